Context: an optimization exercise on an open-source flow, tuned for small area, a short achievable clock period and few clock cycles per item. The choices shown serve that exercise and are no tape-out recipe. Where RTL was checked, it was by simulation tests only, not by an equivalence proof against the original. Runs are listed by start time; runs that overlapped did not see each other's results, and the first one shown may already differ from the original design. Some runs may be left out. An edit can pass the tests and still lose a function that they never use. The RTL of runs 2 to 7, 9, 11, 20, 25, 27 and 28 was laid out without a check of its function.

==> flow/design.v <==
module sha256_core (
    input  wire         clk,
    input  wire         rst,          
    input  wire         in_valid,
    output wire         in_ready,
    input  wire         in_first,     
    input  wire [511:0] in_block,     
    output reg          out_valid,
    output wire [255:0] out_digest    
);
    localparam S_IDLE = 2'd0;
    localparam S_RUN  = 2'd1;
    localparam S_ADD  = 2'd2;
    reg [1:0]  state;
    reg [5:0]  round;
    reg [31:0] h0, h1, h2, h3, h4, h5, h6, h7;
    reg [31:0] a, b, c, d, e, f, g, h;
    reg [31:0] w [0:15];
    assign in_ready   = (state == S_IDLE);
    assign out_digest = {h0, h1, h2, h3, h4, h5, h6, h7};
    localparam [2047:0] KTAB = {
        32'hc67178f2, 32'hbef9a3f7, 32'ha4506ceb, 32'h90befffa, 32'h8cc70208, 32'h84c87814, 32'h78a5636f, 32'h748f82ee,
        32'h682e6ff3, 32'h5b9cca4f, 32'h4ed8aa4a, 32'h391c0cb3, 32'h34b0bcb5, 32'h2748774c, 32'h1e376c08, 32'h19a4c116,
        32'h106aa070, 32'hf40e3585, 32'hd6990624, 32'hd192e819, 32'hc76c51a3, 32'hc24b8b70, 32'ha81a664b, 32'ha2bfe8a1,
        32'h92722c85, 32'h81c2c92e, 32'h766a0abb, 32'h650a7354, 32'h53380d13, 32'h4d2c6dfc, 32'h2e1b2138, 32'h27b70a85,
        32'h14292967, 32'h06ca6351, 32'hd5a79147, 32'hc6e00bf3, 32'hbf597fc7, 32'hb00327c8, 32'ha831c66d, 32'h983e5152,
        32'h76f988da, 32'h5cb0a9dc, 32'h4a7484aa, 32'h2de92c6f, 32'h240ca1cc, 32'h0fc19dc6, 32'hefbe4786, 32'he49b69c1,
        32'hc19bf174, 32'h9bdc06a7, 32'h80deb1fe, 32'h72be5d74, 32'h550c7dc3, 32'h243185be, 32'h12835b01, 32'hd807aa98,
        32'hab1c5ed5, 32'h923f82a4, 32'h59f111f1, 32'h3956c25b, 32'he9b5dba5, 32'hb5c0fbcf, 32'h71374491, 32'h428a2f98
    };
    wire [31:0] s1   = {e[5:0], e[31:6]} ^ {e[10:0], e[31:11]} ^ {e[24:0], e[31:25]};
    wire [31:0] ch   = (e & f) ^ (~e & g);
    wire [31:0] t1   = h + s1 + ch + KTAB[{round, 5'd0} +: 32] + w[0];
    wire [31:0] s0   = {a[1:0], a[31:2]} ^ {a[12:0], a[31:13]} ^ {a[21:0], a[31:22]};
    wire [31:0] maj  = (a & b) ^ (a & c) ^ (b & c);
    wire [31:0] t2   = s0 + maj;
    wire [31:0] sig0 = {w[1][6:0], w[1][31:7]} ^ {w[1][17:0], w[1][31:18]} ^ (w[1] >> 3);
    wire [31:0] sig1 = {w[14][16:0], w[14][31:17]} ^ {w[14][18:0], w[14][31:19]} ^ (w[14] >> 10);
    wire [31:0] w_next = sig1 + w[9] + sig0 + w[0];
    integer i;
    always @(posedge clk) begin
        if (rst) begin
            state     <= S_IDLE;
            round     <= 6'd0;
            out_valid <= 1'b0;
        end else begin
            out_valid <= 1'b0;
            case (state)
                S_IDLE: begin
                    if (in_valid) begin
                        state <= S_RUN;
                        round <= 6'd0;
                    end
                end
                S_RUN: begin
                    round <= round + 6'd1;
                    if (round == 6'd63)
                        state <= S_ADD;
                end
                default: begin
                    state     <= S_IDLE;
                    out_valid <= 1'b1;
                end
            endcase
        end
    end
    always @(posedge clk) begin
        case (state)
            S_IDLE: begin
                if (in_valid && !rst) begin
                    for (i = 0; i < 16; i = i + 1)
                        w[i] <= in_block[511 - 32*i -: 32];
                    if (in_first) begin
                        h0 <= 32'h6a09e667; h1 <= 32'hbb67ae85;
                        h2 <= 32'h3c6ef372; h3 <= 32'ha54ff53a;
                        h4 <= 32'h510e527f; h5 <= 32'h9b05688c;
                        h6 <= 32'h1f83d9ab; h7 <= 32'h5be0cd19;
                        a  <= 32'h6a09e667; b  <= 32'hbb67ae85;
                        c  <= 32'h3c6ef372; d  <= 32'ha54ff53a;
                        e  <= 32'h510e527f; f  <= 32'h9b05688c;
                        g  <= 32'h1f83d9ab; h  <= 32'h5be0cd19;
                    end else begin
                        a <= h0; b <= h1; c <= h2; d <= h3;
                        e <= h4; f <= h5; g <= h6; h <= h7;
                    end
                end
            end
            S_RUN: begin
                h <= g;
                g <= f;
                f <= e;
                e <= d + t1;
                d <= c;
                c <= b;
                b <= a;
                a <= t1 + t2;
                for (i = 0; i < 15; i = i + 1)
                    w[i] <= w[i + 1];
                w[15] <= w_next;
            end
            S_ADD: begin
                h0 <= h0 + a; h1 <= h1 + b; h2 <= h2 + c; h3 <= h3 + d;
                h4 <= h4 + e; h5 <= h5 + f; h6 <= h6 + g; h7 <= h7 + h;
            end
            default: ;
        endcase
    end
endmodule
==> flow/run.sh <==
#!/bin/bash
# synth_recipe.tcl (not shown) runs the flow's synth.tcl, then flattens the netlist and writes it again
# the make line also repeats each setting of config.mk as NAME=value (left out here)
make -C /OpenROAD-flow-scripts/flow DESIGN_CONFIG=/design/flow/config.mk WORK_HOME=/design/flow/orfs CLKGATE_MAP_FILE= SYNTH_SCRIPT=/design/flow/synth_recipe.tcl finish
==> flow/config.mk <==
export PLATFORM = sky130hd
export DESIGN_NAME = sha256_core
export DESIGN_NICKNAME = sha256_core
export VERILOG_FILES = /design/flow/design.v
export SDC_FILE = /design/flow/constraint.sdc
export NUM_CORES = 4
export LEC_CHECK = 0
export CAP_MARGIN = 20
export CORE_MARGIN = 2
export CORE_UTILIZATION = 40
export SLEW_MARGIN = 20
==> flow/constraint.sdc <==
create_clock -name core_clock -period 10.0 [get_ports {clk}]
set_input_delay 2.0000 -clock core_clock [delete_from_list [all_inputs] [get_ports {clk}]]
set_output_delay 2.0000 -clock core_clock [all_outputs]
set_load 0.01 [all_outputs]
==> reports/metrics.yaml, run 1 <==
worst_hold_path:
  min_path_type: "reg -> reg"
  hold_path_depth: 2
  min_to: "w[4][26]$_DFFE_PP_"
  hp-start: "w[5][26]$_DFFE_PP_"
global_route:
  overflow: 0
  grt_pass1_wl_mm: 412.8
  antenna_found_initial: 27
  grt.total_usage: 0.3131
  grt_max_degree: 214
  grt_pass1_vias: 58860
sta:
  worstMarginPinSlew_ps: 1117
  final.period_utilization: 0.9070
  fmax_mhz: 110.2
  drv_slew: 0
  fin_crit_ps: 9070
  hold_slack_ps: 498.9
  setup_viol: 0
  slew_headroom: 0.2476
  hold_viol: 0
  skew_ps: 30.94
  rsz0062_at_grt: "no"
critical_path:
  cpMaxStageDelayCell: "ha_1"
  reg2reg_to: "a[31]$_DFFE_PP_"
  end_kind: "flip-flop"
  slowest_delay_ps: 850
  r2r-start: "round[1]$_SDFFE_PP0P_"
  cp.required_ps: 10550
  critPathMaxFanout: 17
  path_class: "reg -> reg"
  cp-start-kind: "flip-flop"
  reg2reg_slack_ps: 930
  crit_family: "compound AO/OA/AOI/OAI gates"
  cp.arrival_ps: 9620
  crit_buf_inv: 8
  r2r_cells: 35
finish:
  final_util: 0.4807
  multi_input_area_mm2: 0.03781
  nets: 9452
  nFillCells: 16970
  area_growth_pct: 19.81
  regArea_mm2: 0.03094
  drive_gt1_frac: 0.04208
  final_area_mm2: 0.08549
  stdcell_count: 10800
clock_tree:
  cts_tree: "done"
  insertion_delay_ps: 810
  clk_pin_slew_ps: 60
  cts_resized: 0
  cts_buffers: 120
  cts_sinks: 1033
  ctsRootBufferMaster: "clkbuf_16"
  post-cts-setup-buffer-count: 0
  htree_num_levels: 3
  cts.path.max_buffers: 3
  cts_hold_buf: 0
synth:
  yosysUniqueCellTypes: 96
  netlist_top_cells_count: "nand2_1, edfxtp_1, a21oi_1, nor2_1, o21ai_0"
  yosysMostFrequentCell: "nand2_1"
  synth-async-reset-ratio: 0
  synthCells: 7725
  yosysWarnings: 2
  syn_avg_cell_area_um2: 9.237
  yosysTopAreaCell: "edfxtp_1"
  synth_top_area_share: 0.4309
  synth_fp_nets: 8839
  ys_ff_latch: 1033
  synth_seq_area_share: 0.4335
  ys.flop_type: "edfxtp_1"
  synth_area_mm2: 0.07136
  yosys-top-cells-area: "edfxtp_1, nand2_1, ha_1"
  synth-edff-count: 1024
placement:
  dpl_cell_area_mm2: 0.08167
  port_buffers: 773
  dp_hpwl_mm: 224.4
  place_inst: 10570
  gp_congestion: 0.9865
floorplanning:
  die_area_mm2: 0.1818
  start_util: 0.4012
  core-area_mm2: 0.1778
  die_width_um: 426.4
  io-pin-count: 774
  rows: 155
  die_y_um: 426.4
job:
  drv_cap: 0
route:
  ant_nets: 0
  first_pass_iters: 6
  via_per_inst: 5.636
  first_iter_violations: 5953
  post_drt_wl_per_cell_um: 27.03
  totalWireLength_mm: 291.9
  vias: 60870
  drc: 0
run_status:
  status: "no timing/DRC/antenna violations"
state kept, by name, indices dropped and copies added (netlist names):
| signal | cells |
|---|---|
| state | 2 |
| e | 32 |
| h5 | 32 |
| round | 6 |
| h3 | 32 |
| d | 32 |
| h2 | 32 |
| out_valid | 1 |
| h6 | 32 |
| f | 32 |
| a | 32 |
| g | 32 |
| b | 32 |
| c | 32 |
| h1 | 32 |
| h0 | 32 |
| w | 512 |
| h | 32 |
| h7 | 32 |
| h4 | 32 |
how the worst max path moves through the flow:
stage / slack (ps) / from / to / cells after the start
after global placement: 1250 / round[1]$_SDFFE_PP0P_ / a[30]$_DFFE_PP_ / 32
after CTS: 1240 / round[1]$_SDFFE_PP0P_ / a[31]$_DFFE_PP_ / 37
after detailed placement: 1280 / round[1]$_SDFFE_PP0P_ / a[31]$_DFFE_PP_ / 37
final: 930 / round[1]$_SDFFE_PP0P_ / a[31]$_DFFE_PP_ / 35
after floorplan: -3960 / in_valid / a[0]$_DFFE_PP_ / 3
after global routing: 590 / round[1]$_SDFFE_PP0P_ / a[31]$_DFFE_PP_ / 37
cell families (layout without fill, tap and decap cells):
family,Yosys count,in the layout,share of synthesized area
XOR/XNOR,570,570,0.07035
buffers and inverters,715,1426,0.03761
AO/OA/AOI/OAI,1707,1707,0.1462
flip-flops,1033,1033,0.4335
other,0,9,0
multiplexers,73,73,0.01168
AND/OR/NAND/NOR,3026,3026,0.1749
adder cells (fa/ha/maj),601,601,0.1258
worst register-to-register path, delay by kind of cell, from the launching register on:
family                   cells  cell delay, ps
XOR/XNOR                     2             350
buffers and inverters        8             960
AO/OA/AOI/OAI               15            3420
adder cells (fa/ha/maj)      6            2630
AND/OR/NAND/NOR              4             830
flip-flops                   1             630
layer usage:
| metal | share of wire | track usage | vias up |
|---|---|---|---|
| met5 | 0.00088 | 0 | - |
| met4 | 0.061 | 0.1650 | 32 |
| met3 | 0.077 | 0.06542 | 603 |
| met2 | 0.47 | 0.5088 | 2687 |
| met1 | 0.39 | 0.3915 | 29360 |
| li1 | - | - | 28180 |
layout by cell type, fill, tap and decap left out, drive strengths merged, types with 15 or more instances in the layout:
cell	count
o21ai	491
nor3	189
a211oi	57
clkbuf	150
or2	15
nor2b	60
o211ai	32
nand2b	66
and3	36
xor2	197
o21bai	57
mux2	22
nand4	21
mux2i	45
fa	195
nand2	1933
o22ai	18
o21a	63
buf	114
or3	32
a21oi	547
nor2	518
clkinv	53
a21o	185
xnor2	371
nand3	109
ha	403
clkdlybuf4s50	772
a31oi	51
inv	323
edfxtp	1024
a311oi	17
o31ai	38
per-stage QoR:
step	setup TNS, ps	setup slack, ps
6_report	0	929.6
3_5_place_dp	0	1282
2_1_floorplan	-3979110	-3960
3_3_place_gp	0	1253
4_1_cts	0	1236
5_1_grt	0	588.9
layout make-up:
class,instances,area share
clock inverter,70,0.007391
sequential,1033,0.3619
multi-input combinational,5977,0.4422
timing repair buffer,886,0.1028
inverter,320,0.01408
clock buffer,150,0.03691
tap,2355,0.03447
antenna,9,0.0002634
Testbench counts, summed over its fixed seeds: cycles 25,352, blocks 384.
Power of run 1 is not shown: default switching activity piles up to over one toggle a cycle in this logic, so the estimate is an artifact.
==> run 2, diff against run 1 <==
==> flow/design.v (replaced) <==
module sha256_core (
    input  wire         clk,
    input  wire         rst,          
    input  wire         in_valid,
    output wire         in_ready,
    input  wire         in_first,     
    input  wire [511:0] in_block,     
    output reg          out_valid,
    output wire [255:0] out_digest    
);
    localparam [255:0] IV = {32'h6a09e667, 32'hbb67ae85, 32'h3c6ef372, 32'ha54ff53a,
                             32'h510e527f, 32'h9b05688c, 32'h1f83d9ab, 32'h5be0cd19};
    localparam [2047:0] KTAB = {
        32'hc67178f2, 32'hbef9a3f7, 32'ha4506ceb, 32'h90befffa, 32'h8cc70208, 32'h84c87814, 32'h78a5636f, 32'h748f82ee,
        32'h682e6ff3, 32'h5b9cca4f, 32'h4ed8aa4a, 32'h391c0cb3, 32'h34b0bcb5, 32'h2748774c, 32'h1e376c08, 32'h19a4c116,
        32'h106aa070, 32'hf40e3585, 32'hd6990624, 32'hd192e819, 32'hc76c51a3, 32'hc24b8b70, 32'ha81a664b, 32'ha2bfe8a1,
        32'h92722c85, 32'h81c2c92e, 32'h766a0abb, 32'h650a7354, 32'h53380d13, 32'h4d2c6dfc, 32'h2e1b2138, 32'h27b70a85,
        32'h14292967, 32'h06ca6351, 32'hd5a79147, 32'hc6e00bf3, 32'hbf597fc7, 32'hb00327c8, 32'ha831c66d, 32'h983e5152,
        32'h76f988da, 32'h5cb0a9dc, 32'h4a7484aa, 32'h2de92c6f, 32'h240ca1cc, 32'h0fc19dc6, 32'hefbe4786, 32'he49b69c1,
        32'hc19bf174, 32'h9bdc06a7, 32'h80deb1fe, 32'h72be5d74, 32'h550c7dc3, 32'h243185be, 32'h12835b01, 32'hd807aa98,
        32'hab1c5ed5, 32'h923f82a4, 32'h59f111f1, 32'h3956c25b, 32'he9b5dba5, 32'hb5c0fbcf, 32'h71374491, 32'h428a2f98
    };
    reg         run;         
    reg  [6:0]  kc;          
    reg         first;       
    reg  [31:0] a, b, c, d, e, f, g, h, hk;
    reg  [31:0] w [0:15];
    reg  [31:0] q0, q1, q2, q3, r0, r1, r2, r3;
    assign in_ready   = ~run;
    assign out_digest = {q3, q2, q1, q0, r3, r2, r1, r0};
    function [31:0] fa_s(input [31:0] x, input [31:0] y, input [31:0] z);
        fa_s = x ^ y ^ z;
    endfunction
    function [31:0] fa_c(input [31:0] x, input [31:0] y, input [31:0] z);
        fa_c = {(x[30:0] & y[30:0]) | (x[30:0] & z[30:0]) | (y[30:0] & z[30:0]), 1'b0};
    endfunction
    wire [31:0] s1  = {e[5:0], e[31:6]} ^ {e[10:0], e[31:11]} ^ {e[24:0], e[31:25]};
    wire [31:0] ch  = (e & f) | (~e & g);
    wire [31:0] s0  = {a[1:0], a[31:2]} ^ {a[12:0], a[31:13]} ^ {a[21:0], a[31:22]};
    wire [31:0] mj  = (a & b) | (a & c) | (b & c);
    wire [31:0] x1s = fa_s(s1, ch, hk), x1c = fa_c(s1, ch, hk);
    wire [31:0] x2s = fa_s(x1s, x1c, s0), x2c = fa_c(x1s, x1c, s0);
    wire [31:0] x3s = fa_s(x2s, x2c, mj), x3c = fa_c(x2s, x2c, mj);
    wire [31:0] a_new = x3s + x3c;
    wire [31:0] y2s = fa_s(x1s, x1c, d), y2c = fa_c(x1s, x1c, d);
    wire [31:0] e_new = y2s + y2c;
    wire [31:0] sig0 = {w[1][6:0], w[1][31:7]} ^ {w[1][17:0], w[1][31:18]} ^ (w[1] >> 3);
    wire [31:0] sig1 = {w[14][16:0], w[14][31:17]} ^ {w[14][18:0], w[14][31:19]} ^ (w[14] >> 10);
    wire [31:0] m1s = fa_s(sig0, sig1, w[0]), m1c = fa_c(sig0, sig1, w[0]);
    wire [31:0] m2s = fa_s(m1s, m1c, w[9]),  m2c = fa_c(m1s, m1c, w[9]);
    wire [31:0] w_next = m2s + m2c;
    wire [31:0] kn  = KTAB[{kc[5:0], 5'd0} +: 32];
    wire [31:0] p1s = fa_s(g, kn, w[1]), p1c = fa_c(g, kn, w[1]);
    wire [31:0] hk_next = p1s + p1c;
    wire [31:0] hk_init = (in_first ? IV[31:0] : r0) + 32'h428a2f98 + in_block[511:480];
    wire        addph = run & (kc[6] | (kc[5:1] == 5'b11111));
    reg  [31:0] iva, ive;
    always @(*) begin
        case (kc[1:0])
            2'b10: begin iva = IV[159:128]; ive = IV[31:0];   end
            2'b11: begin iva = IV[191:160]; ive = IV[63:32];  end
            2'b00: begin iva = IV[223:192]; ive = IV[95:64];  end
            default: begin iva = IV[255:224]; ive = IV[127:96]; end
        endcase
    end
    wire [31:0] qsum = (first ? iva : q0) + a;
    wire [31:0] rsum = (first ? ive : r0) + e;
    integer i;
    always @(posedge clk) begin
        if (rst) begin
            run       <= 1'b0;
            out_valid <= 1'b0;
        end else begin
            out_valid <= run & (kc == 7'd65);
            if (!run)
                run <= in_valid;
            else if (kc == 7'd65)
                run <= 1'b0;
        end
    end
    always @(posedge clk) begin
        if (!run) begin
            kc    <= 7'd1;
            first <= in_first;
            for (i = 0; i < 16; i = i + 1)
                w[i] <= in_block[511 - 32*i -: 32];
            if (in_first)
                {a, b, c, d, e, f, g, h} <= IV;
            else
                {a, b, c, d, e, f, g, h} <= {q3, q2, q1, q0, r3, r2, r1, r0};
            hk <= hk_init;
        end else begin
            kc <= kc + 7'd1;
            h <= g; g <= f; f <= e; e <= e_new;
            d <= c; c <= b; b <= a; a <= a_new;
            hk <= hk_next;
            for (i = 0; i < 15; i = i + 1)
                w[i] <= w[i + 1];
            w[15] <= w_next;
        end
        if (addph) begin
            q0 <= q1; q1 <= q2; q2 <= q3; q3 <= qsum;
            r0 <= r1; r1 <= r2; r2 <= r3; r3 <= rsum;
        end
    end
endmodule
--- a/flow/config.mk
+++ b/flow/config.mk
@@ -6,6 +6,8 @@
 export NUM_CORES = 4
 export LEC_CHECK = 0
+export ABC_CLOCK_PERIOD_IN_PS = 4000
 export CAP_MARGIN = 20
 export CORE_MARGIN = 2
 export CORE_UTILIZATION = 40
+export SETUP_SLACK_MARGIN = 5
 export SLEW_MARGIN = 20
==> reports/metrics.yaml, run 2 <==
run_status:
  status: "no timing/DRC/antenna violations"
finish:
  final_common_cell: "clkdlybuf4s50_1"
  largest_reg_flops: 512
  nets: 6804
  mostFrequentLayoutCells: "clkdlybuf4s50_1, dfxtp_1, mux2_2"
  drive_gt1_frac: 0.1764
  nFillCells: 12240
  top_register: "w"
  area_growth_pct: 27.46
critical_path:
  path_class: "reg -> reg"
  critPathMaxFanout: 6
  cp.required_ps: 10710
  slowest_delay_ps: 720
  crit_buf_inv: 2
  end_kind: "flip-flop"
  cpMaxStageDelayCell: "dfxtp_1"
  cp.arrival_ps: 5700
  crit_family: "adder cells"
  worstPathCellList: "xnor2_1, fa_1, xor2_2, xnor2_1, fa_1, inv_1, fa_2, nor2b_4, o31ai_4, a221oi_4, a211oi_4, buf_12, o21ai_4, and3_4, nor3_1, or4_1, nand3_1"
  reg2reg_slack_ps: 5000
  cp-start-kind: "flip-flop"
synth:
  synth_area_mm2: 0.05456
  ys.flop_type: "dfxtp_1"
  yosys-top-cells-area: "dfxtp_1, edfxtp_1, mux2_2"
  synth_seq_area_share: 0.4265
  synthCells: 5116
  ys_ff_latch: 1034
  syn_avg_cell_area_um2: 10.67
  synth_fp_nets: 6087
  yosysWarnings: 2
  yosysMostFrequentCell: "dfxtp_1"
  netlist_top_cells_count: "dfxtp_1, mux2_2, xnor2_1, inv_1, nand2_1"
  synth_top_area_share: 0.2851
  synth-edff-count: 257
  yosysTopAreaCell: "dfxtp_1"
  yosysUniqueCellTypes: 93
  synth-async-reset-ratio: 0
clock_tree:
  ctsRootBufferMaster: "clkbuf_16"
  htree_num_levels: 3
  cts_tree: "done"
  cts_buffers: 115
  insertion_delay_ps: 790
  cts_sinks: 1034
  cts.path.max_buffers: 3
  clk_pin_slew_ps: 60
route:
  totalWireLength_mm: 233.4
  vias: 42920
  first_iter_violations: 3994
  drc: 0
  post_drt_wl_per_cell_um: 30.23
  via_per_inst: 5.559
  ant_nets: 0
  first_pass_iters: 6
job:
  drv_cap: 0
sta:
  rsz0062_at_grt: "yes"
  setup_viol: 0
  fin_crit_ps: 4999
  skew_ps: 112.5
  slew_headroom: 0.3334
  fin_tns_setup_ps: 0
  hold_viol: 0
  final.period_utilization: 0.4999
  fmax_mhz: 200.0
  worstMarginPinSlew_ps: 1000
  drv_slew: 0
global_route:
  grt_pass1_wl_mm: 324.9
  grt_pass1_vias: 42860
  overflow: 0
  antenna_found_initial: 26
  grt.total_usage: 0.3262
  grt_max_degree: 178
floorplanning:
  die_width_um: 373.3
  start_util: 0.4028
  die_area_mm2: 0.1394
  rows: 135
  core-area_mm2: 0.1355
  die_y_um: 373.3
  io-pin-count: 774
placement:
  dp_hpwl_mm: 184.2
  port_buffers: 773
  gp_congestion: 1.071
worst_hold_path:
  min_path_type: "reg -> reg"
run 2: changes by cell type in the layout (fill, tap and decap cells not counted), moves of 129 or more:
cell      delta
nor2_1     -264
mux2_2     +469
edfxtp_1   -767
a21oi_1    -319
nand2_1   -1656
dfxtp_1    +732
nor3_1     -129
o21ai_0    -198
ha_1       -155
run 2: layout make-up:
cell class / count / area, um2 / area share
timing repair buffer: 878 / 8711 / 0.1253
inverter: 300 / 1149 / 0.01652
antenna: 9 / 22.52 / 0.0003239
multi-input combinational: 3504 / 30120 / 0.4331
clock buffer: 151 / 3197 / 0.04597
sequential: 1034 / 23340 / 0.3357
clock inverter: 64 / 772.0 / 0.01110
tap: 1781 / 2228 / 0.03204
run 2: layer usage:
layer | GRT usage | vias up | wire length (um)
met4 | 0.1967 | 22 | 15980
met3 | 0.05712 | 494 | 14710
met2 | 0.5510 | 1946 | 111700
met5 | 0 | - | 142
li1 | - | 19470 | -
met1 | 0.3875 | 20990 | 90840
run 2: cell families after synthesis:
kind of cell	synth area share
AO/OA/AOI/OAI	0.1349
flip-flops	0.4265
AND/OR/NAND/NOR	0.07563
buffers and inverters	0.03986
multiplexers	0.1092
adder cells (fa/ha/maj)	0.1394
XOR/XNOR	0.07448
run 2: final timing paths:
path                          from  depth (start not counted)          endpoint
hold reg to reg   w[11][0]$_DFF_P_                          1  w[10][0]$_DFF_P_
hold / removal    w[11][0]$_DFF_P_                          1  w[10][0]$_DFF_P_
setup reg to reg     e[27]$_DFF_P_                         17     a[31]$_DFF_P_
setup / recovery     e[27]$_DFF_P_                         17     a[31]$_DFF_P_
run 2: through the flow:
| step | hold slack, ps | cell area [um2] | setup slack, ps | utilization | std cells |
|---|---|---|---|---|---|
| detailed placement | 438.7 | 63910 | 3751 | 0.4718 | 7437 |
| floorplan | 430.1 | 54660 | 4755 | - | 5116 |
| CTS | 376.7 | 68730 | 4982 | 0.5074 | 7686 |
| finish | 383.1 | 69540 | 5001 | 0.5134 | 7721 |
| global route | 408.0 | 69530 | 4905 | 0.5133 | 7716 |
| global placement | 436.3 | 63910 | 3773 | 0.4718 | 7437 |
run 2: worst reg2reg max path, cell delays in order (launching register included):
cell and delay (ps):
dfxtp_1 720, xnor2_1 180, fa_1 650, xor2_2 230
xnor2_1 120, fa_1 540, inv_1 80, fa_2 430
nor2b_4 160, o31ai_4 100, a221oi_4 440, a211oi_4 130
buf_12 160, o21ai_4 180, and3_4 220, nor3_1 60
or4_1 470, nand3_1 70
run 2: timing repair:
action	4_1_cts	5_1_grt
resized for setup	145	136
hold buffers	0	0
setup buffers	34	25
setup endpoints to repair	62	43
pin swaps	15	42
Power of run 2 is left out for the same reason.
==> run 3, diff against run 2 <==
--- a/flow/config.mk
+++ b/flow/config.mk
@@ -6,8 +6,6 @@
 export NUM_CORES = 4
 export LEC_CHECK = 0
-export ABC_CLOCK_PERIOD_IN_PS = 4000
 export CAP_MARGIN = 20
 export CORE_MARGIN = 2
 export CORE_UTILIZATION = 40
-export SETUP_SLACK_MARGIN = 5
 export SLEW_MARGIN = 20
==> reports/metrics.yaml, run 3 <==
finish:
  nFillCells: 12410
  drive_gt1_frac: 0.1364
  area_growth_pct: 24.43
  final_common_cell: "dfxtp_1"
  multi_input_area_mm2: 0.02914
  top_register: "w"
  largest_reg_flops: 512
  regArea_mm2: 0.02328
  nets: 6752
  mostFrequentLayoutCells: "dfxtp_1, clkdlybuf4s50_1, mux2_2"
  stdcell_count: 7667
sta:
  fin_crit_ps: 6189
  slew_headroom: 0.1604
  setup_viol: 0
  final.period_utilization: 0.6189
  setup_slack_ps: 3811
  hold_slack_ps: 427.2
  fin_tns_setup_ps: 0
  drv_slew: 0
  skew_ps: 50.72
  hold_viol: 0
  fmax_mhz: 161.6
  worstMarginPinSlew_ps: 1252
  rsz0062_at_grt: "no"
synth:
  synth_seq_area_share: 0.4265
  yosysMostFrequentCell: "dfxtp_1"
  ys_ff_latch: 1034
  yosysWarnings: 2
  netlist_top_cells_count: "dfxtp_1, mux2_2, xnor2_1, inv_1, nand2_1"
  synth_top_area_share: 0.2851
  synth-edff-count: 257
  synth-async-reset-ratio: 0
  yosysTopAreaCell: "dfxtp_1"
  synth_fp_nets: 6087
  synthCells: 5116
  yosysUniqueCellTypes: 93
  yosys-top-cells-area: "dfxtp_1, edfxtp_1, mux2_2"
  ys.flop_type: "dfxtp_1"
  synth_area_mm2: 0.05456
  syn_avg_cell_area_um2: 10.67
worst_hold_path:
  min_path_type: "reg -> reg"
  hp-start: "w[15][16]$_DFF_P_"
critical_path:
  slowest_delay_ps: 800
  crit_start: "kc[2]$_SDFF_PN0_"
  cp-start-kind: "flip-flop"
  path_class: "reg -> reg"
  r2r-start: "kc[2]$_SDFF_PN0_"
  crit_path_frequent_cell: "a21oi_1"
  cp.required_ps: 10590
  cpMaxStageDelayCell: "o41ai_2"
  cp.arrival_ps: 6770
  worstPathCellList: "buf_4, inv_1, buf_4, nor2_1, nor2_1, o221ai_1, o21ai_0, a21oi_1, fa_1, inv_1, ha_1, a21oi_1, o21ai_0, a21oi_1, a21boi_1, o41ai_2, nor3_1, a211oi_1, mux2i_1, o211ai_1"
  critPathMaxFanout: 63
  end_kind: "flip-flop"
floorplanning:
  die_area_mm2: 0.1394
  die_width_um: 373.3
  rows: 135
  core-area_mm2: 0.1355
  die_y_um: 373.3
  start_util: 0.4028
  io-pin-count: 774
clock_tree:
  htree_num_levels: 3
  insertion_delay_ps: 780
  cts_buffers: 113
  cts_hold_buf: 0
  clk_pin_slew_ps: 60
  cts_resized: 0
  cts.path.max_buffers: 3
  cts_tree: "done"
  ctsRootBufferMaster: "clkbuf_16"
  post-cts-setup-buffer-count: 0
  cts_sinks: 1034
placement:
  place_inst: 7447
  port_buffers: 773
  preCtsSetupSlack_ps: 3767
  dp_hpwl_mm: 188.6
  gp_congestion: 1.008
route:
  via_per_inst: 5.497
  ant_nets: 0
  first_iter_violations: 3640
  post_drt_wl_per_cell_um: 30.68
  first_pass_iters: 6
  vias: 42150
  totalWireLength_mm: 235.2
  drc: 0
global_route:
  grt_max_degree: 145
  grt_pass1_vias: 42680
  overflow: 0
  grt_pass1_wl_mm: 326.4
  grt.total_usage: 0.3286
  antenna_found_initial: 19
job:
  drv_cap: 0
run_status:
  status: "no timing/DRC/antenna violations"
[run 3: cell families (layout without fill, tap and decap cells)]
| family | count (synthesis) | after routing | synth area share |
|---|---|---|---|
| mux | 530 | 530 | 0.1092 |
| xor+xnor | 464 | 464 | 0.07448 |
| other cells | 0 | 7 | 0 |
| buf+inv | 578 | 1341 | 0.03986 |
| fa+ha+maj | 502 | 502 | 0.1394 |
| simple gates | 901 | 901 | 0.07563 |
| flops | 1034 | 1034 | 0.4265 |
| compound gates | 1107 | 1107 | 0.1349 |
[run 3: cell type report]
type                       instances  area share
multi-input combinational       3504      0.4292
sequential                      1034      0.3430
timing repair buffer             828      0.1203
clock buffer                     140     0.04535
tap                             1781     0.03282
inverter                         300     0.01666
clock inverter                    73     0.01246
antenna                            7   0.0002580
[run 3: worst paths after layout]
check | endpoint | slack [ps] | depth (start not counted)
hold / removal | w[14][16]$_DFF_P_ | 430 | 1
setup / recovery | hk[30]$_DFF_P_ | 3810 | 20
hold reg to reg | w[14][16]$_DFF_P_ | 430 | 1
setup reg to reg | hk[30]$_DFF_P_ | 3810 | 20
[run 3: critical path, delay by kind of cell (launching register included)]
| kind | cells | cell delay (ps) |
|---|---|---|
| compound gates | 10 | 2690 |
| fa+ha+maj | 2 | 760 |
| buf+inv | 4 | 1010 |
| flops | 1 | 310 |
| mux | 1 | 240 |
| simple gates | 3 | 1000 |
[run 3: per-stage QoR]
step,utilization,instance area [um2]
floorplan,-,54560
CTS,0.5011,67880
global route,0.5011,67890
global placement,0.4721,63950
finish,0.5012,67890
detailed placement,0.4721,63950
[run 3: layer usage]
layer  routed length, um  track usage  part of all wire
met1               92760       0.3881              0.39
met5                 125            0           0.00053
met3               12740      0.05717             0.054
met2              114300       0.5647              0.49
met4               15250       0.1839             0.065
Power of run 3 is left out for the same reason.
==> run 4, diff against run 3 <==
--- a/flow/design.v
+++ b/flow/design.v
@@ -22,4 +22,6 @@
     };
     reg         run;         
+    reg         rdy;         
+    reg         init;        
     reg  [6:0]  kc;          
     reg         first;       
@@ -27,5 +29,5 @@
     reg  [31:0] w [0:15];
     reg  [31:0] q0, q1, q2, q3, r0, r1, r2, r3;
-    assign in_ready   = ~run;
+    assign in_ready   = rdy;
     assign out_digest = {q3, q2, q1, q0, r3, r2, r1, r0};
     function [31:0] fa_s(input [31:0] x, input [31:0] y, input [31:0] z);
@@ -34,4 +36,23 @@
     function [31:0] fa_c(input [31:0] x, input [31:0] y, input [31:0] z);
         fa_c = {(x[30:0] & y[30:0]) | (x[30:0] & z[30:0]) | (y[30:0] & z[30:0]), 1'b0};
+    endfunction
+    function [31:0] add_bk(input [31:0] x, input [31:0] y);
+        reg [31:0] gg, pp;
+        integer i, l;
+        begin
+            gg = x & y;
+            pp = x ^ y;
+            for (l = 1; l < 32; l = l * 2)
+                for (i = 2 * l - 1; i < 32; i = i + 2 * l) begin
+                    gg[i] = gg[i] | (pp[i] & gg[i - l]);
+                    pp[i] = pp[i] & pp[i - l];
+                end
+            for (l = 8; l >= 1; l = l / 2)
+                for (i = 3 * l - 1; i < 32; i = i + 2 * l) begin
+                    gg[i] = gg[i] | (pp[i] & gg[i - l]);
+                    pp[i] = pp[i] & pp[i - l];
+                end
+            add_bk = (x ^ y) ^ {gg[30:0], 1'b0};
+        end
     endfunction
     wire [31:0] s1  = {e[5:0], e[31:6]} ^ {e[10:0], e[31:11]} ^ {e[24:0], e[31:25]};
@@ -49,9 +70,9 @@
     wire [31:0] m1s = fa_s(sig0, sig1, w[0]), m1c = fa_c(sig0, sig1, w[0]);
     wire [31:0] m2s = fa_s(m1s, m1c, w[9]),  m2c = fa_c(m1s, m1c, w[9]);
-    wire [31:0] w_next = m2s + m2c;
+    wire [31:0] w_next = add_bk(m2s, m2c);
     wire [31:0] kn  = KTAB[{kc[5:0], 5'd0} +: 32];
-    wire [31:0] p1s = fa_s(g, kn, w[1]), p1c = fa_c(g, kn, w[1]);
+    wire [31:0] hn  = init ? (first ? IV[31:0] : r0) : g;
+    wire [31:0] p1s = fa_s(hn, kn, w[0]), p1c = fa_c(hn, kn, w[0]);
     wire [31:0] hk_next = p1s + p1c;
-    wire [31:0] hk_init = (in_first ? IV[31:0] : r0) + 32'h428a2f98 + in_block[511:480];
     wire        addph = run & (kc[6] | (kc[5:1] == 5'b11111));
     reg  [31:0] iva, ive;
@@ -64,38 +85,45 @@
         endcase
     end
-    wire [31:0] qsum = (first ? iva : q0) + a;
-    wire [31:0] rsum = (first ? ive : r0) + e;
+    wire [31:0] qsum = add_bk(first ? iva : q0, a);
+    wire [31:0] rsum = add_bk(first ? ive : r0, e);
+    wire        last = run & (kc == 7'd65);
+    wire        take = rdy & in_valid;
     integer i;
     always @(posedge clk) begin
         if (rst) begin
             run       <= 1'b0;
+            rdy       <= 1'b0;
+            init      <= 1'b0;
             out_valid <= 1'b0;
         end else begin
-            out_valid <= run & (kc == 7'd65);
-            if (!run)
-                run <= in_valid;
-            else if (kc == 7'd65)
+            out_valid <= last;
+            init      <= take;
+            if (take)
+                run <= 1'b1;
+            else if (last)
                 run <= 1'b0;
+            rdy <= (run & (kc == 7'd64)) | ((~run | last) & ~take);
         end
     end
     always @(posedge clk) begin
-        if (!run) begin
-            kc    <= 7'd1;
+        if (rdy) begin
             first <= in_first;
             for (i = 0; i < 16; i = i + 1)
                 w[i] <= in_block[511 - 32*i -: 32];
-            if (in_first)
+        end else begin
+            for (i = 0; i < 15; i = i + 1)
+                w[i] <= w[i + 1];
+            w[15] <= w_next;
+        end
+        kc <= take ? 7'd0 : kc + 7'd1;
+        hk <= hk_next;
+        if (init) begin
+            if (first)
                 {a, b, c, d, e, f, g, h} <= IV;
             else
                 {a, b, c, d, e, f, g, h} <= {q3, q2, q1, q0, r3, r2, r1, r0};
-            hk <= hk_init;
         end else begin
-            kc <= kc + 7'd1;
             h <= g; g <= f; f <= e; e <= e_new;
             d <= c; c <= b; b <= a; a <= a_new;
-            hk <= hk_next;
-            for (i = 0; i < 15; i = i + 1)
-                w[i] <= w[i + 1];
-            w[15] <= w_next;
         end
         if (addph) begin
--- a/flow/config.mk
+++ b/flow/config.mk
@@ -8,4 +8,6 @@
 export CAP_MARGIN = 20
 export CORE_MARGIN = 2
-export CORE_UTILIZATION = 40
+export CORE_UTILIZATION = 55
+export CTS_BUF_LIST = sky130_fd_sc_hd__clkbuf_4
+export SETUP_SLACK_MARGIN = 5
 export SLEW_MARGIN = 20
==> reports/metrics.yaml, run 4 <==
sta:
  drv_slew: 0
  skew_ps: 65.45
  final.period_utilization: 0.5122
  setup_viol: 0
  fin_tns_setup_ps: 0
  worstMarginPinSlew_ps: 1070
  slew_headroom: 0.2864
  rsz0062_at_grt: "yes"
  hold_viol: 0
  fin_crit_ps: 5122
  fmax_mhz: 195.3
synth:
  synth_seq_area_share: 0.4523
  yosysTopAreaCell: "dfxtp_1"
  yosys-top-cells-area: "dfxtp_1, edfxtp_1, mux2_2"
  yosysMostFrequentCell: "dfxtp_1"
  syn_avg_cell_area_um2: 11.47
  synth_fp_nets: 5479
  netlist_top_cells_count: "dfxtp_1, mux2_2, xnor2_1, inv_1, fa_1"
  yosysUniqueCellTypes: 81
  synth_area_mm2: 0.05154
  synth_top_area_share: 0.3026
  yosysWarnings: 2
  ys_ff_latch: 1036
  synth-edff-count: 257
  synthCells: 4494
  synth-async-reset-ratio: 0
  ys.flop_type: "dfxtp_1"
critical_path:
  r2r-start: "kc[0]$_SDFF_PP0_"
  crit_path_end: "hk[30]$_DFF_P_"
  worstPathCellList: "buf_4, nand2_1, a21boi_1, nand2_1, o21ai_0, mux4_2, fa_1, ha_1, a21oi_1, o31ai_1, a21o_1, o21ai_1, a31oi_1, or4_1, a211o_1, o211ai_1"
  end_kind: "flip-flop"
  path_class: "reg -> reg"
  cp.depth: 16
  crit_buf_inv: 1
  reg2reg_slack_ps: 4880
  critPathMaxFanout: 9
  crit_path_frequent_cell: "nand2_1"
  crit_family: "compound AO/OA/AOI/OAI gates"
  slowest_delay_ps: 610
  cp.required_ps: 11080
  cp.arrival_ps: 6200
  r2r_cells: 16
  cp-start-kind: "flip-flop"
  reg2reg_to: "hk[30]$_DFF_P_"
  cpMaxStageDelayCell: "a21boi_1"
  crit_start: "kc[0]$_SDFF_PP0_"
global_route:
  use_met1: 0.4274
  overflow: 0
  grt_use_met2: 0.6693
  grt_pass1_wl_mm: 265.0
  grt_pass1_vias: 39890
  met3_usage: 0.09243
  antenna_found_initial: 23
  gr-max-usage-layer: "met2"
  grt.total_usage: 0.3868
  grt_max_degree: 162
clock_tree:
  cts_tree: "done"
  cts_buffers: 294
  insertion_delay_ps: 1190
  clk_pin_slew_ps: 60
  cts.path.max_buffers: 4
  cts_sinks: 1036
  htree_num_levels: 5
  ctsRootBufferMaster: "clkbuf_4"
run_status:
  status: "no timing/DRC/antenna violations"
route:
  vias: 39580
  post_drt_wl_per_cell_um: 27.49
  first_pass_iters: 7
  drc: 0
  ant_nets: 0
  via_per_inst: 5.731
  first_iter_violations: 4068
  totalWireLength_mm: 189.9
finish:
  top_register: "w"
  largest_reg_flops: 512
  area_growth_pct: 27.18
  mostFrequentLayoutCells: "clkdlybuf4s50_1, dfxtp_1, mux2_2"
  drive_gt1_frac: 0.2335
  nets: 6418
  final_common_cell: "clkdlybuf4s50_1"
placement:
  port_buffers: 773
  dp_hpwl_mm: 148.2
  gp_congestion: 1.019
floorplanning:
  die_area_mm2: 0.09617
  core-area_mm2: 0.09305
  die_y_um: 310.1
  rows: 112
  io-pin-count: 774
  die_width_um: 310.1
  start_util: 0.5539
job:
  drv_cap: 0
worst_hold_path:
  min_path_type: "reg -> reg"
==> run 4: layer usage <==
metal | wire (um) | vias to the layer above
met5 | 89 | -
met3 | 15350 | 585
met4 | 13050 | 14
met2 | 94880 | 2104
met1 | 66490 | 19210
li1 | - | 17660
==> run 4: final cells by class <==
type	count	area, um2
fillers	7041	27500
multi-input cells	2928	27160
flip-flops and latches	1036	23440
repair buffers	876	8656
clock buffers	430	3228
well taps	1254	1569
inverters	297	1137
clock inverters	65	306.5
diodes	20	50.05
==> run 4: kinds of logic (layout without fill, tap and decap cells) <==
group           count (synthesis)  count (layout)  synth area share
simple gates                  626             626           0.05463
xor+xnor                      380             380           0.06458
fa+ha+maj                     494             494            0.1570
other cells                     0              20                 0
flops                        1036            1036            0.4523
compound gates                861             861            0.1075
mux                           567             567            0.1253
buf+inv                       530            1668           0.03860
==> run 4: worst min path at each step <==
stage                     startpoint               end  slack [ps]  depth (start not counted)
floorplan              c[11]$_DFF_P_     d[11]$_DFF_P_         430                          2
global placement    w[5][29]$_DFF_P_  w[4][29]$_DFF_P_         440                          1
detailed placement  w[5][19]$_DFF_P_  w[4][19]$_DFF_P_         440                          1
CTS                  w[3][1]$_DFF_P_   w[2][1]$_DFF_P_         410                          1
global route         w[3][1]$_DFF_P_   w[2][1]$_DFF_P_         420                          1
finish               w[3][1]$_DFF_P_   w[2][1]$_DFF_P_         420                          1
==> run 4: through the flow <==
stage	instance area (um2)	utilization	std cells	setup slack (ps)	hold WS, ps
after floorplan	51630	-	4494	4901	432.2
after global placement	60280	0.6478	6316	3757	436.4
after detailed placement	60280	0.6478	6316	3574	439.8
after CTS	64680	0.6951	6853	4901	410.4
after global routing	65530	0.7042	6898	4805	421.3
final	65550	0.7044	6906	4878	420.6
==> run 4: repair_timing <==
item,in CTS,in global routing
setup endpoints to repair,95,41
pin swaps,38,59
resized for setup,132,139
hold buffers,0,0
setup buffers,42,33
Power of run 4 is left out for the same reason.
==> run 5, diff against run 4 <==
--- a/flow/config.mk
+++ b/flow/config.mk
@@ -9,5 +9,6 @@
 export CORE_MARGIN = 2
 export CORE_UTILIZATION = 55
-export CTS_BUF_LIST = sky130_fd_sc_hd__clkbuf_4
+export CTS_BUF_LIST = sky130_fd_sc_hd__clkbuf_8
+export CTS_CLUSTER_SIZE = 24
 export SETUP_SLACK_MARGIN = 5
 export SLEW_MARGIN = 20
==> reports/metrics.yaml, run 5 <==
sta:
  hold_viol: 0
  fmax_mhz: 197.3
  worstMarginPinSlew_ps: 1093
  skew_ps: 39.38
  final.period_utilization: 0.5069
  drv_slew: 0
  setup_viol: 0
  slew_headroom: 0.2710
  fin_crit_ps: 5069
  fin_tns_setup_ps: 0
  rsz0062_at_grt: "yes"
floorplanning:
  die_width_um: 310.1
  io-pin-count: 774
  core-area_mm2: 0.09305
  die_y_um: 310.1
  start_util: 0.5539
  rows: 112
  die_area_mm2: 0.09617
critical_path:
  cp.required_ps: 10730
  cpMaxStageDelayCell: "fa_1"
  crit_path_frequent_cell: "xnor2_1"
  cp-start-kind: "flip-flop"
  slowest_delay_ps: 500
  end_kind: "flip-flop"
  worstPathCellList: "xnor2_1, xnor2_1, fa_1, fa_1, ha_1, a21o_1, a21o_1, a21oi_2, o21ai_1, a221o_1, a21oi_4, o21ai_2, a31o_2, a31o_4, fa_2, xnor2_2, xnor2_1, xnor2_1, xnor2_1, o21ai_1"
  path_class: "reg -> reg"
  cp.arrival_ps: 5790
  critPathMaxFanout: 4
finish:
  nets: 6302
  top_register: "w"
  nFillCells: 7022
  regArea_mm2: 0.02345
  mostFrequentLayoutCells: "clkdlybuf4s50_1, dfxtp_1, mux2_2"
  multi_input_area_mm2: 0.02719
  final_common_cell: "clkdlybuf4s50_1"
  area_growth_pct: 27.05
  largest_reg_flops: 512
  drive_gt1_frac: 0.2030
global_route:
  overflow: 0
  grt_max_degree: 162
  grt.total_usage: 0.3858
  grt_pass1_vias: 38700
  grt_pass1_wl_mm: 263.4
  antenna_found_initial: 26
synth:
  synth_fp_nets: 5479
  yosysWarnings: 2
  synth-async-reset-ratio: 0
  syn_avg_cell_area_um2: 11.47
  ys.flop_type: "dfxtp_1"
  synth_area_mm2: 0.05154
  yosysTopAreaCell: "dfxtp_1"
  synthCells: 4494
  ys_ff_latch: 1036
  synth_seq_area_share: 0.4523
  synth-edff-count: 257
  yosysMostFrequentCell: "dfxtp_1"
  yosys-top-cells-area: "dfxtp_1, edfxtp_1, mux2_2"
  yosysUniqueCellTypes: 81
  synth_top_area_share: 0.3026
  netlist_top_cells_count: "dfxtp_1, mux2_2, xnor2_1, inv_1, fa_1"
route:
  ant_nets: 0
  vias: 38930
  first_pass_iters: 8
  totalWireLength_mm: 189.6
  post_drt_wl_per_cell_um: 28.20
  first_iter_violations: 3804
  via_per_inst: 5.790
  drc: 0
clock_tree:
  insertion_delay_ps: 890
  ctsRootBufferMaster: "clkbuf_8"
  cts_hold_buf: 0
  clk_pin_slew_ps: 60
  cts_buffers: 170
  cts.path.max_buffers: 3
  htree_num_levels: 4
  cts_sinks: 1036
  cts_tree: "done"
worst_hold_path:
  min_path_type: "reg -> reg"
placement:
  port_buffers: 773
  gp_congestion: 1.019
  dp_hpwl_mm: 148.2
run_status:
  status: "no timing/DRC/antenna violations"
job:
  drv_cap: 0
-- run 5: cell types whose count changed in the layout (fill, tap and decap cells not counted), moves of 5 or more --
cell      previous run  this run
inv_1              286       363
o21ai_1             10        19
clkbuf_4           430         0
o21ai_0            216       206
xnor2_2             41        34
xnor2_1            280       285
clkbuf_8             0       205
inv_2               13         5
clkinv_1            46         4
-- run 5: critical path: cells and delay by family (launching register included) --
family	cells	cell delay (ps)
AOI/OAI and AO/OA	10	1820
DFF	1	470
xor gates and xnor gates	6	1140
adders and majority gates	4	1500
-- run 5: area by class of cell --
class | instances | area share
repair buffers | 884 | 0.1336
diodes | 16 | 0.0006115
well taps | 1254 | 0.02396
clock buffers | 205 | 0.04309
multi-input cells | 2928 | 0.4153
clock inverters | 104 | 0.008045
flip-flops and latches | 1036 | 0.3581
inverters | 297 | 0.01737
-- run 5: per-stage QoR --
stage / std cells / worst slack, ps / area [um2] / utilization / hold slack (ps)
global route: 6718 / 4806 / 65460 / 0.7035 / 450.5
global placement: 6316 / 3757 / 60280 / 0.6478 / 436.4
CTS: 6666 / 4899 / 64470 / 0.6928 / 434.7
floorplan: 4494 / 4901 / 51630 / - / 432.2
finish: 6724 / 4931 / 65480 / 0.7037 / 433.4
detailed placement: 6316 / 3574 / 60280 / 0.6478 / 439.8
-- run 5: metal layers --
layer	vias to the layer above	track usage	part of all wire
met3	561	0.08773	0.085
li1	17290	-	-
met2	2084	0.6741	0.50
met4	12	0.2226	0.067
met5	-	0	0.00040
met1	18990	0.4322	0.35
-- run 5: what timing repair did --
item	4_1_cts	5_1_grt
setup buffers	41	42
gates cloned	0	0
setup endpoints to repair	94	40
pin swaps	33	67
gates resized for setup	127	170
-- run 5: kinds of logic after synthesis --
family,Yosys count,share of synthesized area
and+or+nand+nor,626,0.05463
DFF,1036,0.4523
adders and majority gates,494,0.1570
buffers and inverters,530,0.03860
AOI/OAI and AO/OA,861,0.1075
xor gates and xnor gates,380,0.06458
muxes,567,0.1253
-- run 5: path summary, 6_finish.rpt --
check / depth (start not counted) / slack, ps / startpoint / endpoint
setup / recovery: 20 / 4930 / w[1][14]$_DFF_P_ / w[15][31]$_DFF_P_
hold reg to reg: 1 / 430 / w[8][6]$_DFF_P_ / w[7][6]$_DFF_P_
hold / removal: 1 / 430 / w[8][6]$_DFF_P_ / w[7][6]$_DFF_P_
setup reg to reg: 20 / 4930 / w[1][14]$_DFF_P_ / w[15][31]$_DFF_P_
Power of run 5 is left out for the same reason.
==> run 6, diff against run 5 <==
==> flow/flow/run.sh (new file) <==
#!/bin/bash
set -euo pipefail
export BUFFER_PORTS_ARGS="-buffer_cell sky130_fd_sc_hd__buf_1"
export SETUP_SLACK_MARGIN=6
bash standard.sh > standard_make.log 2>&1
==> flow/standard.sh (new file) <==
#!/bin/bash
# synth_recipe.tcl (not shown) runs the flow's synth.tcl, then flattens the netlist and writes it again
# the make line also repeats each setting of config.mk as NAME=value (left out here)
make -C /OpenROAD-flow-scripts/flow DESIGN_CONFIG=/design/flow/config.mk WORK_HOME=/design/flow/orfs CLKGATE_MAP_FILE= SYNTH_SCRIPT=/design/flow/synth_recipe.tcl "${@:-finish}"
--- a/flow/config.mk
+++ b/flow/config.mk
@@ -11,4 +11,3 @@
 export CTS_BUF_LIST = sky130_fd_sc_hd__clkbuf_8
 export CTS_CLUSTER_SIZE = 24
-export SETUP_SLACK_MARGIN = 5
 export SLEW_MARGIN = 20
removed: flow/run.sh
==> reports/metrics.yaml, run 6 <==
synth:
  synth_area_mm2: 0.05154
  yosys-top-cells-area: "dfxtp_1, edfxtp_1, mux2_2"
  ys_ff_latch: 1036
  synth-edff-count: 257
  yosysUniqueCellTypes: 81
  synth-async-reset-ratio: 0
  yosysWarnings: 2
  netlist_top_cells_count: "dfxtp_1, mux2_2, xnor2_1, inv_1, fa_1"
  synth_fp_nets: 5479
  synthCells: 4494
  ys.flop_type: "dfxtp_1"
  syn_avg_cell_area_um2: 11.47
  synth_seq_area_share: 0.4523
  yosysMostFrequentCell: "dfxtp_1"
  synth_top_area_share: 0.3026
  yosysTopAreaCell: "dfxtp_1"
critical_path:
  crit_path_end: "w[15][31]$_DFF_P_"
  end_kind: "flip-flop"
  r2r-start: "w[1][5]$_DFF_P_"
  cp-start-kind: "flip-flop"
  path_class: "reg -> reg"
  reg2reg_to: "w[15][31]$_DFF_P_"
  r2r_cells: 20
  reg2reg_slack_ps: 5070
  cp.required_ps: 10720
  cp.arrival_ps: 5650
  crit_start: "w[1][5]$_DFF_P_"
  critPathMaxFanout: 2
job:
  drv_cap: 0
global_route:
  grt_pass1_wl_mm: 269.4
  grt_pass1_vias: 39850
  antenna_found_initial: 20
  overflow: 0
  grt.total_usage: 0.3927
  grt_max_degree: 215
sta:
  rsz0062_at_grt: "yes"
  hold_viol: 0
  fin_crit_ps: 4928
  setup_viol: 0
  fin_tns_setup_ps: 0
  worstMarginPinSlew_ps: 1184
  slew_headroom: 0.2107
  final.period_utilization: 0.4928
  fmax_mhz: 202.9
  skew_ps: 61.05
  drv_slew: 0
worst_hold_path:
  min_path_type: "reg -> reg"
clock_tree:
  ctsRootBufferMaster: "clkbuf_8"
  htree_num_levels: 4
  cts.path.max_buffers: 3
  cts_tree: "done"
  clk_pin_slew_ps: 60
  insertion_delay_ps: 920
  cts_buffers: 172
  cts_sinks: 1036
route:
  wl_met3_mm: 15.98
  drc: 0
  totalWireLength_mm: 194.4
  wl_met2_mm: 95.56
  top_layer: "met5"
  via_per_inst: 5.818
  vias: 40030
  ant_nets: 0
  post_drt_wl_per_cell_um: 28.25
  first_iter_violations: 3310
  first_pass_iters: 9
  wl_met1_mm: 69.56
floorplanning:
  die_y_um: 310.1
  die_width_um: 310.1
  io-pin-count: 774
  core-area_mm2: 0.09305
  start_util: 0.5539
  die_area_mm2: 0.09617
  rows: 112
finish:
  final_common_cell: "buf_1"
  area_growth_pct: 25.56
  final_util: 0.6955
  mostFrequentLayoutCells: "buf_1, dfxtp_1, mux2_2"
  drive_gt1_frac: 0.2854
  final_area_mm2: 0.06471
  largest_reg_flops: 512
  top_register: "w"
  nets: 6465
  stdcell_count: 6880
placement:
  gp_congestion: 1.012
  dp_hpwl_mm: 146.0
  port_buffers: 773
  dpl_cell_area_mm2: 0.05578
  place_inst: 6315
run_status:
  status: "no timing/DRC/antenna violations"
run 6: changes by cell type in the layout (fill, tap and decap cells not counted), sizes merged:
cell,before,now
bufbuf,0,2
clkdlybuf4s50,773,0
clkinvlp,8,7
inv,377,359
nor2,218,219
diode,16,10
clkbuf,205,203
clkinv,14,37
buf,111,1041
run 6: per-stage QoR:
stage / setup WS, ps / hold slack [ps]
CTS: 4908 / 418.6
detailed placement: 4396 / 439.8
global route: 4925 / 425.8
floorplan: 4901 / 432.2
finish: 5072 / 421.3
global placement: 4407 / 436.4
run 6: worst min-delay path by stage:
stage | start | end | slack (ps) | depth (start not counted)
after detailed placement | w[4][27]$_DFF_P_ | w[3][27]$_DFF_P_ | 440 | 1
after global placement | w[10][31]$_DFF_P_ | w[9][31]$_DFF_P_ | 440 | 1
after CTS | w[6][30]$_DFF_P_ | w[5][30]$_DFF_P_ | 420 | 1
after global routing | w[11][25]$_DFF_P_ | w[10][25]$_DFF_P_ | 430 | 1
after floorplan | c[11]$_DFF_P_ | d[11]$_DFF_P_ | 430 | 2
final | w[6][30]$_DFF_P_ | w[5][30]$_DFF_P_ | 420 | 1
run 6: timing repair:
item,4_1_cts,5_1_grt
resized for setup,504,290
hold buffers,0,0
gates cloned,3,1
setup buffers,168,73
pin swaps,194,188
setup endpoints to repair,218,126
run 6: final cells by class:
class / count / area (um2)
Inverter: 297 / 1161
Antenna cell: 10 / 25.02
Clock buffer: 202 / 2780
Clock inverter: 108 / 594.3
Multi-Input combinational cell: 2929 / 29480
Sequential cell: 1036 / 23510
Tap cell: 1254 / 1569
Fill cell: 7140 / 28340
Timing Repair Buffer: 1044 / 5600
run 6: worst max-delay path, stage by stage, from the launching register on:
cell	delay (ps)
dfxtp_4	370
xnor2_4	210
xnor2_4	130
fa_1	580
fa_1	440
ha_1	280
a21o_1	170
and4_1	160
o31a_1	290
o32ai_4	270
inv_2	90
a21oi_4	160
o21ai_2	90
a31o_2	270
a31o_4	230
fa_2	350
xnor2_2	140
xnor2_1	140
xnor2_1	190
xnor2_1	140
o21ai_1	70
run 6: metal layers:
metal,vias up,track usage
met4,22,0.2380
li1,17620,-
met3,618,0.09563
met2,2056,0.6669
met1,19710,0.4472
met5,-,0.004550
run 6: cell families after synthesis:
kind of cell | share of synthesized area
flops | 0.4523
compound gates | 0.1075
buf+inv | 0.03860
mux | 0.1253
fa+ha+maj | 0.1570
xor+xnor | 0.06458
simple gates | 0.05463
Power of run 6 is left out for the same reason.
==> run 7, diff against run 6 <==
==> flow/flow/run.sh (replaced) <==
#!/bin/bash
set -euo pipefail
export BUFFER_PORTS_ARGS="-buffer_cell sky130_fd_sc_hd__buf_1"
export SETUP_SLACK_MARGIN=7
bash standard.sh > standard_make.log 2>&1
==> reports/metrics.yaml, run 7 <==
synth:
  synth_top_area_share: 0.3026
  synth_fp_nets: 5479
  synthCells: 4494
  synth_seq_area_share: 0.4523
  synth-edff-count: 257
  synth-async-reset-ratio: 0
  ys_ff_latch: 1036
  syn_avg_cell_area_um2: 11.47
  ys.flop_type: "dfxtp_1"
  synth_area_mm2: 0.05154
  yosys-top-cells-area: "dfxtp_1, edfxtp_1, mux2_2"
  yosysWarnings: 2
  yosysUniqueCellTypes: 81
  yosysTopAreaCell: "dfxtp_1"
  netlist_top_cells_count: "dfxtp_1, mux2_2, xnor2_1, inv_1, fa_1"
  yosysMostFrequentCell: "dfxtp_1"
sta:
  final.period_utilization: 0.5098
  setup_viol: 0
  fin_crit_ps: 5098
  drv_slew: 0
  slew_headroom: 0.2913
  setup_slack_ps: 4902
  worstMarginPinSlew_ps: 1063
  hold_viol: 0
  hold_slack_ps: 425.0
  fin_tns_setup_ps: 0
  fmax_mhz: 196.1
  rsz0062_at_grt: "yes"
  skew_ps: 44.35
critical_path:
  path_class: "reg -> reg"
  reg2reg_slack_ps: 4900
  cp.arrival_ps: 5820
  cp.required_ps: 10720
  cp-start-kind: "flip-flop"
  critPathMaxFanout: 4
  r2r_cells: 20
  end_kind: "flip-flop"
  reg2reg_to: "w[15][31]$_DFF_P_"
  r2r-start: "w[1][16]$_DFF_P_"
finish:
  nFillCells: 6734
  top_register: "w"
  regArea_mm2: 0.02349
  largest_reg_flops: 512
  drive_gt1_frac: 0.3705
  area_growth_pct: 32.03
  multi_input_area_mm2: 0.02973
  final_common_cell: "dfxtp_1"
  mostFrequentLayoutCells: "dfxtp_1, buf_1, mux2_2"
  nets: 6806
  stdcell_count: 7217
worst_hold_path:
  min_path_type: "reg -> reg"
  hp-start: "w[2][2]$_DFF_P_"
  min_to: "w[1][2]$_DFF_P_"
  hold_path_depth: 1
global_route:
  antenna_found_initial: 21
  overflow: 0
  grt_pass1_wl_mm: 278.3
  grt.total_usage: 0.4051
  grt_max_degree: 202
  grt_pass1_vias: 41240
placement:
  dp_hpwl_mm: 146.0
  preCtsSetupSlack_ps: 4375
  gp_congestion: 1.017
  port_buffers: 773
  place_inst: 6315
floorplanning:
  io-pin-count: 774
  die_width_um: 310.1
  rows: 112
  die_area_mm2: 0.09617
  start_util: 0.5539
  die_y_um: 310.1
  core-area_mm2: 0.09305
clock_tree:
  cts_buffers: 167
  cts_hold_buf: 0
  htree_num_levels: 4
  ctsRootBufferMaster: "clkbuf_8"
  insertion_delay_ps: 890
  cts.path.max_buffers: 3
  cts_sinks: 1036
  clk_pin_slew_ps: 70
  cts_tree: "done"
route:
  via_per_inst: 5.823
  ant_nets: 0
  first_iter_violations: 4293
  vias: 42030
  post_drt_wl_per_cell_um: 28.28
  totalWireLength_mm: 204.1
  first_pass_iters: 6
  drc: 0
job:
  drv_cap: 0
run_status:
  status: "no timing/DRC/antenna violations"
[run 7: cell counts after synthesis]
No cell type changed its count.
[run 7: area by class of cell]
cell class | instances | area share
well taps | 1254 | 0.02306
multi-input cells | 2929 | 0.4369
clock inverters | 99 | 0.009709
clock buffers | 200 | 0.04045
flip-flops and latches | 1036 | 0.3453
repair buffers | 1390 | 0.1272
diodes | 12 | 0.0004413
inverters | 297 | 0.01705
[run 7: worst max path at each step]
stage	startpoint	to	slack (ps)	cells past startpoint
6_report	w[1][16]$_DFF_P_	w[15][31]$_DFF_P_	4900	20
4_1_cts	w[1][31]$_DFF_P_	w[15][31]$_DFF_P_	4960	20
3_5_place_dp	kc[1]$_SDFF_PP0_	hk[30]$_DFF_P_	4370	19
3_3_place_gp	kc[2]$_SDFF_PP0_	hk[30]$_DFF_P_	4340	18
5_1_grt	w[1][7]$_DFF_P_	w[15][31]$_DFF_P_	4780	20
2_1_floorplan	kc[4]$_SDFF_PP0_	q0[0]$_DFFE_PP_	4900	6
[run 7: kinds of logic after synthesis]
| group | synth area share |
|---|---|
| flip-flops | 0.4523 |
| buffers and inverters | 0.03860 |
| AND/OR/NAND/NOR | 0.05463 |
| multiplexers | 0.1253 |
| adder cells (fa/ha/maj) | 0.1570 |
| XOR/XNOR | 0.06458 |
| AO/OA/AOI/OAI | 0.1075 |
[run 7: layer usage]
metal | up-vias | track usage | routed length, um
met5 | - | 0 | 90
met3 | 689 | 0.1036 | 18850
met4 | 14 | 0.2473 | 15710
li1 | 18290 | - | -
met2 | 2540 | 0.6897 | 99040
met1 | 20500 | 0.4564 | 70420
[run 7: per-stage QoR]
step / cell area, um2 / utilization
6_report: 68040 / 0.7313
5_1_grt: 68030 / 0.7311
4_1_cts: 65370 / 0.7026
3_5_place_dp: 56180 / 0.6038
3_3_place_gp: 56180 / 0.6038
2_1_floorplan: 52540 / -
[run 7: critical path, cell delays in order, from the launching register on]
cell	delay (ps)
dfxtp_2	410
xnor2_1	110
xnor2_1	320
fa_1	550
fa_1	560
ha_4	220
a21o_1	160
a21o_1	180
a21oi_2	180
o21ai_0	130
a221o_1	350
a21oi_4	170
o21ai_2	80
a31o_2	260
a31o_4	240
fa_2	360
xnor2_2	160
xnor2_2	150
xnor2_1	180
xnor2_1	140
o21ai_1	70
[run 7: timing repair]
action	CTS	global route
setup endpoints to repair	907	549
gates cloned	3	1
setup buffers	413	174
gates resized for setup	561	453
pin swaps	212	178
Power of run 7 is left out for the same reason.
==> run 8, diff against run 7 <==
--- a/flow/design.v
+++ b/flow/design.v
@@ -37,23 +37,4 @@
         fa_c = {(x[30:0] & y[30:0]) | (x[30:0] & z[30:0]) | (y[30:0] & z[30:0]), 1'b0};
     endfunction
-    function [31:0] add_bk(input [31:0] x, input [31:0] y);
-        reg [31:0] gg, pp;
-        integer i, l;
-        begin
-            gg = x & y;
-            pp = x ^ y;
-            for (l = 1; l < 32; l = l * 2)
-                for (i = 2 * l - 1; i < 32; i = i + 2 * l) begin
-                    gg[i] = gg[i] | (pp[i] & gg[i - l]);
-                    pp[i] = pp[i] & pp[i - l];
-                end
-            for (l = 8; l >= 1; l = l / 2)
-                for (i = 3 * l - 1; i < 32; i = i + 2 * l) begin
-                    gg[i] = gg[i] | (pp[i] & gg[i - l]);
-                    pp[i] = pp[i] & pp[i - l];
-                end
-            add_bk = (x ^ y) ^ {gg[30:0], 1'b0};
-        end
-    endfunction
     wire [31:0] s1  = {e[5:0], e[31:6]} ^ {e[10:0], e[31:11]} ^ {e[24:0], e[31:25]};
     wire [31:0] ch  = (e & f) | (~e & g);
@@ -70,5 +51,5 @@
     wire [31:0] m1s = fa_s(sig0, sig1, w[0]), m1c = fa_c(sig0, sig1, w[0]);
     wire [31:0] m2s = fa_s(m1s, m1c, w[9]),  m2c = fa_c(m1s, m1c, w[9]);
-    wire [31:0] w_next = add_bk(m2s, m2c);
+    wire [31:0] w_next = m2s + m2c;
     wire [31:0] kn  = KTAB[{kc[5:0], 5'd0} +: 32];
     wire [31:0] hn  = init ? (first ? IV[31:0] : r0) : g;
@@ -85,6 +66,6 @@
         endcase
     end
-    wire [31:0] qsum = add_bk(first ? iva : q0, a);
-    wire [31:0] rsum = add_bk(first ? ive : r0, e);
+    wire [31:0] qsum = (first ? iva : q0) + a;
+    wire [31:0] rsum = (first ? ive : r0) + e;
     wire        last = run & (kc == 7'd65);
     wire        take = rdy & in_valid;
==> flow/flow/run.sh (replaced) <==
#!/bin/bash
set -euo pipefail
export BUFFER_PORTS_ARGS="-buffer_cell sky130_fd_sc_hd__buf_1"
export SETUP_SLACK_MARGIN=6
bash standard.sh > standard_make.log 2>&1
==> reports/metrics.yaml, run 8 <==
route:
  first_pass_iters: 6
  post_drt_wl_per_cell_um: 28.52
  drc: 0
  via_per_inst: 5.919
  totalWireLength_mm: 201.8
  vias: 41890
  first_iter_violations: 4154
  ant_nets: 0
synth:
  yosys-top-cells-area: "dfxtp_1, edfxtp_1, mux2_2"
  yosysMostFrequentCell: "dfxtp_1"
  synth_fp_nets: 5573
  netlist_top_cells_count: "dfxtp_1, mux2_2, xnor2_1, edfxtp_1"
  yosysUniqueCellTypes: 83
  ys_ff_latch: 1036
  synth_area_mm2: 0.05180
  synth-edff-count: 257
  synth_top_area_share: 0.3011
  yosysTopAreaCell: "dfxtp_1"
  synth_seq_area_share: 0.4501
  synth-async-reset-ratio: 0
  yosysWarnings: 2
  syn_avg_cell_area_um2: 11.11
  ys.flop_type: "dfxtp_1"
  synthCells: 4664
clock_tree:
  insertion_delay_ps: 910
  cts_sinks: 1036
  clk_pin_slew_ps: 60
  cts_tree: "done"
  cts.path.max_buffers: 3
  ctsRootBufferMaster: "clkbuf_8"
  htree_num_levels: 4
  cts_buffers: 167
floorplanning:
  die_area_mm2: 0.09665
  rows: 112
  core-area_mm2: 0.09333
  die_width_um: 310.9
  start_util: 0.5550
  die_y_um: 310.9
  io-pin-count: 774
global_route:
  antenna_found_initial: 29
  grt_max_degree: 96
  grt_pass1_wl_mm: 282.3
  grt_pass1_vias: 41900
  overflow: 0
  grt.total_usage: 0.4025
critical_path:
  critPathMaxFanout: 3
  cp.required_ps: 10820
  cp.arrival_ps: 5590
  worstPathCellList: "xor2_2, xnor2_2, fa_2, xnor2_4, xor2_2, fa_1, ha_1, a21o_1, a21o_1, a2111o_1, and4_4, o21bai_4, a21boi_4, o31ai_4, a21boi_1, or4b_1, nand3_1"
  cp-start-kind: "flip-flop"
  slowest_delay_ps: 700
  crit_family: "adder cells"
  cpMaxStageDelayCell: "fa_2"
  crit_buf_inv: 0
  path_class: "reg -> reg"
  end_kind: "flip-flop"
sta:
  fmax_mhz: 209.5
  drv_slew: 0
  rsz0062_at_grt: "yes"
  fin_tns_setup_ps: 0
  setup_viol: 0
  skew_ps: 54.09
  slew_headroom: 0.2893
  hold_slack_ps: 433.8
  worstMarginPinSlew_ps: 1055
  final.period_utilization: 0.4773
  hold_viol: 0
  fin_crit_ps: 4773
finish:
  area_growth_pct: 25.80
  mostFrequentLayoutCells: "buf_1, dfxtp_1, mux2_2"
  final_common_cell: "buf_1"
  nets: 6576
  drive_gt1_frac: 0.2865
  largest_reg_flops: 512
  top_register: "w"
placement:
  port_buffers: 773
  gp_congestion: 1.005
  dp_hpwl_mm: 151.0
run_status:
  status: "no timing/DRC/antenna violations"
job:
  drv_cap: 0
worst_hold_path:
  min_path_type: "reg -> reg"
-- run 8: changes by cell type after synthesis, sizes merged, moves of 23 or more --
cell	before	now
a21o	65	93
fa	263	191
inv	296	201
nand2	198	251
o21ai	234	257
xnor2	324	360
xor2	56	100
-- run 8: cell type report --
| cell class | count | area [um2] |
|---|---|---|
| Tap cell | 1254 | 1569 |
| Antenna cell | 21 | 52.55 |
| Sequential cell | 1036 | 23520 |
| Fill cell | 7136 | 28170 |
| Timing Repair Buffer | 1079 | 5677 |
| Multi-Input combinational cell | 3180 | 30180 |
| Clock buffer | 194 | 2670 |
| Clock inverter | 110 | 666.9 |
| Inverter | 203 | 822.0 |
-- run 8: path summary, 6_finish.rpt --
path | slack [ps] | startpoint | cells after the start | to
worst max-delay path | 5230 | e[8]$_DFF_P_ | 17 | a[28]$_DFF_P_
worst min-delay path | 430 | w[3][19]$_DFF_P_ | 1 | w[2][19]$_DFF_P_
worst max register to register | 5230 | e[8]$_DFF_P_ | 17 | a[28]$_DFF_P_
worst min register to register | 430 | w[3][19]$_DFF_P_ | 1 | w[2][19]$_DFF_P_
-- run 8: metrics by stage --
step           instances    util  instance area, um2  setup WS, ps
6_report            7077  0.6982               65160          5227
5_1_grt             7071  0.6980               65150          5141
4_1_cts             6969  0.6785               63330          5392
3_5_place_dp        6479  0.5990               55900          4522
3_3_place_gp        6479  0.5990               55900          4451
2_1_floorplan       4664       -               52220          4832
-- run 8: layer usage --
metal,part of all wire,track usage,vias up
li1,-,-,18470
met3,0.078,0.09224,675
met4,0.079,0.2672,14
met5,0.00046,0,-
met1,0.36,0.4533,20480
met2,0.49,0.6832,2250
-- run 8: cells by family after synthesis --
family,count (synthesis),synth area share
flops,1036,0.4501
compound gates,995,0.1259
simple gates,744,0.06452
mux,543,0.1179
xor+xnor,460,0.07778
buf+inv,448,0.03247
fa+ha+maj,438,0.1313
-- run 8: timing repair --
item	in CTS	in global routing
endpoints found under the setup margin	253	218
cloned	2	0
pin swaps	238	228
setup buffers	184	87
gates resized for setup	588	244
hold buffers	0	0
Testbench counts for the RTL of run 8, summed over its fixed seeds: cycles 25,368, blocks 384.
Power of run 8 is left out for the same reason.
==> run 9, diff against run 8 <==
--- a/flow/design.v
+++ b/flow/design.v
@@ -27,4 +27,5 @@
     reg         first;       
     reg  [31:0] a, b, c, d, e, f, g, h, hk;
+    reg  [31:0] kq;
     reg  [31:0] w [0:15];
     reg  [31:0] q0, q1, q2, q3, r0, r1, r2, r3;
@@ -52,7 +53,8 @@
     wire [31:0] m2s = fa_s(m1s, m1c, w[9]),  m2c = fa_c(m1s, m1c, w[9]);
     wire [31:0] w_next = m2s + m2c;
-    wire [31:0] kn  = KTAB[{kc[5:0], 5'd0} +: 32];
+    wire [5:0]  kcn = kc[5:0] + 6'd1;
+    wire [31:0] kn  = KTAB[{kcn, 5'd0} +: 32];
     wire [31:0] hn  = init ? (first ? IV[31:0] : r0) : g;
-    wire [31:0] p1s = fa_s(hn, kn, w[0]), p1c = fa_c(hn, kn, w[0]);
+    wire [31:0] p1s = fa_s(hn, kq, w[0]), p1c = fa_c(hn, kq, w[0]);
     wire [31:0] hk_next = p1s + p1c;
     wire        addph = run & (kc[6] | (kc[5:1] == 5'b11111));
@@ -99,4 +101,5 @@
         kc <= take ? 7'd0 : kc + 7'd1;
         hk <= hk_next;
+        kq <= take ? KTAB[31:0] : kn;
         if (init) begin
             if (first)
==> flow/flow/run.sh (replaced) <==
#!/bin/bash
set -euo pipefail
export BUFFER_PORTS_ARGS="-buffer_cell sky130_fd_sc_hd__buf_1"
export SETUP_SLACK_MARGIN=5
bash standard.sh > standard_make.log 2>&1
==> reports/metrics.yaml, run 9 <==
finish:
  area_growth_pct: 15.31
  nets: 6547
  drive_gt1_frac: 0.1616
  top_register: "w"
  final_common_cell: "dfxtp_1"
  mostFrequentLayoutCells: "dfxtp_1, buf_1, mux2_2"
  largest_reg_flops: 512
  stdcell_count: 7070
sta:
  hold_viol: 0
  hold_slack_ps: 435.5
  fin_crit_ps: 4942
  setup_viol: 0
  rsz0062_at_grt: "yes"
  final.period_utilization: 0.4942
  slew_headroom: 0.2670
  skew_ps: 64.70
  fmax_mhz: 202.3
  drv_slew: 0
  worstMarginPinSlew_ps: 1086
  fin_tns_setup_ps: 0
critical_path:
  critPathMaxFanout: 4
  crit_start: "e[21]$_DFF_P_"
  r2r-start: "e[21]$_DFF_P_"
  r2r_cells: 17
  reg2reg_slack_ps: 5060
  cp.required_ps: 10730
  reg2reg_to: "a[31]$_DFF_P_"
  cp.arrival_ps: 5670
  end_kind: "flip-flop"
  path_class: "reg -> reg"
  cp-start-kind: "flip-flop"
synth:
  syn_avg_cell_area_um2: 10.93
  synth_top_area_share: 0.3030
  yosysTopAreaCell: "dfxtp_1"
  ys.flop_type: "dfxtp_1"
  netlist_top_cells_count: "dfxtp_1, mux2_2, xnor2_1, nor2_1, inv_1"
  yosysMostFrequentCell: "dfxtp_1"
  synthCells: 4903
  synth_area_mm2: 0.05358
  synth-async-reset-ratio: 0
  ys_ff_latch: 1068
  yosysUniqueCellTypes: 82
  synth_fp_nets: 5815
  yosysWarnings: 2
  synth_seq_area_share: 0.4471
  yosys-top-cells-area: "dfxtp_1, edfxtp_1, mux2_2"
  synth-edff-count: 257
clock_tree:
  insertion_delay_ps: 890
  clk_pin_slew_ps: 70
  cts_buffers: 171
  cts_hold_buf: 0
  htree_num_levels: 4
  cts_tree: "done"
  cts.path.max_buffers: 3
  ctsRootBufferMaster: "clkbuf_8"
  cts_sinks: 1068
global_route:
  grt_max_degree: 171
  overflow: 0
  antenna_found_initial: 30
  grt.total_usage: 0.3824
  grt_pass1_wl_mm: 275.1
  grt_pass1_vias: 40020
floorplanning:
  rows: 114
  io-pin-count: 774
  die_width_um: 316.1
  core-area_mm2: 0.09657
  die_y_um: 316.1
  die_area_mm2: 0.09992
  start_util: 0.5548
worst_hold_path:
  hold_path_depth: 1
  min_path_type: "reg -> reg"
  hp-start: "w[6][16]$_DFF_P_"
  min_to: "w[5][16]$_DFF_P_"
route:
  wl_met2_mm: 87.14
  wl_met3_mm: 21.59
  drc: 0
  post_drt_wl_per_cell_um: 27.95
  top_layer: "met5"
  totalWireLength_mm: 197.6
  wl_met1_mm: 81.15
  first_pass_iters: 7
  via_per_inst: 5.935
  first_iter_violations: 4821
  vias: 41960
  ant_nets: 0
placement:
  dp_hpwl_mm: 154.7
  port_buffers: 773
  place_inst: 6729
  gp_congestion: 0.9887
run_status:
  status: "no timing/DRC/antenna violations"
job:
  drv_cap: 0
-- run 9: changes by cell type after synthesis, moves of 8 or more --
cell | before | now
nor2b_1 | 39 | 23
a21o_1 | 93 | 108
nor3b_1 | 3 | 11
clkbuf_1 | 220 | 231
o311ai_0 | 3 | 12
a311oi_1 | 6 | 16
dfxtp_1 | 779 | 811
nor2_1 | 240 | 270
or3_1 | 13 | 22
xor2_1 | 100 | 109
inv_1 | 201 | 269
o211ai_1 | 26 | 38
-- run 9: worst max-delay path by stage --
stage | endpoint | slack, ps | cells after the start
after floorplan | q0[0]$_DFFE_PP_ | 4830 | 5
after global placement | q3[30]$_DFFE_PP_ | 4350 | 18
after detailed placement | q3[30]$_DFFE_PP_ | 4120 | 18
after CTS | q3[30]$_DFFE_PP_ | 4950 | 18
after global routing | a[31]$_DFF_P_ | 4920 | 20
final | a[31]$_DFF_P_ | 5060 | 17
-- run 9: repair_timing --
action / in CTS / in global routing
gates resized for setup: 37 / 74
gates cloned: 1 / 0
pin swaps: 3 / 10
setup buffers: 4 / 4
endpoints found under the setup margin: 44 / 33
hold endpoints to repair: 0 / 0
-- run 9: area by class of cell --
type,instances,area (um2)
inverters,270,1037
diodes,20,50.05
repair buffers,819,3338
clock inverters,103,820.8
fillers,8033,34790
multi-input cells,3305,28040
well taps,1276,1597
flip-flops and latches,1068,24010
clock buffers,209,2877
-- run 9: cell families after synthesis --
| family | Yosys count | share of synthesized area |
|---|---|---|
| AOI/OAI and AO/OA | 1065 | 0.1320 |
| xor gates and xnor gates | 464 | 0.07585 |
| adders and majority gates | 442 | 0.1280 |
| buffers and inverters | 531 | 0.03751 |
| DFF | 1068 | 0.4471 |
| muxes | 538 | 0.1122 |
| and+or+nand+nor | 795 | 0.06731 |
-- run 9: per-layer routing --
layer / GRT usage / vias to the layer above
li1: - / 18750
met2: 0.5770 / 2349
met1: 0.5260 / 20440
met4: 0.1397 / 12
met3: 0.1061 / 419
met5: 0 / -
-- run 9: critical path, cell delays in order (launching register included) --
cell      delay (ps)
dfxtp_1          520
inv_1            150
xnor2_1          300
fa_1             590
xnor2_2          270
xor2_1           210
fa_1             460
ha_1             350
nand2_1           70
nor3_1           280
o21ai_1          230
a21oi_2          290
o21ai_1          150
a311oi_2         400
a211oi_2         160
a21oi_2          150
xnor2_1          120
o21ai_1           70
-- run 9: per-stage QoR --
step	setup WS, ps	util	instance area, um2
2_1_floorplan	4832	-	53640
3_3_place_gp	4346	0.5959	57550
3_5_place_dp	4124	0.5959	57550
4_1_cts	4945	0.6360	61420
5_1_grt	4921	0.6395	61760
6_report	5058	0.6397	61780
Power of run 9 is left out for the same reason.
==> run 10, diff against run 9 <==
--- a/flow/design.v
+++ b/flow/design.v
@@ -27,5 +27,4 @@
     reg         first;       
     reg  [31:0] a, b, c, d, e, f, g, h, hk;
-    reg  [31:0] kq;
     reg  [31:0] w [0:15];
     reg  [31:0] q0, q1, q2, q3, r0, r1, r2, r3;
@@ -53,8 +52,7 @@
     wire [31:0] m2s = fa_s(m1s, m1c, w[9]),  m2c = fa_c(m1s, m1c, w[9]);
     wire [31:0] w_next = m2s + m2c;
-    wire [5:0]  kcn = kc[5:0] + 6'd1;
-    wire [31:0] kn  = KTAB[{kcn, 5'd0} +: 32];
+    wire [31:0] kn  = KTAB[{kc[5:0], 5'd0} +: 32];
     wire [31:0] hn  = init ? (first ? IV[31:0] : r0) : g;
-    wire [31:0] p1s = fa_s(hn, kq, w[0]), p1c = fa_c(hn, kq, w[0]);
+    wire [31:0] p1s = fa_s(hn, kn, w[0]), p1c = fa_c(hn, kn, w[0]);
     wire [31:0] hk_next = p1s + p1c;
     wire        addph = run & (kc[6] | (kc[5:1] == 5'b11111));
@@ -101,5 +99,4 @@
         kc <= take ? 7'd0 : kc + 7'd1;
         hk <= hk_next;
-        kq <= take ? KTAB[31:0] : kn;
         if (init) begin
             if (first)
==> reports/metrics.yaml, run 10 <==
floorplanning:
  die_y_um: 310.9
  rows: 112
  core-area_mm2: 0.09333
  start_util: 0.5550
  die_area_mm2: 0.09665
  io-pin-count: 774
  die_width_um: 310.9
sta:
  setup_viol: 0
  skew_ps: 47.31
  setup_slack_ps: 5037
  rsz0062_at_grt: "yes"
  drv_slew: 0
  fin_tns_setup_ps: 0
  worstMarginPinSlew_ps: 1075
  final.period_utilization: 0.4963
  slew_headroom: 0.2836
  fin_crit_ps: 4963
  fmax_mhz: 201.5
  hold_viol: 0
clock_tree:
  insertion_delay_ps: 890
  clk_pin_slew_ps: 60
  ctsRootBufferMaster: "clkbuf_8"
  cts_tree: "done"
  cts.path.max_buffers: 3
  htree_num_levels: 4
  cts_buffers: 166
  cts_sinks: 1036
route:
  vias: 40030
  totalWireLength_mm: 195.6
  wl_met1_mm: 71.26
  post_drt_wl_per_cell_um: 28.62
  wl_met3_mm: 14.80
  drc: 0
  via_per_inst: 5.858
  first_pass_iters: 8
  first_iter_violations: 3729
  wl_met2_mm: 95.89
  top_layer: "met5"
  ant_nets: 0
critical_path:
  crit_family: "adder cells"
  cp.arrival_ps: 5720
  critPathMaxFanout: 6
  end_kind: "flip-flop"
  cp.required_ps: 10750
  cpMaxStageDelayCell: "dfxtp_1"
  crit_buf_inv: 0
  cp.depth: 15
  r2r_cells: 15
  path_class: "reg -> reg"
  cp-start-kind: "flip-flop"
  slowest_delay_ps: 640
  worstPathCellList: "xnor2_1, xnor2_1, fa_1, fa_1, fa_1, ha_1, a21o_1, a21o_1, a21o_1, and3_1, a21oi_4, a31oi_4, o211ai_1, nand3_1, a32o_1"
finish:
  mostFrequentLayoutCells: "buf_1, dfxtp_1, mux2_2"
  nFillCells: 7688
  final_common_cell: "buf_1"
  drive_gt1_frac: 0.1771
  top_register: "w"
  area_growth_pct: 16.57
  nets: 6338
  final_area_mm2: 0.06038
  largest_reg_flops: 512
synth:
  synth_seq_area_share: 0.4501
  yosysWarnings: 2
  yosys-top-cells-area: "dfxtp_1, edfxtp_1, mux2_2"
  synthCells: 4664
  netlist_top_cells_count: "dfxtp_1, mux2_2, xnor2_1, edfxtp_1"
  synth-edff-count: 257
  yosysMostFrequentCell: "dfxtp_1"
  syn_avg_cell_area_um2: 11.11
  yosysUniqueCellTypes: 83
  ys_ff_latch: 1036
  synth_area_mm2: 0.05180
  yosysTopAreaCell: "dfxtp_1"
  synth_top_area_share: 0.3011
  synth-async-reset-ratio: 0
  ys.flop_type: "dfxtp_1"
  synth_fp_nets: 5573
global_route:
  antenna_found_initial: 21
  overflow: 0
  grt.total_usage: 0.3921
  grt_max_degree: 182
  grt_pass1_wl_mm: 273.4
  grt_pass1_vias: 39810
worst_hold_path:
  hold_path_depth: 1
  min_path_type: "reg -> reg"
job:
  drv_cap: 0
placement:
  dp_hpwl_mm: 154.9
  gp_congestion: 1.019
  dpl_cell_area_mm2: 0.05573
  port_buffers: 773
  preCtsSetupSlack_ps: 4011
run_status:
  status: "no timing/DRC/antenna violations"
run 10: layer usage:
metal,vias to the layer above,track usage
li1,17990,-
met3,522,0.08065
met1,19500,0.4468
met5,-,0
met2,2003,0.6749
met4,10,0.2425
run 10: cells by family after synthesis:
logic type,after synthesis,synth area share
compound gates,995,0.1259
flops,1036,0.4501
buf+inv,448,0.03247
simple gates,744,0.06452
mux,543,0.1179
xor+xnor,460,0.07778
fa+ha+maj,438,0.1313
run 10: what timing repair did:
action / 4_1_cts / 5_1_grt
setup buffers: 7 / 19
pin swaps: 20 / 26
gates resized for setup: 96 / 97
endpoints found under the setup margin: 58 / 38
hold buffers: 0 / 0
gates cloned: 2 / 3
run 10: final timing paths:
check,slack (ps),start,end
worst max-delay path,5040,e[24]$_DFF_P_,a[31]$_DFF_P_
worst min-delay path,450,w[7][20]$_DFF_P_,w[6][20]$_DFF_P_
worst max register to register,5040,e[24]$_DFF_P_,a[31]$_DFF_P_
worst min register to register,450,w[7][20]$_DFF_P_,w[6][20]$_DFF_P_
run 10: cell type report:
type	count	area, um2	share of cell area
well taps	1254	1569	0.02599
diodes	13	32.53	0.0005388
clock inverters	107	770.7	0.01276
multi-input cells	3180	27460	0.4548
repair buffers	841	3627	0.06007
repair inverters	1	7.507	0.0001243
flip-flops and latches	1036	23390	0.3874
inverters	203	783.3	0.01297
clock buffers	199	2739	0.04536
run 10: per-stage QoR:
| stage | std cells | utilization | hold slack [ps] |
|---|---|---|---|
| after floorplan | 4664 | - | 430.8 |
| after global routing | 6832 | 0.6469 | 459.3 |
| after CTS | 6799 | 0.6396 | 440.9 |
| final | 6834 | 0.6469 | 445.5 |
| after global placement | 6484 | 0.5971 | 435.8 |
| after detailed placement | 6484 | 0.5971 | 440.4 |
Testbench counts for the RTL of run 10, summed over its fixed seeds: cycles 25,368, blocks 384.
Power of run 10 is left out for the same reason.
==> run 11, diff against run 10 <==
--- a/flow/design.v
+++ b/flow/design.v
@@ -27,4 +27,5 @@
     reg         first;       
     reg  [31:0] a, b, c, d, e, f, g, h, hk;
+    reg  [31:0] kq;
     reg  [31:0] w [0:15];
     reg  [31:0] q0, q1, q2, q3, r0, r1, r2, r3;
@@ -52,7 +53,8 @@
     wire [31:0] m2s = fa_s(m1s, m1c, w[9]),  m2c = fa_c(m1s, m1c, w[9]);
     wire [31:0] w_next = m2s + m2c;
-    wire [31:0] kn  = KTAB[{kc[5:0], 5'd0} +: 32];
+    wire [5:0]  kcn = kc[5:0] + 6'd1;
+    wire [31:0] kn  = KTAB[{kcn, 5'd0} +: 32];
     wire [31:0] hn  = init ? (first ? IV[31:0] : r0) : g;
-    wire [31:0] p1s = fa_s(hn, kn, w[0]), p1c = fa_c(hn, kn, w[0]);
+    wire [31:0] p1s = fa_s(hn, kq, w[0]), p1c = fa_c(hn, kq, w[0]);
     wire [31:0] hk_next = p1s + p1c;
     wire        addph = run & (kc[6] | (kc[5:1] == 5'b11111));
@@ -99,4 +101,5 @@
         kc <= take ? 7'd0 : kc + 7'd1;
         hk <= hk_next;
+        kq <= take ? KTAB[31:0] : kn;
         if (init) begin
             if (first)
==> flow/flow/run.sh (replaced) <==
#!/bin/bash
set -euo pipefail
export BUFFER_PORTS_ARGS="-buffer_cell sky130_fd_sc_hd__buf_1"
export SETUP_SLACK_MARGIN=6
bash standard.sh > standard_make.log 2>&1
==> reports/metrics.yaml, run 11 <==
clock_tree:
  cts_sinks: 1068
  insertion_delay_ps: 870
  clk_pin_slew_ps: 70
  cts.path.max_buffers: 3
  ctsRootBufferMaster: "clkbuf_8"
  cts_tree: "done"
  cts_hold_buf: 0
  htree_num_levels: 4
  cts_buffers: 172
global_route:
  grt.total_usage: 0.4051
  grt_pass1_wl_mm: 290.4
  antenna_found_initial: 28
  overflow: 0
  grt_max_degree: 151
  grt_pass1_vias: 41790
synth:
  syn_avg_cell_area_um2: 10.93
  yosysTopAreaCell: "dfxtp_1"
  yosysMostFrequentCell: "dfxtp_1"
  synth_top_area_share: 0.3030
  yosys-top-cells-area: "dfxtp_1, edfxtp_1, mux2_2"
  synth_seq_area_share: 0.4471
  synth-edff-count: 257
  synth_fp_nets: 5815
  synth-async-reset-ratio: 0
  ys.flop_type: "dfxtp_1"
  yosysWarnings: 2
  ys_ff_latch: 1068
  netlist_top_cells_count: "dfxtp_1, mux2_2, xnor2_1, nor2_1, inv_1"
  synth_area_mm2: 0.05358
  yosysUniqueCellTypes: 82
  synthCells: 4903
route:
  via_per_inst: 6.086
  post_drt_wl_per_cell_um: 29.35
  first_iter_violations: 5697
  first_pass_iters: 6
  ant_nets: 0
  totalWireLength_mm: 214.3
  vias: 44440
  drc: 0
job:
  drv_cap: 0
critical_path:
  critPathMaxFanout: 5
  cp.arrival_ps: 5390
  r2r_cells: 20
  cp-start-kind: "flip-flop"
  end_kind: "flip-flop"
  cp.required_ps: 10730
  path_class: "reg -> reg"
floorplanning:
  rows: 114
  die_area_mm2: 0.09992
  die_y_um: 316.1
  io-pin-count: 774
  die_width_um: 316.1
  core-area_mm2: 0.09657
  start_util: 0.5548
finish:
  largest_reg_flops: 512
  final_common_cell: "buf_1"
  area_growth_pct: 23.89
  nFillCells: 7512
  stdcell_count: 7301
  drive_gt1_frac: 0.2523
  mostFrequentLayoutCells: "buf_1, dfxtp_1, mux2_2"
  nets: 6777
  top_register: "w"
placement:
  gp_congestion: 1.000
  dp_hpwl_mm: 157.7
  port_buffers: 773
  place_inst: 6739
sta:
  fmax_mhz: 214.5
  final.period_utilization: 0.4662
  drv_slew: 0
  fin_tns_setup_ps: 0
  worstMarginPinSlew_ps: 1072
  rsz0062_at_grt: "yes"
  slew_headroom: 0.2855
  fin_crit_ps: 4662
  hold_viol: 0
  setup_viol: 0
  skew_ps: 39.33
  hold_slack_ps: 435.2
worst_hold_path:
  min_path_type: "reg -> reg"
  hold_path_depth: 1
run_status:
  status: "no timing/DRC/antenna violations"
run 11: cell types whose count changed after synthesis, sizes merged, moves of 9 or more:
| cell | before | now |
|---|---|---|
| xor2 | 100 | 109 |
| nor2 | 240 | 270 |
| a21o | 93 | 108 |
| or3 | 13 | 22 |
| o211ai | 26 | 38 |
| clkbuf | 220 | 231 |
| a311oi | 6 | 16 |
| inv | 201 | 269 |
| o311ai | 3 | 12 |
| nor2b | 39 | 23 |
| dfxtp | 779 | 811 |
| a211oi | 26 | 36 |
run 11: worst paths after layout:
| path | from | endpoint | slack (ps) |
|---|---|---|---|
| hold / removal | w[12][5]$_DFF_P_ | w[11][5]$_DFF_P_ | 440 |
| setup / recovery | e[12]$_DFF_P_ | a[31]$_DFF_P_ | 5340 |
| hold reg to reg | w[12][5]$_DFF_P_ | w[11][5]$_DFF_P_ | 440 |
| setup reg to reg | e[12]$_DFF_P_ | a[31]$_DFF_P_ | 5340 |
run 11: layout make-up:
class,count,area [um2],share of cell area
diodes,17,42.54,0.0006409
clock buffers,197,2711,0.04085
clock inverters,120,716.9,0.01080
inverters,270,1060,0.01597
multi-input cells,3305,30420,0.4584
flip-flops and latches,1068,24160,0.3640
well taps,1276,1597,0.02405
repair buffers,1047,5655,0.08521
repair inverters,1,8.758,0.0001320
run 11: kinds of logic after synthesis:
family	synth area share
AND/OR/NAND/NOR	0.06731
buffers and inverters	0.03751
AO/OA/AOI/OAI	0.1320
flip-flops	0.4471
multiplexers	0.1122
adder cells (fa/ha/maj)	0.1280
XOR/XNOR	0.07585
run 11: per-stage QoR:
step / worst slack, ps / util / area, um2
2_1_floorplan: 4832 / - / 53840
3_3_place_gp: 4139 / 0.5974 / 57690
3_5_place_dp: 4154 / 0.5974 / 57690
4_1_cts: 5542 / 0.6625 / 63980
5_1_grt: 5173 / 0.6872 / 66360
6_report: 5338 / 0.6873 / 66370
run 11: per-layer routing:
| layer | vias to the layer above | routed length, um | track usage |
|---|---|---|---|
| li1 | 19220 | - | - |
| met5 | - | 129 | 0 |
| met2 | 2852 | 92900 | 0.5963 |
| met1 | 21730 | 84260 | 0.5533 |
| met3 | 622 | 25740 | 0.1152 |
| met4 | 14 | 11260 | 0.1862 |
run 11: worst max-delay path, cell delays in order, from the launching register on:
cell      delay, ps
dfxtp_4         380
xnor2_4         220
xnor2_4         130
fa_2            620
xor2_4          230
xnor2_2         160
fa_1            440
inv_1            80
ha_2            180
inv_2            40
fa_2            360
nand2b_4        170
a21oi_4         200
o21ai_4          90
a21oi_4         250
o21ai_4          90
a311oi_4        350
a211oi_2        150
a21oi_2         170
xnor2_1         130
o21ai_1          80
run 11: timing repair:
action                     in CTS  in global routing
gates cloned                   13                  3
setup buffers                 105                107
gates resized for setup       408                300
pin swaps                     147                215
setup endpoints to repair     147                254
Power of run 11 is left out for the same reason.
==> run 12, diff against run 11 <==
--- a/flow/design.v
+++ b/flow/design.v
@@ -27,5 +27,4 @@
     reg         first;       
     reg  [31:0] a, b, c, d, e, f, g, h, hk;
-    reg  [31:0] kq;
     reg  [31:0] w [0:15];
     reg  [31:0] q0, q1, q2, q3, r0, r1, r2, r3;
@@ -38,4 +37,24 @@
         fa_c = {(x[30:0] & y[30:0]) | (x[30:0] & z[30:0]) | (y[30:0] & z[30:0]), 1'b0};
     endfunction
+    function [31:0] add_sk(input [31:0] x, input [31:0] y);
+        reg [31:0] gg, pp, g2, p2;
+        integer i, l;
+        begin
+            gg = x & y;
+            pp = x ^ y;
+            for (l = 1; l < 32; l = l * 2) begin
+                g2 = gg;
+                p2 = pp;
+                for (i = 0; i < 32; i = i + 1)
+                    if (i & l) begin
+                        g2[i] = gg[i] | (pp[i] & gg[(i & ~(l - 1)) - 1]);
+                        p2[i] = pp[i] & pp[(i & ~(l - 1)) - 1];
+                    end
+                gg = g2;
+                pp = p2;
+            end
+            add_sk = (x ^ y) ^ {gg[30:0], 1'b0};
+        end
+    endfunction
     wire [31:0] s1  = {e[5:0], e[31:6]} ^ {e[10:0], e[31:11]} ^ {e[24:0], e[31:25]};
     wire [31:0] ch  = (e & f) | (~e & g);
@@ -45,17 +64,16 @@
     wire [31:0] x2s = fa_s(x1s, x1c, s0), x2c = fa_c(x1s, x1c, s0);
     wire [31:0] x3s = fa_s(x2s, x2c, mj), x3c = fa_c(x2s, x2c, mj);
-    wire [31:0] a_new = x3s + x3c;
+    wire [31:0] a_new = add_sk(x3s, x3c);
     wire [31:0] y2s = fa_s(x1s, x1c, d), y2c = fa_c(x1s, x1c, d);
-    wire [31:0] e_new = y2s + y2c;
+    wire [31:0] e_new = add_sk(y2s, y2c);
     wire [31:0] sig0 = {w[1][6:0], w[1][31:7]} ^ {w[1][17:0], w[1][31:18]} ^ (w[1] >> 3);
     wire [31:0] sig1 = {w[14][16:0], w[14][31:17]} ^ {w[14][18:0], w[14][31:19]} ^ (w[14] >> 10);
     wire [31:0] m1s = fa_s(sig0, sig1, w[0]), m1c = fa_c(sig0, sig1, w[0]);
     wire [31:0] m2s = fa_s(m1s, m1c, w[9]),  m2c = fa_c(m1s, m1c, w[9]);
-    wire [31:0] w_next = m2s + m2c;
-    wire [5:0]  kcn = kc[5:0] + 6'd1;
-    wire [31:0] kn  = KTAB[{kcn, 5'd0} +: 32];
+    wire [31:0] w_next = add_sk(m2s, m2c);
+    wire [31:0] kn  = KTAB[{kc[5:0], 5'd0} +: 32];
     wire [31:0] hn  = init ? (first ? IV[31:0] : r0) : g;
-    wire [31:0] p1s = fa_s(hn, kq, w[0]), p1c = fa_c(hn, kq, w[0]);
-    wire [31:0] hk_next = p1s + p1c;
+    wire [31:0] p1s = fa_s(hn, kn, w[0]), p1c = fa_c(hn, kn, w[0]);
+    wire [31:0] hk_next = add_sk(p1s, p1c);
     wire        addph = run & (kc[6] | (kc[5:1] == 5'b11111));
     reg  [31:0] iva, ive;
@@ -68,6 +86,6 @@
         endcase
     end
-    wire [31:0] qsum = (first ? iva : q0) + a;
-    wire [31:0] rsum = (first ? ive : r0) + e;
+    wire [31:0] qsum = add_sk(first ? iva : q0, a);
+    wire [31:0] rsum = add_sk(first ? ive : r0, e);
     wire        last = run & (kc == 7'd65);
     wire        take = rdy & in_valid;
@@ -101,5 +119,4 @@
         kc <= take ? 7'd0 : kc + 7'd1;
         hk <= hk_next;
-        kq <= take ? KTAB[31:0] : kn;
         if (init) begin
             if (first)
==> flow/flow/run.sh (replaced) <==
#!/bin/bash
set -euo pipefail
export BUFFER_PORTS_ARGS="-buffer_cell sky130_fd_sc_hd__buf_1"
export SETUP_SLACK_MARGIN=5
bash standard.sh > standard_make.log 2>&1
==> reports/metrics.yaml, run 12 <==
run_status:
  status: "no timing/DRC/antenna violations"
global_route:
  antenna_found_initial: 27
  grt_pass1_vias: 37830
  grt_max_degree: 191
  grt.total_usage: 0.3891
  grt_pass1_wl_mm: 261.3
  overflow: 0
synth:
  syn_avg_cell_area_um2: 11.56
  ys_ff_latch: 1036
  synth_area_mm2: 0.05046
  yosysUniqueCellTypes: 88
  ys.flop_type: "dfxtp_1"
  yosysTopAreaCell: "dfxtp_1"
  synth_fp_nets: 5307
  yosysWarnings: 2
  synth_top_area_share: 0.3090
  synth_seq_area_share: 0.4620
  synth-async-reset-ratio: 0
  synth-edff-count: 257
  netlist_top_cells_count: "dfxtp_1, mux2_2, xnor2_1, edfxtp_1, nor2_1"
  yosysMostFrequentCell: "dfxtp_1"
  yosys-top-cells-area: "dfxtp_1, edfxtp_1, mux2_2"
  synthCells: 4366
route:
  drc: 0
  post_drt_wl_per_cell_um: 28.93
  vias: 37780
  first_iter_violations: 3680
  via_per_inst: 5.822
  ant_nets: 0
  totalWireLength_mm: 187.7
  first_pass_iters: 6
sta:
  final.period_utilization: 0.4955
  drv_slew: 0
  rsz0062_at_grt: "yes"
  setup_viol: 0
  hold_viol: 0
  worstMarginPinSlew_ps: 1062
  skew_ps: 34.01
  slew_headroom: 0.2918
  hold_slack_ps: 434.0
  fin_tns_setup_ps: 0
  fmax_mhz: 201.8
  fin_crit_ps: 4955
floorplanning:
  io-pin-count: 774
  die_area_mm2: 0.09419
  rows: 111
  core-area_mm2: 0.09125
  die_y_um: 306.9
  die_width_um: 306.9
  start_util: 0.5530
clock_tree:
  htree_num_levels: 4
  cts_sinks: 1036
  cts.path.max_buffers: 3
  insertion_delay_ps: 900
  clk_pin_slew_ps: 60
  cts_buffers: 171
  cts_tree: "done"
  cts_hold_buf: 0
  ctsRootBufferMaster: "clkbuf_8"
placement:
  dp_hpwl_mm: 147.5
  port_buffers: 773
  gp_congestion: 1.002
critical_path:
  cp.required_ps: 10740
  slowest_delay_ps: 550
  critPathMaxFanout: 6
  reg2reg_slack_ps: 5040
  r2r_cells: 16
  r2r-start: "e[11]$_DFF_P_"
  worstPathCellList: "xnor2_1, xnor2_2, fa_1, fa_1, fa_1, ha_1, a21oi_1, o21ai_2, o311ai_4, a211oi_2, o21a_1, buf_4, o311ai_2, and2b_1, xnor2_1, o21ai_1"
  cp-start-kind: "flip-flop"
  cp.arrival_ps: 5690
  crit_path_frequent_cell: "fa_1"
  end_kind: "flip-flop"
  reg2reg_to: "a[21]$_DFF_P_"
  path_class: "reg -> reg"
  cpMaxStageDelayCell: "fa_1"
finish:
  nets: 6083
  nFillCells: 7479
  largest_reg_flops: 512
  top_register: "w"
  mostFrequentLayoutCells: "buf_1, dfxtp_1, mux2_2"
  area_growth_pct: 16.50
  final_common_cell: "buf_1"
  final_util: 0.6443
  drive_gt1_frac: 0.1917
worst_hold_path:
  min_to: "w[2][30]$_DFF_P_"
  min_path_type: "reg -> reg"
  hp-start: "w[3][30]$_DFF_P_"
  hold_path_depth: 1
job:
  drv_cap: 0
-- run 12: worst max-delay path, delay by kind of cell, from the launching register on --
family | cells | cell delay [ps]
xor gates and xnor gates | 3 | 590
buffers and inverters | 1 | 160
adders and majority gates | 4 | 1890
AOI/OAI and AO/OA | 7 | 1490
DFF | 1 | 470
and+or+nand+nor | 1 | 190
-- run 12: cell families after synthesis --
kind of cell	Yosys count	synth area share
AO/OA/AOI/OAI	866	0.1139
multiplexers	533	0.1195
flip-flops	1036	0.4620
AND/OR/NAND/NOR	619	0.05405
XOR/XNOR	427	0.07411
adder cells (fa/ha/maj)	453	0.1444
buffers and inverters	432	0.03213
-- run 12: repair_timing --
item                                    CTS  global route
cloned                                    1             1
pin swaps                                11            40
endpoints found under the setup margin   56            40
gates resized for setup                  80            93
setup buffers                            15            24
-- run 12: worst max-delay path by stage --
stage,cells after the start,slack [ps],from,endpoint
6_report,16,5040,e[11]$_DFF_P_,a[21]$_DFF_P_
3_5_place_dp,20,4050,kc[1]$_SDFF_PP0_,hk[22]$_DFF_P_
5_1_grt,18,4920,e[8]$_DFF_P_,a[22]$_DFF_P_
4_1_cts,17,5000,e[8]$_DFF_P_,a[17]$_DFF_P_
3_3_place_gp,18,4160,kc[1]$_SDFF_PP0_,hk[22]$_DFF_P_
2_1_floorplan,6,4900,kc[4]$_SDFF_PP0_,q0[0]$_DFFE_PP_
-- run 12: layout make-up --
cell class / instances / area, um2 / share of cell area
flip-flops and latches: 1036 / 23400 / 0.3981
diodes: 19 / 47.55 / 0.0008088
multi-input cells: 2899 / 26140 / 0.4447
well taps: 1186 / 1484 / 0.02524
repair buffers: 849 / 3590 / 0.06106
inverters: 185 / 709.4 / 0.01207
clock buffers: 205 / 2821 / 0.04799
clock inverters: 109 / 588.1 / 0.01000
-- run 12: layer usage --
metal  vias to the layer above  global-route usage  share of wire
met5                         -                   0        0.00051
met4                        14              0.2347          0.067
met3                       481             0.09139          0.074
met2                      1832              0.6667           0.49
met1                     18530              0.4412           0.36
li1                      16920                   -              -
-- run 12: stage by stage --
step                std cells  worst slack, ps  instance area (um2)
floorplan                4366             4896                50550
CTS                      6444             5001                58130
global route             6483             4924                58780
finish                   6488             5045                58790
detailed placement       6114             4055                54300
global placement         6114             4157                54300
Testbench counts for the RTL of run 12, summed over its fixed seeds: cycles 25,368, blocks 384.
Power of run 12 is left out for the same reason.
==> run 13, diff against run 12 <==
--- a/flow/config.mk
+++ b/flow/config.mk
@@ -9,5 +9,6 @@
 export CORE_MARGIN = 2
 export CORE_UTILIZATION = 55
-export CTS_BUF_LIST = sky130_fd_sc_hd__clkbuf_8
-export CTS_CLUSTER_SIZE = 24
+export CTS_BUF_LIST = sky130_fd_sc_hd__clkbuf_16
+export CTS_CLUSTER_DIAMETER = 120
+export CTS_CLUSTER_SIZE = 20
 export SLEW_MARGIN = 20
==> reports/metrics.yaml, run 13 <==
run_status:
  status: "no timing/DRC/antenna violations"
worst_hold_path:
  min_path_type: "reg -> reg"
  hp-start: "w[15][16]$_DFF_P_"
floorplanning:
  io-pin-count: 774
  rows: 111
  start_util: 0.5530
  die_y_um: 306.9
  core-area_mm2: 0.09125
  die_width_um: 306.9
  die_area_mm2: 0.09419
clock_tree:
  cts_buffers: 59
  cts.path.max_buffers: 3
  insertion_delay_ps: 740
  cts_sinks: 1036
  clk_pin_slew_ps: 110
  cts_tree: "done"
  ctsRootBufferMaster: "clkbuf_16"
  htree_num_levels: 2
  cts_hold_buf: 0
sta:
  fin_crit_ps: 4975
  fin_tns_setup_ps: 0
  final.period_utilization: 0.4975
  drv_slew: 0
  slew_headroom: 0.2569
  setup_viol: 0
  worstMarginPinSlew_ps: 1115
  rsz0062_at_grt: "yes"
  skew_ps: 61.36
  hold_viol: 0
  fmax_mhz: 201.0
critical_path:
  end_kind: "flip-flop"
  crit_buf_inv: 0
  cp.required_ps: 10580
  worstPathCellList: "xnor2_1, xnor2_2, fa_1, fa_1, fa_1, ha_1, a21oi_1, o21ai_2, o311ai_4, a211oi_2, a2111oi_4, a21oi_2, a21o_1, a211o_1, o2bb2ai_1"
  cp-start-kind: "flip-flop"
  slowest_delay_ps: 540
  crit_family: "compound AO/OA/AOI/OAI gates"
  cp.arrival_ps: 5560
  crit_start: "e[16]$_DFF_P_"
  critPathMaxFanout: 7
  crit_path_frequent_cell: "fa_1"
  r2r-start: "e[16]$_DFF_P_"
  path_class: "reg -> reg"
  cpMaxStageDelayCell: "fa_1"
synth:
  synth_fa_ha_area_frac: 0.1444
  ys.flop_type: "dfxtp_1"
  netlist_top_cells_count: "dfxtp_1, mux2_2, xnor2_1, edfxtp_1, nor2_1"
  synthCells: 4366
  synth_comb_area_leader: "adder cells"
  synth_top_area_share: 0.3090
  synth-simple-area-share: 0.05405
  yosysTopAreaCell: "dfxtp_1"
  syn_avg_cell_area_um2: 11.56
  yosysMostFrequentCell: "dfxtp_1"
  synth_compound_gate_area_share: 0.1139
  synth_seq_area_share: 0.4620
  synth-async-reset-ratio: 0
  yosys-top-cells-area: "dfxtp_1, edfxtp_1, mux2_2"
  synth_fp_nets: 5307
  muxShareOfSynthArea: 0.1195
  yosysWarnings: 2
  synth_area_mm2: 0.05046
  synth_xor_area_frac: 0.07411
  synth-edff-count: 257
  yosysUniqueCellTypes: 88
  ys_ff_latch: 1036
route:
  via_per_inst: 5.881
  totalWireLength_mm: 185.3
  first_pass_iters: 5
  post_drt_wl_per_cell_um: 29.63
  first_iter_violations: 3387
  drc: 0
  vias: 36780
  ant_nets: 0
global_route:
  grt_pass1_vias: 36620
  overflow: 0
  gr-max-usage-layer: "met2"
  use_met1: 0.4446
  grt_use_met2: 0.6605
  grt.total_usage: 0.3835
  grt_pass1_wl_mm: 258.2
  grt_max_degree: 191
  antenna_found_initial: 27
  met3_usage: 0.07877
placement:
  gp_congestion: 1.002
  port_buffers: 773
  dp_hpwl_mm: 147.5
finish:
  top_register: "w"
  area_growth_pct: 12.78
  nets: 5961
  drive_gt1_frac: 0.1625
  final_common_cell: "buf_1"
  mostFrequentLayoutCells: "buf_1, dfxtp_1, mux2_2"
  largest_reg_flops: 512
  nFillCells: 7663
job:
  drv_cap: 0
## run 13: cell counts after synthesis
Identical to the previous run, type by type.
## run 13: final timing paths
kind,depth (start not counted),slack (ps),endpoint
setup / recovery,15,5030,a[30]$_DFF_P_
hold / removal,1,450,w[14][16]$_DFF_P_
setup reg to reg,15,5030,a[30]$_DFF_P_
hold reg to reg,1,450,w[14][16]$_DFF_P_
## run 13: cell type report
class	count	area [um2]	share of cell area
inverters	185	713.2	0.01253
flip-flops and latches	1036	23390	0.4110
clock inverters	33	203.9	0.003584
multi-input cells	2899	26070	0.4580
repair buffers	839	3508	0.06165
clock buffers	60	1501	0.02638
well taps	1186	1484	0.02607
diodes	16	40.04	0.0007035
## run 13: logic make-up after synthesis
logic type                 after synthesis
AOI/OAI and AO/OA                      866
muxes                                  533
DFF                                   1036
adders and majority gates              453
and+or+nand+nor                        619
xor gates and xnor gates               427
buffers and inverters                  432
## run 13: what timing repair did
action,CTS,global route
gates resized for setup,83,76
pin swaps,15,24
setup buffers,16,13
setup endpoints to repair,56,40
gates cloned,1,1
## run 13: per-stage QoR
stage / instances / cell area, um2 / setup slack (ps) / utilization / hold WS (ps)
3_5_place_dp: 6114 / 54300 / 4055 / 0.5950 / 440.4
4_1_cts: 6224 / 56460 / 5005 / 0.6187 / 438.5
2_1_floorplan: 4366 / 50550 / 4896 / - / 432.2
5_1_grt: 6251 / 56900 / 4913 / 0.6236 / 447.9
3_3_place_gp: 6114 / 54300 / 4157 / 0.5950 / 436.9
6_report: 6254 / 56910 / 5025 / 0.6237 / 445.2
## run 13: routing by layer
layer / up-vias / part of all wire
li1: 16580 / -
met1: 18120 / 0.37
met2: 1642 / 0.49
met3: 424 / 0.073
met4: 16 / 0.064
met5: - / 0.00062
Power of run 13 is left out for the same reason.
==> run 14, diff against run 13 <==
--- a/flow/config.mk
+++ b/flow/config.mk
@@ -9,6 +9,6 @@
 export CORE_MARGIN = 2
 export CORE_UTILIZATION = 55
-export CTS_BUF_LIST = sky130_fd_sc_hd__clkbuf_16
-export CTS_CLUSTER_DIAMETER = 120
-export CTS_CLUSTER_SIZE = 20
+export CTS_BUF_LIST = sky130_fd_sc_hd__clkbuf_8
+export CTS_CLUSTER_DIAMETER = 70
+export CTS_CLUSTER_SIZE = 14
 export SLEW_MARGIN = 20
==> reports/metrics.yaml, run 14 <==
run_status:
  status: "no timing/DRC/antenna violations"
synth:
  yosysWarnings: 2
  synth_fa_ha_area_frac: 0.1444
  muxShareOfSynthArea: 0.1195
  ys_ff_latch: 1036
  yosysUniqueCellTypes: 88
  ys.flop_type: "dfxtp_1"
  synthCells: 4366
  yosysMostFrequentCell: "dfxtp_1"
  synth-simple-area-share: 0.05405
  netlist_top_cells_count: "dfxtp_1, mux2_2, xnor2_1, edfxtp_1, nor2_1"
  syn_avg_cell_area_um2: 11.56
  synth_compound_gate_area_share: 0.1139
  yosysTopAreaCell: "dfxtp_1"
  synth_fp_nets: 5307
  synth_seq_area_share: 0.4620
  synth_xor_area_frac: 0.07411
  synth_comb_area_leader: "adder cells"
  yosys-top-cells-area: "dfxtp_1, edfxtp_1, mux2_2"
  synth-edff-count: 257
  synth_area_mm2: 0.05046
  synth-async-reset-ratio: 0
  synth_top_area_share: 0.3090
floorplanning:
  die_y_um: 306.9
  io-pin-count: 774
  die_area_mm2: 0.09419
  core-area_mm2: 0.09125
  die_width_um: 306.9
  start_util: 0.5530
  rows: 111
route:
  drc: 0
  totalWireLength_mm: 185.9
  via_per_inst: 5.878
  vias: 37030
  first_pass_iters: 5
  post_drt_wl_per_cell_um: 29.51
  ant_nets: 0
  first_iter_violations: 3613
sta:
  drv_slew: 0
  skew_ps: 82.00
  setup_viol: 0
  hold_viol: 0
  fmax_mhz: 202.5
  fin_crit_ps: 4938
  hold_slack_ps: 450.7
  fin_tns_setup_ps: 0
  rsz0062_at_grt: "yes"
  slew_headroom: 0.2766
  final.period_utilization: 0.4938
  setup_slack_ps: 5062
  worstMarginPinSlew_ps: 1085
global_route:
  grt.total_usage: 0.3849
  overflow: 0
  grt_pass1_wl_mm: 258.6
  gr-max-usage-layer: "met2"
  use_met1: 0.4450
  grt_use_met2: 0.6621
  grt_max_degree: 191
  antenna_found_initial: 29
  met3_usage: 0.08070
  grt_pass1_vias: 36760
placement:
  gp_congestion: 1.002
  preCtsSetupSlack_ps: 4055
  port_buffers: 773
  dp_hpwl_mm: 147.5
finish:
  largest_reg_flops: 512
  area_growth_pct: 12.53
  drive_gt1_frac: 0.1683
  nets: 5986
  final_util: 0.6224
  mostFrequentLayoutCells: "buf_1, dfxtp_1, mux2_2"
  final_common_cell: "buf_1"
  multi_input_area_mm2: 0.02612
  regArea_mm2: 0.02341
  top_register: "w"
  nFillCells: 7716
critical_path:
  end_kind: "flip-flop"
  r2r-start: "e[21]$_DFF_P_"
  slowest_delay_ps: 630
  worstPathCellList: "mux2_2, fa_2, fa_1, fa_1, ha_1, a21o_1, a21o_1, a221oi_2, a21oi_2, a2111oi_4, buf_4, a21oi_4, a21o_1, a211o_1, o2bb2ai_1"
  reg2reg_to: "a[30]$_DFF_P_"
  cp.required_ps: 10670
  crit_path_frequent_cell: "a21o_1"
  reg2reg_slack_ps: 5060
  critPathMaxFanout: 5
  r2r_cells: 15
  cp.arrival_ps: 5610
  path_class: "reg -> reg"
  cp-start-kind: "flip-flop"
  cpMaxStageDelayCell: "fa_2"
clock_tree:
  insertion_delay_ps: 820
  cts.path.max_buffers: 3
  cts_buffers: 88
  cts_sinks: 1036
  ctsRootBufferMaster: "clkbuf_8"
  cts_tree: "done"
  htree_num_levels: 3
  cts_hold_buf: 0
  clk_pin_slew_ps: 100
worst_hold_path:
  hold_path_depth: 1
  min_path_type: "reg -> reg"
  hp-start: "w[12][8]$_DFF_P_"
  min_to: "w[11][8]$_DFF_P_"
job:
  drv_cap: 0
-- run 14: cell counts after synthesis --
No cell type changed its count.
-- run 14: logic make-up after synthesis --
family,Yosys count
xor gates and xnor gates,427
muxes,533
AOI/OAI and AO/OA,866
DFF,1036
buffers and inverters,432
and+or+nand+nor,619
adders and majority gates,453
-- run 14: final cells by class --
type,instances,area share
Tap cell,1186,0.02613
Timing Repair Buffer,835,0.06123
Antenna cell,20,0.0008813
Inverter,185,0.01254
Multi-Input combinational cell,2899,0.4600
Sequential cell,1036,0.4122
Clock buffer,92,0.02230
Clock inverter,46,0.004781
-- run 14: timing repair --
item,4_1_cts,5_1_grt
cloned,1,1
pin swaps,12,28
resized for setup,81,87
setup buffers,13,12
hold endpoints to repair,0,0
endpoints found under the setup margin,56,39
-- run 14: per-layer routing --
metal / share of wire / wire length, um
met2: 0.49 / 91850
met4: 0.067 / 12370
met5: 0.00043 / 79
met3: 0.075 / 13900
met1: 0.36 / 67670
-- run 14: worst max path at each step --
stage	startpoint	endpoint	cells past startpoint
after floorplan	kc[4]$_SDFF_PP0_	q0[0]$_DFFE_PP_	6
after global placement	kc[1]$_SDFF_PP0_	hk[22]$_DFF_P_	18
after detailed placement	kc[1]$_SDFF_PP0_	hk[22]$_DFF_P_	20
after CTS	e[12]$_DFF_P_	a[30]$_DFF_P_	15
after global routing	kc[3]$_SDFF_PP0_	hk[31]$_DFF_P_	19
final	e[21]$_DFF_P_	a[30]$_DFF_P_	15
-- run 14: critical path, delay by kind of cell (launching register included) --
kind	cells	cell delay (ps)
multiplexers	1	390
AO/OA/AOI/OAI	9	1940
adder cells (fa/ha/maj)	4	1890
flip-flops	1	430
buffers and inverters	1	200
-- run 14: stage by stage --
step / cell area [um2] / instances
after floorplan: 50550 / 4366
after global placement: 54300 / 6114
after detailed placement: 54300 / 6114
after CTS: 56250 / 6266
after global routing: 56780 / 6297
final: 56790 / 6299
Power of run 14 is left out for the same reason.
==> run 15, diff against run 14 <==
--- a/flow/design.v
+++ b/flow/design.v
@@ -71,5 +71,4 @@
     wire [31:0] m1s = fa_s(sig0, sig1, w[0]), m1c = fa_c(sig0, sig1, w[0]);
     wire [31:0] m2s = fa_s(m1s, m1c, w[9]),  m2c = fa_c(m1s, m1c, w[9]);
-    wire [31:0] w_next = add_sk(m2s, m2c);
     wire [31:0] kn  = KTAB[{kc[5:0], 5'd0} +: 32];
     wire [31:0] hn  = init ? (first ? IV[31:0] : r0) : g;
@@ -86,5 +85,6 @@
         endcase
     end
-    wire [31:0] qsum = add_sk(first ? iva : q0, a);
+    wire [31:0] w_next = add_sk(addph ? (first ? iva : q0) : m2s, addph ? a : m2c);
+    wire [31:0] qsum = w_next;
     wire [31:0] rsum = add_sk(first ? ive : r0, e);
     wire        last = run & (kc == 7'd65);
==> reports/metrics.yaml, run 15 <==
clock_tree:
  cts_buffers: 89
  ctsRootBufferMaster: "clkbuf_8"
  cts.path.max_buffers: 3
  htree_num_levels: 3
  cts_hold_buf: 0
  clk_pin_slew_ps: 100
  cts_tree: "done"
  insertion_delay_ps: 810
  cts_sinks: 1036
synth:
  yosys-top-cells-area: "dfxtp_1, edfxtp_1, mux2_2"
  synthCells: 4328
  syn_avg_cell_area_um2: 11.50
  netlist_top_cells_count: "dfxtp_1, mux2_2, xnor2_1, nand2_1, edfxtp_1"
  synth_top_area_share: 0.3134
  yosysTopAreaCell: "dfxtp_1"
  synth-async-reset-ratio: 0
  synth_area_mm2: 0.04976
  synth-edff-count: 257
  yosysUniqueCellTypes: 86
  yosysMostFrequentCell: "dfxtp_1"
  ys_ff_latch: 1036
  yosysWarnings: 2
  synth_seq_area_share: 0.4685
  synth_fp_nets: 5235
  ys.flop_type: "dfxtp_1"
global_route:
  grt.total_usage: 0.3992
  grt_pass1_wl_mm: 264.2
  grt_pass1_vias: 36570
  grt_max_degree: 193
  overflow: 0
  antenna_found_initial: 25
sta:
  setup_slack_ps: 5059
  fin_tns_setup_ps: 0
  hold_slack_ps: 443.1
  slew_headroom: 0.2890
  rsz0062_at_grt: "yes"
  worstMarginPinSlew_ps: 1067
  setup_viol: 0
  fin_crit_ps: 4941
  skew_ps: 46.60
  drv_slew: 0
  final.period_utilization: 0.4941
  hold_viol: 0
  fmax_mhz: 202.4
placement:
  port_buffers: 773
  gp_congestion: 1.046
  dp_hpwl_mm: 150.3
  preCtsSetupSlack_ps: 3938
finish:
  regArea_mm2: 0.02341
  area_growth_pct: 13.16
  top_register: "w"
  drive_gt1_frac: 0.1789
  largest_reg_flops: 512
  multi_input_area_mm2: 0.02543
  nets: 5926
  mostFrequentLayoutCells: "buf_1, dfxtp_1, mux2_2"
  final_common_cell: "buf_1"
  nFillCells: 7494
route:
  via_per_inst: 5.950
  first_iter_violations: 3770
  drc: 0
  post_drt_wl_per_cell_um: 30.24
  first_pass_iters: 6
  totalWireLength_mm: 189.4
  vias: 37260
  ant_nets: 0
critical_path:
  reg2reg_slack_ps: 5060
  critPathMaxFanout: 32
  cpMaxStageDelayCell: "dfxtp_4"
  worstPathCellList: "inv_2, buf_4, nor3_4, a211oi_1, a211oi_1, a21oi_1, fa_1, ha_1, a21oi_1, o21ai_0, or3_1, o211ai_1, buf_4, a21oi_2, o21a_1, o21ai_1, nand2b_1, a21oi_1, xnor2_1"
  path_class: "reg -> reg"
  crit_buf_inv: 3
  crit_family: "compound AO/OA/AOI/OAI gates"
  crit_path_frequent_cell: "a21oi_1"
  r2r-start: "kc[3]$_SDFF_PP0_"
  end_kind: "flip-flop"
  cp-start-kind: "flip-flop"
  cp.arrival_ps: 5650
  cp.required_ps: 10710
  reg2reg_to: "hk[27]$_DFF_P_"
  r2r_cells: 19
  slowest_delay_ps: 560
floorplanning:
  die_width_um: 304.8
  core-area_mm2: 0.08987
  start_util: 0.5537
  die_area_mm2: 0.09290
  io-pin-count: 774
  die_y_um: 304.8
  rows: 110
run_status:
  status: "no timing/DRC/antenna violations"
worst_hold_path:
  min_path_type: "reg -> reg"
  hold_path_depth: 1
  min_to: "w[2][1]$_DFF_P_"
  hp-start: "w[3][1]$_DFF_P_"
job:
  drv_cap: 0
[run 15: cell count changes in the layout (fill, tap and decap cells not counted), sizes merged, moves of 12 or more]
| cell | previous run | this run |
|---|---|---|
| o21bai | 24 | 8 |
| xnor2 | 343 | 306 |
| ha | 200 | 170 |
| a22o | 57 | 45 |
| nand2 | 220 | 271 |
| mux2 | 515 | 535 |
[run 15: repair_timing]
action / CTS / global route
pin swaps: 14 / 15
setup buffers: 16 / 13
gates resized for setup: 130 / 99
cloned: 1 / 1
endpoints found under the setup margin: 106 / 63
[run 15: final cells by class]
type	count	share of cell area
diodes	16	0.0007110
clock buffers	91	0.02224
clock inverters	52	0.006355
inverters	184	0.01306
multi-input cells	2862	0.4516
flip-flops and latches	1036	0.4156
well taps	1176	0.02613
repair buffers	846	0.06430
[run 15: logic make-up (layout without fill, tap and decap cells)]
logic type                 count (synthesis)  count (layout)  synth area share
xor gates and xnor gates                 389             389           0.06847
other                                      0              16                 0
buffers and inverters                    431            1173           0.03251
DFF                                     1036            1036            0.4685
adders and majority gates                417             417            0.1369
and+or+nand+nor                          685             686           0.06007
muxes                                    556             556            0.1265
AOI/OAI and AO/OA                        814             814            0.1071
[run 15: layer usage]
layer	track usage	share of wire
met2	0.6493	0.47
met5	0	0.00029
met3	0.07774	0.085
met1	0.4980	0.38
met4	0.2296	0.065
[run 15: worst max-delay path by stage]
stage	from	to	slack, ps	depth (start not counted)
6_report	kc[3]$_SDFF_PP0_	hk[27]$_DFF_P_	5060	19
5_1_grt	kc[3]$_SDFF_PP0_	hk[27]$_DFF_P_	4930	19
4_1_cts	first$_DFFE_PP_	r3[31]$_DFFE_PN_	4970	19
3_5_place_dp	kc[1]$_SDFF_PP0_	r3[31]$_DFFE_PN_	3940	18
3_3_place_gp	kc[1]$_SDFF_PP0_	r3[31]$_DFFE_PN_	3990	18
2_1_floorplan	kc[1]$_SDFF_PP0_	w[15][17]$_DFF_P_	5090	18
[run 15: stage by stage]
step                      instance area (um2)  cells  utilization
final                                   56310   6263       0.6266
after global routing                    56310   6260       0.6265
after CTS                               55780   6233       0.6207
after detailed placement                53610   6073       0.5965
after global placement                  53610   6073       0.5965
after floorplan                         49770   4328            -
Testbench counts for the RTL of run 15, summed over its fixed seeds: cycles 25,368, blocks 384.
Power of run 15 is left out for the same reason.
==> run 16, diff against run 15 <==
==> flow/flow/run.sh (replaced) <==
#!/bin/bash
set -euo pipefail
export BUFFER_PORTS_ARGS="-buffer_cell sky130_fd_sc_hd__buf_1"
export SETUP_SLACK_MARGIN=5.5
bash standard.sh > standard_make.log 2>&1
--- a/flow/config.mk
+++ b/flow/config.mk
@@ -9,6 +9,6 @@
 export CORE_MARGIN = 2
 export CORE_UTILIZATION = 55
-export CTS_BUF_LIST = sky130_fd_sc_hd__clkbuf_8
-export CTS_CLUSTER_DIAMETER = 70
-export CTS_CLUSTER_SIZE = 14
+export CTS_BUF_LIST = sky130_fd_sc_hd__clkbuf_16
+export CTS_CLUSTER_DIAMETER = 120
+export CTS_CLUSTER_SIZE = 20
 export SLEW_MARGIN = 20
==> reports/metrics.yaml, run 16 <==
run_status:
  status: "no timing/DRC/antenna violations"
critical_path:
  slowest_delay_ps: 580
  crit_buf_inv: 1
  worstPathCellList: "o21ai_0, fa_1, fa_1, fa_1, ha_1, a21oi_1, o21ai_2, o21ai_2, buf_6, a211oi_4, o2111ai_2, a31oi_2, nor2_1, xor2_1, a21oi_1"
  cp.arrival_ps: 5440
  end_kind: "flip-flop"
  cpMaxStageDelayCell: "fa_1"
  cp-start-kind: "flip-flop"
  path_class: "reg -> reg"
  crit_family: "adder cells"
  critPathMaxFanout: 7
  crit_path_frequent_cell: "fa_1"
  cp.required_ps: 10600
clock_tree:
  ctsRootBufferMaster: "clkbuf_16"
  insertion_delay_ps: 720
  cts_tree: "done"
  cts.path.max_buffers: 3
  htree_num_levels: 2
  clk_pin_slew_ps: 100
  cts_hold_buf: 0
  cts_buffers: 57
  cts_sinks: 1036
job:
  drv_cap: 0
synth:
  muxShareOfSynthArea: 0.1265
  synth_fa_ha_area_frac: 0.1369
  synth_fp_nets: 5235
  yosysMostFrequentCell: "dfxtp_1"
  synth-edff-count: 257
  netlist_top_cells_count: "dfxtp_1, mux2_2, xnor2_1, nand2_1, edfxtp_1"
  synth_top_area_share: 0.3134
  synth_compound_gate_area_share: 0.1071
  syn_avg_cell_area_um2: 11.50
  synth-simple-area-share: 0.06007
  yosysWarnings: 2
  ys_ff_latch: 1036
  synth_xor_area_frac: 0.06847
  synthCells: 4328
  synth_comb_area_leader: "adder cells"
  yosys-top-cells-area: "dfxtp_1, edfxtp_1, mux2_2"
  synth_seq_area_share: 0.4685
  synth_area_mm2: 0.04976
  yosysTopAreaCell: "dfxtp_1"
  ys.flop_type: "dfxtp_1"
  synth-async-reset-ratio: 0
  yosysUniqueCellTypes: 86
sta:
  skew_ps: 24.20
  rsz0062_at_grt: "yes"
  hold_viol: 0
  drv_slew: 0
  worstMarginPinSlew_ps: 1113
  final.period_utilization: 0.4838
  setup_viol: 0
  fin_tns_setup_ps: 0
  slew_headroom: 0.2569
  hold_slack_ps: 446.1
  fmax_mhz: 206.7
  fin_crit_ps: 4838
finish:
  nets: 6002
  area_growth_pct: 18.78
  final_common_cell: "buf_1"
  largest_reg_flops: 512
  nFillCells: 7050
  mostFrequentLayoutCells: "buf_1, dfxtp_1, mux2_2"
  drive_gt1_frac: 0.2319
  top_register: "w"
route:
  totalWireLength_mm: 198.1
  first_iter_violations: 4530
  ant_nets: 0
  first_pass_iters: 6
  post_drt_wl_per_cell_um: 31.39
  via_per_inst: 6.050
  vias: 38190
  drc: 0
floorplanning:
  core-area_mm2: 0.08987
  io-pin-count: 774
  die_width_um: 304.8
  rows: 110
  die_area_mm2: 0.09290
  start_util: 0.5537
  die_y_um: 304.8
placement:
  port_buffers: 773
  gp_congestion: 1.070
  dp_hpwl_mm: 150.5
global_route:
  overflow: 0
  grt_max_degree: 189
  antenna_found_initial: 19
  grt_pass1_vias: 36990
  grt_pass1_wl_mm: 271.9
  grt.total_usage: 0.4115
worst_hold_path:
  min_path_type: "reg -> reg"
## run 16: per-stage QoR
step	utilization	area, um2	setup slack, ps	instances
after floorplan	-	49840	5507	4328
final	0.6577	59110	5162	6312
after detailed placement	0.5970	53660	3653	6071
after global placement	0.5970	53660	3698	6071
after CTS	0.6423	57730	5279	6243
after global routing	0.6575	59090	5066	6306
## run 16: logic make-up after synthesis
family / after synthesis
DFF: 1036
AOI/OAI and AO/OA: 814
and+or+nand+nor: 685
muxes: 556
buffers and inverters: 431
adders and majority gates: 417
xor gates and xnor gates: 389
## run 16: repair_timing
action,CTS,global route
pin swaps,91,108
cloned,9,4
gates resized for setup,391,196
endpoints found under the setup margin,236,82
setup buffers,76,52
## run 16: worst paths after layout
path                      from           endpoint  slack [ps]  depth (start not counted)
min reg2reg  w[11][25]$_DFF_P_  w[10][25]$_DFF_P_         450                          1
min          w[11][25]$_DFF_P_  w[10][25]$_DFF_P_         450                          1
max reg2reg       e[9]$_DFF_P_      a[30]$_DFF_P_        5160                         15
max               e[9]$_DFF_P_      a[30]$_DFF_P_        5160                         15
## run 16: metal layers
metal / GRT usage / part of all wire / vias to the layer above
met4: 0.2283 / 0.071 / 10
li1: - / - / 16600
met1: 0.5110 / 0.37 / 18860
met5: 0 / 0.00031 / -
met2: 0.6732 / 0.47 / 2190
met3: 0.08351 / 0.090 / 534
## run 16: cell type report
cell class / count / area, um2 / share of cell area
sequential: 1036 / 23500 / 0.3976
antenna: 13 / 32.53 / 0.0005504
multi-input combinational: 2862 / 26930 / 0.4556
timing repair inverter: 2 / 32.53 / 0.0005504
clock buffer: 59 / 1476 / 0.02498
timing repair buffer: 952 / 4783 / 0.08093
inverter: 184 / 750.7 / 0.01270
clock inverter: 28 / 133.9 / 0.002265
tap: 1176 / 1471 / 0.02489
Power of run 16 is left out for the same reason.
==> run 17, diff against run 16 <==
==> flow/flow/run.sh (replaced) <==
#!/bin/bash
set -euo pipefail
export BUFFER_PORTS_ARGS="-buffer_cell sky130_fd_sc_hd__buf_1"
export SETUP_SLACK_MARGIN=4.5
bash standard.sh > standard_make.log 2>&1
==> reports/metrics.yaml, run 17 <==
sta:
  fin_tns_setup_ps: 0
  drv_slew: 0
  slew_headroom: 0.2881
  final.period_utilization: 0.5483
  skew_ps: 42.59
  fmax_mhz: 182.4
  hold_viol: 0
  fin_crit_ps: 5483
  worstMarginPinSlew_ps: 1068
  setup_viol: 0
  rsz0062_at_grt: "yes"
route:
  ant_nets: 0
  first_iter_violations: 4072
  totalWireLength_mm: 187.7
  drc: 0
  via_per_inst: 5.957
  post_drt_wl_per_cell_um: 30.35
  vias: 36830
  first_pass_iters: 6
global_route:
  grt.total_usage: 0.3960
  grt_max_degree: 193
  gr-max-usage-layer: "met2"
  use_met1: 0.5026
  grt_use_met2: 0.6473
  antenna_found_initial: 20
  met3_usage: 0.07134
  grt_pass1_wl_mm: 262.6
  overflow: 0
  grt_pass1_vias: 36260
placement:
  gp_congestion: 1.046
  place_inst: 6073
  dp_hpwl_mm: 150.3
  port_buffers: 773
  dpl_cell_area_mm2: 0.05361
critical_path:
  reg2reg_slack_ps: 4520
  r2r_cells: 19
  path_class: "reg -> reg"
  crit_path_end: "hk[27]$_DFF_P_"
  crit_start: "kc[1]$_SDFF_PP0_"
  r2r-start: "kc[1]$_SDFF_PP0_"
  cp-start-kind: "flip-flop"
  critPathMaxFanout: 18
  cp.required_ps: 10630
  end_kind: "flip-flop"
  cp.arrival_ps: 6110
  reg2reg_to: "hk[27]$_DFF_P_"
synth:
  synth_compound_gate_area_share: 0.1071
  yosysMostFrequentCell: "dfxtp_1"
  synthCells: 4328
  synth-simple-area-share: 0.06007
  synth_seq_area_share: 0.4685
  synth_fa_ha_area_frac: 0.1369
  synth-edff-count: 257
  netlist_top_cells_count: "dfxtp_1, mux2_2, xnor2_1, nand2_1, edfxtp_1"
  muxShareOfSynthArea: 0.1265
  synth-async-reset-ratio: 0
  yosysWarnings: 2
  synth_top_area_share: 0.3134
  yosysUniqueCellTypes: 86
  synth_fp_nets: 5235
  syn_avg_cell_area_um2: 11.50
  ys_ff_latch: 1036
  synth_xor_area_frac: 0.06847
  yosys-top-cells-area: "dfxtp_1, edfxtp_1, mux2_2"
  synth_area_mm2: 0.04976
  synth_comb_area_leader: "adder cells"
  ys.flop_type: "dfxtp_1"
  yosysTopAreaCell: "dfxtp_1"
clock_tree:
  cts_tree: "done"
  ctsRootBufferMaster: "clkbuf_16"
  clk_pin_slew_ps: 100
  cts.path.max_buffers: 3
  htree_num_levels: 2
  cts_sinks: 1036
  cts_buffers: 58
  cts_hold_buf: 0
  insertion_delay_ps: 710
finish:
  final_area_mm2: 0.05557
  area_growth_pct: 11.66
  nFillCells: 7563
  top_register: "w"
  mostFrequentLayoutCells: "buf_1, dfxtp_1, mux2_2"
  final_util: 0.6183
  nets: 5869
  largest_reg_flops: 512
  stdcell_count: 6183
  drive_gt1_frac: 0.1493
  final_common_cell: "buf_1"
floorplanning:
  start_util: 0.5537
  die_y_um: 304.8
  die_area_mm2: 0.09290
  rows: 110
  die_width_um: 304.8
  io-pin-count: 774
  core-area_mm2: 0.08987
job:
  drv_cap: 0
run_status:
  status: "no timing/DRC/antenna violations"
worst_hold_path:
  min_path_type: "reg -> reg"
-- run 17: cell type report --
class | instances | area (um2) | share of cell area
Clock buffer | 60 | 1501 | 0.02702
Antenna cell | 12 | 30.03 | 0.0005404
Timing Repair Buffer | 820 | 3318 | 0.05972
Clock inverter | 33 | 163.9 | 0.002950
Multi-Input combinational cell | 2862 | 25020 | 0.4503
Tap cell | 1176 | 1471 | 0.02648
Inverter | 184 | 705.7 | 0.01270
Sequential cell | 1036 | 23350 | 0.4202
-- run 17: worst min path at each step --
| stage | slack, ps | end | from | cells after the start |
|---|---|---|---|---|
| 6_report | 450 | w[14][18]$_DFF_P_ | w[15][18]$_DFF_P_ | 1 |
| 5_1_grt | 460 | w[9][19]$_DFF_P_ | w[10][19]$_DFF_P_ | 1 |
| 4_1_cts | 450 | w[14][18]$_DFF_P_ | w[15][18]$_DFF_P_ | 1 |
| 3_5_place_dp | 440 | w[5][22]$_DFF_P_ | w[6][22]$_DFF_P_ | 1 |
| 3_3_place_gp | 440 | w[14][10]$_DFF_P_ | w[15][10]$_DFF_P_ | 1 |
| 2_1_floorplan | 430 | w[14][0]$_DFF_P_ | w[15][0]$_DFF_P_ | 1 |
-- run 17: worst max-delay path: stages, from the launching register on --
cell      delay, ps
dfxtp_1         410
buf_4           300
ha_1            480
nand2_1         200
a21oi_1         420
a21oi_1         130
o21ai_0         290
a21oi_1         170
fa_1            510
ha_1            350
a21oi_1         160
o21ai_0         170
or3_1           420
o211ai_1        370
a21oi_2         150
o21a_1          210
o21ai_0         220
nand2b_1        120
a21oi_1         190
xnor2_1         130
-- run 17: cells by family after synthesis --
group           Yosys count
compound gates          814
xor+xnor                389
simple gates            685
mux                     556
fa+ha+maj               417
buf+inv                 431
flops                  1036
-- run 17: timing repair --
action	CTS	global route
setup endpoints to repair	65	52
pin swaps	0	5
setup buffers	0	4
cloned	0	1
resized for setup	27	43
-- run 17: layer usage --
metal | up-vias | routed length (um)
met3 | 387 | 15430
met1 | 18130 | 72350
li1 | 16320 | -
met4 | 8 | 11410
met2 | 1984 | 88410
met5 | - | 54
-- run 17: per-stage QoR --
stage / hold slack, ps / setup slack [ps]
2_1_floorplan: 434.0 / 5088
6_report: 449.5 / 4517
5_1_grt: 464.7 / 4393
3_5_place_dp: 440.3 / 3938
4_1_cts: 450.2 / 4493
3_3_place_gp: 436.1 / 3993
Power of run 17 is left out for the same reason.
==> run 18, diff against run 17 <==
==> flow/flow/run.sh (replaced) <==
#!/bin/bash
set -euo pipefail
export BUFFER_PORTS_ARGS="-buffer_cell sky130_fd_sc_hd__buf_1"
export SETUP_SLACK_MARGIN=5
bash standard.sh > standard_make.log 2>&1
--- a/flow/config.mk
+++ b/flow/config.mk
@@ -8,7 +8,8 @@
 export CAP_MARGIN = 20
 export CORE_MARGIN = 2
-export CORE_UTILIZATION = 55
+export CORE_UTILIZATION = 65
 export CTS_BUF_LIST = sky130_fd_sc_hd__clkbuf_16
 export CTS_CLUSTER_DIAMETER = 120
 export CTS_CLUSTER_SIZE = 20
+export PLACE_DENSITY = 0.72
 export SLEW_MARGIN = 20
==> reports/metrics.yaml, run 18 <==
run_status:
  status: "no timing/DRC/antenna violations"
critical_path:
  cp.arrival_ps: 5520
  slowest_delay_ps: 540
  worstPathCellList: "xnor2_4, xnor2_4, fa_1, nor2b_4, nand2b_4, xor2_2, fa_1, ha_4, or4_1, o2111ai_2, a211oi_2, o21ai_2, buf_6, a211oi_2, o2111ai_2, nand2_1, or2_4, a2111oi_4, a211oi_1"
  cp-start-kind: "flip-flop"
  cp.required_ps: 10530
  cpMaxStageDelayCell: "or4_1"
  critPathMaxFanout: 5
  path_class: "reg -> reg"
  end_kind: "flip-flop"
synth:
  synth_area_mm2: 0.04976
  ys.flop_type: "dfxtp_1"
  netlist_top_cells_count: "dfxtp_1, mux2_2, xnor2_1, nand2_1, edfxtp_1"
  syn_avg_cell_area_um2: 11.50
  yosys-top-cells-area: "dfxtp_1, edfxtp_1, mux2_2"
  synth-edff-count: 257
  synth_fp_nets: 5235
  ys_ff_latch: 1036
  synth-async-reset-ratio: 0
  yosysMostFrequentCell: "dfxtp_1"
  yosysWarnings: 2
  synthCells: 4328
  yosysTopAreaCell: "dfxtp_1"
  yosysUniqueCellTypes: 86
  synth_top_area_share: 0.3134
  synth_seq_area_share: 0.4685
clock_tree:
  cts_hold_buf: 0
  htree_num_levels: 2
  clk_pin_slew_ps: 90
  insertion_delay_ps: 690
  cts_tree: "done"
  ctsRootBufferMaster: "clkbuf_16"
  cts_buffers: 58
  cts.path.max_buffers: 3
  cts_sinks: 1036
worst_hold_path:
  min_path_type: "reg -> reg"
sta:
  setup_viol: 0
  drv_slew: 0
  hold_viol: 0
  worstMarginPinSlew_ps: 1079
  fin_crit_ps: 4992
  skew_ps: 30.76
  slew_headroom: 0.2810
  final.period_utilization: 0.4992
  rsz0062_at_grt: "yes"
  hold_slack_ps: 439.1
  fmax_mhz: 200.3
  fin_tns_setup_ps: 0
floorplanning:
  core-area_mm2: 0.07582
  io-pin-count: 774
  die_area_mm2: 0.07879
  start_util: 0.6563
  rows: 101
  die_width_um: 280.7
  die_y_um: 280.7
route:
  first_iter_violations: 4850
  drc: 0
  via_per_inst: 6.510
  vias: 39290
  first_pass_iters: 6
  ant_nets: 0
  post_drt_wl_per_cell_um: 32.52
  totalWireLength_mm: 196.3
finish:
  final_util: 0.7470
  nFillCells: 4935
  area_growth_pct: 13.82
  mostFrequentLayoutCells: "buf_1, dfxtp_1, mux2_2"
  largest_reg_flops: 512
  top_register: "w"
  drive_gt1_frac: 0.1817
  stdcell_count: 6035
  final_common_cell: "buf_1"
  nets: 5917
placement:
  place_inst: 5867
  gp_congestion: 1.130
  dp_hpwl_mm: 150.4
  port_buffers: 773
global_route:
  overflow: 0
  grt_pass1_vias: 38090
  grt_max_degree: 186
  grt_pass1_wl_mm: 267.6
  antenna_found_initial: 24
  grt.total_usage: 0.4815
job:
  drv_cap: 0
## run 18: changes by cell type in the layout (fill, tap and decap cells not counted), sizes merged, moves of 2 or more
cell      delta
inv          -3
clkinvlp     +4
buf         +43
diode        +3
bufbuf       +2
## run 18: layout make-up
| cell class | instances | area (um2) | area share |
|---|---|---|---|
| Multi-Input combinational cell | 2861 | 25660 | 0.4530 |
| Tap cell | 978 | 1224 | 0.02161 |
| Sequential cell | 1036 | 23410 | 0.4133 |
| Timing Repair inverter | 1 | 8.758 | 0.0001546 |
| Antenna cell | 15 | 37.54 | 0.0006627 |
| Clock buffer | 58 | 1451 | 0.02563 |
| Inverter | 184 | 728.2 | 0.01286 |
| Clock inverter | 34 | 195.2 | 0.003446 |
| Timing Repair Buffer | 868 | 3928 | 0.06934 |
## run 18: path summary, 6_finish.rpt
check	from	endpoint	slack [ps]	depth (start not counted)
worst max-delay path	e[12]$_DFF_P_	a[29]$_DFF_P_	5010	19
worst min-delay path	w[13][30]$_DFF_P_	w[12][30]$_DFF_P_	440	1
worst min register to register	w[13][30]$_DFF_P_	w[12][30]$_DFF_P_	440	1
worst max register to register	e[12]$_DFF_P_	a[29]$_DFF_P_	5010	19
## run 18: metrics by stage
step	instance area (um2)	worst slack [ps]
2_1_floorplan	49770	5088
3_3_place_gp	53310	3599
3_5_place_dp	53310	3591
4_1_cts	55840	4953
5_1_grt	56620	4929
6_report	56640	5008
## run 18: cell families after synthesis
kind of cell / count (synthesis) / share of synthesized area
multiplexers: 556 / 0.1265
buffers and inverters: 431 / 0.03251
XOR/XNOR: 389 / 0.06847
AND/OR/NAND/NOR: 685 / 0.06007
adder cells (fa/ha/maj): 417 / 0.1369
flip-flops: 1036 / 0.4685
AO/OA/AOI/OAI: 814 / 0.1071
## run 18: critical path, delay by kind of cell, from the launching register on
kind	cells	cell delay (ps)
AO/OA/AOI/OAI	7	1110
flip-flops	1	420
XOR/XNOR	3	600
AND/OR/NAND/NOR	5	1280
adder cells (fa/ha/maj)	3	1260
buffers and inverters	1	140
## run 18: per-layer routing
metal / GRT usage / share of wire / vias to the layer above
li1: - / - / 16420
met1: 0.5797 / 0.34 / 18960
met2: 0.7411 / 0.44 / 3076
met3: 0.1275 / 0.12 / 822
met4: 0.3671 / 0.097 / 14
met5: 0 / 0.00046 / -
## run 18: what timing repair did
item	4_1_cts	5_1_grt
gates cloned	3	3
gates resized for setup	152	120
setup buffers	23	32
pin swaps	17	35
endpoints found under the setup margin	112	52
Power of run 18 is left out for the same reason.
==> run 19, diff against run 18 <==
--- a/flow/config.mk
+++ b/flow/config.mk
@@ -8,8 +8,7 @@
 export CAP_MARGIN = 20
 export CORE_MARGIN = 2
-export CORE_UTILIZATION = 65
+export CORE_UTILIZATION = 55
 export CTS_BUF_LIST = sky130_fd_sc_hd__clkbuf_16
 export CTS_CLUSTER_DIAMETER = 120
 export CTS_CLUSTER_SIZE = 20
-export PLACE_DENSITY = 0.72
 export SLEW_MARGIN = 20
==> reports/metrics.yaml, run 19 <==
run_status:
  status: "no timing/DRC/antenna violations"
critical_path:
  cp.arrival_ps: 5510
  crit_path_frequent_cell: "o21ai_0"
  crit_buf_inv: 2
  slowest_delay_ps: 600
  r2r_cells: 14
  critPathMaxFanout: 6
  end_kind: "flip-flop"
  cp-start-kind: "flip-flop"
  path_class: "reg -> reg"
  cp.depth: 14
  crit_family: "compound AO/OA/AOI/OAI gates"
  cp.required_ps: 10580
  cpMaxStageDelayCell: "o21ai_0"
  worstPathCellList: "clkinvlp_4, ha_4, buf_4, nand2_1, o21ai_0, o21ai_0, ha_1, nand4_1, a2111oi_4, o31ai_4, o311ai_4, a21oi_1, xnor2_1, mux2_2"
synth:
  ys.flop_type: "dfxtp_1"
  synth-async-reset-ratio: 0
  yosysMostFrequentCell: "dfxtp_1"
  synth_top_area_share: 0.3134
  syn_avg_cell_area_um2: 11.50
  yosysWarnings: 2
  yosysUniqueCellTypes: 86
  synth_area_mm2: 0.04976
  netlist_top_cells_count: "dfxtp_1, mux2_2, xnor2_1, nand2_1, edfxtp_1"
  synth-edff-count: 257
  yosys-top-cells-area: "dfxtp_1, edfxtp_1, mux2_2"
  synth_fp_nets: 5235
  ys_ff_latch: 1036
  synthCells: 4328
  synth_seq_area_share: 0.4685
  yosysTopAreaCell: "dfxtp_1"
global_route:
  grt_max_degree: 193
  gr-max-usage-layer: "met2"
  grt_use_met2: 0.6542
  antenna_found_initial: 21
  overflow: 0
  use_met1: 0.5012
  grt_pass1_wl_mm: 264.2
  grt_pass1_vias: 36430
  grt.total_usage: 0.3985
  met3_usage: 0.07725
route:
  first_iter_violations: 3948
  first_pass_iters: 8
  vias: 37030
  totalWireLength_mm: 189.1
  drc: 0
  via_per_inst: 5.961
  post_drt_wl_per_cell_um: 30.43
  ant_nets: 0
clock_tree:
  cts_hold_buf: 0
  cts_buffers: 58
  insertion_delay_ps: 720
  clk_pin_slew_ps: 110
  cts_tree: "done"
  ctsRootBufferMaster: "clkbuf_16"
  htree_num_levels: 2
  cts.path.max_buffers: 3
  cts_sinks: 1036
floorplanning:
  die_y_um: 304.8
  core-area_mm2: 0.08987
  start_util: 0.5537
  die_area_mm2: 0.09290
  io-pin-count: 774
  rows: 110
  die_width_um: 304.8
finish:
  nFillCells: 7460
  area_growth_pct: 13.82
  mostFrequentLayoutCells: "buf_1, dfxtp_1, mux2_2"
  final_common_cell: "buf_1"
  final_util: 0.6302
  drive_gt1_frac: 0.1766
  largest_reg_flops: 512
  nets: 5901
  top_register: "w"
  final_area_mm2: 0.05664
sta:
  final.period_utilization: 0.4931
  worstMarginPinSlew_ps: 1065
  rsz0062_at_grt: "yes"
  drv_slew: 0
  fmax_mhz: 202.8
  setup_viol: 0
  skew_ps: 46.14
  hold_viol: 0
  slew_headroom: 0.2898
  fin_crit_ps: 4931
  fin_tns_setup_ps: 0
  hold_slack_ps: 449.4
placement:
  gp_congestion: 1.046
  port_buffers: 773
  dpl_cell_area_mm2: 0.05361
  dp_hpwl_mm: 150.3
job:
  drv_cap: 0
worst_hold_path:
  min_path_type: "reg -> reg"
  hold_path_depth: 1
## run 19: cell counts after synthesis
No cell type changed its count.
## run 19: final cells by class
class / instances / area, um2 / area share
repair buffers: 852 / 3744 / 0.06609
clock inverters: 33 / 163.9 / 0.002894
clock buffers: 60 / 1501 / 0.02651
well taps: 1176 / 1471 / 0.02598
inverters: 184 / 744.5 / 0.01314
flip-flops and latches: 1036 / 23420 / 0.4134
diodes: 9 / 22.52 / 0.0003976
multi-input cells: 2862 / 25580 / 0.4516
## run 19: worst register-to-register path, stage by stage (launching register included)
cell and delay, ps:
dfxtp_4 390, clkinvlp_4 190, ha_4 330, buf_4 170, nand2_1 580, o21ai_0 610, o21ai_0 410, ha_1 270
nand4_1 260, a2111oi_4 470, o31ai_4 170, o311ai_4 380, a21oi_1 140, xnor2_1 160, mux2_2 260
## run 19: cell families (layout without fill, tap and decap cells)
kind of cell    count (synthesis)  after routing  share of synthesized area
simple gates                  685            686                    0.06007
compound gates                814            814                     0.1071
other cells                     0              9                          0
flops                        1036           1036                     0.4685
xor+xnor                      389            389                    0.06847
fa+ha+maj                     417            417                     0.1369
mux                           556            556                     0.1265
buf+inv                       431           1129                    0.03251
## run 19: layer usage
layer  vias to the layer above  share of wire
met3                       432          0.085
met5                         -        0.00041
met2                      2009           0.47
met1                     18180           0.38
met4                        12          0.063
li1                      16390              -
## run 19: stage by stage
step | std cells | setup slack, ps
floorplan | 4328 | 5088
global placement | 6073 | 3993
detailed placement | 6073 | 3938
CTS | 6181 | 4996
global route | 6210 | 4948
finish | 6212 | 5069
## run 19: path summary, 6_finish.rpt
kind,slack [ps],from,to
min,450,w[15][18]$_DFF_P_,w[14][18]$_DFF_P_
max reg2reg,5070,kc[1]$_SDFF_PP0_,w[15][30]$_DFF_P_
min reg2reg,450,w[15][18]$_DFF_P_,w[14][18]$_DFF_P_
max,5070,kc[1]$_SDFF_PP0_,w[15][30]$_DFF_P_
## run 19: timing repair
| action | in CTS | in global routing |
|---|---|---|
| gates cloned | 2 | 1 |
| setup buffers | 13 | 21 |
| setup endpoints to repair | 104 | 62 |
| resized for setup | 129 | 141 |
| pin swaps | 12 | 24 |
Power of run 19 is left out for the same reason.
==> run 20, diff against run 19 <==
--- a/flow/design.v
+++ b/flow/design.v
@@ -27,4 +27,5 @@
     reg         first;       
     reg  [31:0] a, b, c, d, e, f, g, h, hk;
+    reg  [31:0] kq;
     reg  [31:0] w [0:15];
     reg  [31:0] q0, q1, q2, q3, r0, r1, r2, r3;
@@ -71,7 +72,8 @@
     wire [31:0] m1s = fa_s(sig0, sig1, w[0]), m1c = fa_c(sig0, sig1, w[0]);
     wire [31:0] m2s = fa_s(m1s, m1c, w[9]),  m2c = fa_c(m1s, m1c, w[9]);
-    wire [31:0] kn  = KTAB[{kc[5:0], 5'd0} +: 32];
+    wire [5:0]  kcn = kc[5:0] + 6'd1;
+    wire [31:0] kn  = KTAB[{kcn, 5'd0} +: 32];
     wire [31:0] hn  = init ? (first ? IV[31:0] : r0) : g;
-    wire [31:0] p1s = fa_s(hn, kn, w[0]), p1c = fa_c(hn, kn, w[0]);
+    wire [31:0] p1s = fa_s(hn, kq, w[0]), p1c = fa_c(hn, kq, w[0]);
     wire [31:0] hk_next = add_sk(p1s, p1c);
     wire        addph = run & (kc[6] | (kc[5:1] == 5'b11111));
@@ -119,4 +121,5 @@
         kc <= take ? 7'd0 : kc + 7'd1;
         hk <= hk_next;
+        kq <= take ? KTAB[31:0] : kn;
         if (init) begin
             if (first)
==> reports/metrics.yaml, run 20 <==
sta:
  final.period_utilization: 0.4985
  rsz0062_at_grt: "yes"
  hold_viol: 0
  worstMarginPinSlew_ps: 1122
  fin_crit_ps: 4985
  drv_slew: 0
  skew_ps: 27.29
  slew_headroom: 0.2513
  fmax_mhz: 200.6
  fin_tns_setup_ps: 0
  setup_viol: 0
finish:
  nets: 6097
  final_util: 0.6181
  top_register: "w"
  nFillCells: 7870
  mostFrequentLayoutCells: "dfxtp_1, buf_1, mux2_2"
  area_growth_pct: 11.88
  final_common_cell: "dfxtp_1"
  drive_gt1_frac: 0.1444
  largest_reg_flops: 512
route:
  ant_nets: 0
  first_pass_iters: 8
  post_drt_wl_per_cell_um: 32.22
  via_per_inst: 6.024
  totalWireLength_mm: 208.8
  drc: 0
  first_iter_violations: 4704
  vias: 39040
clock_tree:
  cts_sinks: 1068
  clk_pin_slew_ps: 100
  cts.path.max_buffers: 3
  cts_buffers: 59
  cts_tree: "done"
  htree_num_levels: 2
  ctsRootBufferMaster: "clkbuf_16"
  insertion_delay_ps: 720
  cts_hold_buf: 0
synth:
  yosysTopAreaCell: "dfxtp_1"
  yosysWarnings: 2
  yosysUniqueCellTypes: 77
  synth-edff-count: 257
  yosysMostFrequentCell: "dfxtp_1"
  synth_area_mm2: 0.05133
  ys_ff_latch: 1068
  synth-async-reset-ratio: 0
  netlist_top_cells_count: "dfxtp_1, mux2_2, xnor2_1, nand2_1, inv_1"
  ys.flop_type: "dfxtp_1"
  synth_top_area_share: 0.3163
  syn_avg_cell_area_um2: 11.26
  synth_fp_nets: 5467
  synth_seq_area_share: 0.4667
  yosys-top-cells-area: "dfxtp_1, edfxtp_1, mux2_2"
  synthCells: 4557
floorplanning:
  core-area_mm2: 0.09291
  die_width_um: 309.5
  rows: 112
  io-pin-count: 774
  die_y_um: 309.5
  die_area_mm2: 0.09578
  start_util: 0.5525
critical_path:
  reg2reg_to: "w[15][27]$_DFF_P_"
  r2r_cells: 17
  reg2reg_slack_ps: 5020
  crit_path_end: "w[15][27]$_DFF_P_"
  crit_start: "w[14][22]$_DFF_P_"
  critPathMaxFanout: 4
  r2r-start: "w[14][22]$_DFF_P_"
  cp-start-kind: "flip-flop"
  cp.arrival_ps: 5600
  end_kind: "flip-flop"
  path_class: "reg -> reg"
  cp.required_ps: 10610
global_route:
  grt.total_usage: 0.4229
  antenna_found_initial: 28
  grt_pass1_vias: 37360
  grt_max_degree: 140
  overflow: 0
  grt_pass1_wl_mm: 281.2
run_status:
  status: "no timing/DRC/antenna violations"
job:
  drv_cap: 0
placement:
  port_buffers: 773
  gp_congestion: 1.039
  dp_hpwl_mm: 166.2
worst_hold_path:
  hold_path_depth: 1
  min_path_type: "reg -> reg"
[run 20: cell count changes after synthesis, sizes merged, moves of 11 or more]
cell,previous run,this run
a211oi,19,34
a21o,51,69
a21oi,219,205
buf,25,42
dfxtp,779,811
inv,181,270
nand2,271,282
nor2b,30,45
o31ai,19,6
xnor2,306,334
xor2,83,72
[run 20: through the flow]
| stage | setup slack [ps] | cells | hold slack (ps) | instance area (um2) |
|---|---|---|---|---|
| after floorplan | 5124 | 4557 | 433.9 | 51340 |
| after global placement | 4159 | 6359 | 435.9 | 55230 |
| after CTS | 4869 | 6455 | 452.2 | 57050 |
| after detailed placement | 4061 | 6359 | 440.8 | 55240 |
| after global routing | 4892 | 6471 | 461.2 | 57400 |
| final | 5015 | 6481 | 444.4 | 57430 |
[run 20: cells by family (layout without fill, tap and decap cells)]
| logic type | Yosys count | count (layout) | share of synthesized area |
|---|---|---|---|
| flops | 1068 | 1068 | 0.4667 |
| fa+ha+maj | 420 | 420 | 0.1336 |
| other cells | 0 | 11 | 0 |
| xor+xnor | 406 | 406 | 0.06928 |
| mux | 556 | 556 | 0.1214 |
| simple gates | 712 | 712 | 0.06001 |
| buf+inv | 542 | 1201 | 0.04003 |
| compound gates | 853 | 853 | 0.1091 |
[run 20: final cells by class]
cell class	count	area, um2	share of cell area
multi-input combinational	2947	25600	0.4457
sequential	1068	23990	0.4178
timing repair buffer	836	3502	0.06098
tap	1254	1569	0.02732
clock buffer	59	1476	0.02571
inverter	274	1079	0.01878
clock inverter	31	172.7	0.003007
antenna	11	27.53	0.0004793
timing repair inverter	1	11.26	0.0001961
[run 20: critical path: stages (launching register included)]
cell,delay [ps]
dfxtp_1,660
xnor2_1,170
xnor2_1,300
fa_1,500
fa_1,410
nand2_1,150
nand2_1,80
ha_1,360
a21o_1,180
a21o_1,160
a21o_1,230
a41oi_1,310
nor2_2,140
a31o_4,270
a211o_1,310
a311oi_1,310
nor2_1,80
mux2_2,260
[run 20: what timing repair did]
action,4_1_cts,5_1_grt
resized for setup,27,64
endpoints found under the setup margin,75,37
pin swaps,1,15
setup buffers,6,13
gates cloned,0,2
[run 20: worst min path at each step]
| stage | from | to | slack, ps |
|---|---|---|---|
| global route | w[11][24]$_DFF_P_ | w[10][24]$_DFF_P_ | 460 |
| CTS | w[3][10]$_DFF_P_ | w[2][10]$_DFF_P_ | 450 |
| floorplan | w[8][28]$_DFF_P_ | w[7][28]$_DFF_P_ | 430 |
| detailed placement | w[4][3]$_DFF_P_ | w[3][3]$_DFF_P_ | 440 |
| global placement | w[4][26]$_DFF_P_ | w[3][26]$_DFF_P_ | 440 |
| finish | w[3][10]$_DFF_P_ | w[2][10]$_DFF_P_ | 440 |
[run 20: metal layers]
layer  part of all wire  vias to the layer above  global-route usage  routed length, um
li1                   -                    16950                   -                  -
met1               0.37                    19190              0.5317              77580
met2               0.45                     2339              0.6646              94390
met3              0.099                      552             0.09092              20670
met4              0.077                       16              0.2671              16090
met5            0.00049                        -                   0                103
Power of run 20 is left out for the same reason.
==> run 21, diff against run 20 <==
--- a/flow/design.v
+++ b/flow/design.v
@@ -27,5 +27,4 @@
     reg         first;       
     reg  [31:0] a, b, c, d, e, f, g, h, hk;
-    reg  [31:0] kq;
     reg  [31:0] w [0:15];
     reg  [31:0] q0, q1, q2, q3, r0, r1, r2, r3;
@@ -72,8 +71,7 @@
     wire [31:0] m1s = fa_s(sig0, sig1, w[0]), m1c = fa_c(sig0, sig1, w[0]);
     wire [31:0] m2s = fa_s(m1s, m1c, w[9]),  m2c = fa_c(m1s, m1c, w[9]);
-    wire [5:0]  kcn = kc[5:0] + 6'd1;
-    wire [31:0] kn  = KTAB[{kcn, 5'd0} +: 32];
+    wire [31:0] kn  = KTAB[{kc[5:0], 5'd0} +: 32];
     wire [31:0] hn  = init ? (first ? IV[31:0] : r0) : g;
-    wire [31:0] p1s = fa_s(hn, kq, w[0]), p1c = fa_c(hn, kq, w[0]);
+    wire [31:0] p1s = fa_s(hn, kn, w[0]), p1c = fa_c(hn, kn, w[0]);
     wire [31:0] hk_next = add_sk(p1s, p1c);
     wire        addph = run & (kc[6] | (kc[5:1] == 5'b11111));
@@ -121,5 +119,4 @@
         kc <= take ? 7'd0 : kc + 7'd1;
         hk <= hk_next;
-        kq <= take ? KTAB[31:0] : kn;
         if (init) begin
             if (first)
==> flow/flow/run.sh (replaced) <==
#!/bin/bash
set -euo pipefail
export BUFFER_PORTS_ARGS="-buffer_cell sky130_fd_sc_hd__buf_1"
export SETUP_SLACK_MARGIN=5.5
bash standard.sh MATCH_CELL_FOOTPRINT=0 finish > standard_make.log 2>&1
==> reports/metrics.yaml, run 21 <==
sta:
  hold_viol: 0
  fmax_mhz: 205.1
  slew_headroom: 0.2649
  fin_crit_ps: 4875
  rsz0062_at_grt: "yes"
  drv_slew: 0
  worstMarginPinSlew_ps: 1103
  skew_ps: 46.36
  fin_tns_setup_ps: 0
  setup_viol: 0
  final.period_utilization: 0.4875
floorplanning:
  io-pin-count: 774
  rows: 110
  start_util: 0.5537
  die_area_mm2: 0.09290
  die_y_um: 304.8
  die_width_um: 304.8
  core-area_mm2: 0.08987
synth:
  yosys-top-cells-area: "dfxtp_1, edfxtp_1, mux2_2"
  yosysTopAreaCell: "dfxtp_1"
  synth-edff-count: 257
  synth_seq_area_share: 0.4685
  synth_fp_nets: 5235
  synthCells: 4328
  synth_top_area_share: 0.3134
  synth-async-reset-ratio: 0
  synth_area_mm2: 0.04976
  ys_ff_latch: 1036
  yosysUniqueCellTypes: 86
  netlist_top_cells_count: "dfxtp_1, mux2_2, xnor2_1, nand2_1, edfxtp_1"
  yosysWarnings: 2
  ys.flop_type: "dfxtp_1"
  yosysMostFrequentCell: "dfxtp_1"
  syn_avg_cell_area_um2: 11.50
route:
  wl_met3_mm: 18.03
  vias: 38390
  totalWireLength_mm: 198.3
  first_iter_violations: 3754
  first_pass_iters: 6
  wl_met1_mm: 72.78
  post_drt_wl_per_cell_um: 31.13
  top_layer: "met5"
  wl_met2_mm: 92.68
  drc: 0
  via_per_inst: 6.028
  ant_nets: 0
worst_hold_path:
  hp-start: "w[7][10]$_DFF_P_"
  min_path_type: "reg -> reg"
finish:
  top_register: "w"
  nets: 6057
  area_growth_pct: 20.75
  drive_gt1_frac: 0.2497
  final_area_mm2: 0.06009
  largest_reg_flops: 512
  final_common_cell: "buf_1"
  final_util: 0.6686
  mostFrequentLayoutCells: "buf_1, dfxtp_1, mux2_2"
global_route:
  antenna_found_initial: 16
  overflow: 0
  grt_pass1_vias: 37970
  grt.total_usage: 0.4123
  grt_max_degree: 196
  grt_pass1_wl_mm: 273.3
clock_tree:
  insertion_delay_ps: 720
  cts_tree: "done"
  cts_hold_buf: 0
  cts_buffers: 58
  ctsRootBufferMaster: "clkbuf_16"
  htree_num_levels: 2
  cts_sinks: 1036
  clk_pin_slew_ps: 100
  cts.path.max_buffers: 3
placement:
  dpl_cell_area_mm2: 0.05361
  gp_congestion: 1.095
  port_buffers: 773
  dp_hpwl_mm: 151.4
critical_path:
  r2r-start: "a[23]$_DFF_P_"
  cp.arrival_ps: 5430
  end_kind: "flip-flop"
  critPathMaxFanout: 4
  path_class: "reg -> reg"
  crit_start: "a[23]$_DFF_P_"
  reg2reg_slack_ps: 5120
  crit_path_end: "a[29]$_DFF_P_"
  r2r_cells: 15
  cp-start-kind: "flip-flop"
  reg2reg_to: "a[29]$_DFF_P_"
  cp.required_ps: 10560
run_status:
  status: "no timing/DRC/antenna violations"
job:
  drv_cap: 0
-- run 21: kinds of logic after synthesis --
family / synth area share
DFF: 0.4685
AOI/OAI and AO/OA: 0.1071
xor gates and xnor gates: 0.06847
and+or+nand+nor: 0.06007
buffers and inverters: 0.03251
muxes: 0.1265
adders and majority gates: 0.1369
-- run 21: final cells by class --
| cell class | count | area [um2] |
|---|---|---|
| Clock buffer | 59 | 1476 |
| Timing Repair Buffer | 1006 | 5220 |
| Fill cell | 7120 | 29780 |
| Tap cell | 1176 | 1471 |
| Clock inverter | 34 | 188.9 |
| Sequential cell | 1036 | 23520 |
| Multi-Input combinational cell | 2861 | 27390 |
| Inverter | 184 | 769.5 |
| Timing Repair inverter | 3 | 33.78 |
| Antenna cell | 10 | 25.02 |
-- run 21: what timing repair did --
item / in CTS / in global routing
hold endpoints to repair: 0 / 0
setup buffers: 115 / 75
pin swaps: 149 / 147
resized for setup: 491 / 223
cloned: 7 / 2
setup endpoints to repair: 148 / 95
-- run 21: critical path, cell delays in order, from the launching register on --
cell and delay (ps):
dfxtp_1 570, inv_1 350, xnor2_1 690, o21ai_0 230
fa_1 630, ha_4 230, a211o_1 290, a21oi_4 220
a211oi_4 110, o21ai_4 300, a211oi_4 140, o2111ai_2 220
nand2_1 120, or2_4 270, a2111oi_4 270, a211oi_1 80
-- run 21: routing by layer --
metal  vias to the layer above  track usage
met5                         -            0
met4                        12       0.2415
met2                      2203       0.6771
li1                      16690            -
met1                     18940       0.5000
met3                       551      0.09074
-- run 21: through the flow --
| step | setup WS (ps) | instances | hold slack (ps) |
|---|---|---|---|
| finish | 5125 | 6369 | 452.0 |
| global route | 5066 | 6364 | 465.5 |
| CTS | 5223 | 6282 | 450.5 |
| detailed placement | 3996 | 6067 | 440.6 |
| global placement | 3950 | 6067 | 436.8 |
| floorplan | 5526 | 4328 | 434.0 |
-- run 21: how the worst min path moves through the flow --
stage | endpoint | slack [ps] | depth (start not counted)
after floorplan | w[14][0]$_DFF_P_ | 430 | 1
after global placement | w[6][26]$_DFF_P_ | 440 | 1
after detailed placement | w[14][2]$_DFF_P_ | 440 | 1
after CTS | w[6][10]$_DFF_P_ | 450 | 1
after global routing | w[9][25]$_DFF_P_ | 470 | 1
final | w[6][10]$_DFF_P_ | 450 | 1
Testbench counts for the RTL of run 21, summed over its fixed seeds: cycles 25,368, blocks 384.
Power of run 21 is left out for the same reason.
==> run 22, diff against run 21 <==
==> flow/flow/run.sh (replaced) <==
#!/bin/bash
set -euo pipefail
export BUFFER_PORTS_ARGS="-buffer_cell sky130_fd_sc_hd__buf_1"
export SETUP_SLACK_MARGIN=5.2
bash standard.sh > standard_make.log 2>&1
==> reports/metrics.yaml, run 22 <==
clock_tree:
  cts_sinks: 1036
  htree_num_levels: 2
  cts_hold_buf: 0
  ctsRootBufferMaster: "clkbuf_16"
  cts_buffers: 58
  clk_pin_slew_ps: 80
  cts.path.max_buffers: 3
  cts_tree: "done"
  insertion_delay_ps: 720
finish:
  largest_reg_flops: 512
  final_common_cell: "buf_1"
  nFillCells: 7285
  drive_gt1_frac: 0.2068
  nets: 5957
  top_register: "w"
  stdcell_count: 6268
  mostFrequentLayoutCells: "buf_1, dfxtp_1, mux2_2"
  area_growth_pct: 16.35
critical_path:
  cp-start-kind: "flip-flop"
  path_class: "reg -> reg"
  r2r_cells: 14
  end_kind: "flip-flop"
  cp.arrival_ps: 5520
  critPathMaxFanout: 31
  cp.required_ps: 10590
run_status:
  status: "no timing/DRC/antenna violations"
floorplanning:
  die_y_um: 304.8
  start_util: 0.5537
  core-area_mm2: 0.08987
  die_width_um: 304.8
  rows: 110
  die_area_mm2: 0.09290
  io-pin-count: 774
global_route:
  antenna_found_initial: 13
  grt.total_usage: 0.4040
  grt_pass1_vias: 36790
  grt_max_degree: 106
  grt_pass1_wl_mm: 266.7
  overflow: 0
synth:
  synth-async-reset-ratio: 0
  synth_fp_nets: 5235
  yosys-top-cells-area: "dfxtp_1, edfxtp_1, mux2_2"
  synth-edff-count: 257
  syn_avg_cell_area_um2: 11.50
  ys_ff_latch: 1036
  yosysWarnings: 2
  netlist_top_cells_count: "dfxtp_1, mux2_2, xnor2_1, nand2_1, edfxtp_1"
  yosysMostFrequentCell: "dfxtp_1"
  yosysTopAreaCell: "dfxtp_1"
  ys.flop_type: "dfxtp_1"
  yosysUniqueCellTypes: 86
  synthCells: 4328
  synth_seq_area_share: 0.4685
  synth_top_area_share: 0.3134
  synth_area_mm2: 0.04976
sta:
  final.period_utilization: 0.4929
  fin_tns_setup_ps: 0
  hold_viol: 0
  slew_headroom: 0.3039
  drv_slew: 0
  fmax_mhz: 202.9
  setup_viol: 0
  worstMarginPinSlew_ps: 1044
  rsz0062_at_grt: "yes"
  skew_ps: 35.25
  fin_crit_ps: 4929
worst_hold_path:
  hold_path_depth: 1
  min_path_type: "reg -> reg"
placement:
  port_buffers: 773
  place_inst: 6072
  dp_hpwl_mm: 151.5
  gp_congestion: 1.084
route:
  vias: 37800
  totalWireLength_mm: 194.3
  first_iter_violations: 4024
  via_per_inst: 6.031
  drc: 0
  post_drt_wl_per_cell_um: 31.00
  first_pass_iters: 6
  ant_nets: 0
job:
  drv_cap: 0
run 22: cell count changes in the layout (fill, tap and decap cells not counted), sizes merged:
| cell | before | now |
|---|---|---|
| buf | 1000 | 903 |
| diode | 10 | 11 |
| clkinv | 4 | 7 |
| inv | 209 | 206 |
| clkbuf | 65 | 61 |
| clkinvlp | 8 | 3 |
| bufbuf | 0 | 3 |
| nor2 | 229 | 230 |
run 22: worst max-delay path: stages (launching register included):
cell	delay, ps
edfxtp_1	370
buf_6	290
buf_4	510
nand2_1	700
o21ai_0	590
o21ai_0	170
ha_1	380
nand4_1	220
a2111oi_4	460
o31ai_2	130
buf_4	170
o311ai_4	300
a21oi_2	100
xnor2_1	150
mux2_2	260
run 22: per-stage QoR:
step	util	hold WS (ps)	worst slack, ps	cell area [um2]
after detailed placement	0.5964	441.0	3517	53600
final	0.6442	446.1	5071	57900
after global placement	0.5964	436.6	3503	53600
after floorplan	-	434.0	5285	49780
after global routing	0.6441	463.4	4973	57880
after CTS	0.6317	445.8	5175	56770
run 22: cell type report:
cell class / count / area, um2 / area share
Timing Repair Buffer: 908 / 4255 / 0.07350
Multi-Input combinational cell: 2862 / 26280 / 0.4539
Sequential cell: 1036 / 23470 / 0.4054
Antenna cell: 11 / 27.53 / 0.0004754
Clock inverter: 32 / 191.4 / 0.003306
Clock buffer: 59 / 1476 / 0.02550
Tap cell: 1176 / 1471 / 0.02541
Inverter: 184 / 723.2 / 0.01249
run 22: routing by layer:
layer,global-route usage,vias up,share of wire
met4,0.2374,12,0.072
met2,0.6632,2079,0.47
met5,0,-,0.00041
met1,0.4921,18690,0.37
met3,0.08539,513,0.087
li1,-,16510,-
run 22: cells by family after synthesis:
logic type                 count (synthesis)  synth area share
muxes                                    556            0.1265
AOI/OAI and AO/OA                        814            0.1071
and+or+nand+nor                          685           0.06007
DFF                                     1036            0.4685
adders and majority gates                417            0.1369
xor gates and xnor gates                 389           0.06847
buffers and inverters                    431           0.03251
run 22: path summary, 6_finish.rpt:
| path | startpoint | end | slack [ps] |
|---|---|---|---|
| worst min-delay path | w[11][7]$_DFF_P_ | w[10][7]$_DFF_P_ | 450 |
| worst max-delay path | first$_DFFE_PP_ | w[15][30]$_DFF_P_ | 5070 |
| worst min register to register | w[11][7]$_DFF_P_ | w[10][7]$_DFF_P_ | 450 |
| worst max register to register | first$_DFFE_PP_ | w[15][30]$_DFF_P_ | 5070 |
run 22: repair_timing:
action,4_1_cts,5_1_grt
resized for setup,257,159
setup buffers,51,37
pin swaps,60,82
cloned,4,2
setup endpoints to repair,134,60
Power of run 22 is left out for the same reason.
==> run 23, diff against run 22 <==
--- a/flow/config.mk
+++ b/flow/config.mk
@@ -9,6 +9,6 @@
 export CORE_MARGIN = 2
 export CORE_UTILIZATION = 55
-export CTS_BUF_LIST = sky130_fd_sc_hd__clkbuf_16
-export CTS_CLUSTER_DIAMETER = 120
-export CTS_CLUSTER_SIZE = 20
+export CTS_BUF_LIST = sky130_fd_sc_hd__clkbuf_8
+export CTS_CLUSTER_DIAMETER = 70
+export CTS_CLUSTER_SIZE = 14
 export SLEW_MARGIN = 20
==> reports/metrics.yaml, run 23 <==
clock_tree:
  insertion_delay_ps: 820
  cts_sinks: 1036
  clk_pin_slew_ps: 100
  cts_hold_buf: 0
  cts_tree: "done"
  ctsRootBufferMaster: "clkbuf_8"
  htree_num_levels: 3
  cts_buffers: 87
  cts.path.max_buffers: 3
critical_path:
  cp.arrival_ps: 5550
  end_kind: "flip-flop"
  cp.required_ps: 10660
  cp-start-kind: "flip-flop"
  critPathMaxFanout: 3
  path_class: "reg -> reg"
synth:
  synth-edff-count: 257
  synth-async-reset-ratio: 0
  syn_avg_cell_area_um2: 11.50
  ys_ff_latch: 1036
  ys.flop_type: "dfxtp_1"
  yosys-top-cells-area: "dfxtp_1, edfxtp_1, mux2_2"
  synth_top_area_share: 0.3134
  yosysTopAreaCell: "dfxtp_1"
  yosysUniqueCellTypes: 86
  synth_area_mm2: 0.04976
  netlist_top_cells_count: "dfxtp_1, mux2_2, xnor2_1, nand2_1, edfxtp_1"
  synth_fp_nets: 5235
  yosysMostFrequentCell: "dfxtp_1"
  synthCells: 4328
  yosysWarnings: 2
  synth_seq_area_share: 0.4685
global_route:
  grt_pass1_vias: 37020
  antenna_found_initial: 16
  grt_max_degree: 106
  overflow: 0
  grt_pass1_wl_mm: 267.1
  grt.total_usage: 0.4051
sta:
  slew_headroom: 0.3147
  fmax_mhz: 204.3
  fin_tns_setup_ps: 0
  setup_viol: 0
  drv_slew: 0
  hold_viol: 0
  final.period_utilization: 0.4894
  fin_crit_ps: 4894
  worstMarginPinSlew_ps: 1028
  rsz0062_at_grt: "yes"
  skew_ps: 40.90
route:
  first_iter_violations: 3829
  ant_nets: 0
  first_pass_iters: 8
  drc: 0
  totalWireLength_mm: 195.4
  vias: 37870
  post_drt_wl_per_cell_um: 30.84
  via_per_inst: 5.977
placement:
  dp_hpwl_mm: 151.5
  gp_congestion: 1.084
  port_buffers: 773
run_status:
  status: "no timing/DRC/antenna violations"
floorplanning:
  die_area_mm2: 0.09290
  start_util: 0.5537
  rows: 110
  core-area_mm2: 0.08987
  die_y_um: 304.8
  die_width_um: 304.8
  io-pin-count: 774
finish:
  mostFrequentLayoutCells: "buf_1, dfxtp_1, mux2_2"
  nFillCells: 7294
  nets: 6005
  top_register: "w"
  drive_gt1_frac: 0.2156
  largest_reg_flops: 512
  area_growth_pct: 16.47
  final_common_cell: "buf_1"
job:
  drv_cap: 0
worst_hold_path:
  min_path_type: "reg -> reg"
[run 23: changes by cell type in the layout (fill, tap and decap cells not counted), moves of 4 or more]
cell / delta
buf_4: +21
buf_6: -5
clkbuf_16: -57
clkbuf_8: +89
clkinvlp_4: +4
dfxtp_1: +4
dfxtp_2: -5
inv_1: +6
[run 23: timing repair]
item	in CTS	in global routing
gates resized for setup	255	161
setup endpoints to repair	134	68
pin swaps	50	94
setup buffers	48	58
gates cloned	3	4
[run 23: final cells by class]
cell class	count	area [um2]	share of cell area
clock buffers	89	1225	0.02114
multi-input cells	2862	26280	0.4534
repair buffers	927	4409	0.07608
diodes	11	27.53	0.0004749
flip-flops and latches	1036	23470	0.4050
well taps	1176	1471	0.02539
clock inverters	50	349.1	0.006023
inverters	184	723.2	0.01248
[run 23: final timing paths]
path                                  startpoint          endpoint  slack, ps  cells past startpoint
worst min register to register  w[5][30]$_DFF_P_  w[4][30]$_DFF_P_        440                      1
worst max register to register      e[8]$_DFF_P_     a[27]$_DFF_P_       5110                     17
worst max-delay path                e[8]$_DFF_P_     a[27]$_DFF_P_       5110                     17
worst min-delay path            w[5][30]$_DFF_P_  w[4][30]$_DFF_P_        440                      1
[run 23: kinds of logic (layout without fill, tap and decap cells)]
family                   after synthesis  after routing  share of synthesized area
multiplexers                         556            556                     0.1265
adder cells (fa/ha/maj)              417            417                     0.1369
buffers and inverters                431           1250                    0.03251
XOR/XNOR                             389            389                    0.06847
flip-flops                          1036           1036                     0.4685
other                                  0             11                          0
AND/OR/NAND/NOR                      685            686                    0.06007
AO/OA/AOI/OAI                        814            814                     0.1071
[run 23: layer usage]
layer | global-route usage | vias up | routed length, um
met2 | 0.6607 | 2138 | 91260
met3 | 0.09506 | 501 | 17250
li1 | - | 16590 | -
met1 | 0.4903 | 18620 | 72900
met4 | 0.2399 | 16 | 13850
met5 | 0 | - | 106
[run 23: through the flow]
| step | setup slack (ps) | cell area, um2 | std cells | hold slack (ps) | util |
|---|---|---|---|---|---|
| 5_1_grt | 4982 | 57950 | 6332 | 447.5 | 0.6448 |
| 3_3_place_gp | 3503 | 53600 | 6072 | 436.6 | 0.5964 |
| 2_1_floorplan | 5285 | 49780 | 4328 | 434.0 | - |
| 3_5_place_dp | 3517 | 53600 | 6072 | 441.0 | 0.5964 |
| 4_1_cts | 5121 | 56640 | 6262 | 441.2 | 0.6302 |
| 6_report | 5106 | 57960 | 6335 | 438.2 | 0.6449 |
[run 23: critical path, cell delays in order, from the launching register on]
cell and delay (ps):
dfxtp_4 380, xor2_2 190, xnor2_2 310, fa_1 540
xnor2_2 290, xor2_2 130, fa_1 650, ha_4 230
a211o_1 340, a21oi_4 220, a211oi_4 100, o21ai_2 150
buf_6 150, a211oi_4 90, or2_2 310, a21o_1 240
a211oi_2 310, o31ai_4 100
Power of run 23 is left out for the same reason.
==> run 24, diff against run 23 <==
--- a/flow/design.v
+++ b/flow/design.v
@@ -27,5 +27,12 @@
     reg         first;       
     reg  [31:0] a, b, c, d, e, f, g, h, hk;
-    reg  [31:0] w [0:15];
+    reg  [31:0] wq [0:15];
+    wire [31:0] w [0:15];
+    genvar gi;
+    generate
+        for (gi = 0; gi < 16; gi = gi + 1) begin : wpol
+            assign w[gi] = (gi % 2) ? ~wq[gi] : wq[gi];
+        end
+    endgenerate
     reg  [31:0] q0, q1, q2, q3, r0, r1, r2, r3;
     assign in_ready   = rdy;
@@ -111,9 +118,9 @@
             first <= in_first;
             for (i = 0; i < 16; i = i + 1)
-                w[i] <= in_block[511 - 32*i -: 32];
+                wq[i] <= (i % 2) ? ~in_block[511 - 32*i -: 32] : in_block[511 - 32*i -: 32];
         end else begin
             for (i = 0; i < 15; i = i + 1)
-                w[i] <= w[i + 1];
-            w[15] <= w_next;
+                wq[i] <= ~wq[i + 1];
+            wq[15] <= ~w_next;
         end
         kc <= take ? 7'd0 : kc + 7'd1;
==> flow/flow/run.sh (replaced) <==
#!/bin/bash
set -euo pipefail
export BUFFER_PORTS_ARGS="-buffer_cell sky130_fd_sc_hd__buf_1"
export SETUP_SLACK_MARGIN=5
bash standard.sh > standard_make.log 2>&1
--- a/flow/config.mk
+++ b/flow/config.mk
@@ -9,6 +9,6 @@
 export CORE_MARGIN = 2
 export CORE_UTILIZATION = 55
-export CTS_BUF_LIST = sky130_fd_sc_hd__clkbuf_8
-export CTS_CLUSTER_DIAMETER = 70
-export CTS_CLUSTER_SIZE = 14
+export CTS_BUF_LIST = sky130_fd_sc_hd__clkbuf_16
+export CTS_CLUSTER_DIAMETER = 120
+export CTS_CLUSTER_SIZE = 20
 export SLEW_MARGIN = 20
==> reports/metrics.yaml, run 24 <==
synth:
  yosysWarnings: 2
  yosys-top-cells-area: "dfxtp_1, edfxtp_1, fa_1"
  yosysUniqueCellTypes: 76
  synth_fp_nets: 5538
  synthCells: 4631
  synth_top_area_share: 0.3165
  ys_ff_latch: 1036
  synth-async-reset-ratio: 0
  syn_avg_cell_area_um2: 10.64
  ys.flop_type: "dfxtp_1"
  synth-edff-count: 257
  synth_seq_area_share: 0.4731
  synth_area_mm2: 0.04927
  yosysTopAreaCell: "dfxtp_1"
  yosysMostFrequentCell: "dfxtp_1"
  netlist_top_cells_count: "dfxtp_1, nor2_1, a21oi_1, nand2_1, o21ai_0"
route:
  post_drt_wl_per_cell_um: 30.17
  drc: 0
  via_per_inst: 5.961
  ant_nets: 0
  vias: 38460
  wl_met3_mm: 17.91
  first_pass_iters: 8
  top_layer: "met5"
  totalWireLength_mm: 194.7
  wl_met1_mm: 73.30
  first_iter_violations: 4574
  wl_met2_mm: 90.55
finish:
  nets: 6155
  top_register: "wq"
  final_common_cell: "buf_1"
  final_area_mm2: 0.05539
  largest_reg_flops: 512
  drive_gt1_frac: 0.05586
  area_growth_pct: 12.42
  mostFrequentLayoutCells: "buf_1, dfxtp_1, nor2_1"
  nFillCells: 7541
worst_hold_path:
  min_path_type: "reg -> reg"
  hold_path_depth: 1
critical_path:
  worstPathCellList: "mux2_2, fa_1, fa_1, ha_1, and4_1, nand3_1, o32ai_4, nor2_1, o21ai_0, a21o_1, fa_1, a22o_1"
  crit_family: "adder cells"
  crit_buf_inv: 0
  path_class: "reg -> reg"
  end_kind: "flip-flop"
  cp.arrival_ps: 5520
  critPathMaxFanout: 6
  r2r_cells: 12
  crit_path_frequent_cell: "fa_1"
  slowest_delay_ps: 710
  cp-start-kind: "flip-flop"
  cp.required_ps: 10600
  cp.depth: 12
  cpMaxStageDelayCell: "fa_1"
clock_tree:
  cts_sinks: 1036
  cts.path.max_buffers: 3
  cts_buffers: 58
  clk_pin_slew_ps: 100
  htree_num_levels: 2
  cts_tree: "done"
  insertion_delay_ps: 700
  cts_hold_buf: 0
  ctsRootBufferMaster: "clkbuf_16"
floorplanning:
  core-area_mm2: 0.08865
  die_area_mm2: 0.09199
  die_y_um: 303.3
  start_util: 0.5558
  die_width_um: 303.3
  rows: 109
  io-pin-count: 774
global_route:
  grt_pass1_vias: 37040
  grt_pass1_wl_mm: 268.2
  grt_max_degree: 192
  grt.total_usage: 0.4135
  overflow: 0
  antenna_found_initial: 14
placement:
  dp_hpwl_mm: 154.1
  port_buffers: 773
  dpl_cell_area_mm2: 0.05300
  gp_congestion: 1.037
sta:
  hold_viol: 0
  fin_crit_ps: 4927
  skew_ps: 49.36
  final.period_utilization: 0.4927
  rsz0062_at_grt: "no"
  fin_tns_setup_ps: 0
  drv_slew: 0
  slew_headroom: 0.1723
  setup_viol: 0
  fmax_mhz: 203.0
  worstMarginPinSlew_ps: 1241
run_status:
  status: "no timing/DRC/antenna violations"
job:
  drv_cap: 0
## run 24: cell types whose count changed after synthesis, moves of 16 or more
cell | before | now
xor2_1 | 83 | 104
nand2b_1 | 16 | 32
xnor2_1 | 306 | 289
o21ai_0 | 219 | 299
nand2_1 | 271 | 310
inv_1 | 179 | 223
buf_1 | 25 | 48
a21oi_1 | 218 | 354
nor2_1 | 229 | 369
mux2i_1 | 16 | 276
mux2_2 | 535 | 38
## run 24: cell type report
cell class / instances / area [um2] / share of cell area
Timing Repair inverter: 1 / 8.758 / 0.0001581
Multi-Input combinational cell: 3093 / 24460 / 0.4417
Inverter: 225 / 878.3 / 0.01586
Timing Repair Buffer: 833 / 3568 / 0.06442
Sequential cell: 1036 / 23350 / 0.4215
Tap cell: 1165 / 1458 / 0.02632
Antenna cell: 7 / 17.52 / 0.0003162
Clock inverter: 34 / 170.2 / 0.003072
Clock buffer: 59 / 1476 / 0.02666
## run 24: routing by layer
layer | vias up | GRT usage
met4 | 12 | 0.2285
met1 | 18800 | 0.5199
li1 | 17170 | -
met3 | 469 | 0.08610
met2 | 2020 | 0.6679
met5 | - | 0
## run 24: final timing paths
path	startpoint	slack (ps)	end
hold reg to reg	wq[7][31]$_DFF_P_	400	wq[6][31]$_DFF_P_
setup reg to reg	e[11]$_DFF_P_	5070	e[16]$_DFF_P_
hold / removal	wq[7][31]$_DFF_P_	400	wq[6][31]$_DFF_P_
setup / recovery	e[11]$_DFF_P_	5070	e[16]$_DFF_P_
## run 24: worst reg2reg max path, cell delays in order (launching register included)
cell and delay, ps:
dfxtp_1 580, mux2_2 450, fa_1 710, fa_1 480, ha_1 360, and4_1 220, nand3_1 130, o32ai_4 400
nor2_1 140, o21ai_0 390, a21o_1 250, fa_1 470, a22o_1 260
## run 24: through the flow
stage | std cells | util | setup WS [ps] | hold WS (ps)
finish | 6453 | 0.6248 | 5073 | 398.3
global route | 6450 | 0.6247 | 4969 | 402.5
CTS | 6436 | 0.6206 | 4967 | 399.9
detailed placement | 6329 | 0.5978 | 3807 | 392.2
global placement | 6329 | 0.5978 | 3935 | 389.9
floorplan | 4631 | - | 5066 | 387.5
## run 24: what timing repair did
action | in CTS | in global routing
cloned | 2 | 2
setup buffers | 12 | 8
setup endpoints to repair | 88 | 57
resized for setup | 54 | 69
hold endpoints to repair | 0 | 0
pin swaps | 4 | 12
## run 24: cells by family after synthesis
kind of cell,Yosys count,share of synthesized area
compound gates,1048,0.1321
flops,1036,0.4731
simple gates,912,0.07951
buf+inv,503,0.03850
fa+ha+maj,416,0.1380
xor+xnor,393,0.06986
mux,323,0.06887
Testbench counts for the RTL of run 24, summed over its fixed seeds: cycles 25,368, blocks 384.
Power of run 24 is left out for the same reason.
==> run 25, diff against run 24 <==
--- a/flow/design.v
+++ b/flow/design.v
@@ -26,5 +26,7 @@
     reg  [6:0]  kc;          
     reg         first;       
-    reg  [31:0] a, b, c, d, e, f, g, h, hk;
+    reg  [31:0] a, c, e, g, h, hk;
+    reg  [31:0] bn, dn, fn;
+    wire [31:0] b = ~bn, d = ~dn, f = ~fn;
     reg  [31:0] wq [0:15];
     wire [31:0] w [0:15];
@@ -128,10 +130,10 @@
         if (init) begin
             if (first)
-                {a, b, c, d, e, f, g, h} <= IV;
+                {a, bn, c, dn, e, fn, g, h} <= IV ^ {32'd0, {32{1'b1}}, 32'd0, {32{1'b1}}, 32'd0, {32{1'b1}}, 64'd0};
             else
-                {a, b, c, d, e, f, g, h} <= {q3, q2, q1, q0, r3, r2, r1, r0};
+                {a, bn, c, dn, e, fn, g, h} <= {q3, ~q2, q1, ~q0, r3, ~r2, r1, r0};
         end else begin
-            h <= g; g <= f; f <= e; e <= e_new;
-            d <= c; c <= b; b <= a; a <= a_new;
+            h <= g; g <= ~fn; fn <= ~e; e <= e_new;
+            dn <= ~c; c <= ~bn; bn <= ~a; a <= a_new;
         end
         if (addph) begin
==> reports/metrics.yaml, run 25 <==
run_status:
  status: "no timing/DRC/antenna violations"
sta:
  skew_ps: 58.26
  rsz0062_at_grt: "yes"
  fmax_mhz: 196.2
  setup_viol: 0
  slew_headroom: 0.2967
  hold_viol: 0
  fin_crit_ps: 5097
  worstMarginPinSlew_ps: 1044
  drv_slew: 0
  final.period_utilization: 0.5097
  fin_tns_setup_ps: 0
route:
  first_iter_violations: 4417
  first_pass_iters: 6
  ant_nets: 0
  post_drt_wl_per_cell_um: 29.01
  vias: 38790
  via_per_inst: 5.837
  drc: 0
  totalWireLength_mm: 192.8
synth:
  yosysWarnings: 2
  yosysUniqueCellTypes: 86
  yosysTopAreaCell: "dfxtp_1"
  synth-async-reset-ratio: 0
  synth_fp_nets: 5711
  ys_ff_latch: 1036
  yosysMostFrequentCell: "dfxtp_1"
  synth_xor_area_frac: 0.07105
  synth_top_area_share: 0.3147
  synthCells: 4804
  muxShareOfSynthArea: 0.06423
  yosys-top-cells-area: "dfxtp_1, edfxtp_1, fa_1"
  synth_fa_ha_area_frac: 0.1383
  synth-edff-count: 257
  synth_compound_gate_area_share: 0.1269
  syn_avg_cell_area_um2: 10.32
  synth-simple-area-share: 0.08011
  synth_area_mm2: 0.04956
  synth_seq_area_share: 0.4704
  ys.flop_type: "dfxtp_1"
  netlist_top_cells_count: "dfxtp_1, o21ai_0, nor2_1, inv_1, nand2_1"
  synth_comb_area_leader: "adder cells"
worst_hold_path:
  min_to: "wq[11][4]$_DFF_P_"
  hold_path_depth: 1
  min_path_type: "reg -> reg"
  hp-start: "wq[12][4]$_DFF_P_"
critical_path:
  end_kind: "flip-flop"
  cp.arrival_ps: 5660
  path_class: "reg -> reg"
  reg2reg_to: "a[26]$_DFF_P_"
  cp-start-kind: "flip-flop"
  cp.required_ps: 10570
  r2r-start: "e[10]$_DFF_P_"
  r2r_cells: 14
  critPathMaxFanout: 6
  reg2reg_slack_ps: 4900
finish:
  final_area_mm2: 0.05599
  drive_gt1_frac: 0.05897
  nets: 6330
  nFillCells: 7684
  stdcell_count: 6645
  final_common_cell: "buf_1"
  mostFrequentLayoutCells: "buf_1, dfxtp_1, inv_1"
  largest_reg_flops: 512
  final_util: 0.6249
  top_register: "wq"
  area_growth_pct: 12.98
placement:
  dp_hpwl_mm: 152.3
  dpl_cell_area_mm2: 0.05332
  port_buffers: 773
  place_inst: 6506
  gp_congestion: 1.048
floorplanning:
  core-area_mm2: 0.08960
  die_y_um: 304.2
  die_area_mm2: 0.09252
  io-pin-count: 774
  die_width_um: 304.2
  rows: 110
  start_util: 0.5531
clock_tree:
  htree_num_levels: 2
  insertion_delay_ps: 730
  cts_tree: "done"
  cts_hold_buf: 0
  clk_pin_slew_ps: 90
  cts.path.max_buffers: 3
  cts_buffers: 58
  ctsRootBufferMaster: "clkbuf_16"
  cts_sinks: 1036
global_route:
  grt_pass1_vias: 37670
  grt.total_usage: 0.4063
  antenna_found_initial: 21
  overflow: 0
  grt_pass1_wl_mm: 268.5
  grt_max_degree: 230
job:
  drv_cap: 0
-- run 25: area by class of cell --
class / instances / area [um2] / area share
Antenna cell: 9 / 22.52 / 0.0004023
Clock buffer: 59 / 1476 / 0.02637
Clock inverter: 38 / 205.2 / 0.003665
Inverter: 359 / 1380 / 0.02465
Multi-Input combinational cell: 3121 / 24370 / 0.4353
Sequential cell: 1036 / 23370 / 0.4175
Tap cell: 1176 / 1471 / 0.02628
Timing Repair Buffer: 846 / 3685 / 0.06581
Timing Repair inverter: 1 / 5.005 / 0.00008939
-- run 25: worst max path at each step --
| stage | startpoint | endpoint | slack (ps) | cells past startpoint |
|---|---|---|---|---|
| floorplan | kc[1]$_SDFF_PP0_ | q3[17]$_DFFE_PN_ | 2720 | 18 |
| CTS | kc[0]$_SDFF_PP0_ | hk[31]$_DFF_P_ | 4940 | 21 |
| finish | e[10]$_DFF_P_ | a[26]$_DFF_P_ | 4900 | 14 |
| global route | kc[0]$_SDFF_PP0_ | hk[31]$_DFF_P_ | 4880 | 22 |
| global placement | kc[2]$_SDFF_PP0_ | hk[31]$_DFF_P_ | 3660 | 19 |
| detailed placement | kc[2]$_SDFF_PP0_ | hk[31]$_DFF_P_ | 3760 | 19 |
-- run 25: cell families (layout without fill, tap and decap cells) --
| kind of cell | after synthesis | in the layout |
|---|---|---|
| simple gates | 922 | 922 |
| xor+xnor | 402 | 402 |
| compound gates | 1065 | 1065 |
| flops | 1036 | 1036 |
| fa+ha+maj | 421 | 421 |
| buf+inv | 647 | 1303 |
| mux | 311 | 311 |
| other cells | 0 | 9 |
-- run 25: through the flow --
stage / setup WS (ps) / hold WS [ps]
after CTS: 4940 / 398.0
after floorplan: 2717 / 387.5
after global routing: 4883 / 410.9
after detailed placement: 3763 / 392.4
after global placement: 3655 / 389.8
final: 4903 / 400.1
-- run 25: repair_timing --
action / CTS / global route
pin swaps: 5 / 15
setup endpoints to repair: 115 / 61
resized for setup: 84 / 89
hold endpoints to repair: 0 / 0
setup buffers: 12 / 17
gates cloned: 3 / 1
-- run 25: critical path: stages (launching register included) --
cell,delay [ps]
dfxtp_4,470
mux2i_1,450
fa_1,550
fa_1,420
fa_1,480
ha_1,370
a21o_1,180
a31o_1,180
a221o_1,380
a21oi_4,270
nor2_1,100
or3_1,420
a31oi_1,260
xor2_1,310
o21ai_1,80
-- run 25: per-layer routing --
layer | GRT usage | part of all wire | up-vias
met5 | 0 | 0.00033 | -
met4 | 0.2394 | 0.070 | 10
met3 | 0.07842 | 0.085 | 490
met2 | 0.6631 | 0.46 | 1918
met1 | 0.5030 | 0.38 | 18870
li1 | - | - | 17500
Power of run 25 is left out for the same reason.
==> run 26, diff against run 25 <==
--- a/flow/design.v
+++ b/flow/design.v
@@ -26,7 +26,5 @@
     reg  [6:0]  kc;          
     reg         first;       
-    reg  [31:0] a, c, e, g, h, hk;
-    reg  [31:0] bn, dn, fn;
-    wire [31:0] b = ~bn, d = ~dn, f = ~fn;
+    reg  [31:0] a, b, c, d, e, f, g, h, hk;
     reg  [31:0] wq [0:15];
     wire [31:0] w [0:15];
@@ -130,10 +128,10 @@
         if (init) begin
             if (first)
-                {a, bn, c, dn, e, fn, g, h} <= IV ^ {32'd0, {32{1'b1}}, 32'd0, {32{1'b1}}, 32'd0, {32{1'b1}}, 64'd0};
+                {a, b, c, d, e, f, g, h} <= IV;
             else
-                {a, bn, c, dn, e, fn, g, h} <= {q3, ~q2, q1, ~q0, r3, ~r2, r1, r0};
+                {a, b, c, d, e, f, g, h} <= {q3, q2, q1, q0, r3, r2, r1, r0};
         end else begin
-            h <= g; g <= ~fn; fn <= ~e; e <= e_new;
-            dn <= ~c; c <= ~bn; bn <= ~a; a <= a_new;
+            h <= g; g <= f; f <= e; e <= e_new;
+            d <= c; c <= b; b <= a; a <= a_new;
         end
         if (addph) begin
--- a/flow/config.mk
+++ b/flow/config.mk
@@ -9,6 +9,6 @@
 export CORE_MARGIN = 2
 export CORE_UTILIZATION = 55
-export CTS_BUF_LIST = sky130_fd_sc_hd__clkbuf_16
-export CTS_CLUSTER_DIAMETER = 120
-export CTS_CLUSTER_SIZE = 20
+export CTS_BUF_LIST = sky130_fd_sc_hd__clkbuf_8
+export CTS_CLUSTER_DIAMETER = 70
+export CTS_CLUSTER_SIZE = 14
 export SLEW_MARGIN = 20
==> reports/metrics.yaml, run 26 <==
run_status:
  status: "no timing/DRC/antenna violations"
synth:
  yosysWarnings: 2
  synth_seq_area_share: 0.4731
  yosysUniqueCellTypes: 76
  synth-async-reset-ratio: 0
  synth_fp_nets: 5538
  yosysMostFrequentCell: "dfxtp_1"
  ys.flop_type: "dfxtp_1"
  synth-edff-count: 257
  synthCells: 4631
  syn_avg_cell_area_um2: 10.64
  yosysTopAreaCell: "dfxtp_1"
  synth_area_mm2: 0.04927
  synth_top_area_share: 0.3165
  netlist_top_cells_count: "dfxtp_1, nor2_1, a21oi_1, nand2_1, o21ai_0"
  ys_ff_latch: 1036
  yosys-top-cells-area: "dfxtp_1, edfxtp_1, fa_1"
global_route:
  grt_pass1_vias: 37190
  overflow: 0
  grt_max_degree: 192
  grt.total_usage: 0.4147
  antenna_found_initial: 15
  grt_pass1_wl_mm: 268.2
finish:
  top_register: "wq"
  final_common_cell: "buf_1"
  largest_reg_flops: 512
  drive_gt1_frac: 0.06327
  stdcell_count: 6499
  area_growth_pct: 12.17
  nets: 6185
  mostFrequentLayoutCells: "buf_1, dfxtp_1, nor2_1"
critical_path:
  cp-start-kind: "flip-flop"
  crit_buf_inv: 0
  worstPathCellList: "xnor2_2, fa_1, xor2_1, xor2_1, ha_1, a21o_1, a21o_1, a2111oi_4, o32ai_4, nor2_1, o21ai_0, a21o_1, fa_1, a22o_1"
  critPathMaxFanout: 6
  path_class: "reg -> reg"
  end_kind: "flip-flop"
  cpMaxStageDelayCell: "dfxtp_1"
  crit_path_frequent_cell: "a21o_1"
  crit_family: "compound AO/OA/AOI/OAI gates"
  slowest_delay_ps: 630
  cp.arrival_ps: 5620
  cp.required_ps: 10700
floorplanning:
  core-area_mm2: 0.08865
  die_area_mm2: 0.09199
  die_width_um: 303.3
  start_util: 0.5558
  die_y_um: 303.3
  io-pin-count: 774
  rows: 109
placement:
  port_buffers: 773
  preCtsSetupSlack_ps: 3807
  dp_hpwl_mm: 154.1
  place_inst: 6329
  gp_congestion: 1.037
clock_tree:
  cts_tree: "done"
  cts_buffers: 87
  clk_pin_slew_ps: 110
  cts_sinks: 1036
  ctsRootBufferMaster: "clkbuf_8"
  insertion_delay_ps: 810
  cts_hold_buf: 0
  htree_num_levels: 3
  cts.path.max_buffers: 3
sta:
  rsz0062_at_grt: "no"
  skew_ps: 43.97
  fin_crit_ps: 4927
  hold_viol: 0
  setup_viol: 0
  drv_slew: 0
  worstMarginPinSlew_ps: 1124
  setup_slack_ps: 5073
  slew_headroom: 0.2510
  final.period_utilization: 0.4927
  fin_tns_setup_ps: 0
  fmax_mhz: 203.0
route:
  drc: 0
  ant_nets: 0
  via_per_inst: 5.944
  vias: 38630
  post_drt_wl_per_cell_um: 30.09
  totalWireLength_mm: 195.5
  first_pass_iters: 6
  first_iter_violations: 4695
job:
  drv_cap: 0
worst_hold_path:
  min_path_type: "reg -> reg"
## run 26: per-layer routing
layer  track usage  vias to the layer above  part of all wire
li1              -                    17220                 -
met1        0.5162                    18730              0.38
met5             0                        -           0.00048
met3       0.09988                      501             0.093
met4        0.2286                       14             0.067
met2        0.6658                     2165              0.46
## run 26: cell families (layout without fill, tap and decap cells)
kind of cell,count (synthesis),count (layout),share of synthesized area
adders and majority gates,416,416,0.1380
other,0,8,0
AOI/OAI and AO/OA,1048,1048,0.1321
buffers and inverters,503,1197,0.03850
xor gates and xnor gates,393,393,0.06986
muxes,323,323,0.06887
DFF,1036,1036,0.4731
and+or+nand+nor,912,913,0.07951
## run 26: layout make-up
class                           instances  area (um2)
Fill cell                            7583       33380
Tap cell                             1165        1458
Sequential cell                      1036       23350
Inverter                              225       878.3
Clock inverter                         49       275.3
Timing Repair inverter                  1       8.758
Multi-Input combinational cell       3093       24440
Clock buffer                           88        1211
Timing Repair Buffer                  834        3620
Antenna cell                            8       20.02
## run 26: final timing paths
| check | start | to | slack [ps] | cells past startpoint |
|---|---|---|---|---|
| setup reg to reg | e[27]$_DFF_P_ | e[16]$_DFF_P_ | 5070 | 14 |
| hold reg to reg | wq[3][1]$_DFF_P_ | wq[2][1]$_DFF_P_ | 380 | 1 |
| hold / removal | wq[3][1]$_DFF_P_ | wq[2][1]$_DFF_P_ | 380 | 1 |
| setup / recovery | e[27]$_DFF_P_ | e[16]$_DFF_P_ | 5070 | 14 |
## run 26: per-stage QoR
| stage | hold slack [ps] | utilization | cell area (um2) |
|---|---|---|---|
| after floorplan | 387.5 | - | 49280 |
| after global placement | 389.9 | 0.5978 | 53000 |
| after detailed placement | 392.2 | 0.5978 | 53000 |
| after CTS | 393.3 | 0.6187 | 54850 |
| after global routing | 390.8 | 0.6234 | 55260 |
| final | 384.3 | 0.6234 | 55270 |
## run 26: timing repair
action / in CTS / in global routing
cloned: 2 / 3
setup buffers: 11 / 9
resized for setup: 54 / 67
setup endpoints to repair: 88 / 60
pin swaps: 4 / 12
Testbench counts for the RTL of run 26, summed over its fixed seeds: cycles 25,368, blocks 384.
Power of run 26 is left out for the same reason.
==> run 27, diff against run 26 <==
--- a/flow/design.v
+++ b/flow/design.v
@@ -27,4 +27,5 @@
     reg         first;       
     reg  [31:0] a, b, c, d, e, f, g, h, hk;
+    reg  [31:0] s1, ch, mj;
     reg  [31:0] wq [0:15];
     wire [31:0] w [0:15];
@@ -64,14 +65,22 @@
         end
     endfunction
-    wire [31:0] s1  = {e[5:0], e[31:6]} ^ {e[10:0], e[31:11]} ^ {e[24:0], e[31:25]};
-    wire [31:0] ch  = (e & f) | (~e & g);
     wire [31:0] s0  = {a[1:0], a[31:2]} ^ {a[12:0], a[31:13]} ^ {a[21:0], a[31:22]};
-    wire [31:0] mj  = (a & b) | (a & c) | (b & c);
     wire [31:0] x1s = fa_s(s1, ch, hk), x1c = fa_c(s1, ch, hk);
-    wire [31:0] x2s = fa_s(x1s, x1c, s0), x2c = fa_c(x1s, x1c, s0);
-    wire [31:0] x3s = fa_s(x2s, x2c, mj), x3c = fa_c(x2s, x2c, mj);
+    wire [31:0] x2s = fa_s(x1s, x1c, mj), x2c = fa_c(x1s, x1c, mj);
+    wire [31:0] x3s = fa_s(x2s, x2c, s0), x3c = fa_c(x2s, x2c, s0);
     wire [31:0] a_new = add_sk(x3s, x3c);
     wire [31:0] y2s = fa_s(x1s, x1c, d), y2c = fa_c(x1s, x1c, d);
     wire [31:0] e_new = add_sk(y2s, y2c);
+    wire [255:0] hinit = first ? IV : {q3, q2, q1, q0, r3, r2, r1, r0};
+    wire [31:0] a_d = init ? hinit[255:224] : a_new;
+    wire [31:0] b_d = init ? hinit[223:192] : a;
+    wire [31:0] c_d = init ? hinit[191:160] : b;
+    wire [31:0] d_d = init ? hinit[159:128] : c;
+    wire [31:0] e_d = init ? hinit[127:96]  : e_new;
+    wire [31:0] f_d = init ? hinit[95:64]   : e;
+    wire [31:0] g_d = init ? hinit[63:32]   : f;
+    wire [31:0] s1_d = {e_d[5:0], e_d[31:6]} ^ {e_d[10:0], e_d[31:11]} ^ {e_d[24:0], e_d[31:25]};
+    wire [31:0] ch_d = (e_d & f_d) | (~e_d & g_d);
+    wire [31:0] mj_d = (a_d & b_d) | (a_d & c_d) | (b_d & c_d);
     wire [31:0] sig0 = {w[1][6:0], w[1][31:7]} ^ {w[1][17:0], w[1][31:18]} ^ (w[1] >> 3);
     wire [31:0] sig1 = {w[14][16:0], w[14][31:17]} ^ {w[14][18:0], w[14][31:19]} ^ (w[14] >> 10);
@@ -126,13 +135,7 @@
         kc <= take ? 7'd0 : kc + 7'd1;
         hk <= hk_next;
-        if (init) begin
-            if (first)
-                {a, b, c, d, e, f, g, h} <= IV;
-            else
-                {a, b, c, d, e, f, g, h} <= {q3, q2, q1, q0, r3, r2, r1, r0};
-        end else begin
-            h <= g; g <= f; f <= e; e <= e_new;
-            d <= c; c <= b; b <= a; a <= a_new;
-        end
+        a <= a_d; b <= b_d; c <= c_d; d <= d_d;
+        e <= e_d; f <= f_d; g <= g_d;
+        s1 <= s1_d; ch <= ch_d; mj <= mj_d;
         if (addph) begin
             q0 <= q1; q1 <= q2; q2 <= q3; q3 <= qsum;
==> flow/flow/run.sh (replaced) <==
#!/bin/bash
set -euo pipefail
export BUFFER_PORTS_ARGS="-buffer_cell sky130_fd_sc_hd__buf_1"
export SETUP_SLACK_MARGIN=5.5
bash standard.sh > standard_make.log 2>&1
--- a/flow/config.mk
+++ b/flow/config.mk
@@ -9,6 +9,6 @@
 export CORE_MARGIN = 2
 export CORE_UTILIZATION = 55
-export CTS_BUF_LIST = sky130_fd_sc_hd__clkbuf_8
-export CTS_CLUSTER_DIAMETER = 70
-export CTS_CLUSTER_SIZE = 14
+export CTS_BUF_LIST = sky130_fd_sc_hd__clkbuf_16
+export CTS_CLUSTER_DIAMETER = 120
+export CTS_CLUSTER_SIZE = 20
 export SLEW_MARGIN = 20
==> reports/metrics.yaml, run 27 <==
run_status:
  status: "no timing/DRC/antenna violations"
synth:
  ys.flop_type: "dfxtp_1"
  yosysUniqueCellTypes: 84
  syn_avg_cell_area_um2: 11.07
  synth_xor_area_frac: 0.06416
  ys_ff_latch: 1132
  synth-simple-area-share: 0.06274
  synth_fp_nets: 5593
  yosysTopAreaCell: "dfxtp_1"
  synth-edff-count: 257
  synth_compound_gate_area_share: 0.1134
  synth_fa_ha_area_frac: 0.1371
  synth-async-reset-ratio: 0
  muxShareOfSynthArea: 0.08922
  synth_area_mm2: 0.05173
  synth_comb_area_leader: "adder cells"
  yosysMostFrequentCell: "dfxtp_1"
  synth_seq_area_share: 0.4878
  yosys-top-cells-area: "dfxtp_1, edfxtp_1, fa_1"
  yosysWarnings: 2
  synth_top_area_share: 0.3386
  synthCells: 4672
  netlist_top_cells_count: "dfxtp_1, mux2i_1, inv_1, nand2_1, xnor2_1"
floorplanning:
  core-area_mm2: 0.09333
  start_util: 0.5543
  die_area_mm2: 0.09653
  rows: 112
  die_width_um: 310.7
  io-pin-count: 774
  die_y_um: 310.7
finish:
  regArea_mm2: 0.02532
  nets: 6368
  area_growth_pct: 17.32
  final_common_cell: "dfxtp_1"
  nFillCells: 7475
  multi_input_area_mm2: 0.02586
  mostFrequentLayoutCells: "dfxtp_1, buf_1, inv_1"
  largest_reg_flops: 512
  top_register: "wq"
  drive_gt1_frac: 0.1199
clock_tree:
  htree_num_levels: 3
  cts.path.max_buffers: 3
  ctsRootBufferMaster: "clkbuf_16"
  cts_sinks: 1132
  cts_tree: "done"
  cts_hold_buf: 0
  insertion_delay_ps: 700
  clk_pin_slew_ps: 90
  cts_buffers: 66
global_route:
  grt.total_usage: 0.4089
  overflow: 0
  grt_pass1_wl_mm: 280.6
  grt_max_degree: 195
  grt_pass1_vias: 38600
  antenna_found_initial: 15
critical_path:
  cp.arrival_ps: 5340
  reg2reg_slack_ps: 5240
  cp-start-kind: "flip-flop"
  end_kind: "flip-flop"
  r2r-start: "s1[2]$_DFF_P_"
  path_class: "reg -> reg"
  cp.required_ps: 10580
  reg2reg_to: "mj[27]$_DFF_P_"
  r2r_cells: 17
  critPathMaxFanout: 3
placement:
  gp_congestion: 1.031
  port_buffers: 773
  dp_hpwl_mm: 157.1
worst_hold_path:
  min_to: "wq[1][8]$_DFF_P_"
  min_path_type: "reg -> reg"
  hp-start: "wq[2][8]$_DFF_P_"
  hold_path_depth: 1
route:
  first_iter_violations: 4527
  totalWireLength_mm: 202.7
  drc: 0
  ant_nets: 0
  vias: 39580
  via_per_inst: 5.863
  first_pass_iters: 6
  post_drt_wl_per_cell_um: 30.03
sta:
  worstMarginPinSlew_ps: 1230
  setup_viol: 0
  fmax_mhz: 210.1
  final.period_utilization: 0.4759
  drv_slew: 0
  hold_viol: 0
  slew_headroom: 0.1798
  rsz0062_at_grt: "yes"
  fin_crit_ps: 4759
  skew_ps: 42.06
  fin_tns_setup_ps: 0
job:
  drv_cap: 0
run 27: routing by layer:
metal,GRT usage,up-vias,part of all wire
met5,0,-,0.00021
li1,-,17500,-
met2,0.6569,2198,0.46
met3,0.08204,547,0.092
met4,0.2540,6,0.078
met1,0.5081,19330,0.37
run 27: cells by family after synthesis:
| group | Yosys count |
|---|---|
| xor gates and xnor gates | 379 |
| DFF | 1132 |
| adders and majority gates | 431 |
| and+or+nand+nor | 748 |
| buffers and inverters | 628 |
| AOI/OAI and AO/OA | 909 |
| muxes | 445 |
run 27: cell type report:
class | count | share of cell area
Clock buffer | 68 | 0.02804
Sequential cell | 1132 | 0.4173
Timing Repair Buffer | 946 | 0.07428
Tap cell | 1254 | 0.02585
Timing Repair inverter | 1 | 0.0001443
Inverter | 386 | 0.02486
Clock inverter | 34 | 0.002907
Antenna cell | 16 | 0.0006597
Multi-Input combinational cell | 2914 | 0.4260
run 27: worst max-delay path by stage:
stage	cells past startpoint	endpoint	from	slack (ps)
global placement	19	hk[31]$_DFF_P_	kc[1]$_SDFF_PP0_	3600
detailed placement	19	hk[31]$_DFF_P_	kc[1]$_SDFF_PP0_	3550
CTS	16	mj[28]$_DFF_P_	s1[2]$_DFF_P_	5280
finish	17	mj[27]$_DFF_P_	s1[2]$_DFF_P_	5240
global route	17	mj[21]$_DFF_P_	s1[2]$_DFF_P_	5230
floorplan	16	q3[17]$_DFFE_PP_	kc[1]$_SDFF_PP0_	5520
run 27: repair_timing:
action | CTS | global route
pin swaps | 93 | 129
setup buffers | 82 | 49
gates cloned | 4 | 1
endpoints found under the setup margin | 151 | 95
gates resized for setup | 243 | 207
run 27: stage by stage:
step	hold WS, ps	std cells	setup slack (ps)	utilization	cell area, um2
floorplan	387.5	4672	5517	-	51790
global route	406.3	6741	5226	0.6500	60670
global placement	388.6	6497	3596	0.5971	55730
detailed placement	392.0	6497	3548	0.5972	55730
finish	385.9	6751	5241	0.6503	60690
CTS	392.2	6685	5279	0.6354	59300
run 27: critical path: stages, from the launching register on:
cell	delay, ps
dfxtp_2	340
fa_1	510
fa_1	530
inv_2	50
fa_1	500
inv_1	50
ha_1	270
a21o_1	200
a311o_1	380
nand4_1	190
nand2_2	110
a2111o_2	570
nand3_4	140
buf_4	140
o21bai_1	70
xor2_1	240
nand2_1	120
o21bai_2	210
Power of run 27 is left out for the same reason.
==> run 28, diff against run 27 <==
==> flow/flow/run.sh (replaced) <==
#!/bin/bash
set -euo pipefail
export BUFFER_PORTS_ARGS="-buffer_cell sky130_fd_sc_hd__buf_1"
export SETUP_SLACK_MARGIN=5
bash standard.sh > standard_make.log 2>&1
==> reports/metrics.yaml, run 28 <==
finish:
  regArea_mm2: 0.02526
  drive_gt1_frac: 0.06672
  multi_input_area_mm2: 0.02466
  mostFrequentLayoutCells: "dfxtp_1, buf_1, inv_1"
  nets: 6281
  area_growth_pct: 13.39
  top_register: "wq"
  final_common_cell: "dfxtp_1"
  final_util: 0.6285
  nFillCells: 7798
  largest_reg_flops: 512
floorplanning:
  start_util: 0.5543
  die_width_um: 310.7
  rows: 112
  core-area_mm2: 0.09333
  die_area_mm2: 0.09653
  die_y_um: 310.7
  io-pin-count: 774
critical_path:
  r2r_cells: 22
  cp-start-kind: "flip-flop"
  crit_start: "kc[1]$_SDFF_PP0_"
  end_kind: "flip-flop"
  cp.required_ps: 10540
  r2r-start: "kc[1]$_SDFF_PP0_"
  critPathMaxFanout: 7
  path_class: "reg -> reg"
  cp.arrival_ps: 5510
worst_hold_path:
  hold_path_depth: 1
  hp-start: "wq[15][9]$_DFF_P_"
  min_path_type: "reg -> reg"
clock_tree:
  cts_sinks: 1132
  clk_pin_slew_ps: 90
  cts_hold_buf: 0
  cts.path.max_buffers: 3
  insertion_delay_ps: 690
  htree_num_levels: 3
  ctsRootBufferMaster: "clkbuf_16"
  cts_tree: "done"
  cts_buffers: 66
synth:
  yosysMostFrequentCell: "dfxtp_1"
  yosys-top-cells-area: "dfxtp_1, edfxtp_1, fa_1"
  syn_avg_cell_area_um2: 11.07
  yosysUniqueCellTypes: 84
  synth-async-reset-ratio: 0
  netlist_top_cells_count: "dfxtp_1, mux2i_1, inv_1, nand2_1, xnor2_1"
  synthCells: 4672
  yosysTopAreaCell: "dfxtp_1"
  synth_fp_nets: 5593
  ys_ff_latch: 1132
  synth-edff-count: 257
  synth_top_area_share: 0.3386
  ys.flop_type: "dfxtp_1"
  synth_seq_area_share: 0.4878
  synth_area_mm2: 0.05173
  yosysWarnings: 2
route:
  via_per_inst: 5.809
  totalWireLength_mm: 198.2
  ant_nets: 0
  drc: 0
  post_drt_wl_per_cell_um: 29.74
  first_pass_iters: 5
  first_iter_violations: 4012
  vias: 38710
sta:
  fmax_mhz: 201.3
  fin_tns_setup_ps: 0
  hold_slack_ps: 393.7
  skew_ps: 58.62
  hold_viol: 0
  worstMarginPinSlew_ps: 1128
  setup_viol: 0
  rsz0062_at_grt: "yes"
  drv_slew: 0
  setup_slack_ps: 5033
  final.period_utilization: 0.4967
  fin_crit_ps: 4967
  slew_headroom: 0.2478
global_route:
  grt_pass1_wl_mm: 274.8
  grt_max_degree: 190
  antenna_found_initial: 18
  grt_pass1_vias: 37890
  grt.total_usage: 0.3999
  overflow: 0
placement:
  gp_congestion: 1.035
  preCtsSetupSlack_ps: 2889
  port_buffers: 773
  dp_hpwl_mm: 157.0
run_status:
  status: "no timing/DRC/antenna violations"
job:
  drv_cap: 0
## run 28: cell count changes in the layout (fill, tap and decap cells not counted), moves of 15 or more
cell,delta
fa_1,+16
dfxtp_1,+33
dfxtp_2,-25
xnor2_1,+20
buf_4,-66
buf_6,-17
xnor2_2,-18
o21ai_0,+15
a21oi_1,+22
fa_2,-16
## run 28: cells by family after synthesis
| group | after synthesis | synth area share |
|---|---|---|
| compound gates | 909 | 0.1134 |
| xor+xnor | 379 | 0.06416 |
| fa+ha+maj | 431 | 0.1371 |
| buf+inv | 628 | 0.04559 |
| flops | 1132 | 0.4878 |
| mux | 445 | 0.08922 |
| simple gates | 748 | 0.06274 |
## run 28: cell type report
cell class / instances / area share
Sequential cell: 1132 / 0.4307
Tap cell: 1254 / 0.02675
Clock inverter: 36 / 0.003135
Clock buffer: 68 / 0.02901
Timing Repair inverter: 1 / 0.0002773
Multi-Input combinational cell: 2914 / 0.4204
Timing Repair Buffer: 859 / 0.06369
Antenna cell: 13 / 0.0005546
Inverter: 386 / 0.02553
## run 28: timing repair
action	in CTS	in global routing
gates cloned	2	2
gates resized for setup	79	56
endpoints found under the setup margin	98	57
pin swaps	7	22
setup buffers	20	16
## run 28: stage by stage
step,area (um2),instances
floorplan,51750,4672
global placement,55770,6506
detailed placement,55780,6506
CTS,58200,6632
global route,58660,6662
finish,58660,6663
## run 28: layer usage
layer | share of wire | vias to the layer above | global-route usage
met3 | 0.082 | 481 | 0.07811
met4 | 0.072 | 10 | 0.2437
met5 | 0.00028 | - | 0
met1 | 0.39 | 18930 | 0.5018
met2 | 0.46 | 1964 | 0.6405
li1 | - | 17320 | -
## run 28: path summary, 6_finish.rpt
check	endpoint	slack (ps)
max	hk[31]$_DFF_P_	5030
min reg2reg	wq[14][9]$_DFF_P_	390
min	wq[14][9]$_DFF_P_	390
max reg2reg	hk[31]$_DFF_P_	5030
## run 28: worst max-delay path, stage by stage, from the launching register on
cell and delay (ps):
dfxtp_4 420, clkinvlp_4 220, ha_4 400, clkinvlp_4 120, buf_12 140, nor2_4 200, a21oi_1 60, mux4_2 450
nor2_1 100, a21oi_1 90, fa_1 530, inv_1 40, ha_1 200, nor3_1 290, o21ai_2 170, a211oi_4 410
nor3b_2 110, a2111oi_4 190, buf_4 180, o21ai_1 120, a21oi_2 180, o21bai_1 90, xnor2_1 120
Power of run 28 is left out for the same reason.

## separate check: timing with driven ports
The results above use ideal ports. As a check the final layouts listed here were re-extracted and re-timed, cells and wires unchanged. Step 1 sets driving cells, clkbuf_16 on the clock port and buf_2 on the other inputs (assumed; they add their load-dependent delay and slew). Step 2 adds t to the input delays and takes it off the output delays; t is the mean of the earliest and latest rising clock arrival at the registers after step 1. Input paths then give back, and output paths get back, about the clock's delay inside the block. Three values: ideal ports, drivers, drivers and shift; two values: the first two.
run	t, ns	slack for setup (ns)	clock arrival spread, ns
run 1	0.885	0.930 / 0.930 / 0.930	0.036 / 0.037
run 2	0.805	5.001 / 5.001 / 4.261	0.113 / 0.113
run 3	0.828	3.811 / 3.811 / 3.673	0.054 / 0.054
run 4	1.232	4.878 / 4.878 / 4.878	0.068 / 0.067
run 5	0.948	4.931 / 4.931 / 4.931	0.041 / 0.041
run 6	0.966	5.072 / 5.072 / 5.072	0.061 / 0.062
run 7	0.949	4.902 / 4.902 / 4.902	0.051 / 0.051
run 8	0.956	5.227 / 5.227 / 5.227	0.054 / 0.055
run 9	0.939	5.058 / 5.058 / 5.058	0.065 / 0.065
run 10	0.941	5.037 / 5.037 / 5.037	0.059 / 0.059
run 11	0.931	5.338 / 5.338 / 5.338	0.041 / 0.041
run 12	0.952	5.045 / 5.045 / 5.045	0.036 / 0.036
run 13	0.777	5.025 / 5.025 / 5.025	0.061 / 0.062
run 14	0.855	5.062 / 5.062 / 5.062	0.082 / 0.083
run 15	0.867	5.059 / 5.059 / 5.059	0.049 / 0.049
run 16	0.786	5.162 / 5.162 / 5.162	0.025 / 0.025
run 17	0.772	4.517 / 4.517 / 4.517	0.045 / 0.045
run 18	0.750	5.008 / 5.008 / 5.008	0.031 / 0.031
run 19	0.778	5.069 / 5.069 / 5.069	0.046 / 0.047
run 20	0.784	5.015 / 5.015 / 5.015	0.027 / 0.027
run 21	0.782	5.125 / 5.125 / 5.125	0.047 / 0.047
run 22	0.780	5.071 / 5.071 / 5.071	0.035 / 0.035
run 23	0.883	5.106 / 5.106 / 5.106	0.041 / 0.041
run 24	0.762	5.073 / 5.073 / 5.073	0.050 / 0.049
run 25	0.774	4.903 / 4.903 / 4.903	0.061 / 0.061
run 26	0.863	5.073 / 5.073 / 5.073	0.044 / 0.044
run 27	0.750	5.241 / 5.241 / 5.241	0.044 / 0.044
run 28	0.744	5.033 / 5.033 / 5.033	0.059 / 0.059
After both steps setup and hold are still met in every run listed. For run 2, which loses most, drivers alone change the setup slack by 0.000 ns; drivers and shift together by -0.740 ns.
